Context: an optimization exercise on an open-source flow, tuned for small area, a short achievable clock period and few clock cycles per item. The choices shown serve that exercise and are no tape-out recipe. Where RTL was checked, it was by simulation tests only, not by an equivalence proof against the original. Order is by start time. A run may have started before the one above it ended, and the first run may already hold edits. Some runs may be left out. An edit can pass the tests and still lose a function that they never use. Function not checked in run 1: the RTL went through the layout flow alone. No activity file was given, so power comes from the tool's default toggle rates.

==> flow/design.v <==
module meas_stream (
  input  wire        clk,
  input  wire        rst_n,
  input  wire        in_valid,
  output wire        in_ready,
  input  wire        in_cfg,
  input  wire [31:0] in_word,
  input  wire [3:0]  cfg_rank_win,
  input  wire [3:0]  cfg_rank,
  input  wire [2:0]  cfg_resp,
  input  wire [23:0] cfg_offset,
  input  wire [31:0] cfg_gain,
  output reg         out_valid,
  output reg  [31:0] out_value,
  output reg         out_sat,
  output reg         err_valid,
  output reg         err_fault
);
  localparam S_IDLE = 2'd0, S_RANK = 2'd1, S_MAC = 2'd2, S_SCALE = 2'd3;
  reg  [1:0]  state;
  reg  [3:0]  rank_win;
  reg  [3:0]  rank_sel;
  reg  [2:0]  resp;
  reg  [23:0] offset;
  reg  [31:0] gain;
  reg  [15:0] n;           
  reg         settled;     
  reg  [1:0]  fail_run;    
  reg  [23:0] last_val;
  reg         last_sat;
  reg         last_refns;
  reg  [23:0] win [0:8];
  reg         cur_sat;     
  reg  [23:0] hist [0:63];
  reg  [5:0]  tap;
  reg  signed [47:0] acc;
  function [6:0] taps_of(input [2:0] r);
    case (r)
      3'd0: taps_of = 7'd1;
      3'd1: taps_of = 7'd3;
      3'd2: taps_of = 7'd5;
      3'd3: taps_of = 7'd8;
      3'd4: taps_of = 7'd16;
      3'd5: taps_of = 7'd32;
      default: taps_of = 7'd64;
    endcase
  endfunction
  function [2:0] dmask_of(input [2:0] r);   
    case (r)
      3'd4: dmask_of = 3'd1;
      3'd5: dmask_of = 3'd3;
      3'd6: dmask_of = 3'd7;
      default: dmask_of = 3'd0;
    endcase
  endfunction
  function signed [23:0] coef(input [2:0] r, input [5:0] j);
    case ({r, j})
      {3'd0, 6'd0}: coef = 24'sh400000;
      {3'd1, 6'd0}: coef = 24'sh100000;
      {3'd1, 6'd1}: coef = 24'sh200000;
      {3'd1, 6'd2}: coef = 24'sh100000;
      {3'd2, 6'd0}: coef = 24'sh040000;
      {3'd2, 6'd1}: coef = 24'sh100000;
      {3'd2, 6'd2}: coef = 24'sh180000;
      {3'd2, 6'd3}: coef = 24'sh100000;
      {3'd2, 6'd4}: coef = 24'sh040000;
      {3'd3, 6'd0}: coef = 24'sh080000;
      {3'd3, 6'd1}: coef = 24'sh080000;
      {3'd3, 6'd2}: coef = 24'sh080000;
      {3'd3, 6'd3}: coef = 24'sh080000;
      {3'd3, 6'd4}: coef = 24'sh080000;
      {3'd3, 6'd5}: coef = 24'sh080000;
      {3'd3, 6'd6}: coef = 24'sh080000;
      {3'd3, 6'd7}: coef = 24'sh080000;
      {3'd4, 6'd0}: coef = 24'shffd886;
      {3'd4, 6'd1}: coef = 24'shffbbcf;
      {3'd4, 6'd2}: coef = 24'sh009c3f;
      {3'd4, 6'd3}: coef = 24'sh014734;
      {3'd4, 6'd4}: coef = 24'shfd9229;
      {3'd4, 6'd5}: coef = 24'shfb8c1e;
      {3'd4, 6'd6}: coef = 24'sh08ca85;
      {3'd4, 6'd7}: coef = 24'sh1c9f6c;
      {3'd4, 6'd8}: coef = 24'sh1c9f6c;
      {3'd4, 6'd9}: coef = 24'sh08ca85;
      {3'd4, 6'd10}: coef = 24'shfb8c1e;
      {3'd4, 6'd11}: coef = 24'shfd9229;
      {3'd4, 6'd12}: coef = 24'sh014734;
      {3'd4, 6'd13}: coef = 24'sh009c3f;
      {3'd4, 6'd14}: coef = 24'shffbbcf;
      {3'd4, 6'd15}: coef = 24'shffd886;
      {3'd5, 6'd0}: coef = 24'shfff5ac;
      {3'd5, 6'd1}: coef = 24'shffe234;
      {3'd5, 6'd2}: coef = 24'shffd606;
      {3'd5, 6'd3}: coef = 24'shffe5fe;
      {3'd5, 6'd4}: coef = 24'sh0026d2;
      {3'd5, 6'd5}: coef = 24'sh008885;
      {3'd5, 6'd6}: coef = 24'sh00c164;
      {3'd5, 6'd7}: coef = 24'sh006ebf;
      {3'd5, 6'd8}: coef = 24'shff69af;
      {3'd5, 6'd9}: coef = 24'shfe18e4;
      {3'd5, 6'd10}: coef = 24'shfd73a6;
      {3'd5, 6'd11}: coef = 24'shfe929c;
      {3'd5, 6'd12}: coef = 24'sh01fc5d;
      {3'd5, 6'd13}: coef = 24'sh071cfa;
      {3'd5, 6'd14}: coef = 24'sh0c5130;
      {3'd5, 6'd15}: coef = 24'sh0f9946;
      {3'd5, 6'd16}: coef = 24'sh0f9946;
      {3'd5, 6'd17}: coef = 24'sh0c5130;
      {3'd5, 6'd18}: coef = 24'sh071cfa;
      {3'd5, 6'd19}: coef = 24'sh01fc5d;
      {3'd5, 6'd20}: coef = 24'shfe929c;
      {3'd5, 6'd21}: coef = 24'shfd73a6;
      {3'd5, 6'd22}: coef = 24'shfe18e4;
      {3'd5, 6'd23}: coef = 24'shff69af;
      {3'd5, 6'd24}: coef = 24'sh006ebf;
      {3'd5, 6'd25}: coef = 24'sh00c164;
      {3'd5, 6'd26}: coef = 24'sh008885;
      {3'd5, 6'd27}: coef = 24'sh0026d2;
      {3'd5, 6'd28}: coef = 24'shffe5fe;
      {3'd5, 6'd29}: coef = 24'shffd606;
      {3'd5, 6'd30}: coef = 24'shffe234;
      {3'd5, 6'd31}: coef = 24'shfff5ac;
      {3'd6, 6'd0}: coef = 24'shfffd69;
      {3'd6, 6'd1}: coef = 24'shfff82a;
      {3'd6, 6'd2}: coef = 24'shfff2de;
      {3'd6, 6'd3}: coef = 24'shffeded;
      {3'd6, 6'd4}: coef = 24'shffea58;
      {3'd6, 6'd5}: coef = 24'shffe9af;
      {3'd6, 6'd6}: coef = 24'shffedc8;
      {3'd6, 6'd7}: coef = 24'shfff830;
      {3'd6, 6'd8}: coef = 24'sh000980;
      {3'd6, 6'd9}: coef = 24'sh0020b1;
      {3'd6, 6'd10}: coef = 24'sh003abb;
      {3'd6, 6'd11}: coef = 24'sh005297;
      {3'd6, 6'd12}: coef = 24'sh0061d2;
      {3'd6, 6'd13}: coef = 24'sh0061a0;
      {3'd6, 6'd14}: coef = 24'sh004c61;
      {3'd6, 6'd15}: coef = 24'sh001f43;
      {3'd6, 6'd16}: coef = 24'shffdbb5;
      {3'd6, 6'd17}: coef = 24'shff885b;
      {3'd6, 6'd18}: coef = 24'shff3121;
      {3'd6, 6'd19}: coef = 24'shfee659;
      {3'd6, 6'd20}: coef = 24'shfebad1;
      {3'd6, 6'd21}: coef = 24'shfec12c;
      {3'd6, 6'd22}: coef = 24'shff08c3;
      {3'd6, 6'd23}: coef = 24'shff9aaa;
      {3'd6, 6'd24}: coef = 24'sh007750;
      {3'd6, 6'd25}: coef = 24'sh019538;
      {3'd6, 6'd26}: coef = 24'sh02e123;
      {3'd6, 6'd27}: coef = 24'sh043fbb;
      {3'd6, 6'd28}: coef = 24'sh05909c;
      {3'd6, 6'd29}: coef = 24'sh06b253;
      {3'd6, 6'd30}: coef = 24'sh0786b9;
      {3'd6, 6'd31}: coef = 24'sh07f708;
      {3'd6, 6'd32}: coef = 24'sh07f708;
      {3'd6, 6'd33}: coef = 24'sh0786b9;
      {3'd6, 6'd34}: coef = 24'sh06b253;
      {3'd6, 6'd35}: coef = 24'sh05909c;
      {3'd6, 6'd36}: coef = 24'sh043fbb;
      {3'd6, 6'd37}: coef = 24'sh02e123;
      {3'd6, 6'd38}: coef = 24'sh019538;
      {3'd6, 6'd39}: coef = 24'sh007750;
      {3'd6, 6'd40}: coef = 24'shff9aaa;
      {3'd6, 6'd41}: coef = 24'shff08c3;
      {3'd6, 6'd42}: coef = 24'shfec12c;
      {3'd6, 6'd43}: coef = 24'shfebad1;
      {3'd6, 6'd44}: coef = 24'shfee659;
      {3'd6, 6'd45}: coef = 24'shff3121;
      {3'd6, 6'd46}: coef = 24'shff885b;
      {3'd6, 6'd47}: coef = 24'shffdbb5;
      {3'd6, 6'd48}: coef = 24'sh001f43;
      {3'd6, 6'd49}: coef = 24'sh004c61;
      {3'd6, 6'd50}: coef = 24'sh0061a0;
      {3'd6, 6'd51}: coef = 24'sh0061d2;
      {3'd6, 6'd52}: coef = 24'sh005297;
      {3'd6, 6'd53}: coef = 24'sh003abb;
      {3'd6, 6'd54}: coef = 24'sh0020b1;
      {3'd6, 6'd55}: coef = 24'sh000980;
      {3'd6, 6'd56}: coef = 24'shfff830;
      {3'd6, 6'd57}: coef = 24'shffedc8;
      {3'd6, 6'd58}: coef = 24'shffe9af;
      {3'd6, 6'd59}: coef = 24'shffea58;
      {3'd6, 6'd60}: coef = 24'shffeded;
      {3'd6, 6'd61}: coef = 24'shfff2de;
      {3'd6, 6'd62}: coef = 24'shfff82a;
      {3'd6, 6'd63}: coef = 24'shfffd69;
      default: coef = 24'sd0;
    endcase
  endfunction
  assign in_ready = (state == S_IDLE);
  wire accept   = in_valid && in_ready;
  wire par_ok   = ~^in_word;
  wire [6:0]  taps     = taps_of(resp);
  wire [15:0] settle_n = {12'd0, rank_win} + {9'd0, taps} - 16'd1;
  wire [3:0] want_rank = (rank_sel == 4'd0) ? ((rank_win + 4'd1) >> 1) : rank_sel;
  reg  [23:0] rank_out;
  reg  [3:0]  n_lt, n_le;
  reg         found;
  integer i, k;
  always @* begin
    rank_out = win[0];
    found    = 1'b0;
    for (i = 0; i < 9; i = i + 1) begin
      n_lt = 4'd0;
      n_le = 4'd0;
      for (k = 0; k < 9; k = k + 1) begin
        if (k < rank_win) begin
          if (win[k] <  win[i]) n_lt = n_lt + 4'd1;
          if (win[k] <= win[i]) n_le = n_le + 4'd1;
        end
      end
      if (!found && (i < rank_win) && (n_lt < want_rank) && (want_rank <= n_le)) begin
        rank_out = win[i];
        found    = 1'b1;
      end
    end
  end
  wire signed [26:0] x_code = {acc[47], acc[47:22]};      
  wire signed [27:0] diff   = {x_code[26], x_code} - $signed({4'd0, offset});
  wire signed [59:0] prod   = diff * $signed(gain);
  wire signed [39:0] y      = prod[59:20];                
  wire y_hi = (y >  40'sd2147483647);
  wire y_lo = (y < -40'sd2147483647);
  wire        is_sample  = accept && !in_cfg;
  wire        push       = is_sample && (par_ok || fail_run == 2'd0);
  wire        do_flush   = is_sample && !par_ok && fail_run != 2'd0;
  wire [23:0] push_val   = par_ok ? in_word[23:0] : last_val;
  wire        push_sat   = par_ok ? in_word[24]   : last_sat;
  wire        push_refns = par_ok ? in_word[25]   : last_refns;
  integer m;
  always @(posedge clk) begin
    if (!rst_n) begin
      state      <= S_IDLE;
      rank_win   <= 4'd1;
      rank_sel   <= 4'd0;
      resp       <= 3'd0;
      offset     <= 24'd0;
      gain       <= 32'h0010_0000;
      n          <= 16'd0;
      settled    <= 1'b0;
      fail_run   <= 2'd0;
      last_val   <= 24'd0;
      last_sat   <= 1'b0;
      last_refns <= 1'b0;
      cur_sat    <= 1'b0;
      tap        <= 6'd0;
      acc        <= 48'sd0;
      out_valid  <= 1'b0;
      out_value  <= 32'd0;
      out_sat    <= 1'b0;
      err_valid  <= 1'b0;
      err_fault  <= 1'b0;
      for (m = 0; m < 9; m = m + 1)  win[m]  <= 24'd0;
      for (m = 0; m < 64; m = m + 1) hist[m] <= 24'd0;
    end else begin
      out_valid <= 1'b0;
      err_valid <= 1'b0;
      err_fault <= 1'b0;
      case (state)
        S_IDLE: begin
          if (accept) begin
            if (in_cfg) begin
              if (cfg_rank_win != rank_win || cfg_rank != rank_sel || cfg_resp != resp) begin
                n       <= 16'd0;
                settled <= 1'b0;
              end
              rank_win <= cfg_rank_win;
              rank_sel <= cfg_rank;
              resp     <= cfg_resp;
              offset   <= cfg_offset;
              gain     <= cfg_gain;
            end else begin
              if (par_ok) begin
                fail_run   <= 2'd0;
                last_val   <= in_word[23:0];
                last_sat   <= in_word[24];
                last_refns <= in_word[25];
              end else begin
                err_valid <= 1'b1;
                err_fault <= (fail_run == 2'd1);
                fail_run  <= (fail_run == 2'd0) ? 2'd1 : 2'd2;
              end
              if (do_flush) begin
                n       <= 16'd0;
                settled <= 1'b0;
                for (m = 0; m < 9; m = m + 1)  win[m]  <= 24'd0;
                for (m = 0; m < 64; m = m + 1) hist[m] <= 24'd0;
              end
              if (push) begin
                win[0] <= push_val;
                for (m = 1; m < 9; m = m + 1) win[m] <= win[m-1];
                cur_sat <= push_sat;
                if (push_refns) begin
                  n       <= 16'd1;
                  settled <= 1'b0;
                end else begin
                  n <= n + 16'd1;
                end
                state <= S_RANK;
              end
            end
          end
        end
        S_RANK: begin
          hist[0] <= rank_out;
          for (m = 1; m < 64; m = m + 1) hist[m] <= hist[m-1];
          if (n >= settle_n) settled <= 1'b1;
          if ((n >= settle_n || settled) && ((n[2:0] & dmask_of(resp)) == 3'd0)) begin
            acc   <= 48'sd0;
            tap   <= 6'd0;
            state <= S_MAC;
          end else begin
            state <= S_IDLE;
          end
        end
        S_MAC: begin
          acc <= acc + coef(resp, tap) * $signed({1'b0, hist[tap]});
          if ({1'b0, tap} == taps - 7'd1) state <= S_SCALE;
          tap <= tap + 6'd1;
        end
        default: begin   
          out_valid <= 1'b1;
          out_sat   <= cur_sat | y_hi | y_lo;
          if (y_hi)      out_value <= 32'h7fff_ffff;
          else if (y_lo) out_value <= 32'h8000_0001;
          else           out_value <= y[31:0];
          state <= S_IDLE;
        end
      endcase
    end
  end
endmodule
==> flow/run.sh <==
#!/bin/bash
# synth_recipe.tcl (not shown) runs the flow's synth.tcl, then flattens the netlist and writes it again
# the make line also repeats each setting of config.mk as NAME=value (left out here)
make -C /OpenROAD-flow-scripts/flow DESIGN_CONFIG=/design/flow/config.mk WORK_HOME=/design/flow/orfs CLKGATE_MAP_FILE= SYNTH_SCRIPT=/design/flow/synth_recipe.tcl finish
==> flow/config.mk <==
export PLATFORM = sky130hd
export DESIGN_NAME = meas_stream
export DESIGN_NICKNAME = meas_stream
export VERILOG_FILES = /design/flow/design.v
export SDC_FILE = /design/flow/constraint.sdc
export NUM_CORES = 4
export LEC_CHECK = 0
export CAP_MARGIN = 20
export CORE_MARGIN = 2
export CORE_UTILIZATION = 40
export SLEW_MARGIN = 20
export SYNTH_MEMORY_MAX_BITS = 65536
==> flow/constraint.sdc <==
create_clock -name core_clock -period 15.0 [get_ports {clk}]
set_input_delay 3.0000 -clock core_clock [delete_from_list [all_inputs] [get_ports {clk}]]
set_output_delay 3.0000 -clock core_clock [all_outputs]
set_load 0.01 [all_outputs]
==> notes.md, run 1 <==
- Main synth FF type: dfxtp_1
- Area Growth Syn to Fin: 9.23%
- Wire per inst: ~26 µm
- CTS H-tree lvls: 4
- Core area: between 400000 and 500000 µm²
- Post_cts resized: 0
- Vias per std cell: 5.94
- Die height: 647 µm
- Complex-gate fraction of the synthesized area: 0.194
- RSZ-0062 raised after global routing: false
- Crit-path max FO: 58
- First-pass GRT wire length: 903 mm
- Drc violations: 0
- Row cnt: 236
- DP Wirelength: 429 mm
- Top post-synthesis cells by area: dfxtp_1 (24%), fa_1 (17%), ha_1 (11%)
- Clk pin slew, worst setup/hold paths: 60 ps
- Total die area: 419000 µm²
- Die width: 647 µm
- Fin Setup TNS: 0 ps
- Nets: roughly 21000
- Sink Count: between 1500 and 2000
- Final count of negative-setup-slack endpoints: 0
- Final Hold Viols: 0
- Mapped Cells: around 19000
- Worst slew pin tran: 1290 ps
- Grt total ovfl: 0
- Total track usage: 0.284
- Cell Area, Synth: around 170000 µm²
- Final Max Slew Viols: 0
- Adder-Cell Fraction of Synth Area: 0.283
- CTS Hold Buffers Added: 0
- Worst slew margin: 0.141
- Critical path capture point type: flip-flop
- Worst clock skew: 113 ps
- Post-CTS Setup Inserts: 0
- Remaining antenna violation count after routing: 0
- Type of the worst setup path: reg2reg
- Via count: 141000
- DRT Pass-1 Iters: 7
- Crit start category: flip-flop
- Buffers on Ports: between 100 and 150
- CP peak stage delay: 930 ps
- Post-synth EDFFs: 0
- Clock Path Buffers: 4
- Status: complete, no violations
- Starting Density: 0.401
- Gpl congestion: 1.00
- CTS tree: done
- Share of flip-flops with an asynchronous set or reset: 0
- Mapped Nets: around 22000
- Clock root cell: clkbuf_16
- Worst hold-check path type: reg2reg
- Number of library cell types mapped by synthesis: 120
- Highest clock rate: 0.0749 GHz
- Largest family of logic cells by synthesized area: adder cells
- Final worst-path cycle share: 0.890
- Flop and latch count out of synthesis: 1957
- Synth Warn #: 3
- CP max-delay cell: nor2_4
- Xor/xnor share of the synthesized area: 0.0249
- Top Ports: 140
- Seq/Total Area, Yosys: 0.237
- Yosys top cell area share: 0.237
- # Max-Cap Violations: 0
- Area leader, netlist: dfxtp_1
- Worst-skew pair later-pin latency: 970 ps
- Initial antenna violation count: 30
- Simple-Gate Fraction of Synth Area: 0.180
- WP data required: 15730 ps
- Initial DRC count: around 16000
- Cell repeated most along the worst path: fa_1
- Routed wire length: 611 mm
- Syn Area/Cell: 8.93 µm²
- WP data arrival: 14090 ps
- Share of layout cells above drive strength 1: 0.0830
- Mux cell area share after synthesis: 0.0101
- Largest net degree at the start of global routing: 298
- TritonCTS Buffers: 219
- Vias in the first global route: 136000
- Fillers: just over 40000
- Min Clock Period, post-route: 13360 ps
## critical path: cells and delay by family (launching register included)
kind / cells / cell delay, ps
fa+ha+maj: 8 / 3540
xor+xnor: 1 / 140
simple gates: 10 / 4060
flops: 1 / 540
compound gates: 12 / 3380
buf+inv: 6 / 1410
## area by class of cell
type / instances / area, µm² / share of cell area
clock inverter: 89 / 1200 / 0.00664
timing repair buffer: 549 / 4800 / 0.0265
clock buffer: 310 / 6350 / 0.0351
antenna: 8 / 20.0 / 0.000111
tap: 5474 / 6850 / 0.0379
multi-input combinational: 13500 / 115000 / 0.638
inverter: 1881 / 7060 / 0.0390
sequential: 1957 / 39200 / 0.217
## placed cells by master (no fill, tap or decap), types with 183 or more instances in the layout
cell type	synthesis	layout
and2_1	236	235
nand4_1	308	308
a22oi_1	2131	2131
a221oi_1	204	204
a21oi_1	511	507
or2_2	405	404
o21ai_0	335	306
clkbuf_16	0	222
nand3_1	307	305
inv_1	1876	1876
dfxtp_1	1957	1950
nor2b_1	1812	1811
fa_1	1414	1414
nand2_1	1327	1327
nor2_1	549	495
buf_4	8	384
a21o_1	183	183
xnor2_1	291	274
ha_1	1486	1486
## cell usage after synthesis, drive strengths merged, types with 66 or more instances
cell,count
inv,1880
a21o,183
a221oi,206
a22oi,2131
clkbuf,1133
fa,1414
o211ai,66
a21oi,512
a21boi,98
or2,410
nor3,169
a211oi,88
ha,1486
nor2b,1812
buf,102
dfxtp,1957
o21ai,381
xor2,133
nand2b,166
xnor2,297
o22ai,81
nand2,1329
nor2,551
a22o,183
nand3,307
and3,74
nand4,309
mux2,93
and2,236
## through the flow
step | util | area [µm²] | cells | worst slack (ps) | hold slack, ps
6_report | 0.438 | 181000 | 23700 | 1640 | 462
2_1_floorplan | - | 166000 | 18600 | 3910 | 424
5_1_grt | 0.438 | 181000 | 23700 | 776 | 483
3_3_place_gp | 0.420 | 173000 | 23300 | 1910 | 448
3_5_place_dp | 0.420 | 173000 | 23300 | 1860 | 455
4_1_cts | 0.438 | 181000 | 23700 | 1780 | 466
## metal layers
metal | GRT usage | vias to the layer above | routed length, µm
met5 | 0 | - | 50
met4 | 0.144 | 10 | 36700
met3 | 0.0486 | 1424 | 51300
met2 | 0.443 | 6065 | 268000
met1 | 0.379 | 70000 | 255000
li1 | - | 63400 | -
## kinds of logic (layout without fill, tap and decap cells)
| group | Yosys count | after routing |
|---|---|---|
| simple gates | 5556 | 5556 |
| compound gates | 4432 | 4432 |
| buf+inv | 3118 | 2829 |
| fa+ha+maj | 2900 | 2900 |
| flops | 1957 | 1957 |
| xor+xnor | 442 | 442 |
| mux | 151 | 151 |
| other cells | 0 | 8 |
## state kept, by name, summed over array words and instances (netlist names), 2 cells and up
name	flops
acc	48
fail_run	2
gain	32
hist	1536
last_val	24
n	16
offset	24
out_value	32
rank_sel	4
rank_win	4
resp	3
state	2
tap	6
win	216
## worst paths after layout
path	startpoint	end	slack, ps	cells past startpoint
worst max-delay path	tap[2]	acc[47]	1640	37
worst min-delay path	last_val[2]	last_val[2]	460	2
worst min register to register	last_val[2]	last_val[2]	460	2
worst max register to register	tap[2]	acc[47]	1640	37
Power of run 1 is left out: the tool's default activity adds up to more than one toggle a clock period on the data nets, which glitch-free logic cannot reach.
==> run 2: changes to the inputs <==
==> flow/design.v (replaced) <==
module meas_stream (
  input  wire        clk,
  input  wire        rst_n,
  input  wire        in_valid,
  output wire        in_ready,
  input  wire        in_cfg,
  input  wire [31:0] in_word,
  input  wire [3:0]  cfg_rank_win,
  input  wire [3:0]  cfg_rank,
  input  wire [2:0]  cfg_resp,
  input  wire [23:0] cfg_offset,
  input  wire [31:0] cfg_gain,
  output reg         out_valid,
  output reg  [31:0] out_value,
  output reg         out_sat,
  output reg         err_valid,
  output reg         err_fault
);
  integer m, mc;
  reg         r0_v, r0_cfg;
  reg  [31:0] r0_word;
  reg  [3:0]  r0_rw, r0_rk;
  reg  [2:0]  r0_rs;
  reg  [23:0] r0_off;
  reg  [31:0] r0_gain;
  reg         tk2, tk3, tk4, tk5, tk6, tk7;    
  wire        cfg_busy = tk2 | tk3 | tk4 | tk5 | tk6;
  wire        r0_hold  = r0_v & r0_cfg & cfg_busy;
  assign in_ready = ~r0_hold;
  always @(posedge clk) begin
    if (!rst_n) r0_v <= 1'b0;
    else if (!r0_hold) r0_v <= in_valid;
    r0_word <= in_word;
    if (!r0_hold) begin
      r0_cfg  <= in_cfg;
      r0_rw   <= cfg_rank_win;
      r0_rk   <= cfg_rank;
      r0_rs   <= cfg_resp;
      r0_off  <= cfg_offset;
      r0_gain <= cfg_gain;
    end
  end
  reg  [3:0]  cur_rw, cur_rk;
  reg  [2:0]  cur_rs;
  reg  [23:0] off_new, off_cur;
  reg  [31:0] gain_new, gain_cur;
  reg  [6:0]  n7;         
  reg  [2:0]  nm8;        
  reg  [1:0]  fail_run;
  reg  [23:0] last_val;
  reg         last_sat, last_refns;
  reg  [23:0] win [0:8];             
  reg  [8:0]  wlt [0:8];             
  reg  [8:0]  wgt [0:8];             
  wire        s1_go   = r0_v & ~r0_hold;
  wire        s1_cfg  = s1_go & r0_cfg;
  wire        s1_word = s1_go & ~r0_cfg;
  wire        par_ok  = ~^r0_word;
  wire        push    = s1_word & (par_ok | (fail_run == 2'd0));
  wire        flush   = s1_word & ~par_ok & (fail_run != 2'd0);
  wire [23:0] push_val   = par_ok ? r0_word[23:0] : last_val;
  wire        push_sat   = par_ok ? r0_word[24]   : last_sat;
  wire        push_refns = par_ok ? r0_word[25]   : last_refns;
  wire        restart = s1_cfg & (r0_rw != cur_rw || r0_rk != cur_rk || r0_rs != cur_rs);
  reg  [6:0]  taps;
  reg  [2:0]  dmask;
  always @* begin
    case (cur_rs)
      3'd0: begin taps = 7'd1;  dmask = 3'd0; end
      3'd1: begin taps = 7'd3;  dmask = 3'd0; end
      3'd2: begin taps = 7'd5;  dmask = 3'd0; end
      3'd3: begin taps = 7'd8;  dmask = 3'd0; end
      3'd4: begin taps = 7'd16; dmask = 3'd1; end
      3'd5: begin taps = 7'd32; dmask = 3'd3; end
      default: begin taps = 7'd64; dmask = 3'd7; end
    endcase
  end
  wire [6:0]  settle  = {3'd0, cur_rw} + taps - 7'd1;
  wire [6:0]  n7_new  = push_refns ? 7'd1 : (n7 == 7'd127 ? 7'd127 : n7 + 7'd1);
  wire [2:0]  nm8_new = push_refns ? 3'd1 : nm8 + 3'd1;
  wire        s1_out  = (n7_new >= settle) && ((nm8_new & dmask) == 3'd0);
  wire [2:0]  s1_q    = (3'd0 - nm8_new) & dmask;
  wire        s1_fresh = (s1_q == dmask);
  wire [3:0]  s1_want = (cur_rk == 4'd0) ? ((cur_rw + 4'd1) >> 1) : cur_rk;
  reg  [7:0]  c_lt, c_gt;
  always @* begin
    for (mc = 0; mc < 8; mc = mc + 1) begin
      c_lt[mc] = par_ok ? (r0_word[23:0] < win[mc]) : (mc == 0 ? 1'b0 : wlt[0][mc]);
      c_gt[mc] = par_ok ? (r0_word[23:0] > win[mc]) : (mc == 0 ? 1'b0 : wgt[0][mc]);
    end
  end
  reg         v2, o2, sat2;
  reg  [3:0]  rw2, want2;
  reg  [2:0]  rs2, q2;
  reg         fr2;
  always @(posedge clk) begin
    if (!rst_n) begin
      cur_rw   <= 4'd1;
      cur_rk   <= 4'd0;
      cur_rs   <= 3'd0;
      off_cur  <= 24'd0;
      gain_cur <= 32'h0010_0000;
      n7       <= 7'd0;
      nm8      <= 3'd0;
      fail_run <= 2'd0;
      last_val <= 24'd0;
      last_sat <= 1'b0;
      last_refns <= 1'b0;
      v2 <= 1'b0;
      tk2 <= 1'b0; tk3 <= 1'b0; tk4 <= 1'b0; tk5 <= 1'b0; tk6 <= 1'b0; tk7 <= 1'b0;
      err_valid <= 1'b0;
      err_fault <= 1'b0;
    end else begin
      tk2 <= s1_cfg; tk3 <= tk2; tk4 <= tk3; tk5 <= tk4; tk6 <= tk5; tk7 <= tk6;
      if (tk6) off_cur  <= off_new;
      if (tk7) gain_cur <= gain_new;
      err_valid <= s1_word & ~par_ok;
      err_fault <= s1_word & ~par_ok & (fail_run == 2'd1);
      v2 <= push;
      if (s1_cfg) begin
        cur_rw <= r0_rw;
        cur_rk <= r0_rk;
        cur_rs <= r0_rs;
      end
      if (s1_word) begin
        if (par_ok) begin
          fail_run   <= 2'd0;
          last_val   <= r0_word[23:0];
          last_sat   <= r0_word[24];
          last_refns <= r0_word[25];
        end else begin
          fail_run <= (fail_run == 2'd0) ? 2'd1 : 2'd2;
        end
      end
      if (restart || flush) begin
        n7  <= 7'd0;
        nm8 <= 3'd0;
      end else if (push) begin
        n7  <= n7_new;
        nm8 <= nm8_new;
      end
    end
    if (s1_cfg) begin
      off_new  <= r0_off;
      gain_new <= r0_gain;
    end
    o2    <= s1_out;
    sat2  <= push_sat;
    rw2   <= cur_rw;
    want2 <= s1_want;
    rs2   <= cur_rs;
    q2    <= s1_q;
    fr2   <= s1_fresh;
    if (push) begin
      win[0] <= push_val;
      for (m = 1; m < 9; m = m + 1) win[m] <= win[m-1];
      wlt[0] <= {c_lt, 1'b0};
      wgt[0] <= {c_gt, 1'b0};
      for (m = 1; m < 9; m = m + 1) begin
        wlt[m] <= {wlt[m-1][7:0], 1'b0};
        wgt[m] <= {wgt[m-1][7:0], 1'b0};
      end
    end
  end
  reg  [3:0]  n_lt, n_le;
  reg  [23:0] rank_out;
  integer i, k;
  always @* begin
    rank_out = 24'd0;
    for (i = 0; i < 9; i = i + 1) begin
      n_lt = 4'd0;
      n_le = 4'd1;
      for (k = 0; k < 9; k = k + 1) begin
        if (k < i && k < rw2) begin
          n_lt = n_lt + {3'd0, wlt[k][i]};
          n_le = n_le + {3'd0, ~wgt[k][i]};
        end
        if (k > i && k < rw2) begin
          n_lt = n_lt + {3'd0, wgt[i][k]};
          n_le = n_le + {3'd0, ~wlt[i][k]};
        end
      end
      if (i < rw2 && n_lt < want2 && want2 <= n_le)
        rank_out = rank_out | win[i];
    end
  end
  reg  [23:0] hist [0:63];
  reg         v3, o3, sat3;
  reg  [2:0]  s3_rs, s3_q;
  reg         fr3;
  always @(posedge clk) begin
    if (!rst_n) v3 <= 1'b0;
    else        v3 <= v2;
    o3 <= o2; sat3 <= sat2; s3_rs <= rs2; s3_q <= q2; fr3 <= fr2;
    if (v2) begin
      hist[0] <= rank_out;
      for (m = 1; m < 64; m = m + 1) hist[m] <= hist[m-1];
    end
  end
  wire s0_a0 = (s3_rs == 3'd0) | (s3_rs == 3'd1) | (s3_rs == 3'd2) | (s3_rs == 3'd3) | (s3_rs == 3'd4 && s3_q == 3'd0) | (s3_rs == 3'd4 && s3_q == 3'd1) | (s3_rs == 3'd5 && s3_q == 3'd0) | (s3_rs == 3'd5 && s3_q == 3'd1) | (s3_rs == 3'd5 && s3_q == 3'd2) | (s3_rs == 3'd5 && s3_q == 3'd3) | (s3_rs == 3'd6 && s3_q == 3'd0) | (s3_rs == 3'd6 && s3_q == 3'd1) | (s3_rs == 3'd6 && s3_q == 3'd2) | (s3_rs == 3'd6 && s3_q == 3'd3) | (s3_rs == 3'd6 && s3_q == 3'd4) | (s3_rs == 3'd6 && s3_q == 3'd5) | (s3_rs == 3'd6 && s3_q == 3'd6) | (s3_rs == 3'd6 && s3_q == 3'd7);
  wire [23:0] pre0_a = ({24{s0_a0}} & hist[0]);
  wire s0_b0 = (s3_rs == 3'd0);
  wire s0_b2 = (s3_rs == 3'd1);
  wire s0_b4 = (s3_rs == 3'd2);
  wire s0_b7 = (s3_rs == 3'd3);
  wire s0_b13 = (s3_rs == 3'd4 && s3_q == 3'd1);
  wire s0_b15 = (s3_rs == 3'd4 && s3_q == 3'd0);
  wire s0_b25 = (s3_rs == 3'd5 && s3_q == 3'd3);
  wire s0_b27 = (s3_rs == 3'd5 && s3_q == 3'd2);
  wire s0_b29 = (s3_rs == 3'd5 && s3_q == 3'd1);
  wire s0_b31 = (s3_rs == 3'd5 && s3_q == 3'd0);
  wire s0_b49 = (s3_rs == 3'd6 && s3_q == 3'd7);
  wire s0_b51 = (s3_rs == 3'd6 && s3_q == 3'd6);
  wire s0_b53 = (s3_rs == 3'd6 && s3_q == 3'd5);
  wire s0_b55 = (s3_rs == 3'd6 && s3_q == 3'd4);
  wire s0_b57 = (s3_rs == 3'd6 && s3_q == 3'd3);
  wire s0_b59 = (s3_rs == 3'd6 && s3_q == 3'd2);
  wire s0_b61 = (s3_rs == 3'd6 && s3_q == 3'd1);
  wire s0_b63 = (s3_rs == 3'd6 && s3_q == 3'd0);
  wire [23:0] pre0_b = ({24{s0_b0}} & hist[0])
    | ({24{s0_b2}} & hist[2])
    | ({24{s0_b4}} & hist[4])
    | ({24{s0_b7}} & hist[7])
    | ({24{s0_b13}} & hist[13])
    | ({24{s0_b15}} & hist[15])
    | ({24{s0_b25}} & hist[25])
    | ({24{s0_b27}} & hist[27])
    | ({24{s0_b29}} & hist[29])
    | ({24{s0_b31}} & hist[31])
    | ({24{s0_b49}} & hist[49])
    | ({24{s0_b51}} & hist[51])
    | ({24{s0_b53}} & hist[53])
    | ({24{s0_b55}} & hist[55])
    | ({24{s0_b57}} & hist[57])
    | ({24{s0_b59}} & hist[59])
    | ({24{s0_b61}} & hist[61])
    | ({24{s0_b63}} & hist[63]);
  reg signed [15:0] cf0;
  always @* begin
    case ({s3_rs, s3_q})
      {3'd0, 3'd0}: cf0 = 16'h0008;
      {3'd1, 3'd0}: cf0 = 16'h0004;
      {3'd2, 3'd0}: cf0 = 16'h0001;
      {3'd3, 3'd0}: cf0 = 16'h0002;
      {3'd4, 3'd0}: cf0 = 16'hd886;
      {3'd4, 3'd1}: cf0 = 16'hbbcf;
      {3'd5, 3'd0}: cf0 = 16'hf5ac;
      {3'd5, 3'd1}: cf0 = 16'he234;
      {3'd5, 3'd2}: cf0 = 16'hd606;
      {3'd5, 3'd3}: cf0 = 16'he5fe;
      {3'd6, 3'd0}: cf0 = 16'hfd69;
      {3'd6, 3'd1}: cf0 = 16'hf82a;
      {3'd6, 3'd2}: cf0 = 16'hf2de;
      {3'd6, 3'd3}: cf0 = 16'heded;
      {3'd6, 3'd4}: cf0 = 16'hea58;
      {3'd6, 3'd5}: cf0 = 16'he9af;
      {3'd6, 3'd6}: cf0 = 16'hedc8;
      {3'd6, 3'd7}: cf0 = 16'hf830;
      default: cf0 = 16'd0;
    endcase
  end
  wire s1_a1 = (s3_rs == 3'd1) | (s3_rs == 3'd2) | (s3_rs == 3'd3);
  wire s1_a2 = (s3_rs == 3'd4 && s3_q == 3'd0) | (s3_rs == 3'd4 && s3_q == 3'd1);
  wire s1_a4 = (s3_rs == 3'd5 && s3_q == 3'd0) | (s3_rs == 3'd5 && s3_q == 3'd1) | (s3_rs == 3'd5 && s3_q == 3'd2) | (s3_rs == 3'd5 && s3_q == 3'd3);
  wire s1_a8 = (s3_rs == 3'd6 && s3_q == 3'd0) | (s3_rs == 3'd6 && s3_q == 3'd1) | (s3_rs == 3'd6 && s3_q == 3'd2) | (s3_rs == 3'd6 && s3_q == 3'd3) | (s3_rs == 3'd6 && s3_q == 3'd4) | (s3_rs == 3'd6 && s3_q == 3'd5) | (s3_rs == 3'd6 && s3_q == 3'd6) | (s3_rs == 3'd6 && s3_q == 3'd7);
  wire [23:0] pre1_a = ({24{s1_a1}} & hist[1])
    | ({24{s1_a2}} & hist[2])
    | ({24{s1_a4}} & hist[4])
    | ({24{s1_a8}} & hist[8]);
  wire s1_b1 = (s3_rs == 3'd1);
  wire s1_b3 = (s3_rs == 3'd2);
  wire s1_b6 = (s3_rs == 3'd3);
  wire s1_b11 = (s3_rs == 3'd4 && s3_q == 3'd1);
  wire s1_b13 = (s3_rs == 3'd4 && s3_q == 3'd0);
  wire s1_b21 = (s3_rs == 3'd5 && s3_q == 3'd3);
  wire s1_b23 = (s3_rs == 3'd5 && s3_q == 3'd2);
  wire s1_b25 = (s3_rs == 3'd5 && s3_q == 3'd1);
  wire s1_b27 = (s3_rs == 3'd5 && s3_q == 3'd0);
  wire s1_b41 = (s3_rs == 3'd6 && s3_q == 3'd7);
  wire s1_b43 = (s3_rs == 3'd6 && s3_q == 3'd6);
  wire s1_b45 = (s3_rs == 3'd6 && s3_q == 3'd5);
  wire s1_b47 = (s3_rs == 3'd6 && s3_q == 3'd4);
  wire s1_b49 = (s3_rs == 3'd6 && s3_q == 3'd3);
  wire s1_b51 = (s3_rs == 3'd6 && s3_q == 3'd2);
  wire s1_b53 = (s3_rs == 3'd6 && s3_q == 3'd1);
  wire s1_b55 = (s3_rs == 3'd6 && s3_q == 3'd0);
  wire [23:0] pre1_b = ({24{s1_b1}} & hist[1])
    | ({24{s1_b3}} & hist[3])
    | ({24{s1_b6}} & hist[6])
    | ({24{s1_b11}} & hist[11])
    | ({24{s1_b13}} & hist[13])
    | ({24{s1_b21}} & hist[21])
    | ({24{s1_b23}} & hist[23])
    | ({24{s1_b25}} & hist[25])
    | ({24{s1_b27}} & hist[27])
    | ({24{s1_b41}} & hist[41])
    | ({24{s1_b43}} & hist[43])
    | ({24{s1_b45}} & hist[45])
    | ({24{s1_b47}} & hist[47])
    | ({24{s1_b49}} & hist[49])
    | ({24{s1_b51}} & hist[51])
    | ({24{s1_b53}} & hist[53])
    | ({24{s1_b55}} & hist[55]);
  reg signed [17:0] cf1;
  always @* begin
    case ({s3_rs, s3_q})
      {3'd1, 3'd0}: cf1 = 18'h00004;
      {3'd2, 3'd0}: cf1 = 18'h00004;
      {3'd3, 3'd0}: cf1 = 18'h00002;
      {3'd4, 3'd0}: cf1 = 18'h09c3f;
      {3'd4, 3'd1}: cf1 = 18'h14734;
      {3'd5, 3'd0}: cf1 = 18'h026d2;
      {3'd5, 3'd1}: cf1 = 18'h08885;
      {3'd5, 3'd2}: cf1 = 18'h0c164;
      {3'd5, 3'd3}: cf1 = 18'h06ebf;
      {3'd6, 3'd0}: cf1 = 18'h00980;
      {3'd6, 3'd1}: cf1 = 18'h020b1;
      {3'd6, 3'd2}: cf1 = 18'h03abb;
      {3'd6, 3'd3}: cf1 = 18'h05297;
      {3'd6, 3'd4}: cf1 = 18'h061d2;
      {3'd6, 3'd5}: cf1 = 18'h061a0;
      {3'd6, 3'd6}: cf1 = 18'h04c61;
      {3'd6, 3'd7}: cf1 = 18'h01f43;
      default: cf1 = 18'd0;
    endcase
  end
  wire s2_a2 = (s3_rs == 3'd2) | (s3_rs == 3'd3);
  wire s2_a4 = (s3_rs == 3'd4 && s3_q == 3'd0) | (s3_rs == 3'd4 && s3_q == 3'd1);
  wire s2_a8 = (s3_rs == 3'd5 && s3_q == 3'd0) | (s3_rs == 3'd5 && s3_q == 3'd1) | (s3_rs == 3'd5 && s3_q == 3'd2) | (s3_rs == 3'd5 && s3_q == 3'd3);
  wire s2_a16 = (s3_rs == 3'd6 && s3_q == 3'd0) | (s3_rs == 3'd6 && s3_q == 3'd1) | (s3_rs == 3'd6 && s3_q == 3'd2) | (s3_rs == 3'd6 && s3_q == 3'd3) | (s3_rs == 3'd6 && s3_q == 3'd4) | (s3_rs == 3'd6 && s3_q == 3'd5) | (s3_rs == 3'd6 && s3_q == 3'd6) | (s3_rs == 3'd6 && s3_q == 3'd7);
  wire [23:0] pre2_a = ({24{s2_a2}} & hist[2])
    | ({24{s2_a4}} & hist[4])
    | ({24{s2_a8}} & hist[8])
    | ({24{s2_a16}} & hist[16]);
  wire s2_b2 = (s3_rs == 3'd2);
  wire s2_b5 = (s3_rs == 3'd3);
  wire s2_b9 = (s3_rs == 3'd4 && s3_q == 3'd1);
  wire s2_b11 = (s3_rs == 3'd4 && s3_q == 3'd0);
  wire s2_b17 = (s3_rs == 3'd5 && s3_q == 3'd3);
  wire s2_b19 = (s3_rs == 3'd5 && s3_q == 3'd2);
  wire s2_b21 = (s3_rs == 3'd5 && s3_q == 3'd1);
  wire s2_b23 = (s3_rs == 3'd5 && s3_q == 3'd0);
  wire s2_b33 = (s3_rs == 3'd6 && s3_q == 3'd7);
  wire s2_b35 = (s3_rs == 3'd6 && s3_q == 3'd6);
  wire s2_b37 = (s3_rs == 3'd6 && s3_q == 3'd5);
  wire s2_b39 = (s3_rs == 3'd6 && s3_q == 3'd4);
  wire s2_b41 = (s3_rs == 3'd6 && s3_q == 3'd3);
  wire s2_b43 = (s3_rs == 3'd6 && s3_q == 3'd2);
  wire s2_b45 = (s3_rs == 3'd6 && s3_q == 3'd1);
  wire s2_b47 = (s3_rs == 3'd6 && s3_q == 3'd0);
  wire [23:0] pre2_b = ({24{s2_b2}} & hist[2])
    | ({24{s2_b5}} & hist[5])
    | ({24{s2_b9}} & hist[9])
    | ({24{s2_b11}} & hist[11])
    | ({24{s2_b17}} & hist[17])
    | ({24{s2_b19}} & hist[19])
    | ({24{s2_b21}} & hist[21])
    | ({24{s2_b23}} & hist[23])
    | ({24{s2_b33}} & hist[33])
    | ({24{s2_b35}} & hist[35])
    | ({24{s2_b37}} & hist[37])
    | ({24{s2_b39}} & hist[39])
    | ({24{s2_b41}} & hist[41])
    | ({24{s2_b43}} & hist[43])
    | ({24{s2_b45}} & hist[45])
    | ({24{s2_b47}} & hist[47]);
  reg signed [19:0] cf2;
  always @* begin
    case ({s3_rs, s3_q})
      {3'd2, 3'd0}: cf2 = 20'h00003;
      {3'd3, 3'd0}: cf2 = 20'h00002;
      {3'd4, 3'd0}: cf2 = 20'hd9229;
      {3'd4, 3'd1}: cf2 = 20'hb8c1e;
      {3'd5, 3'd0}: cf2 = 20'hf69af;
      {3'd5, 3'd1}: cf2 = 20'he18e4;
      {3'd5, 3'd2}: cf2 = 20'hd73a6;
      {3'd5, 3'd3}: cf2 = 20'he929c;
      {3'd6, 3'd0}: cf2 = 20'hfdbb5;
      {3'd6, 3'd1}: cf2 = 20'hf885b;
      {3'd6, 3'd2}: cf2 = 20'hf3121;
      {3'd6, 3'd3}: cf2 = 20'hee659;
      {3'd6, 3'd4}: cf2 = 20'hebad1;
      {3'd6, 3'd5}: cf2 = 20'hec12c;
      {3'd6, 3'd6}: cf2 = 20'hf08c3;
      {3'd6, 3'd7}: cf2 = 20'hf9aaa;
      default: cf2 = 20'd0;
    endcase
  end
  wire s3_a3 = (s3_rs == 3'd3);
  wire s3_a6 = (s3_rs == 3'd4 && s3_q == 3'd0) | (s3_rs == 3'd4 && s3_q == 3'd1);
  wire s3_a12 = (s3_rs == 3'd5 && s3_q == 3'd0) | (s3_rs == 3'd5 && s3_q == 3'd1) | (s3_rs == 3'd5 && s3_q == 3'd2) | (s3_rs == 3'd5 && s3_q == 3'd3);
  wire s3_a24 = (s3_rs == 3'd6 && s3_q == 3'd0) | (s3_rs == 3'd6 && s3_q == 3'd1) | (s3_rs == 3'd6 && s3_q == 3'd2) | (s3_rs == 3'd6 && s3_q == 3'd3) | (s3_rs == 3'd6 && s3_q == 3'd4) | (s3_rs == 3'd6 && s3_q == 3'd5) | (s3_rs == 3'd6 && s3_q == 3'd6) | (s3_rs == 3'd6 && s3_q == 3'd7);
  wire [23:0] pre3_a = ({24{s3_a3}} & hist[3])
    | ({24{s3_a6}} & hist[6])
    | ({24{s3_a12}} & hist[12])
    | ({24{s3_a24}} & hist[24]);
  wire s3_b4 = (s3_rs == 3'd3);
  wire s3_b7 = (s3_rs == 3'd4 && s3_q == 3'd1);
  wire s3_b9 = (s3_rs == 3'd4 && s3_q == 3'd0);
  wire s3_b13 = (s3_rs == 3'd5 && s3_q == 3'd3);
  wire s3_b15 = (s3_rs == 3'd5 && s3_q == 3'd2);
  wire s3_b17 = (s3_rs == 3'd5 && s3_q == 3'd1);
  wire s3_b19 = (s3_rs == 3'd5 && s3_q == 3'd0);
  wire s3_b25 = (s3_rs == 3'd6 && s3_q == 3'd7);
  wire s3_b27 = (s3_rs == 3'd6 && s3_q == 3'd6);
  wire s3_b29 = (s3_rs == 3'd6 && s3_q == 3'd5);
  wire s3_b31 = (s3_rs == 3'd6 && s3_q == 3'd4);
  wire s3_b33 = (s3_rs == 3'd6 && s3_q == 3'd3);
  wire s3_b35 = (s3_rs == 3'd6 && s3_q == 3'd2);
  wire s3_b37 = (s3_rs == 3'd6 && s3_q == 3'd1);
  wire s3_b39 = (s3_rs == 3'd6 && s3_q == 3'd0);
  wire [23:0] pre3_b = ({24{s3_b4}} & hist[4])
    | ({24{s3_b7}} & hist[7])
    | ({24{s3_b9}} & hist[9])
    | ({24{s3_b13}} & hist[13])
    | ({24{s3_b15}} & hist[15])
    | ({24{s3_b17}} & hist[17])
    | ({24{s3_b19}} & hist[19])
    | ({24{s3_b25}} & hist[25])
    | ({24{s3_b27}} & hist[27])
    | ({24{s3_b29}} & hist[29])
    | ({24{s3_b31}} & hist[31])
    | ({24{s3_b33}} & hist[33])
    | ({24{s3_b35}} & hist[35])
    | ({24{s3_b37}} & hist[37])
    | ({24{s3_b39}} & hist[39]);
  reg signed [21:0] cf3;
  always @* begin
    case ({s3_rs, s3_q})
      {3'd3, 3'd0}: cf3 = 22'h000002;
      {3'd4, 3'd0}: cf3 = 22'h08ca85;
      {3'd4, 3'd1}: cf3 = 22'h1c9f6c;
      {3'd5, 3'd0}: cf3 = 22'h01fc5d;
      {3'd5, 3'd1}: cf3 = 22'h071cfa;
      {3'd5, 3'd2}: cf3 = 22'h0c5130;
      {3'd5, 3'd3}: cf3 = 22'h0f9946;
      {3'd6, 3'd0}: cf3 = 22'h007750;
      {3'd6, 3'd1}: cf3 = 22'h019538;
      {3'd6, 3'd2}: cf3 = 22'h02e123;
      {3'd6, 3'd3}: cf3 = 22'h043fbb;
      {3'd6, 3'd4}: cf3 = 22'h05909c;
      {3'd6, 3'd5}: cf3 = 22'h06b253;
      {3'd6, 3'd6}: cf3 = 22'h0786b9;
      {3'd6, 3'd7}: cf3 = 22'h07f708;
      default: cf3 = 22'd0;
    endcase
  end
  reg  [24:0] pre0, pre1, pre2, pre3;
  reg  signed [15:0] k0;
  reg  signed [17:0] k1;
  reg  signed [19:0] k2;
  reg  signed [21:0] k3;
  reg         v4, o4, sat4, fr4, sm4;
  always @(posedge clk) begin
    if (!rst_n) v4 <= 1'b0;
    else        v4 <= v3;
    o4 <= o3; sat4 <= sat3; fr4 <= fr3; sm4 <= ~s3_rs[2];
    pre0 <= {1'b0, pre0_a} + {1'b0, pre0_b};
    pre1 <= {1'b0, pre1_a} + {1'b0, pre1_b};
    pre2 <= {1'b0, pre2_a} + {1'b0, pre2_b};
    pre3 <= {1'b0, pre3_a} + {1'b0, pre3_b};
    k0 <= cf0; k1 <= cf1; k2 <= cf2; k3 <= cf3;
  end
  reg  signed [40:0] p0;
  reg  signed [42:0] p1;
  reg  signed [44:0] p2;
  reg  signed [46:0] p3;
  reg         v5, o5, sat5, fr5, sm5;
  always @(posedge clk) begin
    if (!rst_n) v5 <= 1'b0;
    else        v5 <= v4;
    o5 <= o4; sat5 <= sat4; fr5 <= fr4; sm5 <= sm4;
    p0 <= $signed({1'b0, pre0}) * k0;
    p1 <= $signed({1'b0, pre1}) * k1;
    p2 <= $signed({1'b0, pre2}) * k2;
    p3 <= $signed({1'b0, pre3}) * k3;
  end
  reg  signed [47:0] acc;
  reg         v6, o6, sat6, sm6;
  always @(posedge clk) begin
    if (!rst_n) v6 <= 1'b0;
    else        v6 <= v5;
    o6 <= o5; sat6 <= sat5; sm6 <= sm5;
    if (v5)
      acc <= (fr5 ? 48'sd0 : acc) + p0 + p1 + p2 + p3;
  end
  wire signed [25:0] c6 = sm6 ? acc[29:4] : acc[47:22];
  reg  signed [25:0] diff;
  reg         v7, sat7;
  always @(posedge clk) begin
    if (!rst_n) v7 <= 1'b0;
    else        v7 <= v6 & o6;
    sat7 <= sat6;
    diff <= c6 - $signed({2'b0, off_cur});
  end
  reg  signed [57:0] prod;
  reg         v8, sat8;
  always @(posedge clk) begin
    if (!rst_n) v8 <= 1'b0;
    else        v8 <= v7;
    sat8 <= sat7;
    prod <= diff * $signed(gain_cur);
  end
  wire signed [37:0] y = prod[57:20];
  wire y_hi = (y >  38'sd2147483647);
  wire y_lo = (y < -38'sd2147483647);
  always @(posedge clk) begin
    if (!rst_n) out_valid <= 1'b0;
    else        out_valid <= v8;
    out_sat <= sat8 | y_hi | y_lo;
    if (y_hi)      out_value <= 32'h7fff_ffff;
    else if (y_lo) out_value <= 32'h8000_0001;
    else           out_value <= y[31:0];
  end
endmodule
==> run 2 against run 1 <==
Net effect: still clean on timing, DRC and antenna; first-iteration DRC count is 9.3% lower; synthesized cell count rose by 1.2%; register-to-register slack better by 3700 ps; sequential share of layout area up 11 points; critical path depth down 3; cell area increased by 24%; global-route usage decreased by 5.5 points; worst hold slack got worse by 140 ps; largest cell class unchanged; highest routed layer unchanged.
==> notes.md, run 2 <==
- Post-CTS Setup Inserts: 0 (unchanged)
- Seq/Total Area, Yosys: 0.354 (+0.117)
- Largest net degree at the start of global routing: 186 (-38%)
- Clock Path Buffers: 4 (unchanged)
- Cell Area, Synth: 206000 µm² (+24%)
- CP max-delay cell: nor3_1
- Routed wire length: 604 mm (-1.1%)
- Worst Reg-to-Reg Cells: 34 (-8.1%)
- Worst hold-check path type: reg2reg
- Clk pin slew, worst setup/hold paths: 60 ps (about the same)
- Buffers on Ports: 139 (unchanged)
- Reg area: 72700 µm² (+86%)
- Remaining antenna violation count after routing: 0 (unchanged)
- Placed Instance Area: 215000 µm² (+24%)
- Crit start category: flip-flop
- Total track usage: 0.230 (-0.0548)
- Worst slew pin tran: 1310 ps (+21.8 ps)
- Design area: 225000 µm² (+24%)
- Grt total ovfl: 0 (unchanged)
- Flop and latch count out of synthesis: 2632 (+34%)
- Reg with most FFs: hist
- Worst-skew pair later-pin latency: 1010 ps (+40 ps)
- Area leader, netlist: edfxtp_1
- Final Max Slew Viols: 0 (unchanged)
- WP data arrival: 10450 ps (-3640 ps)
- Yosys top cell area share: 0.292 (+0.0551)
- Commonest non-fill, non-tap cell in the layout: inv_1
- R2r startpoint: rw2[3]
- Status: complete, no violations
- Type of the worst setup path: reg2reg
- Wire per inst: 23.6 µm (-8.5%)
- Mapped Cells: 18800 (+1.2%)
- Hold Path Stages: 0 (-2)
- Post_cts resized: 0 (unchanged)
- Top flop regs: hist x1536, win x216, acc x48
- First-pass GRT wire length: 909 mm (+0.66%)
- Post-route setup slack: 5300 ps (+3660 ps)
- Core area: 512000 µm² (+24%)
- Max reg flops: 1536 (unchanged)
- Number of library cell types mapped by synthesis: 98 (-18%)
- Critical path capture point type: flip-flop
- CTS H-tree lvls: 5 (+1)
- Die width: 721 µm (+11%)
- Die height: 721 µm (+11%)
- Nets: 22700 (+7.7%)
- Worst clock skew: 115 ps (+1.72 ps)
- Footprint of the multi-input gates: 119000 µm² (+2.9%)
- Worst vdd ir: between 100 and 150 µV
- Cell repeated most along the worst path: ha_1
- Highest clock rate: 0.103 GHz (+38%)
- WP data required: 15760 ps (+30 ps)
- TritonCTS Buffers: 300 (+37%)
- Initial antenna violation count: 42 (+40%)
- Crit-path max FO: 59 (+1.7%)
- CTS Hold Buffers Added: 0 (unchanged)
- Main synth FF type: edfxtp_1
- Pwr Density: about 91 nW/µm²
- Worst slew margin: 0.124 (-0.0175)
- Gpl congestion: 0.921 (-8.3%)
- Sink Count: 2632 (+34%)
- DRT Pass-1 Iters: 14 (+7)
- # Max-Cap Violations: 0 (unchanged)
- Mapped Nets: 22900 (+6.1%)
- RSZ-0062 raised after global routing: false
- Final worst-path cycle share: 0.647 (-0.244)
- Min Clock Period, post-route: 9700 ps (-3660 ps)
- R2r endpoint: hist[0][9]
- Synth cell count leaders: inv_1 (2896), fa_1 (2509), nand2_1 (2465)
- Share of layout cells above drive strength 1: 0.0562 (-0.0268)
- Final count of negative-setup-slack endpoints: 0 (unchanged)
- Area Growth Syn to Fin: 9.45%
- Total die area: 520000 µm² (+24%)
- Leakage power: about 93 nW
- Final Hold Viols: 0 (unchanged)
- CP peak stage delay: 930 ps (about the same)
- Commonest non-fill, non-tap cells in the layout: inv_1 (2894), fa_1 (2508), nand2_1 (2462)
- Top post-synthesis cells by area: edfxtp_1 (29%), fa_1 (24%), ha_1 (9.1%)
- Initial DRC count: 14700 (-9.3%)
- Dpl ws: 5650 ps (+3790 ps)
- Starting Density: 0.401 (about the same)
- Syn Area/Cell: 10.9 µm² (+23%)
- Reg2reg setup slack: 5300 ps (+3660 ps)
- Fillers: 47800 (+18%)
- Drc violations: 0 (unchanged)
- Fin Setup TNS: 0 ps (unchanged)
- DP Wirelength: 442 mm (+2.9%)
- Share of flip-flops with an asynchronous set or reset: 0 (unchanged)
- Worst hold endpoint: s3_rs[1]
- Clock root cell: clkbuf_16
- Top Ports: 140 (unchanged)
- Vias per std cell: 5.50 (-7.3%)
- Via count: 141000 (+0.12%)
- Tot Pwr: 0.0206 W
- Synth Warn #: 5 (+2)
- CTS tree: done
- Row cnt: 263 (+11%)
- Top-count cell post-synth: inv_1
- Hold Crit Start: rs2[1]
- Vias in the first global route: 143000 (+5.1%)
- Post-synth EDFFs: 1996 (+1996)
run 2: cell count changes in the layout (fill, tap and decap cells not counted), moves of 177 or more:
| cell | delta |
|---|---|
| nor2b_1 | -1595 |
| nand4_1 | -177 |
| nand2_1 | +1135 |
| inv_1 | +1018 |
| and2_1 | +732 |
| dfxtp_1 | -1341 |
| a22oi_1 | -1818 |
| fa_1 | +1094 |
| or2_2 | -377 |
| edfxtp_1 | +1996 |
| a222oi_1 | +181 |
run 2: metrics by stage:
stage,std cells,hold slack (ps),util
2_1_floorplan,18800,310,-
5_1_grt,25600,329,0.439
6_report,25700,319,0.439
4_1_cts,25600,326,0.439
3_3_place_gp,25100,311,0.419
3_5_place_dp,25100,312,0.419
run 2: metal layers:
layer  up-vias  routed length [µm]  global-route usage  share of wire
li1      61900                   -                   -              -
met1     72000              250000               0.310           0.41
met2      6108              276000               0.367           0.46
met3      1131               49100              0.0390          0.081
met4        22               28200              0.0948          0.047
met5         -                 144                   0        0.00024
run 2: cell families (layout without fill, tap and decap cells):
kind of cell / Yosys count / in the layout / synth area share
flip-flops: 2632 / 2632 / 0.354
buffers and inverters: 3800 / 3885 / 0.0696
XOR/XNOR: 565 / 565 / 0.0241
multiplexers: 300 / 300 / 0.0157
other: 0 / 39 / 0
AO/OA/AOI/OAI: 2437 / 2437 / 0.0850
adder cells (fa/ha/maj): 4002 / 4002 / 0.335
AND/OR/NAND/NOR: 5037 / 5037 / 0.117
run 2: critical path: cells and delay by family, from the launching register on:
kind                       cells  cell delay [ps]
DFF                            1              800
AOI/OAI and AO/OA              9             1810
muxes                          1              280
xor gates and xnor gates       2              300
adders and majority gates      8             2220
buffers and inverters          5             1480
and+or+nand+nor                9             2490
run 2: cell type report:
cell class	count	area share
clock buffer	413	0.0381
clock inverter	133	0.00698
timing repair buffer	439	0.0170
antenna	39	0.000434
inverter	2900	0.0484
sequential	2632	0.323
multi-input combinational	12300	0.528
tap	6757	0.0376
run 2: power breakdown:
group          internal (W)  switching, W  leakage (nW)
registers           0.00828      0.000533          22.2
clock network       0.00443       0.00318          4.92
logic               0.00159       0.00256          66.3
total                0.0143       0.00628          93.4
run 2: how the worst max path moves through the flow:
| stage | from | to | slack [ps] | depth (start not counted) |
|---|---|---|---|---|
| 3_5_place_dp | rw2[3] | hist[0][0] | 5650 | 36 |
| 3_3_place_gp | rw2[3] | hist[0][1] | 5530 | 34 |
| 6_report | rw2[3] | hist[0][9] | 5300 | 34 |
| 4_1_cts | rw2[3] | hist[0][9] | 5540 | 34 |
| 5_1_grt | rw2[3] | hist[0][9] | 4860 | 34 |
| 2_1_floorplan | v2 | hist[0][0] | 3730 | 0 |
Testbench counts for the RTL of run 2, summed over its fixed seeds: cycles 29,080, items 28,800.
## Run 3: large edit since run 2, in outline
flow/design.v: 515 -> 8544 lines; modules unchanged: 0
  meas_stream: edited, 515 -> 8544 lines, shown in part
==> module meas_stream, changes in run 3, first 48 of 8638 lines <==
@@ -18,4 +18,5 @@
 );
   integer m, mc;
+  reg         rdy;
   reg         r0_v, r0_cfg;
   reg  [31:0] r0_word;
@@ -25,10 +26,16 @@
   reg  [31:0] r0_gain;
   reg         tk2, tk3, tk4, tk5, tk6, tk7;    
-  wire        cfg_busy = tk2 | tk3 | tk4 | tk5 | tk6;
-  wire        r0_hold  = r0_v & r0_cfg & cfg_busy;
-  assign in_ready = ~r0_hold;
+  wire        r0_hold = ~rdy;
+  wire        s1_cfg;
+  assign in_ready = rdy;
   always @(posedge clk) begin
-    if (!rst_n) r0_v <= 1'b0;
-    else if (!r0_hold) r0_v <= in_valid;
+    if (!rst_n) begin
+      r0_v <= 1'b0;
+      rdy  <= 1'b1;
+    end else begin
+      if (!r0_hold) r0_v <= in_valid;
+      rdy <= ~(r0_hold ? (tk2 | tk3 | tk4 | tk5)
+                       : (in_valid & in_cfg & (s1_cfg | tk2 | tk3 | tk4 | tk5)));
+    end
     r0_word <= in_word;
     if (!r0_hold) begin
@@ -53,10 +60,9 @@
   reg  [8:0]  wlt [0:8];             
   reg  [8:0]  wgt [0:8];             
-  wire        s1_go   = r0_v & ~r0_hold;
-  wire        s1_cfg  = s1_go & r0_cfg;
-  wire        s1_word = s1_go & ~r0_cfg;
+  assign      s1_cfg  = r0_v & r0_cfg & ~r0_hold;
+  wire        s1_word = r0_v & ~r0_cfg;
   wire        par_ok  = ~^r0_word;
-  wire        push    = s1_word & (par_ok | (fail_run == 2'd0));
-  wire        flush   = s1_word & ~par_ok & (fail_run != 2'd0);
+  wire        enter   = par_ok | (fail_run == 2'd0);    
+  wire        flush   = s1_word & ~enter;
   wire [23:0] push_val   = par_ok ? r0_word[23:0] : last_val;
   wire        push_sat   = par_ok ? r0_word[24]   : last_sat;
@@ -77,10 +83,17 @@
   end
   wire [6:0]  settle  = {3'd0, cur_rw} + taps - 7'd1;
-  wire [6:0]  n7_new  = push_refns ? 7'd1 : (n7 == 7'd127 ? 7'd127 : n7 + 7'd1);
-  wire [2:0]  nm8_new = push_refns ? 3'd1 : nm8 + 3'd1;
==> run 3 against run 2 <==
Net effect: worst hold slack improved by 4.5 ps; highest routed layer unchanged; setup slack improved by 4600 ps; area after synthesis down 13%; register-to-register slack improved by 4600 ps; final cell count decreased by 20%; total power rose by 55%; first-iteration DRC count up 12%; routed wire length decreased by 2.6%.
==> notes.md, run 3 <==
- Status: complete, no violations
- Cell Area, Synth: 179000 µm² (-13%)
- Number of library cell types mapped by synthesis: 101 (+3.1%)
- CP bufs+invs: 2 (-3)
- Leakage power: 73.0 nW (-22%)
- TritonCTS Buffers: 341 (+14%)
- Final worst-path cycle share: 0.340 (-0.307)
- Vias in the first global route: 122000 (-15%)
- Buffers on Ports: 139 (unchanged)
- Sequential Power Share: 0.347 (-0.081)
- Clock root cell: clkbuf_16
- Syn Area/Cell: 12.2 µm² (+11%)
- Commonest non-fill, non-tap cell in the layout: edfxtp_1
- CP top delay family: compound AO/OA/AOI/OAI gates
- CP cell instances: buf_4 -> buf_4 -> a22oi_1 -> nand3_1 -> nor2_1 -> nand2_1 -> ha_1 -> nand2_1 -> o21ai_0 -> o21a_1 -> o21ai_0 -> a21oi_1 -> a22oi_1 -> a2111oi_0 -> a211o_1 -> o41ai_1 -> o21ai_0
- Crit start category: flip-flop
- Int Pwr: 0.0201 W (+41%)
- Worst vdd ir: 230 µV (+64%)
- Final count of negative-setup-slack endpoints: 0 (unchanged)
- Mapped Nets: 16900 (-26%)
- Worst-skew pair later-pin latency: 990 ps (-20 ps)
- Seq/Total Area, Yosys: 0.457 (+0.104)
- Highest clock rate: 0.196 GHz (+90%)
- Comb pwr share: 0.379 (+0.177)
- Row cnt: 245 (-6.8%)
- Starting Density: 0.401 (about the same)
- CP peak stage delay: 730 ps (-200 ps)
- Placed Instance Area: 186000 µm² (-13%)
- Crit-path max FO: 52 (-12%)
- Cell repeated most along the worst path: o21ai_0
- Switching power: 0.0117 W (+86%)
- Nets: 16600 (-27%)
- Flop and latch count out of synthesis: 3061 (+16%)
- Critical path capture point type: flip-flop
- Reg area: 82000 µm² (+13%)
- Share of layout cells above drive strength 1: 0.0745 (+0.0183)
- Area leader, netlist: edfxtp_1
- Post-CTS Setup Inserts: 0 (unchanged)
- WHS: 324 ps (+4.54 ps)
- WP data required: 15840 ps (+80 ps)
- Post-synth EDFFs: 2044 (+2.4%)
- DP Wirelength: 406 mm (-8.0%)
- Area Growth Syn to Fin: 10.6%
- Share of flip-flops with an asynchronous set or reset: 0 (unchanged)
- Synth cell count leaders: edfxtp_1 (2044), a22oi_1 (1721), inv_1 (1649)
- CTS tree: done
- Top flop regs: hist x1536, fh5 x265, win x216
- Reg with most FFs: hist
- Design area: 198000 µm² (-12%)
- WP data arrival: 5930 ps (-4520 ps)
- Gpl congestion: 0.986 (+7.0%)
- Min Clock Period, post-route: 5090 ps (-4610 ps)
- Remaining antenna violation count after routing: 0 (unchanged)
- Die width: 672 µm (-6.7%)
- Final Max Slew Viols: 0 (unchanged)
- Main synth FF type: edfxtp_1
- Core area: 445000 µm² (-13%)
- Synth Warn #: 5 (unchanged)
- Clock Path Buffers: 4 (unchanged)
- Post_cts resized: 0 (unchanged)
- Tot Pwr: 0.0318 W (+55%)
- Yosys top cell area share: 0.344 (+0.0519)
- RSZ-0062 raised after global routing: false
- Sw frac: 0.368 (+0.0625)
- Wire per inst: 28.6 µm (+22%)
- Final Hold Viols: 0 (unchanged)
- Die height: 672 µm (-6.7%)
- CTS H-tree lvls: 5 (unchanged)
- Top Ports: 140 (unchanged)
- Worst hold-check path type: reg2reg
- Fillers: 40700 (-15%)
- Initial antenna violation count: 28 (-33%)
- CP max-delay cell: buf_4
- Type of the worst setup path: reg2reg
- Clk pwr share: 0.273 (-0.097)
- Mapped Cells: 14600 (-22%)
- Via count: 121000 (-14%)
- DRT Pass-1 Iters: 9 (-5)
- Total track usage: 0.255 (+0.0251)
- Total die area: 452000 µm² (-13%)
- Sink Count: 3061 (+16%)
- Footprint of the multi-input gates: 86800 µm² (-27%)
- Top post-synthesis cells by area: edfxtp_1 (34%), fa_1 (17%), dfxtp_1 (11%)
- Worst clock skew: 111 ps (-3.43 ps)
- Max reg flops: 1536 (unchanged)
- Dpl cells: 19900 (-21%)
- Grt total ovfl: 0 (unchanged)
- Drc violations: 0 (unchanged)
- # Max-Cap Violations: 0 (unchanged)
- Routed wire length: 588 mm (-2.6%)
- First-pass GRT wire length: 853 mm (-6.1%)
- Worst slew margin: 0.137 (+0.0135)
- Worst slew pin tran: 1290 ps (-17.5 ps)
- Largest net degree at the start of global routing: 165 (-11%)
- Pwr Density: 161 nW/µm² (+76%)
- Commonest non-fill, non-tap cells in the layout: edfxtp_1 (2044), a22oi_1 (1721), inv_1 (1645)
- Top-count cell post-synth: edfxtp_1
- Initial DRC count: 16400 (+12%)
- Fin cells: 20500 (-20%)
- Vias per std cell: 5.88 (+6.9%)
- CTS Hold Buffers Added: 0 (unchanged)
- Clk pin slew, worst setup/hold paths: 70 ps (about the same)
- Fin Setup TNS: 0 ps (unchanged)
-- run 3: cell count changes after synthesis, sizes merged, moves of 191 or more --
cell,previous run,this run
fa,2509,1479
a22oi,313,1721
nand2,2465,439
xor2,166,636
inv,2898,1658
nor2,457,266
and2,971,116
ha,1492,709
dfxtp,636,1017
xnor2,399,911
-- run 3: stage by stage --
stage                util  worst slack (ps)
detailed placement  0.418             10080
finish              0.444              9910
CTS                 0.444              9870
floorplan               -              3730
global route        0.444              9700
global placement    0.418             10090
-- run 3: power groups by stage --
stage	clock network (W)	registers [W]	logic (W)
finish	0.00870	0.0111	0.0121
global route	0.00920	0.0111	0.0135
CTS	0.00889	0.0110	0.0120
detailed placement	0	0.0112	0.0119
global placement	0	0.0112	0.0117
floorplan	0	0.0107	0.00832
-- run 3: worst paths after layout --
check	from	endpoint	slack, ps	cells after the start
setup / recovery	s3_b9	pre4_1[24]	9910	17
hold / removal	sm5	sm6	320	0
setup reg to reg	s3_b9	pre4_1[24]	9910	17
hold reg to reg	sm5	sm6	320	0
-- run 3: final cells by class --
| cell class | count | share of cell area |
|---|---|---|
| Multi-Input combinational cell | 8844 | 0.439 |
| Antenna cell | 6 | 0.0000760 |
| Inverter | 1660 | 0.0316 |
| Sequential cell | 3061 | 0.415 |
| Tap cell | 5928 | 0.0375 |
| Clock inverter | 196 | 0.0114 |
| Timing Repair Buffer | 413 | 0.0175 |
| Clock buffer | 436 | 0.0477 |
-- run 3: logic make-up after synthesis --
family                     count (synthesis)  synth area share
AOI/OAI and AO/OA                       3148             0.131
DFF                                     3061             0.457
buffers and inverters                   2744            0.0578
adders and majority gates               2188             0.215
and+or+nand+nor                         1790            0.0522
xor gates and xnor gates                1547            0.0760
muxes                                    171            0.0101
-- run 3: worst reg2reg max path, delay by kind of cell, from the launching register on --
family                     cells  cell delay [ps]
AOI/OAI and AO/OA             10             2540
adders and majority gates      1              280
buffers and inverters          2             1320
DFF                            1              430
and+or+nand+nor                4              350
-- run 3: routing by layer --
layer | part of all wire | GRT usage
met1 | 0.39 | 0.334
met5 | 0.00040 | 0.00170
met3 | 0.11 | 0.0623
met2 | 0.44 | 0.393
met4 | 0.060 | 0.129
Testbench counts for the RTL of run 3, summed over its fixed seeds: cycles 29,088, items 28,800.
==> run 4: changes to the inputs <==
==> flow/flow/run.sh (new file) <==
#!/bin/bash
# Standard ORFS layout (standard.sh: standard synthesis, floorplan,
# placement, CTS, routing, finish), with the timing repair steps asked to
# aim for a setup slack well above the 15 ns constraint so that they work
# on the design's real critical paths. The clock period and the SDC are
# unchanged. Every tool's output goes to make_*.log in this folder.
set -euo pipefail
MARGIN=${MARGIN:-10.4}
bash standard.sh SETUP_SLACK_MARGIN=$MARGIN finish > make_finish.log 2>&1
==> flow/standard.sh (new file) <==
#!/bin/bash
# synth_recipe.tcl (not shown) runs the flow's synth.tcl, then flattens the netlist and writes it again
# the make line also repeats each setting of config.mk as NAME=value (left out here)
make -C /OpenROAD-flow-scripts/flow DESIGN_CONFIG=/design/flow/config.mk WORK_HOME=/design/flow/orfs CLKGATE_MAP_FILE= SYNTH_SCRIPT=/design/flow/synth_recipe.tcl "${@:-finish}"
removed: flow/run.sh
==> run 4 against run 3 <==
Net effect: still clean; clock power barely moved; sequential share of layout area fell by 0.18 points; die area did not move; setup slack improved by 420 ps; critical path depth fell by 8; total power rose by 0.26%; cell area rose by 0.48%; synthesized cell count did not move; combinational power barely moved; first-iteration DRC count rose by 1.1%; largest cell class unchanged.
==> notes.md, run 4 <==
- Area leader, netlist: edfxtp_1
- WHS: 324 ps (-0.495 ps)
- Final Max Slew Viols: 0 (unchanged)
- Initial DRC count: 16600 (+1.1%)
- Share of flip-flops with an asynchronous set or reset: 0 (unchanged)
- Cell Area, Synth: 179000 µm² (unchanged)
- Remaining antenna violation count after routing: 0 (unchanged)
- TritonCTS Buffers: 341 (unchanged)
- Grt total ovfl: 0 (unchanged)
- Post-synth EDFFs: 2044 (unchanged)
- CTS tree: done
- DRT Pass-1 Iters: 9 (unchanged)
- Buffers on Ports: 139 (unchanged)
- Pwr Density: 161 nW/µm² (-0.22%)
- CTS Hold Buffers Added: 0 (unchanged)
- CTS H-tree lvls: 5 (unchanged)
- Yosys top cell area share: 0.344 (unchanged)
- Worst vdd ir: 231 µV (+0.60%)
- Highest clock rate: 0.214 GHz (+9.0%)
- Crit path launch: dg4_2[7]
- Starting Density: 0.401 (unchanged)
- Crit-path max FO: 25 (-52%)
- Core area: 445000 µm² (unchanged)
- Critical path capture point type: flip-flop
- Max reg flops: 1536 (unchanged)
- Largest net degree at the start of global routing: 165 (unchanged)
- Nets: 16600 (+0.19%)
- Top flop regs: hist x1536, fh5 x265, win x216
- Routed wire length: 593 mm (+0.79%)
- Int Pwr: 0.0201 W (+0.13%)
- Clock root cell: clkbuf_16
- Syn Area/Cell: 12.2 µm² (unchanged)
- Clk pin slew, worst setup/hold paths: 60 ps (about the same)
- # Max-Cap Violations: 0 (unchanged)
- Mapped Cells: 14600 (unchanged)
- Die height: 672 µm (unchanged)
- Synth Warn #: 5 (unchanged)
- Switching power: 0.0118 W (+0.49%)
- Fin cells: 20600 (+0.18%)
- Crit start category: flip-flop
- Seq/Total Area, Yosys: 0.457 (unchanged)
- Sw frac: 0.368 (+0.000823)
- Clock Path Buffers: 4 (unchanged)
- RSZ-0062 raised after global routing: true
- Post-route setup slack: 10330 ps (+420 ps)
- WP data arrival: 5450 ps (-480 ps)
- Vias in the first global route: 122000 (-0.0074%)
- Die width: 672 µm (unchanged)
- Clk pwr share: 0.273 (about the same)
- Wire per inst: 28.8 µm (+0.62%)
- Worst clock skew: 115 ps (+3.77 ps)
- Top post-synthesis cells by area: edfxtp_1 (34%), fa_1 (17%), dfxtp_1 (11%)
- Number of library cell types mapped by synthesis: 101 (unchanged)
- DP Wirelength: 406 mm (unchanged)
- WP data required: 15780 ps (-60 ps)
- Sink Count: 3061 (unchanged)
- Sequential Power Share: 0.346 (about the same)
- Status: complete, no violations
- Gpl congestion: 0.986 (unchanged)
- Drc violations: 0 (unchanged)
- Flop and latch count out of synthesis: 3061 (unchanged)
- Final count of negative-setup-slack endpoints: 0 (unchanged)
- Leakage power: 73.4 nW (+0.49%)
- Commonest non-fill, non-tap cells in the layout: edfxtp_1 (2044), a22oi_1 (1720), inv_1 (1645)
- Worst slew pin tran: 1290 ps (-4.20 ps)
- Main synth FF type: edfxtp_1
- Row cnt: 245 (unchanged)
- Total track usage: 0.255 (about the same)
- Final worst-path cycle share: 0.312 (-0.0280)
- Mapped Nets: 16900 (unchanged)
- Hold Crit Start: sm5
- Min Clock Period, post-route: 4670 ps (-420 ps)
- Dpl cells: 19900 (unchanged)
- Initial antenna violation count: 29 (+3.6%)
- Synth cell count leaders: edfxtp_1 (2044), a22oi_1 (1721), inv_1 (1649)
- First-pass GRT wire length: 854 mm (about the same)
- Total die area: 452000 µm² (unchanged)
- Dpl ws: 10080 ps (unchanged)
- Worst hold-check path type: reg2reg
- Commonest non-fill, non-tap cell in the layout: edfxtp_1
- Area Growth Syn to Fin: 11.1%
- Via count: 121000 (+0.36%)
- Top Ports: 140 (unchanged)
- Fin Setup TNS: 0 ps (unchanged)
- Comb pwr share: 0.381 (+0.002)
- Final Hold Viols: 0 (unchanged)
- Worst slew margin: 0.140 (+0.00281)
- Share of layout cells above drive strength 1: 0.0806 (+0.00606)
- Top-count cell post-synth: edfxtp_1
- R2r startpoint: dg4_2[7]
- Reg with most FFs: hist
- Worst-skew pair later-pin latency: 1000 ps (about the same)
- Vias per std cell: 5.89 (+0.19%)
- Type of the worst setup path: reg2reg
-- run 4: changes by cell type in the layout (fill, tap and decap cells not counted), sizes merged --
cell,delta
clkdlybuf4s15,+8
clkbuf,+5
dlygate4sd2,+24
clkdlybuf4s50,-37
buf,+31
diode,+5
-- run 4: logic make-up (layout without fill, tap and decap cells) --
group	Yosys count	after routing	share of synthesized area
AO/OA/AOI/OAI	3148	3148	0.131
other	0	11	0
AND/OR/NAND/NOR	1790	1790	0.0522
XOR/XNOR	1547	1547	0.0760
buffers and inverters	2744	2736	0.0578
adder cells (fa/ha/maj)	2188	2188	0.215
flip-flops	3061	3061	0.457
multiplexers	171	171	0.0101
-- run 4: path summary, 6_finish.rpt --
kind              endpoint  slack, ps  cells past startpoint
setup reg to reg  fh5[184]      10330                      9
setup / recovery  fh5[184]      10330                      9
hold reg to reg        sm6        320                      0
hold / removal         sm6        320                      0
-- run 4: power by group through the flow --
stage	clock, W	combinational, W	sequential, W
after floorplan	0	0.00832	0.0107
after global placement	0	0.0117	0.0112
after detailed placement	0	0.0119	0.0112
after CTS	0.00889	0.0120	0.0110
after global routing	0.00920	0.0136	0.0111
final	0.00870	0.0121	0.0111
-- run 4: layout make-up --
| class | count | area, µm² |
|---|---|---|
| antenna | 11 | 27.5 |
| inverter | 1660 | 6240 |
| tap | 5928 | 7420 |
| timing repair buffer | 444 | 4050 |
| sequential | 3061 | 82000 |
| clock inverter | 196 | 2250 |
| fill | 40600 | 247000 |
| multi-input combinational | 8844 | 87100 |
| clock buffer | 436 | 9430 |
-- run 4: metal layers --
layer	vias to the layer above	track usage	part of all wire
met5	-	0.00170	0.00043
met4	24	0.128	0.059
met3	1939	0.0629	0.11
met2	7847	0.394	0.45
met1	60600	0.334	0.39
li1	50800	-	-
-- run 4: worst max-delay path, stage by stage (launching register included) --
cell	delay [ps]
dfxtp_2	850
nand2_1	420
xnor2_2	600
fa_1	550
fa_1	470
fa_1	500
inv_1	50
fa_1	490
inv_1	60
fa_1	470
-- run 4: what timing repair did --
item                       CTS  global route
resized for setup          101           110
gates cloned                 0             5
setup buffers                1            25
setup endpoints to repair  256           212
pin swaps                    1            27
-- run 4: stage by stage --
step / utilization / total power, W / instance area (µm²)
floorplan: - / 0.0190 / 179000
CTS: 0.444 / 0.0319 / 198000
global route: 0.446 / 0.0339 / 199000
detailed placement: 0.418 / 0.0231 / 186000
global placement: 0.418 / 0.0229 / 186000
finish: 0.446 / 0.0319 / 199000
==> run 5: too many edits to list; what changed since run 4 <==
flow/design.v: 8544 -> 8929 lines; modules unchanged: 0
  meas_stream: edited, 8544 -> 8929 lines, shown in part
==> module meas_stream, changes in run 5, first 47 of 2547 lines <==
@@ -26,5 +26,5 @@
   reg  [31:0] r0_gain;
   reg         tk2, tk3, tk4, tk5, tk6, tk7;    
-  wire        r0_hold = ~rdy;
+  wire        r0_hold = r0_v & r0_cfg & (tk2 | tk3 | tk4 | tk5 | tk6);
   wire        s1_cfg;
   assign in_ready = rdy;
@@ -105,5 +105,5 @@
   reg         v2, o2, sat2;
   reg  [8:0]  wm2;
-  reg  [3:0]  want2;
+  reg  [9:1]  wh2;       
   reg  [2:0]  rs2, q2;
   reg         fr2;
@@ -162,5 +162,5 @@
     sat2  <= push_sat;
     wm2   <= s1_wmask;
-    want2 <= s1_want;
+    for (m = 1; m < 10; m = m + 1) wh2[m] <= (s1_want == m);
     rs2   <= cur_rs;
     q2    <= s1_q;
@@ -177,463 +177,877 @@
     end
   end
-  wire rk_3027;
-  wire rk_3028;
-  assign rk_3027 = (wm2[1] & wgt[0][1]) ^ (wm2[2] & wgt[0][2]) ^ (wm2[3] & wgt[0][3]);
-  assign rk_3028 = ((wm2[1] & wgt[0][1]) & (wm2[2] & wgt[0][2])) | ((wm2[1] & wgt[0][1]) & (wm2[3] & wgt[0][3])) | ((wm2[2] & wgt[0][2]) & (wm2[3] & wgt[0][3]));
-  wire rk_3029;
-  wire rk_3030;
-  assign rk_3029 = (wm2[4] & wgt[0][4]) ^ (wm2[5] & wgt[0][5]) ^ (wm2[6] & wgt[0][6]);
-  assign rk_3030 = ((wm2[4] & wgt[0][4]) & (wm2[5] & wgt[0][5])) | ((wm2[4] & wgt[0][4]) & (wm2[6] & wgt[0][6])) | ((wm2[5] & wgt[0][5]) & (wm2[6] & wgt[0][6]));
-  wire rk_3031;
-  wire rk_3032;
-  assign rk_3031 = (wm2[7] & wgt[0][7]) ^ (wm2[8] & wgt[0][8]);
-  assign rk_3032 = (wm2[7] & wgt[0][7]) & (wm2[8] & wgt[0][8]);
-  wire rk_3033;
-  wire rk_3034;
-  assign rk_3033 = rk_3027 ^ rk_3029;
-  assign rk_3034 = rk_3027 & rk_3029;
-  wire rk_3035;
-  wire rk_3036;
-  assign rk_3035 = rk_3028 ^ rk_3030 ^ rk_3032;
-  assign rk_3036 = (rk_3028 & rk_3030) | (rk_3028 & rk_3032) | (rk_3030 & rk_3032);
-  wire [3:0] nlt0 = {1'b0, rk_3036, rk_3034, rk_3031} + {1'b0, 1'b0, rk_3035, rk_3033};
-  wire rk_3037;
-  wire rk_3038;
==> flow/flow/run.sh (replaced) <==
#!/bin/bash
# Standard ORFS layout (standard.sh: standard synthesis, floorplan,
# placement, CTS, routing, finish) with two repair settings changed:
#  - the timing repair steps aim for a setup slack well above the 15 ns
#    constraint, so that they work on the design's real critical paths
#    (the clock period and the SDC are unchanged);
#  - gate sizing may pick any drive strength, not only cells of the same
#    footprint.
# The tools' output goes to make_finish.log in this folder (ORFS also keeps
# its per-step logs under orfs/logs).
set -euo pipefail
MARGIN=${MARGIN:-10.5}
bash standard.sh SETUP_SLACK_MARGIN=$MARGIN MATCH_CELL_FOOTPRINT=0 finish > make_finish.log 2>&1
==> run 5 against run 4 <==
Net effect: highest routed layer unchanged; register-to-register slack improved by 50 ps; clock-buffer cell count decreased by 8; largest cell class unchanged; worst hold slack got worse by 0.81 ps; clock power decreased by 2%; non-clock buffer count increased by 126; cell area decreased by 1.9%; global-route usage increased by 0.54 points; combinational power about the same; sequential share of layout area decreased by 0.098 points; still clean on timing, DRC and antenna; critical endpoint is now pre4_3[22]; final cell count decreased by 0.55%; clock skew decreased by 7.3 ps; critical path type unchanged.
==> notes.md, run 5 <==
- Final Hold Viols: 0 (unchanged)
- Cell Area, Synth: 174000 µm² (-2.6%)
- Die width: 664 µm (-1.3%)
- WP data arrival: 5500 ps (+50 ps)
- Reg area: 80300 µm² (-2.1%)
- Mapped Cells: 14600 (-0.29%)
- Share of layout cells above drive strength 1: 0.0908 (+0.0102)
- Main synth FF type: edfxtp_1
- Initial DRC count: 16800 (+1.5%)
- Starting Density: 0.401 (about the same)
- Worst Reg-to-Reg Cells: 22 (+13)
- Worst-skew pair later-pin latency: 1000 ps (about the same)
- Drc violations: 0 (unchanged)
- Fillers: 39500 (-2.7%)
- Switching power: 0.0117 W (-0.30%)
- Flop and latch count out of synthesis: 3025 (-1.2%)
- Max reg flops: 1536 (unchanged)
- Clk pwr share: 0.269 (-0.004)
- Met1 Routed Length: 226 mm (-1.4%)
- R2r endpoint: pre4_3[22]
- Wire per inst: 28.8 µm (about the same)
- Area leader, netlist: edfxtp_1
- CP top delay family: compound AO/OA/AOI/OAI gates
- Type of the worst setup path: reg2reg
- Cell repeated most along the worst path: a21oi_2
- Synth cell count leaders: edfxtp_1 (1948), a22oi_1 (1677), inv_1 (1623)
- Fin Setup TNS: 0 ps (unchanged)
- Yosys top cell area share: 0.336 (-0.00749)
- Fin cells: 20500 (-0.55%)
- Gpl congestion: 0.955 (-3.1%)
- Worst slew pin tran: 1150 ps (-135 ps)
- Sw frac: 0.370 (+0.00197)
- Top layer in use: met5
- DRT Pass-1 Iters: 10 (+1)
- Crit-path max FO: 4 (-84%)
- Worst vdd ir: 162 µV (-30%)
- Final Max Slew Viols: 0 (unchanged)
- Tot Pwr: 0.0316 W (-0.83%)
- Hold Path Stages: 0 (unchanged)
- Commonest non-fill, non-tap cell in the layout: edfxtp_1
- Largest net degree at the start of global routing: 194 (+18%)
- Pwr Density: 162 nW/µm² (+1.0%)
- Highest clock rate: 0.216 GHz (+1.1%)
- First-pass GRT wire length: 849 mm (-0.56%)
- CP cell instances: buf_12 -> buf_16 -> buf_4 -> a22o_1 -> a221oi_1 -> nand4_1 -> ha_1 -> a21o_1 -> a21oi_2 -> o21bai_2 -> a21oi_2 -> o21bai_1 -> a21oi_2 -> nor2b_2 -> o21a_1 -> o41ai_4 -> buf_6 -> o21ai_4 -> o41a_1 -> a41oi_2 -> a211o_1 -> xnor2_1
- R2r startpoint: s0_b15
- Crit path launch: s0_b15
- Dpl cells: 19700 (-0.90%)
- TritonCTS Buffers: 331 (-2.9%)
- Top-count cell post-synth: edfxtp_1
- Critical path capture point type: flip-flop
- Die height: 664 µm (-1.3%)
- Worst clock skew: 108 ps (-7.32 ps)
- Int Pwr: 0.0199 W (-1.1%)
- Worst hold-check path type: reg2reg
- WP data required: 15870 ps (+90 ps)
- Number of library cell types mapped by synthesis: 86 (-15%)
- Final worst-path cycle share: 0.308 (-0.00334)
- Commonest non-fill, non-tap cells in the layout: edfxtp_1 (1948), a22oi_1 (1677), inv_1 (1616)
- Post-synth EDFFs: 1948 (-4.7%)
- Total track usage: 0.260 (+0.00541)
- Sink Count: 3025 (-1.2%)
- Nets: 16500 (-0.86%)
- Worst hold endpoint: sm6
- Grt total ovfl: 0 (unchanged)
- Total die area: 440000 µm² (-2.6%)
- Core area: 434000 µm² (-2.5%)
- Sequential Power Share: 0.343 (-0.003)
- Routed wire length: 590 mm (-0.49%)
- Clock root cell: clkbuf_16
- Seq/Total Area, Yosys: 0.460 (+0.00242)
- Clk pin slew, worst setup/hold paths: 70 ps (about the same)
- Reg with most FFs: hist
- CTS tree: done
- Vias per std cell: 5.95 (+1.1%)
- Row cnt: 242 (-1.2%)
- CTS Hold Buffers Added: 0 (unchanged)
- Top Ports: 140 (unchanged)
- CTS H-tree lvls: 5 (unchanged)
- Footprint of the multi-input gates: 84500 µm² (-3.0%)
- Leakage power: 71.3 nW (-2.8%)
- Post-layout util: 0.449 (+0.00304)
- Clock Path Buffers: 4 (unchanged)
- DP Wirelength: 405 mm (-0.40%)
- Area Growth Syn to Fin: 11.9%
- Comb pwr share: 0.388 (+0.007)
- CP peak stage delay: 370 ps (-480 ps)
- Buffers on Ports: 139 (unchanged)
- Status: complete, no violations
- Final count of negative-setup-slack endpoints: 0 (unchanged)
- Dpl ws: 9070 ps (-1020 ps)
- CP max-delay cell: ha_1
- Mapped Nets: 16700 (-1.6%)
- Synth Warn #: 5 (unchanged)
- Met3 Wirelength: 71.2 mm (+11%)
- Top flop regs: hist x1536, fh5 x264, win x216
- Top post-synthesis cells by area: edfxtp_1 (34%), fa_1 (16%), dfxtp_1 (12%)
- Reg2reg setup slack: 10380 ps (+50 ps)
- Syn Area/Cell: 11.9 µm² (-2.3%)
- Remaining antenna violation count after routing: 0 (unchanged)
- Met2 WL post-DR: 260 mm (-1.7%)
- Vias in the first global route: 121000 (-0.82%)
- RSZ-0062 raised after global routing: true
- Via count: 122000 (+0.50%)
- Hold Crit Start: sm5
- Worst slew margin: 0.231 (+0.0912)
- Crit start category: flip-flop
- # Max-Cap Violations: 0 (unchanged)
- Initial antenna violation count: 33 (+14%)
- CP bufs+invs: 4 (+2)
- Post-route setup slack: 10380 ps (+50.1 ps)
- Share of flip-flops with an asynchronous set or reset: 0 (unchanged)
- Min Clock Period, post-route: 4620 ps (-50.1 ps)
run 5: worst max path at each step:
stage	to	depth (start not counted)
final	pre4_3[22]	22
after global routing	pre4_3[22]	20
after CTS	pre4_3[24]	22
after detailed placement	pre4_3[24]	20
after global placement	pre4_3[24]	20
after floorplan	hist[0][0]	0
run 5: through the flow:
stage                     instance area, µm²  hold slack, ps
after CTS                             194000             314
after global routing                  195000             330
after detailed placement              181000             312
final                                 195000             323
after floorplan                       174000             310
after global placement                181000             310
run 5: power groups by stage:
stage	Sequential, W	Combinational (W)	Clock [W]
global route	0.0109	0.0139	0.00899
floorplan	0.0104	0.00861	0
global placement	0.0110	0.0119	0
detailed placement	0.0110	0.0121	0
finish	0.0109	0.0123	0.00851
CTS	0.0108	0.0122	0.00869
run 5: kinds of logic after synthesis:
family | count (synthesis) | share of synthesized area
buffers and inverters | 2705 | 0.0583
and+or+nand+nor | 2047 | 0.0598
AOI/OAI and AO/OA | 3165 | 0.133
xor gates and xnor gates | 1521 | 0.0765
DFF | 3025 | 0.460
adders and majority gates | 1964 | 0.202
muxes | 180 | 0.0108
run 5: repair_timing:
| item | CTS | global route |
|---|---|---|
| hold endpoints to repair | 0 | 0 |
| cloned | 6 | 0 |
| gates resized for setup | 250 | 81 |
| pin swaps | 31 | 69 |
| setup buffers | 60 | 49 |
| setup endpoints to repair | 146 | 70 |
run 5: layer usage:
metal / track usage / up-vias
met1: 0.338 / 60800
li1: - / 51000
met2: 0.398 / 8109
met5: 0.00195 / -
met4: 0.124 / 32
met3: 0.0776 / 1938
run 5: final cells by class:
type | count | area share
multi-input combinational | 8877 | 0.434
sequential | 3025 | 0.412
clock buffer | 428 | 0.0465
tap | 5734 | 0.0368
inverter | 1635 | 0.0316
timing repair buffer | 570 | 0.0273
clock inverter | 183 | 0.0117
antenna | 14 | 0.000180
Testbench counts for the RTL of run 5, summed over its fixed seeds: cycles 29,088, items 28,800.
==> run 6: changes to the inputs <==
--- a/flow/config.mk
+++ b/flow/config.mk
@@ -9,4 +9,6 @@
 export CORE_MARGIN = 2
 export CORE_UTILIZATION = 40
+export CTS_CLUSTER_DIAMETER = 70
+export CTS_CLUSTER_SIZE = 22
 export SLEW_MARGIN = 20
 export SYNTH_MEMORY_MAX_BITS = 65536
==> run 6 against run 5 <==
Net effect: still clean on timing, DRC and antenna; total power down 7.5%; critical path depth unchanged; synthesized cell count is the same; cell area down 2.2%; clock skew grew 9.8 ps; area after synthesis unchanged; sequential power hardly changed; sequential cell count unchanged; first-iteration DRC count shrank 0.46%; clock power shrank 28%; highest routed layer unchanged.
==> notes.md, run 6 <==
- Status: complete, no violations
- Commonest non-fill, non-tap cells in the layout: edfxtp_1 (1948), a22oi_1 (1677), inv_1 (1617)
- RSZ-0062 raised after global routing: true
- Vias in the first global route: 119000 (-1.3%)
- Largest net degree at the start of global routing: 194 (unchanged)
- Buffers on Ports: 139 (unchanged)
- Type of the worst setup path: reg2reg
- Worst slew pin tran: 1220 ps (+68.6 ps)
- Mapped Nets: 16700 (unchanged)
- Post-synth EDFFs: 1948 (unchanged)
- Top Ports: 140 (unchanged)
- Area leader, netlist: edfxtp_1
- Flop and latch count out of synthesis: 3025 (unchanged)
- Drc violations: 0 (unchanged)
- Worst clock skew: 118 ps (+9.78 ps)
- Clock root cell: clkbuf_16
- Share of flip-flops with an asynchronous set or reset: 0 (unchanged)
- Met3 Wirelength: 69.0 mm (-3.1%)
- Min Clock Period, post-route: 4670 ps (+45.0 ps)
- Cell repeated most along the worst path: a21oi_2
- Reg with most FFs: hist
- Total track usage: 0.258 (-0.00174)
- R2r startpoint: s0_b15
- # Max-Cap Violations: 0 (unchanged)
- Crit start category: flip-flop
- Reg2reg setup slack: 10330 ps (-40 ps)
- Clock Path Buffers: 4 (unchanged)
- Worst-skew pair later-pin latency: 1000 ps (about the same)
- Nets: 16400 (-0.79%)
- Cell Area, Synth: 174000 µm² (unchanged)
- Crit-path max FO: 4 (unchanged)
- Top-count cell post-synth: edfxtp_1
- Area Growth Syn to Fin: 9.52%
- Total die area: 440000 µm² (unchanged)
- CP bufs+invs: 4 (unchanged)
- Worst Reg-to-Reg Cells: 22 (unchanged)
- CP top delay family: compound AO/OA/AOI/OAI gates
- Final count of negative-setup-slack endpoints: 0 (unchanged)
- Vias per std cell: 5.97 (+0.27%)
- Leakage power: 69.2 nW (-3.0%)
- Gpl congestion: 0.955 (unchanged)
- Met1 Routed Length: 227 mm (+0.27%)
- R2r endpoint: pre4_3[22]
- Synth cell count leaders: edfxtp_1 (1948), a22oi_1 (1677), inv_1 (1623)
- CP max-delay cell: dfxtp_4
- Remaining antenna violation count after routing: 0 (unchanged)
- Initial DRC count: 16700 (-0.46%)
- Die width: 664 µm (unchanged)
- DRT Pass-1 Iters: 10 (unchanged)
- Clk pin slew, worst setup/hold paths: 90 ps (+20 ps)
- Syn Area/Cell: 11.9 µm² (unchanged)
- Hold Crit Start: o2
- Xor/xnor share of the synthesized area: 0.0765 (unchanged)
- Hold Path Stages: 0 (unchanged)
- Final Hold Viols: 0 (unchanged)
- Worst slew margin: 0.185 (-0.0457)
- Top layer in use: met5
- Critical path capture point type: flip-flop
- CTS tree: done
- DP Wirelength: 405 mm (unchanged)
- Main synth FF type: edfxtp_1
- Share of layout cells above drive strength 1: 0.0797 (-0.0111)
- WP data arrival: 5500 ps (about the same)
- Commonest non-fill, non-tap cell in the layout: edfxtp_1
- Top post-synthesis cells by area: edfxtp_1 (34%), fa_1 (16%), dfxtp_1 (12%)
- CP peak stage delay: 370 ps (about the same)
- Worst hold endpoint: o3
- CTS H-tree lvls: 4 (-1)
- CP cell instances: buf_12 -> buf_16 -> buf_4 -> a22o_1 -> a221oi_1 -> nand4_1 -> ha_1 -> a21o_1 -> a21oi_2 -> o21bai_2 -> a21oi_2 -> o21bai_1 -> a21oi_2 -> nor2b_2 -> o21a_1 -> o41ai_4 -> buf_6 -> o21ai_4 -> o41a_1 -> a41oi_2 -> a211o_1 -> xnor2_1
- Adder-Cell Fraction of Synth Area: 0.202 (unchanged)
- Mux cell area share after synthesis: 0.0108 (unchanged)
- Routed wire length: 587 mm (-0.55%)
- Pwr Density: 153 nW/µm² (-5.4%)
- Wire per inst: 29.0 µm (+0.60%)
- TritonCTS Buffers: 208 (-37%)
- Simple-Gate Fraction of Synth Area: 0.0598 (unchanged)
- Met2 WL post-DR: 258 mm (-0.72%)
- Die height: 664 µm (unchanged)
- Complex-gate fraction of the synthesized area: 0.133 (unchanged)
- Post-layout util: 0.439 (-0.00970)
- Starting Density: 0.401 (unchanged)
- Mapped Cells: 14600 (unchanged)
- Top flop regs: hist x1536, fh5 x264, win x216
- Max reg flops: 1536 (unchanged)
- Grt total ovfl: 0 (unchanged)
- Number of library cell types mapped by synthesis: 86 (unchanged)
- First-pass GRT wire length: 843 mm (-0.74%)
- Yosys top cell area share: 0.336 (unchanged)
- Via count: 121000 (-0.87%)
- Crit path launch: s0_b15
- Final worst-path cycle share: 0.311 (+0.00300)
- Highest clock rate: 0.214 GHz (-0.96%)
- Fin Setup TNS: 0 ps (unchanged)
- Core area: 434000 µm² (unchanged)
- Row cnt: 242 (unchanged)
- Synth Warn #: 5 (unchanged)
- Largest family of logic cells by synthesized area: adder cells
- WP data required: 15830 ps (-40 ps)
- Worst vdd ir: 160 µV (-1.2%)
- Worst hold-check path type: reg2reg
- Sink Count: 3025 (unchanged)
- Initial antenna violation count: 25 (-24%)
- Final Max Slew Viols: 0 (unchanged)
- Seq/Total Area, Yosys: 0.460 (unchanged)
[run 6: logic make-up (layout without fill, tap and decap cells)]
kind of cell | Yosys count | after routing
AOI/OAI and AO/OA | 3165 | 3165
xor gates and xnor gates | 1521 | 1521
adders and majority gates | 1964 | 1964
buffers and inverters | 2705 | 2568
DFF | 3025 | 3025
muxes | 180 | 180
other | 0 | 29
and+or+nand+nor | 2047 | 2047
[run 6: area by class of cell]
type                            instances  area, µm²
Fill cell                           39900     243000
Multi-Input combinational cell       8877      84600
Sequential cell                      3025      80300
Tap cell                             5734       7170
Inverter                             1635       6160
Clock buffer                          258       5620
Timing Repair Buffer                  563       5300
Clock inverter                        112       1410
Antenna cell                           29       72.6
[run 6: worst register-to-register path, cell delays in order (launching register included)]
cell and delay (ps):
dfxtp_4 370, buf_12 140, buf_16 140, buf_4 170, a22o_1 210, a221oi_1 210
nand4_1 140, ha_1 370, a21o_1 250, a21oi_2 190, o21bai_2 100, a21oi_2 230
o21bai_1 130, a21oi_2 180, nor2b_2 70, o21a_1 210, o41ai_4 230, buf_6 190
o21ai_4 60, o41a_1 360, a41oi_2 240, a211o_1 190, xnor2_1 110
[run 6: through the flow]
stage / total power, W / hold WS, ps / cell area (µm²) / instances / worst slack [ps]
floorplan: 0.0191 / 310 / 174000 / 14600 / 3730
detailed placement: 0.0231 / 312 / 181000 / 19700 / 9070
global route: 0.0314 / 327 / 191000 / 20200 / 10150
global placement: 0.0229 / 310 / 181000 / 19700 / 9010
finish: 0.0293 / 323 / 191000 / 20200 / 10330
CTS: 0.0293 / 326 / 190000 / 20200 / 10290
[run 6: how the worst max path moves through the flow]
stage                            end  slack (ps)  cells past startpoint
after global placement    pre4_3[24]        9010                     20
after CTS                 pre4_3[24]       10290                     20
after floorplan           hist[0][0]        3730                      0
after detailed placement  pre4_3[24]        9070                     20
after global routing      pre4_3[22]       10150                     20
final                     pre4_3[22]       10330                     22
[run 6: repair_timing]
action | in CTS | in global routing
hold buffers | 0 | 0
setup buffers | 62 | 39
endpoints found under the hold margin | 0 | 0
cloned | 5 | 2
pin swaps | 39 | 80
gates resized for setup | 247 | 98
setup endpoints to repair | 148 | 72
[run 6: where the power goes]
part | switching [W] | internal (W) | leakage (nW)
Clock | 0.00326 | 0.00288 | 3.42
Combinational | 0.00720 | 0.00509 | 40.3
Sequential | 0.000972 | 0.00987 | 25.5
[run 6: routing by layer]
metal  vias to the layer above  global-route usage
met5                         -             0.00195
met4                        22               0.121
met3                      1884              0.0731
met2                      7876               0.395
met1                     60400               0.339
li1                      50600                   -
==> run 7: changes to the inputs <==
--- a/flow/design.v
+++ b/flow/design.v
@@ -96,4 +96,61 @@
     for (mc = 0; mc < 9; mc = mc + 1) s1_wmask[mc] = (mc < cur_rw);
   end
+  reg  [23:0] hist [0:63];
+  reg v0_b2;
+  reg v0_b4;
+  reg v0_b7;
+  reg v0_b13;
+  reg v0_b15;
+  reg v0_b25;
+  reg v0_b27;
+  reg v0_b29;
+  reg v0_b31;
+  reg v0_b49;
+  reg v0_b51;
+  reg v0_b53;
+  reg v0_b55;
+  reg v0_b57;
+  reg v0_b59;
+  reg v0_b61;
+  reg v0_b63;
+  reg [23:0] vop0;
+  reg v1_a1;
+  reg v1_a3;
+  reg v1_a5;
+  reg v1_a7;
+  reg v1_a9;
+  reg v1_a11;
+  reg v1_a13;
+  reg v1_a15;
+  reg [23:0] vop1;
+  reg v2_a2;
+  reg v2_a3;
+  reg v2_a5;
+  reg v2_a7;
+  reg v2_a9;
+  reg v2_a11;
+  reg v2_a13;
+  reg v2_a15;
+  reg v2_a17;
+  reg v2_a19;
+  reg v2_a21;
+  reg v2_a23;
+  reg [23:0] vop2;
+  reg v3_a3;
+  reg v3_a5;
+  reg v3_a7;
+  reg v3_a9;
+  reg v3_a11;
+  reg v3_a13;
+  reg v3_a15;
+  reg v3_a17;
+  reg v3_a19;
+  reg v3_a21;
+  reg v3_a23;
+  reg v3_a25;
+  reg v3_a27;
+  reg v3_a29;
+  reg v3_a31;
+  reg [23:0] vop3;
   reg  [7:0]  c_lt, c_gt;
   always @* begin
@@ -166,4 +223,56 @@
     q2    <= s1_q;
     fr2   <= s1_fresh;
+    v0_b2 <= (cur_rs == 3'd1);
+    v0_b4 <= (cur_rs == 3'd2);
+    v0_b7 <= (cur_rs == 3'd3);
+    v0_b13 <= (cur_rs == 3'd4 && s1_q == 3'd1);
+    v0_b15 <= (cur_rs == 3'd4 && s1_q == 3'd0);
+    v0_b25 <= (cur_rs == 3'd5 && s1_q == 3'd3);
+    v0_b27 <= (cur_rs == 3'd5 && s1_q == 3'd2);
+    v0_b29 <= (cur_rs == 3'd5 && s1_q == 3'd1);
+    v0_b31 <= (cur_rs == 3'd5 && s1_q == 3'd0);
+    v0_b49 <= (cur_rs == 3'd6 && s1_q == 3'd7);
+    v0_b51 <= (cur_rs == 3'd6 && s1_q == 3'd6);
+    v0_b53 <= (cur_rs == 3'd6 && s1_q == 3'd5);
+    v0_b55 <= (cur_rs == 3'd6 && s1_q == 3'd4);
+    v0_b57 <= (cur_rs == 3'd6 && s1_q == 3'd3);
+    v0_b59 <= (cur_rs == 3'd6 && s1_q == 3'd2);
+    v0_b61 <= (cur_rs == 3'd6 && s1_q == 3'd1);
+    v0_b63 <= (cur_rs == 3'd6 && s1_q == 3'd0);
+    v1_a1 <= (cur_rs == 3'd1) | (cur_rs == 3'd2) | (cur_rs == 3'd3) | (cur_rs == 3'd4 && s1_q == 3'd1) | (cur_rs == 3'd5 && s1_q == 3'd3) | (cur_rs == 3'd6 && s1_q == 3'd7);
+    v1_a3 <= (cur_rs == 3'd4 && s1_q == 3'd0) | (cur_rs == 3'd5 && s1_q == 3'd2) | (cur_rs == 3'd6 && s1_q == 3'd6);
+    v1_a5 <= (cur_rs == 3'd5 && s1_q == 3'd1) | (cur_rs == 3'd6 && s1_q == 3'd5);
+    v1_a7 <= (cur_rs == 3'd5 && s1_q == 3'd0) | (cur_rs == 3'd6 && s1_q == 3'd4);
+    v1_a9 <= (cur_rs == 3'd6 && s1_q == 3'd3);
+    v1_a11 <= (cur_rs == 3'd6 && s1_q == 3'd2);
+    v1_a13 <= (cur_rs == 3'd6 && s1_q == 3'd1);
+    v1_a15 <= (cur_rs == 3'd6 && s1_q == 3'd0);
+    v2_a2 <= (cur_rs == 3'd2) | (cur_rs == 3'd3);
+    v2_a3 <= (cur_rs == 3'd4 && s1_q == 3'd1);
+    v2_a5 <= (cur_rs == 3'd4 && s1_q == 3'd0) | (cur_rs == 3'd5 && s1_q == 3'd3);
+    v2_a7 <= (cur_rs == 3'd5 && s1_q == 3'd2);
+    v2_a9 <= (cur_rs == 3'd5 && s1_q == 3'd1) | (cur_rs == 3'd6 && s1_q == 3'd7);
+    v2_a11 <= (cur_rs == 3'd5 && s1_q == 3'd0) | (cur_rs == 3'd6 && s1_q == 3'd6);
+    v2_a13 <= (cur_rs == 3'd6 && s1_q == 3'd5);
+    v2_a15 <= (cur_rs == 3'd6 && s1_q == 3'd4);
+    v2_a17 <= (cur_rs == 3'd6 && s1_q == 3'd3);
+    v2_a19 <= (cur_rs == 3'd6 && s1_q == 3'd2);
+    v2_a21 <= (cur_rs == 3'd6 && s1_q == 3'd1);
+    v2_a23 <= (cur_rs == 3'd6 && s1_q == 3'd0);
+    v3_a3 <= (cur_rs == 3'd3);
+    v3_a5 <= (cur_rs == 3'd4 && s1_q == 3'd1);
+    v3_a7 <= (cur_rs == 3'd4 && s1_q == 3'd0);
+    v3_a9 <= (cur_rs == 3'd5 && s1_q == 3'd3);
+    v3_a11 <= (cur_rs == 3'd5 && s1_q == 3'd2);
+    v3_a13 <= (cur_rs == 3'd5 && s1_q == 3'd1);
+    v3_a15 <= (cur_rs == 3'd5 && s1_q == 3'd0);
+    v3_a17 <= (cur_rs == 3'd6 && s1_q == 3'd7);
+    v3_a19 <= (cur_rs == 3'd6 && s1_q == 3'd6);
+    v3_a21 <= (cur_rs == 3'd6 && s1_q == 3'd5);
+    v3_a23 <= (cur_rs == 3'd6 && s1_q == 3'd4);
+    v3_a25 <= (cur_rs == 3'd6 && s1_q == 3'd3);
+    v3_a27 <= (cur_rs == 3'd6 && s1_q == 3'd2);
+    v3_a29 <= (cur_rs == 3'd6 && s1_q == 3'd1);
+    v3_a31 <= (cur_rs == 3'd6 && s1_q == 3'd0);
     if (s1_word) begin
       win[0] <= push_val;
@@ -1059,5 +1168,4 @@
     | ({24{match7}} & win[7])
     | ({24{match8}} & win[8]);
-  reg  [23:0] hist [0:63];
   reg         v3, o3, sat3;
   reg  [2:0]  s3_rs, s3_q;
@@ -1071,46 +1179,10 @@
   reg  [38:0] dg7;
   reg         fr5;
-  reg s0_a0;
-  wire [23:0] pre0_a = ({24{s0_a0}} & hist[0]);
-  reg s0_b0;
-  reg s0_b2;
-  reg s0_b4;
-  reg s0_b7;
-  reg s0_b13;
-  reg s0_b15;
-  reg s0_b25;
-  reg s0_b27;
-  reg s0_b29;
-  reg s0_b31;
-  reg s0_b49;
-  reg s0_b51;
-  reg s0_b53;
-  reg s0_b55;
-  reg s0_b57;
-  reg s0_b59;
-  reg s0_b61;
-  reg s0_b63;
-  wire [23:0] pre0_b = ({24{s0_b0}} & hist[0])
-    | ({24{s0_b2}} & hist[2])
-    | ({24{s0_b4}} & hist[4])
-    | ({24{s0_b7}} & hist[7])
-    | ({24{s0_b13}} & hist[13])
-    | ({24{s0_b15}} & hist[15])
-    | ({24{s0_b25}} & hist[25])
-    | ({24{s0_b27}} & hist[27])
-    | ({24{s0_b29}} & hist[29])
-    | ({24{s0_b31}} & hist[31])
-    | ({24{s0_b49}} & hist[49])
-    | ({24{s0_b51}} & hist[51])
-    | ({24{s0_b53}} & hist[53])
-    | ({24{s0_b55}} & hist[55])
-    | ({24{s0_b57}} & hist[57])
-    | ({24{s0_b59}} & hist[59])
-    | ({24{s0_b61}} & hist[61])
-    | ({24{s0_b63}} & hist[63]);
+  wire [23:0] pre0_a = hist[0];
+  wire [23:0] pre0_b = vop0;
   reg [23:0] dg0;    
   always @* begin
     case ({s3_rs, s3_q})
-      {3'd0, 3'd0}: dg0 = 24'h70;
+      {3'd0, 3'd0}: dg0 = 24'h40;
       {3'd1, 3'd0}: dg0 = 24'h8;
       {3'd2, 3'd0}: dg0 = 24'h1;
@@ -1133,20 +1205,5 @@
     endcase
   end
-  reg s1_a1;
-  reg s1_a3;
-  reg s1_a5;
-  reg s1_a7;
-  reg s1_a9;
-  reg s1_a11;
-  reg s1_a13;
-  reg s1_a15;
-  wire [23:0] pre1_a = ({24{s1_a1}} & hist[1])
-    | ({24{s1_a3}} & hist[3])
-    | ({24{s1_a5}} & hist[5])
-    | ({24{s1_a7}} & hist[7])
-    | ({24{s1_a9}} & hist[9])
-    | ({24{s1_a11}} & hist[11])
-    | ({24{s1_a13}} & hist[13])
-    | ({24{s1_a15}} & hist[15]);
+  wire [23:0] pre1_a = vop1;
   reg s1_b1;
   reg s1_b3;
@@ -1184,28 +1241,5 @@
     endcase
   end
-  reg s2_a2;
-  reg s2_a3;
-  reg s2_a5;
-  reg s2_a7;
-  reg s2_a9;
-  reg s2_a11;
-  reg s2_a13;
-  reg s2_a15;
-  reg s2_a17;
-  reg s2_a19;
-  reg s2_a21;
-  reg s2_a23;
-  wire [23:0] pre2_a = ({24{s2_a2}} & hist[2])
-    | ({24{s2_a3}} & hist[3])
-    | ({24{s2_a5}} & hist[5])
-    | ({24{s2_a7}} & hist[7])
-    | ({24{s2_a9}} & hist[9])
-    | ({24{s2_a11}} & hist[11])
-    | ({24{s2_a13}} & hist[13])
-    | ({24{s2_a15}} & hist[15])
-    | ({24{s2_a17}} & hist[17])
-    | ({24{s2_a19}} & hist[19])
-    | ({24{s2_a21}} & hist[21])
-    | ({24{s2_a23}} & hist[23]);
+  wire [23:0] pre2_a = vop2;
   reg s2_b2;
   reg s2_b5;
@@ -1240,34 +1274,5 @@
     endcase
   end
-  reg s3_a3;
-  reg s3_a5;
-  reg s3_a7;
-  reg s3_a9;
-  reg s3_a11;
-  reg s3_a13;
-  reg s3_a15;
-  reg s3_a17;
-  reg s3_a19;
-  reg s3_a21;
-  reg s3_a23;
-  reg s3_a25;
-  reg s3_a27;
-  reg s3_a29;
-  reg s3_a31;
-  wire [23:0] pre3_a = ({24{s3_a3}} & hist[3])
-    | ({24{s3_a5}} & hist[5])
-    | ({24{s3_a7}} & hist[7])
-    | ({24{s3_a9}} & hist[9])
-    | ({24{s3_a11}} & hist[11])
-    | ({24{s3_a13}} & hist[13])
-    | ({24{s3_a15}} & hist[15])
-    | ({24{s3_a17}} & hist[17])
-    | ({24{s3_a19}} & hist[19])
-    | ({24{s3_a21}} & hist[21])
-    | ({24{s3_a23}} & hist[23])
-    | ({24{s3_a25}} & hist[25])
-    | ({24{s3_a27}} & hist[27])
-    | ({24{s3_a29}} & hist[29])
-    | ({24{s3_a31}} & hist[31]);
+  wire [23:0] pre3_a = vop3;
   reg s3_b4;
   reg s3_b8;
@@ -8778,31 +8783,29 @@
     else        v3 <= v2;
     o3 <= o2; sat3 <= sat2; s3_rs <= rs2; s3_q <= q2; fr3 <= fr2;
-    s0_a0 <= (rs2 == 3'd0) | (rs2 == 3'd1) | (rs2 == 3'd2) | (rs2 == 3'd3) | (rs2 == 3'd4 && q2 == 3'd0) | (rs2 == 3'd4 && q2 == 3'd1) | (rs2 == 3'd5 && q2 == 3'd0) | (rs2 == 3'd5 && q2 == 3'd1) | (rs2 == 3'd5 && q2 == 3'd2) | (rs2 == 3'd5 && q2 == 3'd3) | (rs2 == 3'd6 && q2 == 3'd0) | (rs2 == 3'd6 && q2 == 3'd1) | (rs2 == 3'd6 && q2 == 3'd2) | (rs2 == 3'd6 && q2 == 3'd3) | (rs2 == 3'd6 && q2 == 3'd4) | (rs2 == 3'd6 && q2 == 3'd5) | (rs2 == 3'd6 && q2 == 3'd6) | (rs2 == 3'd6 && q2 == 3'd7);
-    s0_b0 <= (rs2 == 3'd0);
-    s0_b2 <= (rs2 == 3'd1);
-    s0_b4 <= (rs2 == 3'd2);
-    s0_b7 <= (rs2 == 3'd3);
-    s0_b13 <= (rs2 == 3'd4 && q2 == 3'd1);
-    s0_b15 <= (rs2 == 3'd4 && q2 == 3'd0);
-    s0_b25 <= (rs2 == 3'd5 && q2 == 3'd3);
-    s0_b27 <= (rs2 == 3'd5 && q2 == 3'd2);
-    s0_b29 <= (rs2 == 3'd5 && q2 == 3'd1);
-    s0_b31 <= (rs2 == 3'd5 && q2 == 3'd0);
-    s0_b49 <= (rs2 == 3'd6 && q2 == 3'd7);
-    s0_b51 <= (rs2 == 3'd6 && q2 == 3'd6);
-    s0_b53 <= (rs2 == 3'd6 && q2 == 3'd5);
-    s0_b55 <= (rs2 == 3'd6 && q2 == 3'd4);
-    s0_b57 <= (rs2 == 3'd6 && q2 == 3'd3);
-    s0_b59 <= (rs2 == 3'd6 && q2 == 3'd2);
-    s0_b61 <= (rs2 == 3'd6 && q2 == 3'd1);
-    s0_b63 <= (rs2 == 3'd6 && q2 == 3'd0);
-    s1_a1 <= (rs2 == 3'd1) | (rs2 == 3'd2) | (rs2 == 3'd3) | (rs2 == 3'd4 && q2 == 3'd1) | (rs2 == 3'd5 && q2 == 3'd3) | (rs2 == 3'd6 && q2 == 3'd7);
-    s1_a3 <= (rs2 == 3'd4 && q2 == 3'd0) | (rs2 == 3'd5 && q2 == 3'd2) | (rs2 == 3'd6 && q2 == 3'd6);
-    s1_a5 <= (rs2 == 3'd5 && q2 == 3'd1) | (rs2 == 3'd6 && q2 == 3'd5);
-    s1_a7 <= (rs2 == 3'd5 && q2 == 3'd0) | (rs2 == 3'd6 && q2 == 3'd4);
-    s1_a9 <= (rs2 == 3'd6 && q2 == 3'd3);
-    s1_a11 <= (rs2 == 3'd6 && q2 == 3'd2);
-    s1_a13 <= (rs2 == 3'd6 && q2 == 3'd1);
-    s1_a15 <= (rs2 == 3'd6 && q2 == 3'd0);
+    vop0 <= ({24{v0_b2}} & hist[1])
+      | ({24{v0_b4}} & hist[3])
+      | ({24{v0_b7}} & hist[6])
+      | ({24{v0_b13}} & hist[12])
+      | ({24{v0_b15}} & hist[14])
+      | ({24{v0_b25}} & hist[24])
+      | ({24{v0_b27}} & hist[26])
+      | ({24{v0_b29}} & hist[28])
+      | ({24{v0_b31}} & hist[30])
+      | ({24{v0_b49}} & hist[48])
+      | ({24{v0_b51}} & hist[50])
+      | ({24{v0_b53}} & hist[52])
+      | ({24{v0_b55}} & hist[54])
+      | ({24{v0_b57}} & hist[56])
+      | ({24{v0_b59}} & hist[58])
+      | ({24{v0_b61}} & hist[60])
+      | ({24{v0_b63}} & hist[62]);
+    vop1 <= ({24{v1_a1}} & hist[0])
+      | ({24{v1_a3}} & hist[2])
+      | ({24{v1_a5}} & hist[4])
+      | ({24{v1_a7}} & hist[6])
+      | ({24{v1_a9}} & hist[8])
+      | ({24{v1_a11}} & hist[10])
+      | ({24{v1_a13}} & hist[12])
+      | ({24{v1_a15}} & hist[14]);
     s1_b1 <= (rs2 == 3'd1);
     s1_b3 <= (rs2 == 3'd2);
@@ -8811,16 +8814,16 @@
     s1_b24 <= (rs2 == 3'd5 && q2 == 3'd0) | (rs2 == 3'd5 && q2 == 3'd1) | (rs2 == 3'd5 && q2 == 3'd2) | (rs2 == 3'd5 && q2 == 3'd3);
     s1_b48 <= (rs2 == 3'd6 && q2 == 3'd0) | (rs2 == 3'd6 && q2 == 3'd1) | (rs2 == 3'd6 && q2 == 3'd2) | (rs2 == 3'd6 && q2 == 3'd3) | (rs2 == 3'd6 && q2 == 3'd4) | (rs2 == 3'd6 && q2 == 3'd5) | (rs2 == 3'd6 && q2 == 3'd6) | (rs2 == 3'd6 && q2 == 3'd7);
-    s2_a2 <= (rs2 == 3'd2) | (rs2 == 3'd3);
-    s2_a3 <= (rs2 == 3'd4 && q2 == 3'd1);
-    s2_a5 <= (rs2 == 3'd4 && q2 == 3'd0) | (rs2 == 3'd5 && q2 == 3'd3);
-    s2_a7 <= (rs2 == 3'd5 && q2 == 3'd2);
-    s2_a9 <= (rs2 == 3'd5 && q2 == 3'd1) | (rs2 == 3'd6 && q2 == 3'd7);
-    s2_a11 <= (rs2 == 3'd5 && q2 == 3'd0) | (rs2 == 3'd6 && q2 == 3'd6);
-    s2_a13 <= (rs2 == 3'd6 && q2 == 3'd5);
-    s2_a15 <= (rs2 == 3'd6 && q2 == 3'd4);
-    s2_a17 <= (rs2 == 3'd6 && q2 == 3'd3);
-    s2_a19 <= (rs2 == 3'd6 && q2 == 3'd2);
-    s2_a21 <= (rs2 == 3'd6 && q2 == 3'd1);
-    s2_a23 <= (rs2 == 3'd6 && q2 == 3'd0);
+    vop2 <= ({24{v2_a2}} & hist[1])
+      | ({24{v2_a3}} & hist[2])
+      | ({24{v2_a5}} & hist[4])
+      | ({24{v2_a7}} & hist[6])
+      | ({24{v2_a9}} & hist[8])
+      | ({24{v2_a11}} & hist[10])
+      | ({24{v2_a13}} & hist[12])
+      | ({24{v2_a15}} & hist[14])
+      | ({24{v2_a17}} & hist[16])
+      | ({24{v2_a19}} & hist[18])
+      | ({24{v2_a21}} & hist[20])
+      | ({24{v2_a23}} & hist[22]);
     s2_b2 <= (rs2 == 3'd2);
     s2_b5 <= (rs2 == 3'd3);
@@ -8828,19 +8831,19 @@
     s2_b20 <= (rs2 == 3'd5 && q2 == 3'd0) | (rs2 == 3'd5 && q2 == 3'd1) | (rs2 == 3'd5 && q2 == 3'd2) | (rs2 == 3'd5 && q2 == 3'd3);
     s2_b40 <= (rs2 == 3'd6 && q2 == 3'd0) | (rs2 == 3'd6 && q2 == 3'd1) | (rs2 == 3'd6 && q2 == 3'd2) | (rs2 == 3'd6 && q2 == 3'd3) | (rs2 == 3'd6 && q2 == 3'd4) | (rs2 == 3'd6 && q2 == 3'd5) | (rs2 == 3'd6 && q2 == 3'd6) | (rs2 == 3'd6 && q2 == 3'd7);
-    s3_a3 <= (rs2 == 3'd3);
-    s3_a5 <= (rs2 == 3'd4 && q2 == 3'd1);
-    s3_a7 <= (rs2 == 3'd4 && q2 == 3'd0);
-    s3_a9 <= (rs2 == 3'd5 && q2 == 3'd3);
-    s3_a11 <= (rs2 == 3'd5 && q2 == 3'd2);
-    s3_a13 <= (rs2 == 3'd5 && q2 == 3'd1);
-    s3_a15 <= (rs2 == 3'd5 && q2 == 3'd0);
-    s3_a17 <= (rs2 == 3'd6 && q2 == 3'd7);
-    s3_a19 <= (rs2 == 3'd6 && q2 == 3'd6);
-    s3_a21 <= (rs2 == 3'd6 && q2 == 3'd5);
-    s3_a23 <= (rs2 == 3'd6 && q2 == 3'd4);
-    s3_a25 <= (rs2 == 3'd6 && q2 == 3'd3);
-    s3_a27 <= (rs2 == 3'd6 && q2 == 3'd2);
-    s3_a29 <= (rs2 == 3'd6 && q2 == 3'd1);
-    s3_a31 <= (rs2 == 3'd6 && q2 == 3'd0);
+    vop3 <= ({24{v3_a3}} & hist[2])
+      | ({24{v3_a5}} & hist[4])
+      | ({24{v3_a7}} & hist[6])
+      | ({24{v3_a9}} & hist[8])
+      | ({24{v3_a11}} & hist[10])
+      | ({24{v3_a13}} & hist[12])
+      | ({24{v3_a15}} & hist[14])
+      | ({24{v3_a17}} & hist[16])
+      | ({24{v3_a19}} & hist[18])
+      | ({24{v3_a21}} & hist[20])
+      | ({24{v3_a23}} & hist[22])
+      | ({24{v3_a25}} & hist[24])
+      | ({24{v3_a27}} & hist[26])
+      | ({24{v3_a29}} & hist[28])
+      | ({24{v3_a31}} & hist[30]);
     s3_b4 <= (rs2 == 3'd3);
     s3_b8 <= (rs2 == 3'd4 && q2 == 3'd0) | (rs2 == 3'd4 && q2 == 3'd1);
@@ -8878,10 +8881,8 @@
     else        v6 <= v5;
     o6 <= o5; sat6 <= sat5; sm6 <= sm5;
-    acc_s <= acc_s_nx;
-    acc_c <= acc_c_nx;
+    acc_s <= sm5 ? {acc_s_nx[29:0], 18'd0} : acc_s_nx;
+    acc_c <= sm5 ? {acc_c_nx[29:0], 18'd0} : acc_c_nx;
   end
-  wire [47:0] a6_s = sm6 ? {acc_s[29:0], 18'd0} : acc_s;
-  wire [47:0] a6_c = sm6 ? {acc_c[29:0], 18'd0} : acc_c;
-  wire [47:0] a6   = a6_s + a6_c - {off_cur, 22'd0};
+  wire [47:0] a6   = acc_s + acc_c - {2'd0, off_cur, 22'd0};
   wire [25:0] diff = a6[47:22];
   reg  [38:0] dg6;
==> run 7 against run 6 <==
Net effect: non-clock buffer count is 132 lower; first-iteration DRC count is 7.2% higher; fmax is 4.0% higher; die area is 0.62% higher; sequential cell count is 72 higher; synthesized cell count is 0.33% higher; via count is 0.89% higher; core utilization is 0.59 points lower; critical path depth is 11 lower; combinational power is 15% lower; critical path type unchanged; largest power group is now registers.
==> notes.md, run 7 <==
- Die height: 666 µm (+0.31%)
- Commonest non-fill, non-tap cells in the layout: edfxtp_1 (1924), a22oi_1 (1805), inv_1 (1546)
- CP top delay family: simple AND/OR/NAND/NOR gates
- Starting Density: 0.401 (about the same)
- Pwr Density: 143 nW/µm² (-6.9%)
- Top flop regs: hist x1512, fh5 x264, win x216
- Reg area: 81500 µm² (+1.5%)
- Initial antenna violation count: 32 (+28%)
- Worst slew pin tran: 1410 ps (+192 ps)
- Main synth FF type: edfxtp_1
- Worst clock skew: 98.1 ps (-19.5 ps)
- Reg2reg setup slack: 10510 ps (+180 ps)
- CP max-delay cell: nor4_1
- Vias per std cell: 6.03 (+1.1%)
- Min Clock Period, post-route: 4490 ps (-180 ps)
- Seq/Total Area, Yosys: 0.464 (+0.00401)
- Highest clock rate: 0.223 GHz (+4.0%)
- R2r startpoint: wm2[8]
- Max reg flops: 1512 (-1.6%)
- CTS H-tree lvls: 4 (unchanged)
- Number of library cell types mapped by synthesis: 97 (+13%)
- Remaining antenna violation count after routing: 0 (unchanged)
- Total track usage: 0.265 (+0.00618)
- Sink Count: 3097 (+2.4%)
- Synth cell count leaders: edfxtp_1 (1924), a22oi_1 (1805), inv_1 (1549)
- First-pass GRT wire length: 861 mm (+2.2%)
- Xor/xnor share of the synthesized area: 0.0758 (-0.000731)
- Buffers on Ports: 139 (unchanged)
- Largest family of logic cells by synthesized area: adder cells
- DRT Pass-1 Iters: 10 (unchanged)
- Worst-skew pair later-pin latency: 1020 ps (+20 ps)
- Worst Reg-to-Reg Cells: 11 (-50%)
- Placed Instance Area: 182000 µm² (+0.46%)
- Die width: 666 µm (+0.31%)
- Dpl cells: 19800 (+0.21%)
- Flop and latch count out of synthesis: 3097 (+2.4%)
- RSZ-0062 raised after global routing: false
- Clk pin slew, worst setup/hold paths: 90 ps (about the same)
- Hold Crit Start: o3
- Fin cells: 20200 (-0.21%)
- WP data required: 15740 ps (-90 ps)
- Total die area: 443000 µm² (+0.62%)
- Cell Area, Synth: 175000 µm² (+0.62%)
- Grt total ovfl: 0 (unchanged)
- Mapped Cells: 14700 (+0.33%)
- R2r endpoint: hist[0][1]
- Worst hold-check path type: reg2reg
- Synth Warn #: 5 (unchanged)
- CP peak stage delay: 1070 ps (+700 ps)
- Leakage power: 69.2 nW (about the same)
- Via count: 122000 (+0.89%)
- Commonest non-fill, non-tap cell in the layout: edfxtp_1
- CTS Hold Buffers Added: 0 (unchanged)
- TritonCTS Buffers: 200 (-3.8%)
- Complex-gate fraction of the synthesized area: 0.134 (+0.000770)
- Share of layout cells above drive strength 1: 0.0679 (-0.0118)
- Final Max Slew Viols: 0 (unchanged)
- Cell repeated most along the worst path: nand3_1
- Largest net degree at the start of global routing: 182 (-6.2%)
- # Max-Cap Violations: 0 (unchanged)
- Fin Setup TNS: 0 ps (unchanged)
- Mux cell area share after synthesis: 0.0108 (+0.0000476)
- Clock root cell: clkbuf_16
- Top post-synthesis cells by area: edfxtp_1 (33%), fa_1 (16%), dfxtp_1 (13%)
- Reg with most FFs: hist
- Mapped Nets: 16700 (+0.28%)
- Share of flip-flops with an asynchronous set or reset: 0 (unchanged)
- Type of the worst setup path: reg2reg
- Clock Path Buffers: 4 (unchanged)
- Footprint of the multi-input gates: 84200 µm² (-0.45%)
- Worst slew margin: 0.0485 (-0.137)
- Final Hold Viols: 0 (unchanged)
- Routed wire length: 603 mm (+2.8%)
- Top Ports: 140 (unchanged)
- Crit-path max FO: 23 (+19)
- Area Growth Syn to Fin: 8.13%
- Status: complete, no violations
- CTS tree: done
- Worst hold endpoint: o4
- Yosys top cell area share: 0.330 (-0.00619)
- Crit start category: flip-flop
- Wire per inst: 29.9 µm (+3.0%)
- Hold Path Stages: 0 (unchanged)
- Gpl congestion: 0.981 (+2.8%)
- Adder-Cell Fraction of Synth Area: 0.201 (-0.000683)
- Design area: 189000 µm² (-0.65%)
- Post-synth EDFFs: 1924 (-1.2%)
- Simple-Gate Fraction of Synth Area: 0.0581 (-0.00168)
- Fillers: 40100 (+0.60%)
- Area leader, netlist: edfxtp_1
- CP cell instances: buf_4 -> and2_1 -> nand3_1 -> o21a_1 -> or3_1 -> nor3_1 -> nor4_1 -> o2111a_2 -> a222oi_1 -> nand3_1 -> a221o_2
- DP Wirelength: 402 mm (-0.59%)
- Final worst-path cycle share: 0.299 (-0.0120)
- Critical path capture point type: flip-flop
- Top-count cell post-synth: edfxtp_1
- Initial DRC count: 17900 (+7.2%)
- Row cnt: 243 (+0.41%)
- WP data arrival: 5230 ps (-270 ps)
- Nets: 16300 (-0.54%)
- Drc violations: 0 (unchanged)
- Vias in the first global route: 120000 (+0.47%)
- Worst vdd ir: 149 µV (-7.3%)
- Final count of negative-setup-slack endpoints: 0 (unchanged)
- Core area: 437000 µm² (+0.69%)
- CP bufs+invs: 1 (-3)
- Syn Area/Cell: 12.0 µm² (+0.29%)
==> run 7: routing by layer <==
metal | wire, µm | global-route usage
met3 | 81800 | 0.0914
met1 | 235000 | 0.355
met4 | 35900 | 0.126
met2 | 250000 | 0.382
met5 | 115 | 0.00239
==> run 7: through the flow <==
stage               setup slack, ps  hold slack, ps  utilization  total power [W]
floorplan                      3890             310            -           0.0175
detailed placement             9660             312        0.417           0.0211
CTS                           10470             303        0.433           0.0272
global route                  10440             317        0.433           0.0288
global placement               9600             311        0.417           0.0210
finish                        10510             308        0.434           0.0271
==> run 7: kinds of logic after synthesis <==
| kind of cell | count (synthesis) |
|---|---|
| mux | 175 |
| flops | 3097 |
| fa+ha+maj | 1974 |
| buf+inv | 2632 |
| xor+xnor | 1515 |
| compound gates | 3216 |
| simple gates | 2046 |
==> run 7: layout make-up <==
class,instances,area share
antenna,38,0.000502
clock buffer,280,0.0289
clock inverter,94,0.00674
inverter,1566,0.0311
multi-input combinational,8927,0.445
sequential,3097,0.430
tap,5757,0.0380
timing repair buffer,431,0.0198
==> run 7: repair_timing <==
action / CTS / global route
pin swaps: 3 / 5
endpoints found under the setup margin: 301 / 456
resized for setup: 70 / 22
cloned: 0 / 1
setup buffers: 4 / 5
==> run 7: worst max path at each step <==
stage          startpoint    endpoint  slack [ps]  depth (start not counted)
3_5_place_dp      sh8[53]       y[32]        9660                         13
3_3_place_gp      sh8[53]       y[32]        9600                         13
2_1_floorplan          v2  hist[0][0]        3890                          0
4_1_cts         err_fault   err_fault       10470                          1
5_1_grt            wm2[8]  hist[0][2]       10440                         11
6_report           wm2[8]  hist[0][1]       10510                         11
==> run 7: power by group <==
group	total [W]	switching [W]	leakage, nW	internal, W
Combinational	0.0104	0.00617	39.9	0.00422
Sequential	0.0106	0.000743	26.1	0.00990
Clock	0.00606	0.00327	3.25	0.00279
Testbench counts for the RTL of run 7, summed over its fixed seeds: cycles 29,088, items 28,800.
==> run 8: changes to the inputs <==
--- a/flow/config.mk
+++ b/flow/config.mk
@@ -8,7 +8,8 @@
 export CAP_MARGIN = 20
 export CORE_MARGIN = 2
-export CORE_UTILIZATION = 40
+export CORE_UTILIZATION = 55
 export CTS_CLUSTER_DIAMETER = 70
 export CTS_CLUSTER_SIZE = 22
+export PLACE_DENSITY = 0.68
 export SLEW_MARGIN = 20
 export SYNTH_MEMORY_MAX_BITS = 65536
==> run 8 against run 7 <==
Net effect: largest cell class unchanged; sequential share of layout area is 0.48 points higher; total power decreased by 0.95%; synthesized cell count did not move; clock power is 5.0% lower; core utilization increased by 16 points; still clean on timing, DRC and antenna.
==> notes.md, run 8 <==
- Status: complete, no violations
- Vias in the first global route: 119000 (-0.88%)
- CTS Hold Buffers Added: 0 (unchanged)
- Via count: 122000 (-0.22%)
- Total track usage: 0.354 (+0.0894)
- Top flop regs: hist x1512, fh5 x264, win x216
- Synth Warn #: 5 (unchanged)
- CP cell instances: a22oi_1 -> xnor2_1 -> fa_1 -> inv_1 -> fa_1 -> fa_1 -> fa_1 -> inv_1 -> fa_1
- Main synth FF type: edfxtp_1
- Worst hold-check path type: reg2reg
- Commonest non-fill, non-tap cells in the layout: edfxtp_1 (1924), a22oi_1 (1805), inv_1 (1547)
- RSZ-0062 raised after global routing: true
- Total die area: 323000 µm² (-27%)
- Grt total ovfl: 0 (unchanged)
- Remaining antenna violation count after routing: 0 (unchanged)
- CP top delay family: adder cells
- Worst slew pin tran: 1260 ps (-155 ps)
- Final Hold Viols: 0 (unchanged)
- Crit path launch: pre4_1[19]
- Top post-synthesis cells by area: edfxtp_1 (33%), fa_1 (16%), dfxtp_1 (13%)
- Core area: 318000 µm² (-27%)
- Area Growth Syn to Fin: 6.87%
- Reg2reg setup slack: 10470 ps (-50 ps)
- Nets: 16300 (+0.11%)
- CP max-delay cell: dfxtp_1
- Worst slew margin: 0.161 (+0.112)
- Yosys top cell area share: 0.330 (unchanged)
- Min Clock Period, post-route: 4530 ps (+46.0 ps)
- Wire per inst: 31.2 µm (+4.3%)
- Initial DRC count: 18700 (+4.5%)
- Clock Path Buffers: 4 (unchanged)
- Commonest non-fill, non-tap cell in the layout: edfxtp_1
- Largest family of logic cells by synthesized area: adder cells
- Pwr Density: 143 nW/µm² (+0.22%)
- Share of flip-flops with an asynchronous set or reset: 0 (unchanged)
- Mux cell area share after synthesis: 0.0108 (unchanged)
- Worst vdd ir: 180 µV (+21%)
- Drc violations: 0 (unchanged)
- Fillers: 25800 (-36%)
- R2r startpoint: pre4_1[19]
- Final count of negative-setup-slack endpoints: 0 (unchanged)
- Mapped Nets: 16700 (unchanged)
- Die height: 568 µm (-15%)
- Starting Density: 0.552 (+0.151)
- Final worst-path cycle share: 0.302 (+0.00307)
- Vias per std cell: 6.54 (+8.3%)
- Type of the worst setup path: reg2reg
- Post-synth EDFFs: 1924 (unchanged)
- Simple-Gate Fraction of Synth Area: 0.0581 (unchanged)
- Reg with most FFs: hist
- Die width: 568 µm (-15%)
- Worst clock skew: 75.4 ps (-22.7 ps)
- Top-count cell post-synth: edfxtp_1
- Sink Count: 3097 (unchanged)
- Buffers on Ports: 139 (unchanged)
- Adder-Cell Fraction of Synth Area: 0.201 (unchanged)
- TritonCTS Buffers: 194 (-3.0%)
- CTS tree: done
- Post-route setup slack: 10470 ps (-46.0 ps)
- Routed wire length: 580 mm (-3.9%)
- DRT Pass-1 Iters: 10 (unchanged)
- Clock root cell: clkbuf_16
- Leakage power: 69.2 nW (about the same)
- Dpl ws: 9770 ps (+115 ps)
- Fin Setup TNS: 0 ps (unchanged)
- Hold Crit Start: fr4
- Xor/xnor share of the synthesized area: 0.0758 (unchanged)
- Worst-skew pair later-pin latency: 960 ps (-60 ps)
- Share of layout cells above drive strength 1: 0.0654 (-0.00248)
- Max reg flops: 1512 (unchanged)
- CTS H-tree lvls: 4 (unchanged)
- Cell repeated most along the worst path: fa_1
- WP data arrival: 5310 ps (+80 ps)
- WHS: 331 ps (+23.2 ps)
- Number of library cell types mapped by synthesis: 97 (unchanged)
- Synth cell count leaders: edfxtp_1 (1924), a22oi_1 (1805), inv_1 (1549)
- Row cnt: 207 (-15%)
- Critical path capture point type: flip-flop
- # Max-Cap Violations: 0 (unchanged)
- Crit-path max FO: 17 (-26%)
- Seq/Total Area, Yosys: 0.464 (unchanged)
- Cell Area, Synth: 175000 µm² (unchanged)
- Critical Path Stages: 9 (-2)
- First-pass GRT wire length: 836 mm (-2.9%)
- Gpl congestion: 1.02 (+3.5%)
- Largest net degree at the start of global routing: 208 (+14%)
- DP Wirelength: 393 mm (-2.3%)
- CP bufs+invs: 2 (+1)
- Crit start category: flip-flop
- Worst Reg-to-Reg Cells: 9 (-2)
- Mapped Cells: 14700 (unchanged)
- Syn Area/Cell: 12.0 µm² (unchanged)
- Flop and latch count out of synthesis: 3097 (unchanged)
- Final Max Slew Viols: 0 (unchanged)
- WP data required: 15770 ps (+30 ps)
- Top Ports: 140 (unchanged)
- Highest clock rate: 0.221 GHz (-1.0%)
- CP peak stage delay: 1150 ps (+80 ps)
- Hold Path Stages: 0 (unchanged)
- Complex-gate fraction of the synthesized area: 0.134 (unchanged)
- R2r endpoint: fh5[160]
- CP endpoint: fh5[160]
- Clk pin slew, worst setup/hold paths: 90 ps (about the same)
- Initial antenna violation count: 23 (-28%)
- Area leader, netlist: edfxtp_1
[run 8: logic make-up (layout without fill, tap and decap cells)]
logic type,count (synthesis),count (layout)
multiplexers,175,175
AO/OA/AOI/OAI,3216,3216
AND/OR/NAND/NOR,2046,2046
flip-flops,3097,3097
adder cells (fa/ha/maj),1974,1974
other,0,8
XOR/XNOR,1515,1515
buffers and inverters,2632,2383
[run 8: how the worst min path moves through the flow]
stage	slack (ps)	endpoint
2_1_floorplan	310	fr3
3_3_place_gp	310	o3
3_5_place_dp	310	sat5
4_1_cts	330	fr5
5_1_grt	340	fr5
6_report	330	fr5
[run 8: cell type report]
type	count	area [µm²]	area share
diodes	8	20.0	0.000107
well taps	4180	5230	0.0279
multi-input cells	8926	84200	0.450
clock inverters	81	1040	0.00558
inverters	1566	5890	0.0315
clock buffers	280	5290	0.0282
flip-flops and latches	3097	81500	0.435
repair buffers	456	4080	0.0218
[run 8: what timing repair did]
| item | in CTS | in global routing |
|---|---|---|
| pin swaps | 3 | 4 |
| endpoints found under the setup margin | 124 | 103 |
| setup buffers | 11 | 4 |
| gates resized for setup | 65 | 22 |
[run 8: per-stage QoR]
step	cell area (µm²)	instances	util	total power, W
6_report	187000	18600	0.590	0.0268
5_1_grt	187000	18600	0.590	0.0285
4_1_cts	187000	18600	0.589	0.0268
3_5_place_dp	180000	18200	0.568	0.0211
3_3_place_gp	180000	18200	0.568	0.0209
2_1_floorplan	175000	14700	-	0.0175
[run 8: per-layer routing]
metal  routed length, µm  GRT usage
met1              224000      0.491
met2              239000      0.501
met3               82600      0.117
met4               33800      0.167
met5                  82          0
[run 8: power breakdown]
| group | internal [W] | total [W] | switching [W] |
|---|---|---|---|
| Clock | 0.00263 | 0.00576 | 0.00313 |
| Combinational | 0.00425 | 0.0104 | 0.00617 |
| Sequential | 0.00990 | 0.0106 | 0.000741 |
==> run 9: changes to the inputs <==
--- a/flow/flow/run.sh
+++ b/flow/flow/run.sh
@@ -10,4 +10,4 @@
 # its per-step logs under orfs/logs).
 set -euo pipefail
-MARGIN=${MARGIN:-10.5}
+MARGIN=${MARGIN:-10.75}
 bash standard.sh SETUP_SLACK_MARGIN=$MARGIN MATCH_CELL_FOOTPRINT=0 finish > make_finish.log 2>&1
--- a/flow/config.mk
+++ b/flow/config.mk
@@ -8,8 +8,7 @@
 export CAP_MARGIN = 20
 export CORE_MARGIN = 2
-export CORE_UTILIZATION = 55
+export CORE_UTILIZATION = 40
 export CTS_CLUSTER_DIAMETER = 70
 export CTS_CLUSTER_SIZE = 22
-export PLACE_DENSITY = 0.68
 export SLEW_MARGIN = 20
 export SYNTH_MEMORY_MAX_BITS = 65536
==> run 9 against run 8 <==
Net effect: still clean; combinational power about the same; first-iteration DRC count shrank 5.7%; non-clock buffer count shrank 12; cell area rose by 1.4%; critical path depth is 8 lower; register-to-register slack improved by 280 ps; setup slack better by 71 ps; final cell count rose by 8.7%; via count up 0.51%; total power is 1.2% higher; clock power increased by 5.2%; area after synthesis is the same.
==> notes.md, run 9 <==
- Total die area: 443000 µm² (+37%)
- Total track usage: 0.265 (-0.0889)
- Core area: 437000 µm² (+38%)
- Gpl congestion: 0.981 (-3.3%)
- Crit-path max FO: 1 (-16)
- Final count of negative-setup-slack endpoints: 0 (unchanged)
- Initial antenna violation count: 32 (+39%)
- Clock root cell: clkbuf_16
- Routed wire length: 604 mm (+4.3%)
- Sequential Power Share: 0.392 (-0.005)
- Largest family of logic cells by synthesized area: adder cells
- # Max-Cap Violations: 0 (unchanged)
- Comb pwr share: 0.384 (-0.005)
- Remaining antenna violation count after routing: 0 (unchanged)
- Worst slew margin: 0.146 (-0.0149)
- Worst clock skew: 106 ps (+31.1 ps)
- Top Ports: 140 (unchanged)
- Fin cells: 20200 (+8.7%)
- Type of the worst setup path: reg2out
- Via count: 122000 (+0.51%)
- Final Hold Viols: 0 (unchanged)
- CP cell instances: buf_6
- Reg with most FFs: hist
- Clk pwr share: 0.223 (+0.008)
- Int Pwr: 0.0169 W (+0.85%)
- Complex-gate fraction of the synthesized area: 0.134 (unchanged)
- Worst hold-check path type: reg2reg
- Xor/xnor share of the synthesized area: 0.0758 (unchanged)
- Mux cell area share after synthesis: 0.0108 (unchanged)
- Critical path capture point type: primary output
- First-pass GRT wire length: 862 mm (+3.1%)
- Dpl cells: 19800 (+8.6%)
- Top flop regs: hist x1512, fh5 x264, win x216
- Reg2reg setup slack: 10750 ps (+280 ps)
- Worst-skew pair later-pin latency: 1030 ps (+70 ps)
- CP top delay family: flip-flops
- Main synth FF type: edfxtp_1
- Final worst-path cycle share: 0.298 (-0.00473)
- Initial DRC count: 17700 (-5.7%)
- WP data required: 12000 ps (-3770 ps)
- CTS Hold Buffers Added: 0 (unchanged)
- Max reg flops: 1512 (unchanged)
- RSZ-0062 raised after global routing: true
- Top-count cell post-synth: edfxtp_1
- Simple-Gate Fraction of Synth Area: 0.0581 (unchanged)
- R2r startpoint: pre4_2[18]
- Die width: 666 µm (+17%)
- Highest clock rate: 0.224 GHz (+1.6%)
- Wire per inst: 29.9 µm (-4.0%)
- Yosys top cell area share: 0.330 (unchanged)
- Flop and latch count out of synthesis: 3097 (unchanged)
- Nets: 16300 (-0.031%)
- R2r endpoint: fh5[124]
- Crit path launch: err_fault
- Final Max Slew Viols: 0 (unchanged)
- Drc violations: 0 (unchanged)
- Largest net degree at the start of global routing: 182 (-13%)
- Mapped Nets: 16700 (unchanged)
- Top post-synthesis cells by area: edfxtp_1 (33%), fa_1 (16%), dfxtp_1 (13%)
- WP data arrival: 1460 ps (-3850 ps)
- Syn Area/Cell: 12.0 µm² (unchanged)
- DP Wirelength: 402 mm (+2.4%)
- Hold Path Stages: 0 (unchanged)
- Cell Area, Synth: 175000 µm² (unchanged)
- Seq/Total Area, Yosys: 0.464 (unchanged)
- Share of flip-flops with an asynchronous set or reset: 0 (unchanged)
- CP bufs+invs: 1 (-1)
- Sw frac: 0.376 (+0.00199)
- DRT Pass-1 Iters: 9 (-1)
- Buffers on Ports: 139 (unchanged)
- CTS tree: done
- Area leader, netlist: edfxtp_1
- Critical Path Stages: 1 (-8)
- CP endpoint: err_fault
- Share of layout cells above drive strength 1: 0.0760 (+0.0106)
- Worst slew pin tran: 1280 ps (+22.4 ps)
- Worst Reg-to-Reg Cells: 9 (unchanged)
- Worst vdd ir: 148 µV (-18%)
- CP peak stage delay: 370 ps (-780 ps)
- Clock Path Buffers: 4 (unchanged)
- Clk pin slew, worst setup/hold paths: 80 ps (about the same)
- Crit start category: flip-flop
- Synth cell count leaders: edfxtp_1 (1924), a22oi_1 (1805), inv_1 (1549)
- Die height: 666 µm (+17%)
- Commonest non-fill, non-tap cell in the layout: edfxtp_1
- Mapped Cells: 14700 (unchanged)
- Vias per std cell: 6.05 (-7.5%)
- Starting Density: 0.401 (-0.151)
- Vias in the first global route: 120000 (+0.95%)
- Leakage power: 69.2 nW (about the same)
- Sink Count: 3097 (unchanged)
- CP max-delay cell: dfxtp_4
- Status: complete, no violations
- CTS H-tree lvls: 4 (unchanged)
- Switching power: 0.0102 W (+1.7%)
- Min Clock Period, post-route: 4460 ps (-70.9 ps)
- Adder-Cell Fraction of Synth Area: 0.201 (unchanged)
- Number of library cell types mapped by synthesis: 97 (unchanged)
- Synth Warn #: 5 (unchanged)
- TritonCTS Buffers: 200 (+3.1%)
- Fin Setup TNS: 0 ps (unchanged)
- Fillers: 40100 (+55%)
- Area Growth Syn to Fin: 8.33%
- Pwr Density: 143 nW/µm² (-0.19%)
- Grt total ovfl: 0 (unchanged)
- Commonest non-fill, non-tap cells in the layout: edfxtp_1 (1924), a22oi_1 (1804), inv_1 (1544)
- Row cnt: 243 (+17%)
- Post-synth EDFFs: 1924 (unchanged)
run 9: cell types whose count changed in the layout (fill, tap and decap cells not counted), sizes merged:
cell and change:
clkbuf -2, o2111a +1, buf +26, diode +36, clkinv +9, dlymetal6s2s -36, clkinvlp -2, bufinv +2
inv +4
run 9: how the worst min path moves through the flow:
stage,to,startpoint,slack [ps]
floorplan,fr3,fr2,310
global placement,o4,o3,310
detailed placement,sat5,sat4,310
CTS,o4,o3,300
global route,o4,o3,320
finish,o4,o3,310
run 9: layout make-up:
type                       instances  area, µm²  share of cell area
multi-input combinational       8927      84400               0.445
clock inverter                    94       1280             0.00673
tap                             5757       7200              0.0380
sequential                      3097      81600               0.430
clock buffer                     280       5470              0.0288
inverter                        1566       5900              0.0311
timing repair buffer             444       3760              0.0198
antenna                           44        110            0.000580
run 9: cells by family after synthesis:
kind of cell	after synthesis
compound gates	3216
flops	3097
buf+inv	2632
simple gates	2046
fa+ha+maj	1974
xor+xnor	1515
mux	175
run 9: repair_timing:
action / 4_1_cts / 5_1_grt
gates cloned: 1 / 0
endpoints found under the setup margin: 535 / 522
gates resized for setup: 192 / 116
endpoints found under the hold margin: 0 / 0
setup buffers: 11 / 11
pin swaps: 20 / 15
run 9: per-layer routing:
| layer | part of all wire | GRT usage | vias up |
|---|---|---|---|
| li1 | - | - | 50600 |
| met2 | 0.42 | 0.383 | 8539 |
| met3 | 0.14 | 0.0923 | 1937 |
| met5 | 0.00017 | 0.00239 | - |
| met1 | 0.39 | 0.355 | 61100 |
| met4 | 0.059 | 0.125 | 14 |
run 9: through the flow:
stage	hold WS, ps	util	area [µm²]	worst slack (ps)	total power (W)
floorplan	310	-	175000	3890	0.0175
global placement	311	0.417	182000	9600	0.0210
detailed placement	312	0.417	182000	9660	0.0211
CTS	303	0.433	189000	10470	0.0272
global route	317	0.434	190000	10500	0.0289
finish	306	0.434	190000	10540	0.0271
run 9: power groups by stage:
| stage | Combinational [W] | Clock [W] | Sequential [W] |
|---|---|---|---|
| finish | 0.0104 | 0.00606 | 0.0107 |
| global route | 0.0117 | 0.00646 | 0.0107 |
| CTS | 0.0104 | 0.00619 | 0.0106 |
| detailed placement | 0.0103 | 0 | 0.0108 |
| global placement | 0.0102 | 0 | 0.0108 |
| floorplan | 0.00709 | 0 | 0.0104 |
==> run 10: changes to the inputs <==
--- a/flow/design.v
+++ b/flow/design.v
@@ -160,4 +160,5 @@
     end
   end
+  reg         err_v2, err_f2;     
   reg         v2, o2, sat2;
   reg  [8:0]  wm2;
@@ -182,10 +183,14 @@
       err_valid <= 1'b0;
       err_fault <= 1'b0;
+      err_v2    <= 1'b0;
+      err_f2    <= 1'b0;
     end else begin
       tk2 <= s1_cfg; tk3 <= tk2; tk4 <= tk3; tk5 <= tk4; tk6 <= tk5; tk7 <= tk6;
       if (tk6) off_cur  <= off_new;
       if (tk7) gain_cur <= gain_new;
-      err_valid <= s1_word & ~par_ok;
-      err_fault <= s1_word & ~par_ok & (fail_run == 2'd1);
+      err_v2    <= s1_word & ~par_ok;
+      err_f2    <= s1_word & ~par_ok & (fail_run == 2'd1);
+      err_valid <= err_v2;
+      err_fault <= err_f2;
       v2 <= s1_word;
       if (s1_cfg) begin
==> run 10 against run 9 <==
Net effect: still clean on timing, DRC and antenna; routed wire length rose by 2.2%; via count fell by 0.13%; fmax about the same; synthesized cell count fell by 0.31%; register-to-register slack about the same; global-route usage rose by 0.75 points; final cell count shrank 0.46%; sequential share of layout area rose by 0.16 points; clock skew down 22 ps; critical path type unchanged; largest power group unchanged.
==> notes.md, run 10 <==
- Leakage power: 69.0 nW (-0.21%)
- Area Growth Syn to Fin: 8.21%
- Max reg flops: 1512 (unchanged)
- CP top delay family: flip-flops
- Clk pin slew, worst setup/hold paths: 90 ps (about the same)
- Worst slew margin: 0.220 (+0.0740)
- Die height: 665 µm (about the same)
- Crit-path max FO: 1 (unchanged)
- First-pass GRT wire length: 878 mm (+1.8%)
- Worst clock skew: 84.4 ps (-22.1 ps)
- Crit start category: flip-flop
- Synth Warn #: 5 (unchanged)
- Via count: 122000 (-0.13%)
- Dpl ws: 9850 ps (+193 ps)
- Total track usage: 0.273 (+0.00752)
- Total die area: 443000 µm² (-0.16%)
- CP bufs+invs: 1 (unchanged)
- Routed wire length: 618 mm (+2.2%)
- Status: complete, no violations
- Worst-skew pair later-pin latency: 1030 ps (about the same)
- Reg with most FFs: hist
- Sink Count: 3099 (+0.065%)
- Fin Setup TNS: 0 ps (unchanged)
- Final Hold Viols: 0 (unchanged)
- CTS H-tree lvls: 4 (unchanged)
- Gpl congestion: 1.03 (+5.0%)
- Remaining antenna violation count after routing: 0 (unchanged)
- CP peak stage delay: 370 ps (about the same)
- Area leader, netlist: edfxtp_1
- WP data required: 12000 ps (about the same)
- Die width: 665 µm (about the same)
- Commonest non-fill, non-tap cells in the layout: edfxtp_1 (1924), a22oi_1 (1781), inv_1 (1541)
- Vias per std cell: 6.07 (+0.33%)
- Top Ports: 140 (unchanged)
- Yosys top cell area share: 0.330 (+0.000531)
- Vias in the first global route: 120000 (-0.12%)
- CTS tree: done
- Final worst-path cycle share: 0.297 (about the same)
- TritonCTS Buffers: 199 (-0.50%)
- WP data arrival: 1460 ps (about the same)
- Main synth FF type: edfxtp_1
- Placed Instance Area: 182000 µm² (-0.10%)
- Clock Path Buffers: 4 (unchanged)
- # Max-Cap Violations: 0 (unchanged)
- Clock root cell: clkbuf_16
- Starting Density: 0.402 (+0.00129)
- CP cell instances: buf_6
- Reg2reg setup slack: 10760 ps (about the same)
- Top flop regs: hist x1512, fh5 x264, win x216
- Number of library cell types mapped by synthesis: 95 (-2.1%)
- Share of layout cells above drive strength 1: 0.0775 (+0.00154)
- Row cnt: 242 (-0.41%)
- Buffers on Ports: 139 (unchanged)
- Drc violations: 0 (unchanged)
- Largest net degree at the start of global routing: 193 (+6.0%)
- Final count of negative-setup-slack endpoints: 0 (unchanged)
- DP Wirelength: 409 mm (+1.8%)
- Core area: 435000 µm² (-0.48%)
- Commonest non-fill, non-tap cell in the layout: edfxtp_1
- Grt total ovfl: 0 (unchanged)
- DRT Pass-1 Iters: 13 (+4)
- Top-count cell post-synth: edfxtp_1
- Final Max Slew Viols: 0 (unchanged)
- Mapped Cells: 14600 (-0.31%)
- Min Clock Period, post-route: 4460 ps (-3.70 ps)
- Critical path capture point type: primary output
- Top post-synthesis cells by area: edfxtp_1 (33%), fa_1 (16%), dfxtp_1 (13%)
- Flop and latch count out of synthesis: 3099 (+0.065%)
- Seq/Total Area, Yosys: 0.465 (+0.000976)
- Highest clock rate: 0.224 GHz (about the same)
- Syn Area/Cell: 12.0 µm² (+0.15%)
- Worst hold-check path type: reg2reg
- Wire per inst: 30.7 µm (+2.7%)
- Initial DRC count: 18000 (+2.2%)
- Design area: 189000 µm² (-0.27%)
- Initial antenna violation count: 28 (-13%)
- Worst vdd ir: 186 µV (+26%)
- Post-synth EDFFs: 1924 (unchanged)
- Nets: 16300 (-0.23%)
- Synth cell count leaders: edfxtp_1 (1924), a22oi_1 (1781), inv_1 (1546)
- Worst slew pin tran: 1170 ps (-111 ps)
- Cell Area, Synth: 175000 µm² (-0.16%)
- Pwr Density: 143 nW/µm² (+0.20%)
- Post-route setup slack: 10540 ps (+3.70 ps)
- Mapped Nets: 16700 (-0.27%)
- RSZ-0062 raised after global routing: true
- Type of the worst setup path: reg2out
- CP max-delay cell: dfxtp_4
- Share of flip-flops with an asynchronous set or reset: 0 (unchanged)
## run 10: cell count changes after synthesis, moves of 13 or more
cell	before	now
a21oi_1	303	324
a221o_1	27	5
a22o_1	120	139
a22oi_1	1805	1781
buf_2	15	33
clkbuf_1	902	885
nand2_1	509	522
nand2b_1	150	133
nor3_1	92	65
o21ai_0	268	249
## run 10: stage by stage
stage,cells,hold slack (ps),power (W),util
CTS,20100,333,0.0272,0.434
global placement,19700,311,0.0212,0.419
global route,20100,344,0.0289,0.435
floorplan,14600,310,0.0175,-
detailed placement,19700,312,0.0213,0.419
finish,20100,333,0.0271,0.435
## run 10: final timing paths
path                                   to  cells past startpoint  startpoint
worst max-delay path            err_valid                      1   err_valid
worst min register to register         o5                      0          o4
worst min-delay path                   o5                      0          o4
worst max register to register   fh5[130]                     10   dg4_2[21]
## run 10: cell type report
| cell class | count | area (µm²) |
|---|---|---|
| clock buffers | 282 | 5390 |
| fillers | 40200 | 246000 |
| diodes | 17 | 42.5 |
| clock inverters | 87 | 1150 |
| inverters | 1562 | 5880 |
| well taps | 5734 | 7170 |
| repair buffers | 463 | 4010 |
| flip-flops and latches | 3099 | 81700 |
| multi-input cells | 8873 | 83900 |
## run 10: repair_timing
action | in CTS | in global routing
hold endpoints to repair | 0 | 0
setup endpoints to repair | 290 | 277
cloned | 0 | 2
hold buffers | 0 | 0
pin swaps | 3 | 8
setup buffers | 3 | 14
resized for setup | 182 | 117
## run 10: power breakdown
group / internal [W] / switching, W
sequential: 0.00991 / 0.000701
combinational: 0.00429 / 0.00631
clock: 0.00270 / 0.00321
## run 10: per-layer routing
metal  GRT usage  vias up  part of all wire
met5    0.000651        -          0.000081
met4       0.143        8             0.066
met3      0.0850     2005              0.13
met2       0.397     8614              0.42
met1       0.364    61000              0.39
li1            -    50400                 -
## run 10: cell families after synthesis
logic type      share of synthesized area
fa+ha+maj                           0.201
flops                               0.465
buf+inv                            0.0570
simple gates                       0.0562
mux                                0.0113
compound gates                      0.134
xor+xnor                           0.0763
Testbench counts for the RTL of run 10, summed over its fixed seeds: cycles 29,088, items 28,800.
==> run 11: changes to the inputs <==
--- a/flow/flow/run.sh
+++ b/flow/flow/run.sh
@@ -10,4 +10,4 @@
 # its per-step logs under orfs/logs).
 set -euo pipefail
-MARGIN=${MARGIN:-10.75}
+MARGIN=${MARGIN:-11.0}
 bash standard.sh SETUP_SLACK_MARGIN=$MARGIN MATCH_CELL_FOOTPRINT=0 finish > make_finish.log 2>&1
==> run 11 against run 10 <==
Net effect: sequential power about the same; largest cell class unchanged; still clean; clock power about the same; cell area increased by 0.93%; clock skew decreased by 2.4 ps.
==> notes.md, run 11 <==
- Top flop regs: hist x1512, fh5 x264, win x216
- Post-layout util: 0.439 (+0.00406)
- TritonCTS Buffers: 199 (unchanged)
- Critical path capture point type: primary output
- DRT Pass-1 Iters: 9 (-4)
- RSZ-0062 raised after global routing: true
- First-pass GRT wire length: 881 mm (+0.36%)
- Vias in the first global route: 120000 (+0.38%)
- Synth cell count leaders: edfxtp_1 (1924), a22oi_1 (1781), inv_1 (1546)
- Yosys top cell area share: 0.330 (unchanged)
- Buffers on Ports: 139 (unchanged)
- Area Growth Syn to Fin: 9.22%
- Synth Warn #: 5 (unchanged)
- Share of flip-flops with an asynchronous set or reset: 0 (unchanged)
- Initial antenna violation count: 31 (+11%)
- Reg with most FFs: hist
- Total track usage: 0.274 (+0.00100)
- Final Hold Viols: 0 (unchanged)
- Drc violations: 0 (unchanged)
- Min Clock Period, post-route: 4440 ps (-25.0 ps)
- Wire per inst: 30.8 µm (+0.33%)
- CTS tree: done
- CP cell instances: buf_6
- Commonest non-fill, non-tap cell in the layout: edfxtp_1
- CP top delay family: flip-flops
- Mapped Nets: 16700 (unchanged)
- Mapped Cells: 14600 (unchanged)
- Top post-synthesis cells by area: edfxtp_1 (33%), fa_1 (16%), dfxtp_1 (13%)
- Flop and latch count out of synthesis: 3099 (unchanged)
- Area leader, netlist: edfxtp_1
- Total die area: 443000 µm² (unchanged)
- Placed Instance Area: 182000 µm² (unchanged)
- CP bufs+invs: 1 (unchanged)
- Die height: 665 µm (unchanged)
- CP max-delay cell: dfxtp_4
- Top-count cell post-synth: edfxtp_1
- Core area: 435000 µm² (unchanged)
- Commonest non-fill, non-tap cells in the layout: edfxtp_1 (1924), a22oi_1 (1779), inv_1 (1535)
- Number of library cell types mapped by synthesis: 95 (unchanged)
- Max reg flops: 1512 (unchanged)
- CTS H-tree lvls: 4 (unchanged)
- WP data required: 12000 ps (about the same)
- Highest clock rate: 0.225 GHz (+0.57%)
- CP peak stage delay: 370 ps (about the same)
- Via count: 122000 (+0.38%)
- Cell Area, Synth: 175000 µm² (unchanged)
- Nets: 16300 (+0.50%)
- Main synth FF type: edfxtp_1
- Grt total ovfl: 0 (unchanged)
- Initial DRC count: 18200 (+0.84%)
- Routed wire length: 622 mm (+0.72%)
- Crit-path max FO: 1 (unchanged)
- WP data arrival: 1430 ps (-30 ps)
- Crit start category: flip-flop
- Final worst-path cycle share: 0.296 (-0.00167)
- CTS Hold Buffers Added: 0 (unchanged)
- Worst vdd ir: 187 µV (+0.56%)
- Largest net degree at the start of global routing: 193 (unchanged)
- Worst hold-check path type: reg2reg
- Starting Density: 0.402 (unchanged)
- Vias per std cell: 6.06 (about the same)
- Fin Setup TNS: 0 ps (unchanged)
- Top Ports: 140 (unchanged)
- Sink Count: 3099 (unchanged)
- Worst slew pin tran: 1220 ps (+52.6 ps)
- Remaining antenna violation count after routing: 0 (unchanged)
- Gpl congestion: 1.03 (unchanged)
- Worst slew margin: 0.185 (-0.0351)
- Syn Area/Cell: 12.0 µm² (unchanged)
- Die width: 665 µm (unchanged)
- Final Max Slew Viols: 0 (unchanged)
- # Max-Cap Violations: 0 (unchanged)
- Share of layout cells above drive strength 1: 0.0870 (+0.00946)
- Seq/Total Area, Yosys: 0.465 (unchanged)
- Leakage power: 69.8 nW (+1.1%)
- Status: complete, no violations
- Post-synth EDFFs: 1924 (unchanged)
- Design area: 191000 µm² (+0.93%)
- Row cnt: 242 (unchanged)
- Final count of negative-setup-slack endpoints: 0 (unchanged)
- Type of the worst setup path: reg2out
- Clock Path Buffers: 4 (unchanged)
- Worst clock skew: 82.0 ps (-2.39 ps)
- Clk pin slew, worst setup/hold paths: 90 ps (about the same)
- DP Wirelength: 409 mm (unchanged)
- Pwr Density: 143 nW/µm² (-0.43%)
- Clock root cell: clkbuf_16
- Worst-skew pair later-pin latency: 1000 ps (-30 ps)
==> run 11: area by class of cell <==
| class | instances | area [µm²] |
|---|---|---|
| repair buffers | 544 | 5370 |
| clock inverters | 87 | 1150 |
| clock buffers | 282 | 5390 |
| flip-flops and latches | 3099 | 81800 |
| diodes | 15 | 37.5 |
| fillers | 40100 | 244000 |
| well taps | 5734 | 7170 |
| multi-input cells | 8873 | 84200 |
| inverters | 1562 | 5910 |
==> run 11: power breakdown <==
group / switching (W) / internal, W / total (W) / leakage [nW]
sequential: 0.000673 / 0.00991 / 0.0106 / 26.2
clock: 0.00321 / 0.00270 / 0.00591 / 3.15
combinational: 0.00639 / 0.00437 / 0.0108 / 40.4
==> run 11: worst paths after layout <==
check | start | to | slack (ps) | depth (start not counted)
max reg2reg | dg4_3[31] | fh5[147] | 10960 | 9
min reg2reg | o4 | o5 | 330 | 0
max | err_valid | err_valid | 10570 | 1
min | o4 | o5 | 330 | 0
==> run 11: cell families after synthesis <==
family	count (synthesis)	synth area share
AOI/OAI and AO/OA	3207	0.134
DFF	3099	0.465
buffers and inverters	2638	0.0570
and+or+nand+nor	1997	0.0562
adders and majority gates	1963	0.201
xor gates and xnor gates	1523	0.0763
muxes	183	0.0113
==> run 11: stage by stage <==
step | total power (W) | worst slack [ps] | hold slack, ps | std cells
global route | 0.0291 | 10530 | 344 | 20200
finish | 0.0273 | 10570 | 333 | 20200
detailed placement | 0.0213 | 9850 | 312 | 19700
floorplan | 0.0175 | 3890 | 310 | 14600
CTS | 0.0273 | 10500 | 333 | 20100
global placement | 0.0212 | 9840 | 311 | 19700
==> run 11: what timing repair did <==
item,CTS,global route
endpoints found under the setup margin,384,329
setup buffers,23,74
gates resized for setup,316,220
gates cloned,1,2
pin swaps,15,33
==> run 11: routing by layer <==
layer  share of wire  GRT usage  vias up  wire (µm)
met1            0.38      0.363    61000     239000
met3            0.13     0.0878     2067      81700
met5         0.00034   0.000217        -        213
met2            0.41      0.396     8858     258000
met4           0.070      0.150       14      43500
li1                -          -    50500          -
==> run 12: changes to the inputs <==
--- a/flow/flow/run.sh
+++ b/flow/flow/run.sh
@@ -10,4 +10,4 @@
 # its per-step logs under orfs/logs).
 set -euo pipefail
-MARGIN=${MARGIN:-11.0}
+MARGIN=${MARGIN:-10.75}
 bash standard.sh SETUP_SLACK_MARGIN=$MARGIN MATCH_CELL_FOOTPRINT=0 finish > make_finish.log 2>&1
--- a/flow/config.mk
+++ b/flow/config.mk
@@ -9,4 +9,5 @@
 export CORE_MARGIN = 2
 export CORE_UTILIZATION = 40
+export CTS_BUF_LIST = sky130_fd_sc_hd__clkbuf_8 sky130_fd_sc_hd__clkbuf_16
 export CTS_CLUSTER_DIAMETER = 70
 export CTS_CLUSTER_SIZE = 22
==> run 12 against run 11 <==
Net effect: still clean; worst hold slack about the same; setup slack got worse by 24 ps; sequential power about the same; register-to-register slack got worse by 210 ps; critical path type unchanged; critical endpoint unchanged; largest power group is now registers.
==> notes.md, run 12 <==
- Status: complete, no violations
- Worst hold-check path type: reg2reg
- Seq/Total Area, Yosys: 0.465 (unchanged)
- Grt total ovfl: 0 (unchanged)
- Share of layout cells above drive strength 1: 0.0774 (-0.00960)
- DP Wirelength: 409 mm (unchanged)
- Synth Warn #: 5 (unchanged)
- CTS H-tree lvls: 4 (unchanged)
- DRT Pass-1 Iters: 7 (-2)
- Initial DRC count: 18200 (-0.088%)
- Starting Density: 0.402 (unchanged)
- Commonest non-fill, non-tap cells in the layout: edfxtp_1 (1924), a22oi_1 (1781), inv_1 (1618)
- Sink Count: 3099 (unchanged)
- WP data required: 12000 ps (about the same)
- Clock Path Buffers: 4 (unchanged)
- Pwr Density: 143 nW/µm² (+0.33%)
- RSZ-0062 raised after global routing: true
- Number of library cell types mapped by synthesis: 95 (unchanged)
- Worst-skew pair later-pin latency: 1020 ps (+20 ps)
- Max reg flops: 1512 (unchanged)
- Clk pin slew, worst setup/hold paths: 90 ps (about the same)
- Fillers: 40200 (+0.34%)
- Die width: 665 µm (unchanged)
- TritonCTS Buffers: 199 (unchanged)
- CTS tree: done
- Tot Pwr: 0.0271 W (-0.61%)
- Critical path capture point type: primary output
- Top-count cell post-synth: edfxtp_1
- Worst clock skew: 82.1 ps (+0.0626 ps)
- Post-synth EDFFs: 1924 (unchanged)
- Min Clock Period, post-route: 4460 ps (+23.5 ps)
- Total track usage: 0.273 (-0.000881)
- Row cnt: 242 (unchanged)
- Main synth FF type: edfxtp_1
- Gpl congestion: 1.03 (unchanged)
- Worst slew pin tran: 1190 ps (-33.4 ps)
- Largest net degree at the start of global routing: 193 (unchanged)
- Yosys top cell area share: 0.330 (unchanged)
- Type of the worst setup path: reg2out
- Mapped Nets: 16700 (unchanged)
- Final Hold Viols: 0 (unchanged)
- Core area: 435000 µm² (unchanged)
- CP max-delay cell: dfxtp_4
- Die height: 665 µm (unchanged)
- Vias in the first global route: 120000 (-0.37%)
- Crit start category: flip-flop
- CP top delay family: flip-flops
- Final Max Slew Viols: 0 (unchanged)
- Initial antenna violation count: 30 (-3.2%)
- Area leader, netlist: edfxtp_1
- Flop and latch count out of synthesis: 3099 (unchanged)
- Vias per std cell: 6.05 (-0.18%)
- Highest clock rate: 0.224 GHz (-0.53%)
- Total die area: 443000 µm² (unchanged)
- CP peak stage delay: 370 ps (about the same)
- Cell Area, Synth: 175000 µm² (unchanged)
- Share of flip-flops with an asynchronous set or reset: 0 (unchanged)
- Commonest non-fill, non-tap cell in the layout: edfxtp_1
- Mapped Cells: 14600 (unchanged)
- Final worst-path cycle share: 0.297 (+0.00157)
- Top Ports: 140 (unchanged)
- Fin Setup TNS: 0 ps (unchanged)
- Buffers on Ports: 139 (unchanged)
- Clock root cell: clkbuf_16
- Syn Area/Cell: 12.0 µm² (unchanged)
- CTS Hold Buffers Added: 0 (unchanged)
- CP bufs+invs: 1 (unchanged)
- Worst vdd ir: 187 µV (about the same)
- Drc violations: 0 (unchanged)
- Nets: 16300 (-0.50%)
- Area Growth Syn to Fin: 8.19%
- Worst slew margin: 0.207 (+0.0223)
- WP data arrival: 1460 ps (+30 ps)
- CP cell instances: buf_6
- Wire per inst: 30.7 µm (-0.35%)
- Final count of negative-setup-slack endpoints: 0 (unchanged)
- Reg with most FFs: hist
- Via count: 122000 (-0.62%)
- Leakage power: 69.3 nW (-0.59%)
- Remaining antenna violation count after routing: 0 (unchanged)
- Top post-synthesis cells by area: edfxtp_1 (33%), fa_1 (16%), dfxtp_1 (13%)
- Crit-path max FO: 1 (unchanged)
- Synth cell count leaders: edfxtp_1 (1924), a22oi_1 (1781), inv_1 (1546)
- Top flop regs: hist x1512, fh5 x264, win x216
- Routed wire length: 617 mm (-0.79%)
- First-pass GRT wire length: 878 mm (-0.32%)
- # Max-Cap Violations: 0 (unchanged)
[run 12: cell counts after synthesis]
Identical to the previous run, type by type.
[run 12: final cells by class]
class / count / area (µm²) / share of cell area
sequential: 3099 / 81700 / 0.432
inverter: 1562 / 5880 / 0.0311
clock buffer: 205 / 5100 / 0.0269
timing repair buffer: 463 / 4010 / 0.0212
antenna: 8 / 20.0 / 0.000106
tap: 5734 / 7170 / 0.0379
clock inverter: 164 / 1440 / 0.00760
multi-input combinational: 8873 / 83900 / 0.443
[run 12: kinds of logic after synthesis]
kind of cell / count (synthesis) / share of synthesized area
simple gates: 1997 / 0.0562
compound gates: 3207 / 0.134
fa+ha+maj: 1963 / 0.201
xor+xnor: 1523 / 0.0763
mux: 183 / 0.0113
flops: 3099 / 0.465
buf+inv: 2638 / 0.0570
[run 12: what timing repair did]
| action | in CTS | in global routing |
|---|---|---|
| gates cloned | 0 | 2 |
| pin swaps | 3 | 8 |
| hold endpoints to repair | 0 | 0 |
| endpoints found under the setup margin | 290 | 278 |
| setup buffers | 3 | 14 |
| gates resized for setup | 184 | 114 |
[run 12: stage by stage]
step	util	setup WS, ps	instance area (µm²)	instances	hold WS (ps)
after floorplan	-	3890	175000	14600	310
after global placement	0.419	9840	182000	19700	311
after detailed placement	0.419	9850	182000	19700	312
after CTS	0.434	10500	189000	20100	333
after global routing	0.435	10510	189000	20100	344
final	0.435	10540	189000	20100	333
[run 12: path summary, 6_finish.rpt]
check        cells past startpoint        end  slack, ps      start
max                              1  err_valid      10540  err_valid
min                              0         o5        330         o4
max reg2reg                     10   fh5[124]      10750  dg4_2[15]
min reg2reg                      0         o5        330         o4
[run 12: metal layers]
layer / GRT usage / wire length (µm)
met2: 0.396 / 257000
met3: 0.0852 / 80600
met5: 0.000651 / 71
met1: 0.364 / 238000
met4: 0.144 / 41300
[run 12: report_power, final]
group	internal [W]	total, W	switching, W
combinational	0.00429	0.0106	0.00633
clock	0.00265	0.00586	0.00321
sequential	0.00991	0.0106	0.000700
total	0.0168	0.0271	0.0102
==> run 13: changes to the inputs <==
--- a/flow/design.v
+++ b/flow/design.v
@@ -8561,227 +8561,227 @@
   assign g_2915 = sp11_32 ^ sp12_30;
   assign g_2916 = sp11_32 & sp12_30;
-  reg [166:0] sh8;
-  wire gr_2917;
-  wire gr_2918;
-  assign gr_2917 = sh8[3] ^ sh8[4];
-  assign gr_2918 = sh8[3] & sh8[4];
-  wire gr_2919;
-  wire gr_2920;
-  assign gr_2919 = sh8[6] ^ sh8[7];
-  assign gr_2920 = sh8[6] & sh8[7];
-  wire gr_2921;
-  wire gr_2922;
-  assign gr_2921 = sh8[8] ^ sh8[9] ^ sh8[10];
-  assign gr_2922 = (sh8[8] & sh8[9]) | (sh8[8] & sh8[10]) | (sh8[9] & sh8[10]);
-  wire gr_2923;
-  wire gr_2924;
-  assign gr_2923 = sh8[11] ^ sh8[12] ^ sh8[13];
-  assign gr_2924 = (sh8[11] & sh8[12]) | (sh8[11] & sh8[13]) | (sh8[12] & sh8[13]);
-  wire gr_2925;
-  wire gr_2926;
-  assign gr_2925 = sh8[14] ^ sh8[15] ^ sh8[16];
-  assign gr_2926 = (sh8[14] & sh8[15]) | (sh8[14] & sh8[16]) | (sh8[15] & sh8[16]);
-  wire gr_2927;
-  wire gr_2928;
-  assign gr_2927 = sh8[17] ^ sh8[18] ^ sh8[19];
-  assign gr_2928 = (sh8[17] & sh8[18]) | (sh8[17] & sh8[19]) | (sh8[18] & sh8[19]);
-  wire gr_2929;
-  wire gr_2930;
-  assign gr_2929 = sh8[20] ^ sh8[21] ^ sh8[22];
-  assign gr_2930 = (sh8[20] & sh8[21]) | (sh8[20] & sh8[22]) | (sh8[21] & sh8[22]);
-  wire gr_2931;
-  wire gr_2932;
-  assign gr_2931 = sh8[23] ^ sh8[24] ^ sh8[25];
-  assign gr_2932 = (sh8[23] & sh8[24]) | (sh8[23] & sh8[25]) | (sh8[24] & sh8[25]);
-  wire gr_2933;
-  wire gr_2934;
-  assign gr_2933 = sh8[26] ^ sh8[27] ^ sh8[28];
-  assign gr_2934 = (sh8[26] & sh8[27]) | (sh8[26] & sh8[28]) | (sh8[27] & sh8[28]);
-  wire gr_2935;
-  wire gr_2936;
-  assign gr_2935 = sh8[29] ^ sh8[30] ^ sh8[31];
-  assign gr_2936 = (sh8[29] & sh8[30]) | (sh8[29] & sh8[31]) | (sh8[30] & sh8[31]);
-  wire gr_2937;
-  wire gr_2938;
-  assign gr_2937 = sh8[32] ^ sh8[33] ^ sh8[34];
-  assign gr_2938 = (sh8[32] & sh8[33]) | (sh8[32] & sh8[34]) | (sh8[33] & sh8[34]);
-  wire gr_2939;
-  wire gr_2940;
-  assign gr_2939 = sh8[35] ^ sh8[36] ^ sh8[37];
-  assign gr_2940 = (sh8[35] & sh8[36]) | (sh8[35] & sh8[37]) | (sh8[36] & sh8[37]);
-  wire gr_2941;
-  wire gr_2942;
-  assign gr_2941 = sh8[38] ^ sh8[39] ^ sh8[40];
-  assign gr_2942 = (sh8[38] & sh8[39]) | (sh8[38] & sh8[40]) | (sh8[39] & sh8[40]);
-  wire gr_2943;
-  wire gr_2944;
-  assign gr_2943 = sh8[41] ^ sh8[42] ^ sh8[43];
-  assign gr_2944 = (sh8[41] & sh8[42]) | (sh8[41] & sh8[43]) | (sh8[42] & sh8[43]);
-  wire gr_2945;
-  wire gr_2946;
-  assign gr_2945 = sh8[44] ^ sh8[45] ^ sh8[46];
-  assign gr_2946 = (sh8[44] & sh8[45]) | (sh8[44] & sh8[46]) | (sh8[45] & sh8[46]);
-  wire gr_2947;
-  wire gr_2948;
-  assign gr_2947 = sh8[47] ^ sh8[48] ^ sh8[49];
-  assign gr_2948 = (sh8[47] & sh8[48]) | (sh8[47] & sh8[49]) | (sh8[48] & sh8[49]);
-  wire gr_2949;
-  wire gr_2950;
-  assign gr_2949 = sh8[50] ^ sh8[51] ^ sh8[52];
-  assign gr_2950 = (sh8[50] & sh8[51]) | (sh8[50] & sh8[52]) | (sh8[51] & sh8[52]);
-  wire gr_2951;
-  wire gr_2952;
-  assign gr_2951 = sh8[53] ^ sh8[54] ^ sh8[55];
-  assign gr_2952 = (sh8[53] & sh8[54]) | (sh8[53] & sh8[55]) | (sh8[54] & sh8[55]);
-  wire gr_2953;
-  wire gr_2954;
-  assign gr_2953 = sh8[56] ^ sh8[57] ^ sh8[58];
-  assign gr_2954 = (sh8[56] & sh8[57]) | (sh8[56] & sh8[58]) | (sh8[57] & sh8[58]);
-  wire gr_2955;
-  wire gr_2956;
-  assign gr_2955 = sh8[59] ^ sh8[60] ^ sh8[61];
-  assign gr_2956 = (sh8[59] & sh8[60]) | (sh8[59] & sh8[61]) | (sh8[60] & sh8[61]);
-  wire gr_2957;
-  wire gr_2958;
-  assign gr_2957 = sh8[62] ^ sh8[63] ^ sh8[64];
-  assign gr_2958 = (sh8[62] & sh8[63]) | (sh8[62] & sh8[64]) | (sh8[63] & sh8[64]);
-  wire gr_2959;
-  wire gr_2960;
-  assign gr_2959 = sh8[65] ^ sh8[66] ^ sh8[67];
-  assign gr_2960 = (sh8[65] & sh8[66]) | (sh8[65] & sh8[67]) | (sh8[66] & sh8[67]);
-  wire gr_2961;
-  wire gr_2962;
-  assign gr_2961 = sh8[68] ^ sh8[69] ^ sh8[70];
-  assign gr_2962 = (sh8[68] & sh8[69]) | (sh8[68] & sh8[70]) | (sh8[69] & sh8[70]);
-  wire gr_2963;
-  wire gr_2964;
-  assign gr_2963 = sh8[71] ^ sh8[72] ^ sh8[73];
-  assign gr_2964 = (sh8[71] & sh8[72]) | (sh8[71] & sh8[73]) | (sh8[72] & sh8[73]);
-  wire gr_2965;
-  wire gr_2966;
-  assign gr_2965 = sh8[74] ^ sh8[75] ^ sh8[76];
-  assign gr_2966 = (sh8[74] & sh8[75]) | (sh8[74] & sh8[76]) | (sh8[75] & sh8[76]);
-  wire gr_2967;
-  wire gr_2968;
-  assign gr_2967 = sh8[77] ^ sh8[78] ^ sh8[79];
-  assign gr_2968 = (sh8[77] & sh8[78]) | (sh8[77] & sh8[79]) | (sh8[78] & sh8[79]);
-  wire gr_2969;
-  wire gr_2970;
-  assign gr_2969 = sh8[80] ^ sh8[81] ^ sh8[82];
-  assign gr_2970 = (sh8[80] & sh8[81]) | (sh8[80] & sh8[82]) | (sh8[81] & sh8[82]);
-  wire gr_2971;
-  wire gr_2972;
-  assign gr_2971 = sh8[83] ^ sh8[84] ^ sh8[85];
-  assign gr_2972 = (sh8[83] & sh8[84]) | (sh8[83] & sh8[85]) | (sh8[84] & sh8[85]);
-  wire gr_2973;
-  wire gr_2974;
-  assign gr_2973 = sh8[86] ^ sh8[87] ^ sh8[88];
-  assign gr_2974 = (sh8[86] & sh8[87]) | (sh8[86] & sh8[88]) | (sh8[87] & sh8[88]);
-  wire gr_2975;
-  wire gr_2976;
-  assign gr_2975 = sh8[89] ^ sh8[90] ^ sh8[91];
-  assign gr_2976 = (sh8[89] & sh8[90]) | (sh8[89] & sh8[91]) | (sh8[90] & sh8[91]);
-  wire gr_2977;
-  wire gr_2978;
-  assign gr_2977 = sh8[92] ^ sh8[93] ^ sh8[94];
-  assign gr_2978 = (sh8[92] & sh8[93]) | (sh8[92] & sh8[94]) | (sh8[93] & sh8[94]);
-  wire gr_2979;
-  wire gr_2980;
-  assign gr_2979 = sh8[95] ^ sh8[96] ^ sh8[97];
-  assign gr_2980 = (sh8[95] & sh8[96]) | (sh8[95] & sh8[97]) | (sh8[96] & sh8[97]);
-  wire gr_2981;
-  wire gr_2982;
-  assign gr_2981 = sh8[98] ^ sh8[99] ^ sh8[100];
-  assign gr_2982 = (sh8[98] & sh8[99]) | (sh8[98] & sh8[100]) | (sh8[99] & sh8[100]);
-  wire gr_2983;
-  wire gr_2984;
-  assign gr_2983 = sh8[101] ^ sh8[102] ^ sh8[103];
-  assign gr_2984 = (sh8[101] & sh8[102]) | (sh8[101] & sh8[103]) | (sh8[102] & sh8[103]);
-  wire gr_2985;
-  wire gr_2986;
-  assign gr_2985 = sh8[104] ^ sh8[105] ^ sh8[106];
-  assign gr_2986 = (sh8[104] & sh8[105]) | (sh8[104] & sh8[106]) | (sh8[105] & sh8[106]);
-  wire gr_2987;
-  wire gr_2988;
-  assign gr_2987 = sh8[107] ^ sh8[108] ^ sh8[109];
-  assign gr_2988 = (sh8[107] & sh8[108]) | (sh8[107] & sh8[109]) | (sh8[108] & sh8[109]);
-  wire gr_2989;
-  wire gr_2990;
-  assign gr_2989 = sh8[110] ^ sh8[111] ^ sh8[112];
-  assign gr_2990 = (sh8[110] & sh8[111]) | (sh8[110] & sh8[112]) | (sh8[111] & sh8[112]);
-  wire gr_2991;
-  wire gr_2992;
-  assign gr_2991 = sh8[113] ^ sh8[114] ^ sh8[115];
-  assign gr_2992 = (sh8[113] & sh8[114]) | (sh8[113] & sh8[115]) | (sh8[114] & sh8[115]);
-  wire gr_2993;
-  wire gr_2994;
-  assign gr_2993 = sh8[116] ^ sh8[117] ^ sh8[118];
-  assign gr_2994 = (sh8[116] & sh8[117]) | (sh8[116] & sh8[118]) | (sh8[117] & sh8[118]);
-  wire gr_2995;
-  wire gr_2996;
-  assign gr_2995 = sh8[119] ^ sh8[120] ^ sh8[121];
-  assign gr_2996 = (sh8[119] & sh8[120]) | (sh8[119] & sh8[121]) | (sh8[120] & sh8[121]);
-  wire gr_2997;
-  wire gr_2998;
-  assign gr_2997 = sh8[122] ^ sh8[123] ^ sh8[124];
-  assign gr_2998 = (sh8[122] & sh8[123]) | (sh8[122] & sh8[124]) | (sh8[123] & sh8[124]);
-  wire gr_2999;
-  wire gr_3000;
-  assign gr_2999 = sh8[125] ^ sh8[126] ^ sh8[127];
-  assign gr_3000 = (sh8[125] & sh8[126]) | (sh8[125] & sh8[127]) | (sh8[126] & sh8[127]);
-  wire gr_3001;
-  wire gr_3002;
-  assign gr_3001 = sh8[128] ^ sh8[129] ^ sh8[130];
-  assign gr_3002 = (sh8[128] & sh8[129]) | (sh8[128] & sh8[130]) | (sh8[129] & sh8[130]);
-  wire gr_3003;
-  wire gr_3004;
-  assign gr_3003 = sh8[131] ^ sh8[132] ^ sh8[133];
-  assign gr_3004 = (sh8[131] & sh8[132]) | (sh8[131] & sh8[133]) | (sh8[132] & sh8[133]);
-  wire gr_3005;
-  wire gr_3006;
-  assign gr_3005 = sh8[134] ^ sh8[135] ^ sh8[136];
-  assign gr_3006 = (sh8[134] & sh8[135]) | (sh8[134] & sh8[136]) | (sh8[135] & sh8[136]);
-  wire gr_3007;
-  wire gr_3008;
-  assign gr_3007 = sh8[137] ^ sh8[138] ^ sh8[139];
-  assign gr_3008 = (sh8[137] & sh8[138]) | (sh8[137] & sh8[139]) | (sh8[138] & sh8[139]);
-  wire gr_3009;
-  wire gr_3010;
-  assign gr_3009 = sh8[140] ^ sh8[141] ^ sh8[142];
-  assign gr_3010 = (sh8[140] & sh8[141]) | (sh8[140] & sh8[142]) | (sh8[141] & sh8[142]);
-  wire gr_3011;
-  wire gr_3012;
-  assign gr_3011 = sh8[143] ^ sh8[144] ^ sh8[145];
-  assign gr_3012 = (sh8[143] & sh8[144]) | (sh8[143] & sh8[145]) | (sh8[144] & sh8[145]);
-  wire gr_3013;
-  wire gr_3014;
-  assign gr_3013 = sh8[146] ^ sh8[147] ^ sh8[148];
-  assign gr_3014 = (sh8[146] & sh8[147]) | (sh8[146] & sh8[148]) | (sh8[147] & sh8[148]);
-  wire gr_3015;
-  wire gr_3016;
-  assign gr_3015 = sh8[149] ^ sh8[150] ^ sh8[151];
-  assign gr_3016 = (sh8[149] & sh8[150]) | (sh8[149] & sh8[151]) | (sh8[150] & sh8[151]);
-  wire gr_3017;
-  wire gr_3018;
-  assign gr_3017 = sh8[152] ^ sh8[153] ^ sh8[154];
-  assign gr_3018 = (sh8[152] & sh8[153]) | (sh8[152] & sh8[154]) | (sh8[153] & sh8[154]);
-  wire gr_3019;
-  wire gr_3020;
-  assign gr_3019 = sh8[155] ^ sh8[156] ^ sh8[157];
-  assign gr_3020 = (sh8[155] & sh8[156]) | (sh8[155] & sh8[157]) | (sh8[156] & sh8[157]);
-  wire gr_3021;
-  wire gr_3022;
-  assign gr_3021 = sh8[158] ^ sh8[159] ^ sh8[160];
-  assign gr_3022 = (sh8[158] & sh8[159]) | (sh8[158] & sh8[160]) | (sh8[159] & sh8[160]);
-  wire gr_3023;
-  wire gr_3024;
-  assign gr_3023 = sh8[161] ^ sh8[162] ^ sh8[163];
-  assign gr_3024 = (sh8[161] & sh8[162]) | (sh8[161] & sh8[163]) | (sh8[162] & sh8[163]);
-  wire gr_3025;
-  wire gr_3026;
-  assign gr_3025 = sh8[164] ^ sh8[165];
-  assign gr_3026 = sh8[164] & sh8[165];
-  wire [57:0] sc_s = {sh8[166], gr_3024, gr_3022, gr_3020, gr_3018, gr_3016, gr_3014, gr_3012, gr_3010, gr_3008, gr_3006, gr_3004, gr_3002, gr_3000, gr_2998, gr_2996, gr_2994, gr_2992, gr_2990, gr_2988, gr_2986, gr_2984, gr_2982, gr_2980, gr_2978, gr_2976, gr_2974, gr_2972, gr_2970, gr_2968, gr_2966, gr_2964, gr_2962, gr_2960, gr_2958, gr_2956, gr_2954, gr_2952, gr_2950, gr_2948, gr_2946, gr_2944, gr_2942, gr_2940, gr_2938, gr_2936, gr_2934, gr_2932, gr_2930, gr_2928, gr_2926, gr_2924, gr_2922, gr_2920, gr_2918, sh8[5], sh8[2], sh8[0]};
-  wire [57:0] sc_c = {gr_3026, gr_3025, gr_3023, gr_3021, gr_3019, gr_3017, gr_3015, gr_3013, gr_3011, gr_3009, gr_3007, gr_3005, gr_3003, gr_3001, gr_2999, gr_2997, gr_2995, gr_2993, gr_2991, gr_2989, gr_2987, gr_2985, gr_2983, gr_2981, gr_2979, gr_2977, gr_2975, gr_2973, gr_2971, gr_2969, gr_2967, gr_2965, gr_2963, gr_2961, gr_2959, gr_2957, gr_2955, gr_2953, gr_2951, gr_2949, gr_2947, gr_2945, gr_2943, gr_2941, gr_2939, gr_2937, gr_2935, gr_2933, gr_2931, gr_2929, gr_2927, gr_2925, gr_2923, gr_2921, gr_2919, gr_2917, 1'b0, sh8[1]};
+  wire g_2917;
+  wire g_2918;
+  assign g_2917 = sp0_2 ^ sp1_0;
+  assign g_2918 = sp0_2 & sp1_0;
+  wire g_2919;
+  wire g_2920;
+  assign g_2919 = sp0_3 ^ sp1_1;
+  assign g_2920 = sp0_3 & sp1_1;
+  wire g_2921;
+  wire g_2922;
+  assign g_2921 = sp2_0 ^ dg7[8] ^ g_2815;
+  assign g_2922 = (sp2_0 & dg7[8]) | (sp2_0 & g_2815) | (dg7[8] & g_2815);
+  wire g_2923;
+  wire g_2924;
+  assign g_2923 = sp2_1 ^ g_2816 ^ g_2817;
+  assign g_2924 = (sp2_1 & g_2816) | (sp2_1 & g_2817) | (g_2816 & g_2817);
+  wire g_2925;
+  wire g_2926;
+  assign g_2925 = g_2635 ^ g_2818 ^ g_2819;
+  assign g_2926 = (g_2635 & g_2818) | (g_2635 & g_2819) | (g_2818 & g_2819);
+  wire g_2927;
+  wire g_2928;
+  assign g_2927 = g_2637 ^ g_2820 ^ g_2821;
+  assign g_2928 = (g_2637 & g_2820) | (g_2637 & g_2821) | (g_2820 & g_2821);
+  wire g_2929;
+  wire g_2930;
+  assign g_2929 = g_2641 ^ g_2822 ^ g_2823;
+  assign g_2930 = (g_2641 & g_2822) | (g_2641 & g_2823) | (g_2822 & g_2823);
+  wire g_2931;
+  wire g_2932;
+  assign g_2931 = g_2645 ^ g_2824 ^ g_2825;
+  assign g_2932 = (g_2645 & g_2824) | (g_2645 & g_2825) | (g_2824 & g_2825);
+  wire g_2933;
+  wire g_2934;
+  assign g_2933 = g_2649 ^ g_2826 ^ g_2827;
+  assign g_2934 = (g_2649 & g_2826) | (g_2649 & g_2827) | (g_2826 & g_2827);
+  wire g_2935;
+  wire g_2936;
+  assign g_2935 = g_2653 ^ g_2828 ^ g_2829;
+  assign g_2936 = (g_2653 & g_2828) | (g_2653 & g_2829) | (g_2828 & g_2829);
+  wire g_2937;
+  wire g_2938;
+  assign g_2937 = g_2657 ^ g_2830 ^ g_2831;
+  assign g_2938 = (g_2657 & g_2830) | (g_2657 & g_2831) | (g_2830 & g_2831);
+  wire g_2939;
+  wire g_2940;
+  assign g_2939 = g_2661 ^ g_2832 ^ g_2833;
+  assign g_2940 = (g_2661 & g_2832) | (g_2661 & g_2833) | (g_2832 & g_2833);
+  wire g_2941;
+  wire g_2942;
+  assign g_2941 = g_2665 ^ g_2834 ^ g_2835;
+  assign g_2942 = (g_2665 & g_2834) | (g_2665 & g_2835) | (g_2834 & g_2835);
+  wire g_2943;
+  wire g_2944;
+  assign g_2943 = g_2669 ^ g_2836 ^ g_2837;
+  assign g_2944 = (g_2669 & g_2836) | (g_2669 & g_2837) | (g_2836 & g_2837);
+  wire g_2945;
+  wire g_2946;
+  assign g_2945 = g_2673 ^ g_2838 ^ g_2839;
+  assign g_2946 = (g_2673 & g_2838) | (g_2673 & g_2839) | (g_2838 & g_2839);
+  wire g_2947;
+  wire g_2948;
+  assign g_2947 = g_2677 ^ g_2840 ^ g_2841;
+  assign g_2948 = (g_2677 & g_2840) | (g_2677 & g_2841) | (g_2840 & g_2841);
+  wire g_2949;
+  wire g_2950;
+  assign g_2949 = g_2681 ^ g_2842 ^ g_2843;
+  assign g_2950 = (g_2681 & g_2842) | (g_2681 & g_2843) | (g_2842 & g_2843);
+  wire g_2951;
+  wire g_2952;
+  assign g_2951 = g_2685 ^ g_2844 ^ g_2845;
+  assign g_2952 = (g_2685 & g_2844) | (g_2685 & g_2845) | (g_2844 & g_2845);
+  wire g_2953;
+  wire g_2954;
+  assign g_2953 = g_2689 ^ g_2846 ^ g_2847;
+  assign g_2954 = (g_2689 & g_2846) | (g_2689 & g_2847) | (g_2846 & g_2847);
+  wire g_2955;
+  wire g_2956;
+  assign g_2955 = g_2693 ^ g_2848 ^ g_2849;
+  assign g_2956 = (g_2693 & g_2848) | (g_2693 & g_2849) | (g_2848 & g_2849);
+  wire g_2957;
+  wire g_2958;
+  assign g_2957 = g_2697 ^ g_2850 ^ g_2851;
+  assign g_2958 = (g_2697 & g_2850) | (g_2697 & g_2851) | (g_2850 & g_2851);
+  wire g_2959;
+  wire g_2960;
+  assign g_2959 = g_2701 ^ g_2852 ^ g_2853;
+  assign g_2960 = (g_2701 & g_2852) | (g_2701 & g_2853) | (g_2852 & g_2853);
+  wire g_2961;
+  wire g_2962;
+  assign g_2961 = g_2705 ^ g_2854 ^ g_2855;
+  assign g_2962 = (g_2705 & g_2854) | (g_2705 & g_2855) | (g_2854 & g_2855);
+  wire g_2963;
+  wire g_2964;
+  assign g_2963 = g_2709 ^ g_2856 ^ g_2857;
+  assign g_2964 = (g_2709 & g_2856) | (g_2709 & g_2857) | (g_2856 & g_2857);
+  wire g_2965;
+  wire g_2966;
+  assign g_2965 = g_2713 ^ g_2858 ^ g_2859;
+  assign g_2966 = (g_2713 & g_2858) | (g_2713 & g_2859) | (g_2858 & g_2859);
+  wire g_2967;
+  wire g_2968;
+  assign g_2967 = g_2717 ^ g_2860 ^ g_2861;
+  assign g_2968 = (g_2717 & g_2860) | (g_2717 & g_2861) | (g_2860 & g_2861);
+  wire g_2969;
+  wire g_2970;
+  assign g_2969 = g_2721 ^ g_2862 ^ g_2863;
+  assign g_2970 = (g_2721 & g_2862) | (g_2721 & g_2863) | (g_2862 & g_2863);
+  wire g_2971;
+  wire g_2972;
+  assign g_2971 = g_2725 ^ g_2864 ^ g_2865;
+  assign g_2972 = (g_2725 & g_2864) | (g_2725 & g_2865) | (g_2864 & g_2865);
+  wire g_2973;
+  wire g_2974;
+  assign g_2973 = g_2729 ^ g_2866 ^ g_2867;
+  assign g_2974 = (g_2729 & g_2866) | (g_2729 & g_2867) | (g_2866 & g_2867);
+  wire g_2975;
+  wire g_2976;
+  assign g_2975 = g_2733 ^ g_2868 ^ g_2869;
+  assign g_2976 = (g_2733 & g_2868) | (g_2733 & g_2869) | (g_2868 & g_2869);
+  wire g_2977;
+  wire g_2978;
+  assign g_2977 = g_2737 ^ g_2870 ^ g_2871;
+  assign g_2978 = (g_2737 & g_2870) | (g_2737 & g_2871) | (g_2870 & g_2871);
+  wire g_2979;
+  wire g_2980;
+  assign g_2979 = g_2741 ^ g_2872 ^ g_2873;
+  assign g_2980 = (g_2741 & g_2872) | (g_2741 & g_2873) | (g_2872 & g_2873);
+  wire g_2981;
+  wire g_2982;
+  assign g_2981 = g_2745 ^ g_2874 ^ g_2875;
+  assign g_2982 = (g_2745 & g_2874) | (g_2745 & g_2875) | (g_2874 & g_2875);
+  wire g_2983;
+  wire g_2984;
+  assign g_2983 = g_2749 ^ g_2876 ^ g_2877;
+  assign g_2984 = (g_2749 & g_2876) | (g_2749 & g_2877) | (g_2876 & g_2877);
+  wire g_2985;
+  wire g_2986;
+  assign g_2985 = g_2753 ^ g_2878 ^ g_2879;
+  assign g_2986 = (g_2753 & g_2878) | (g_2753 & g_2879) | (g_2878 & g_2879);
+  wire g_2987;
+  wire g_2988;
+  assign g_2987 = g_2757 ^ g_2880 ^ g_2881;
+  assign g_2988 = (g_2757 & g_2880) | (g_2757 & g_2881) | (g_2880 & g_2881);
+  wire g_2989;
+  wire g_2990;
+  assign g_2989 = g_2761 ^ g_2882 ^ g_2883;
+  assign g_2990 = (g_2761 & g_2882) | (g_2761 & g_2883) | (g_2882 & g_2883);
+  wire g_2991;
+  wire g_2992;
+  assign g_2991 = g_2765 ^ g_2884 ^ g_2885;
+  assign g_2992 = (g_2765 & g_2884) | (g_2765 & g_2885) | (g_2884 & g_2885);
+  wire g_2993;
+  wire g_2994;
+  assign g_2993 = g_2769 ^ g_2886 ^ g_2887;
+  assign g_2994 = (g_2769 & g_2886) | (g_2769 & g_2887) | (g_2886 & g_2887);
+  wire g_2995;
+  wire g_2996;
+  assign g_2995 = g_2773 ^ g_2888 ^ g_2889;
+  assign g_2996 = (g_2773 & g_2888) | (g_2773 & g_2889) | (g_2888 & g_2889);
+  wire g_2997;
+  wire g_2998;
+  assign g_2997 = g_2777 ^ g_2890 ^ g_2891;
+  assign g_2998 = (g_2777 & g_2890) | (g_2777 & g_2891) | (g_2890 & g_2891);
+  wire g_2999;
+  wire g_3000;
+  assign g_2999 = g_2781 ^ g_2892 ^ g_2893;
+  assign g_3000 = (g_2781 & g_2892) | (g_2781 & g_2893) | (g_2892 & g_2893);
+  wire g_3001;
+  wire g_3002;
+  assign g_3001 = g_2785 ^ g_2894 ^ g_2895;
+  assign g_3002 = (g_2785 & g_2894) | (g_2785 & g_2895) | (g_2894 & g_2895);
+  wire g_3003;
+  wire g_3004;
+  assign g_3003 = g_2789 ^ g_2896 ^ g_2897;
+  assign g_3004 = (g_2789 & g_2896) | (g_2789 & g_2897) | (g_2896 & g_2897);
+  wire g_3005;
+  wire g_3006;
+  assign g_3005 = g_2793 ^ g_2898 ^ g_2899;
+  assign g_3006 = (g_2793 & g_2898) | (g_2793 & g_2899) | (g_2898 & g_2899);
+  wire g_3007;
+  wire g_3008;
+  assign g_3007 = g_2797 ^ g_2900 ^ g_2901;
+  assign g_3008 = (g_2797 & g_2900) | (g_2797 & g_2901) | (g_2900 & g_2901);
+  wire g_3009;
+  wire g_3010;
+  assign g_3009 = g_2801 ^ g_2902 ^ g_2903;
+  assign g_3010 = (g_2801 & g_2902) | (g_2801 & g_2903) | (g_2902 & g_2903);
+  wire g_3011;
+  wire g_3012;
+  assign g_3011 = g_2805 ^ g_2904 ^ g_2905;
+  assign g_3012 = (g_2805 & g_2904) | (g_2805 & g_2905) | (g_2904 & g_2905);
+  wire g_3013;
+  wire g_3014;
+  assign g_3013 = g_2809 ^ g_2906 ^ g_2907;
+  assign g_3014 = (g_2809 & g_2906) | (g_2809 & g_2907) | (g_2906 & g_2907);
+  wire g_3015;
+  wire g_3016;
+  assign g_3015 = g_2811 ^ g_2908 ^ g_2909;
+  assign g_3016 = (g_2811 & g_2908) | (g_2811 & g_2909) | (g_2908 & g_2909);
+  wire g_3017;
+  wire g_3018;
+  assign g_3017 = g_2813 ^ g_2910 ^ g_2911;
+  assign g_3018 = (g_2813 & g_2910) | (g_2813 & g_2911) | (g_2910 & g_2911);
+  wire g_3019;
+  wire g_3020;
+  assign g_3019 = g_2814 ^ g_2912 ^ g_2913;
+  assign g_3020 = (g_2814 & g_2912) | (g_2814 & g_2913) | (g_2912 & g_2913);
+  wire g_3021;
+  wire g_3022;
+  assign g_3021 = 1'b1 ^ g_2914 ^ g_2915;
+  assign g_3022 = (1'b1 & g_2914) | (1'b1 & g_2915) | (g_2914 & g_2915);
+  wire g_3023;
+  wire g_3024;
+  assign g_3023 = ~sp11_32 ^ sp12_31 ^ g_2916;
+  assign g_3024 = (~sp11_32 & sp12_31) | (~sp11_32 & g_2916) | (sp12_31 & g_2916);
+  wire g_3025;
+  wire g_3026;
+  assign g_3025 = sp12_32 ^ 1'b1;
+  assign g_3026 = sp12_32 & 1'b1;
+  reg [114:0] sh8;
+  wire [57:0] sc_s = {sh8[113], sh8[111], sh8[109], sh8[107], sh8[105], sh8[103], sh8[101], sh8[99], sh8[97], sh8[95], sh8[93], sh8[91], sh8[89], sh8[87], sh8[85], sh8[83], sh8[81], sh8[79], sh8[77], sh8[75], sh8[73], sh8[71], sh8[69], sh8[67], sh8[65], sh8[63], sh8[61], sh8[59], sh8[57], sh8[55], sh8[53], sh8[51], sh8[49], sh8[47], sh8[45], sh8[43], sh8[41], sh8[39], sh8[37], sh8[35], sh8[33], sh8[31], sh8[29], sh8[27], sh8[25], sh8[23], sh8[21], sh8[19], sh8[17], sh8[15], sh8[13], sh8[11], sh8[9], sh8[7], sh8[5], sh8[3], sh8[2], sh8[0]};
+  wire [57:0] sc_c = {sh8[114], sh8[112], sh8[110], sh8[108], sh8[106], sh8[104], sh8[102], sh8[100], sh8[98], sh8[96], sh8[94], sh8[92], sh8[90], sh8[88], sh8[86], sh8[84], sh8[82], sh8[80], sh8[78], sh8[76], sh8[74], sh8[72], sh8[70], sh8[68], sh8[66], sh8[64], sh8[62], sh8[60], sh8[58], sh8[56], sh8[54], sh8[52], sh8[50], sh8[48], sh8[46], sh8[44], sh8[42], sh8[40], sh8[38], sh8[36], sh8[34], sh8[32], sh8[30], sh8[28], sh8[26], sh8[24], sh8[22], sh8[20], sh8[18], sh8[16], sh8[14], sh8[12], sh8[10], sh8[8], sh8[6], sh8[4], 1'b0, sh8[1]};
   always @(posedge clk) begin
     if (!rst_n) v3 <= 1'b0;
@@ -8912,5 +8912,5 @@
     else        v8 <= v7;
     sat8 <= sat7;
-    sh8 <= {~sp12_32, 1'b1, sp12_32, g_2916, sp12_31, ~sp11_32, g_2915, g_2914, 1'b1, g_2913, g_2912, g_2814, g_2911, g_2910, g_2813, g_2909, g_2908, g_2811, g_2907, g_2906, g_2809, g_2905, g_2904, g_2805, g_2903, g_2902, g_2801, g_2901, g_2900, g_2797, g_2899, g_2898, g_2793, g_2897, g_2896, g_2789, g_2895, g_2894, g_2785, g_2893, g_2892, g_2781, g_2891, g_2890, g_2777, g_2889, g_2888, g_2773, g_2887, g_2886, g_2769, g_2885, g_2884, g_2765, g_2883, g_2882, g_2761, g_2881, g_2880, g_2757, g_2879, g_2878, g_2753, g_2877, g_2876, g_2749, g_2875, g_2874, g_2745, g_2873, g_2872, g_2741, g_2871, g_2870, g_2737, g_2869, g_2868, g_2733, g_2867, g_2866, g_2729, g_2865, g_2864, g_2725, g_2863, g_2862, g_2721, g_2861, g_2860, g_2717, g_2859, g_2858, g_2713, g_2857, g_2856, g_2709, g_2855, g_2854, g_2705, g_2853, g_2852, g_2701, g_2851, g_2850, g_2697, g_2849, g_2848, g_2693, g_2847, g_2846, g_2689, g_2845, g_2844, g_2685, g_2843, g_2842, g_2681, g_2841, g_2840, g_2677, g_2839, g_2838, g_2673, g_2837, g_2836, g_2669, g_2835, g_2834, g_2665, g_2833, g_2832, g_2661, g_2831, g_2830, g_2657, g_2829, g_2828, g_2653, g_2827, g_2826, g_2649, g_2825, g_2824, g_2645, g_2823, g_2822, g_2641, g_2821, g_2820, g_2637, g_2819, g_2818, g_2635, g_2817, g_2816, sp2_1, g_2815, dg7[8], sp2_0, sp1_1, sp0_3, dg7[5], sp1_0, sp0_2, sp0_1, dg7[2], sp0_0};
+    sh8 <= {g_3026, ~sp12_32, g_3025, g_3024, g_3023, g_3022, g_3021, g_3020, g_3019, g_3018, g_3017, g_3016, g_3015, g_3014, g_3013, g_3012, g_3011, g_3010, g_3009, g_3008, g_3007, g_3006, g_3005, g_3004, g_3003, g_3002, g_3001, g_3000, g_2999, g_2998, g_2997, g_2996, g_2995, g_2994, g_2993, g_2992, g_2991, g_2990, g_2989, g_2988, g_2987, g_2986, g_2985, g_2984, g_2983, g_2982, g_2981, g_2980, g_2979, g_2978, g_2977, g_2976, g_2975, g_2974, g_2973, g_2972, g_2971, g_2970, g_2969, g_2968, g_2967, g_2966, g_2965, g_2964, g_2963, g_2962, g_2961, g_2960, g_2959, g_2958, g_2957, g_2956, g_2955, g_2954, g_2953, g_2952, g_2951, g_2950, g_2949, g_2948, g_2947, g_2946, g_2945, g_2944, g_2943, g_2942, g_2941, g_2940, g_2939, g_2938, g_2937, g_2936, g_2935, g_2934, g_2933, g_2932, g_2931, g_2930, g_2929, g_2928, g_2927, g_2926, g_2925, g_2924, g_2923, g_2922, g_2921, g_2920, g_2919, g_2918, g_2917, dg7[5], sp0_1, dg7[2], sp0_0};
   end
   wire [57:0] prod = sc_s + sc_c;
--- a/flow/config.mk
+++ b/flow/config.mk
@@ -9,5 +9,4 @@
 export CORE_MARGIN = 2
 export CORE_UTILIZATION = 40
-export CTS_BUF_LIST = sky130_fd_sc_hd__clkbuf_8 sky130_fd_sc_hd__clkbuf_16
 export CTS_CLUSTER_DIAMETER = 70
 export CTS_CLUSTER_SIZE = 22
==> run 13 against run 12 <==
Net effect: clock-buffer cell count rose by 77; synthesized cell count is 0.36% higher; sequential power hardly changed; first-iteration DRC count shrank 6.2%; sequential cell count fell by 51.
==> notes.md, run 13 <==
- DRT Pass-1 Iters: 9 (+2)
- Share of flip-flops with an asynchronous set or reset: 0 (unchanged)
- CTS H-tree lvls: 4 (unchanged)
- Worst hold-check path type: reg2reg
- Synth Warn #: 5 (unchanged)
- Reg with most FFs: hist
- Sink Count: 3048 (-1.6%)
- RSZ-0062 raised after global routing: true
- Row cnt: 242 (unchanged)
- Wire per inst: 29.7 µm (-3.4%)
- Commonest non-fill, non-tap cell in the layout: edfxtp_1
- Top flop regs: hist x1512, fh5 x264, win x216
- Final Hold Viols: 0 (unchanged)
- Seq/Total Area, Yosys: 0.460 (-0.00478)
- Post-synth EDFFs: 1924 (unchanged)
- WP data arrival: 1370 ps (-90 ps)
- Initial DRC count: 17100 (-6.2%)
- Final count of negative-setup-slack endpoints: 0 (unchanged)
- Flop and latch count out of synthesis: 3048 (-1.6%)
- Fin Setup TNS: 0 ps (unchanged)
- Main synth FF type: edfxtp_1
- Nets: 16300 (+0.15%)
- Top post-synthesis cells by area: edfxtp_1 (33%), fa_1 (16%), dfxtp_1 (13%)
- CP bufs+invs: 1 (unchanged)
- Die width: 664 µm (-0.11%)
- Critical path capture point type: primary output
- Core area: 435000 µm² (about the same)
- Type of the worst setup path: reg2out
- Commonest non-fill, non-tap cells in the layout: edfxtp_1 (1924), a22oi_1 (1798), inv_1 (1609)
- Grt total ovfl: 0 (unchanged)
- Total track usage: 0.263 (-0.00943)
- Remaining antenna violation count after routing: 0 (unchanged)
- WHS: 332 ps (-0.424 ps)
- Mapped Nets: 16700 (+0.31%)
- Status: complete, no violations
- Synth cell count leaders: edfxtp_1 (1924), a22oi_1 (1798), inv_1 (1613)
- TritonCTS Buffers: 195 (-2.0%)
- Crit-path max FO: 1 (unchanged)
- CTS tree: done
- Area Growth Syn to Fin: 8.07%
- Crit start category: flip-flop
- Worst slew margin: 0.203 (-0.00446)
- Highest clock rate: 0.229 GHz (+1.9%)
- Fillers: 40100 (-0.25%)
- Vias per std cell: 5.99 (-1.1%)
- Largest net degree at the start of global routing: 179 (-7.3%)
- WP data required: 12000 ps (about the same)
- Yosys top cell area share: 0.331 (+0.000760)
- Via count: 121000 (-0.95%)
- Drc violations: 0 (unchanged)
- Worst vdd ir: 232 µV (+24%)
- Number of library cell types mapped by synthesis: 91 (-4.2%)
- Initial antenna violation count: 17 (-43%)
- Dpl cells: 19700 (+0.13%)
- Gpl congestion: 0.976 (-5.2%)
- Routed wire length: 597 mm (-3.3%)
- Post-route setup slack: 10630 ps (+84.5 ps)
- Clk pin slew, worst setup/hold paths: 80 ps (about the same)
- Top-count cell post-synth: edfxtp_1
- Worst slew pin tran: 1190 ps (+5.06 ps)
- Cell Area, Synth: 174000 µm² (-0.23%)
- Vias in the first global route: 119000 (-0.62%)
- Worst-skew pair later-pin latency: 1000 ps (-20 ps)
- DP Wirelength: 404 mm (-1.4%)
- Dpl ws: 9830 ps (-16.8 ps)
- Min Clock Period, post-route: 4370 ps (-84.5 ps)
- Pwr Density: 152 nW/µm² (+6.0%)
- Clock Path Buffers: 4 (unchanged)
- # Max-Cap Violations: 0 (unchanged)
- Final Max Slew Viols: 0 (unchanged)
- Share of layout cells above drive strength 1: 0.0722 (-0.00519)
- Final worst-path cycle share: 0.292 (-0.00563)
- Clock root cell: clkbuf_16
- Starting Density: 0.402 (-0.000644)
- CP cell instances: buf_2
- Max reg flops: 1512 (unchanged)
- Worst clock skew: 99.1 ps (+17.1 ps)
- Mapped Cells: 14700 (+0.36%)
- Fin cells: 20100 (+0.12%)
- Syn Area/Cell: 11.9 µm² (-0.59%)
- Buffers on Ports: 139 (unchanged)
- First-pass GRT wire length: 857 mm (-2.5%)
- Top Ports: 140 (unchanged)
- Area leader, netlist: edfxtp_1
- Die height: 664 µm (-0.11%)
- CP peak stage delay: 320 ps (-50 ps)
- CP top delay family: flip-flops
- Leakage power: 69.1 nW (-0.38%)
- CP max-delay cell: dfxtp_1
- Total die area: 442000 µm² (-0.23%)
-- run 13: path summary, 6_finish.rpt --
kind                start      endpoint  slack [ps]  cells past startpoint
max reg2reg    pre4_0[23]      fh5[160]       10780                      9
max          out_value[7]  out_value[7]       10630                      1
min                    o2            o3         330                      0
min reg2reg            o2            o3         330                      0
-- run 13: repair_timing --
action                                  4_1_cts  5_1_grt
pin swaps                                     1       11
endpoints found under the setup margin      254      256
hold buffers                                  0        0
setup buffers                                 9       13
hold endpoints to repair                      0        0
resized for setup                           194      125
gates cloned                                  0        0
-- run 13: logic make-up after synthesis --
| group | synth area share |
|---|---|
| and+or+nand+nor | 0.0585 |
| buffers and inverters | 0.0582 |
| muxes | 0.0110 |
| AOI/OAI and AO/OA | 0.134 |
| DFF | 0.460 |
| adders and majority gates | 0.201 |
| xor gates and xnor gates | 0.0767 |
-- run 13: layer usage --
layer / vias up / track usage / share of wire
met5: - / 0.00402 / 0.00049
met4: 12 / 0.115 / 0.052
met3: 1620 / 0.0846 / 0.13
met2: 7981 / 0.392 / 0.43
met1: 60500 / 0.351 / 0.39
li1: 50500 / - / -
-- run 13: final cells by class --
cell class	count	area, µm²	share of cell area
multi-input cells	8918	84300	0.447
flip-flops and latches	3048	80700	0.428
well taps	5734	7170	0.0380
inverters	1625	6130	0.0325
clock buffers	282	5440	0.0288
repair buffers	435	3750	0.0199
clock inverters	79	1030	0.00547
diodes	11	27.5	0.000146
-- run 13: stage by stage --
step                      power (W)  utilization  instance area (µm²)
final                        0.0286        0.434               189000
after global routing         0.0309        0.434               189000
after CTS                    0.0287        0.433               188000
after detailed placement     0.0229        0.418               181000
after global placement       0.0226        0.418               181000
after floorplan              0.0188            -               174000
-- run 13: where the power goes --
part           leakage (nW)  internal (W)  switching [W]  total [W]
clock                  3.10       0.00272        0.00313    0.00586
sequential             25.7       0.00980       0.000732     0.0105
combinational          40.3       0.00498        0.00726     0.0122
Testbench counts for the RTL of run 13, summed over its fixed seeds: cycles 29,088, items 28,800.
==> run 14: changes to the inputs <==
--- a/flow/config.mk
+++ b/flow/config.mk
@@ -11,4 +11,5 @@
 export CTS_CLUSTER_DIAMETER = 70
 export CTS_CLUSTER_SIZE = 22
+export PLACE_DENSITY = 0.7
 export SLEW_MARGIN = 20
 export SYNTH_MEMORY_MAX_BITS = 65536
==> run 14 against run 13 <==
Net effect: critical endpoint is now out_value[31]; combinational power rose by 4%; register-to-register slack got worse by 60 ps; clock-buffer cell count fell by 7; routed wire length fell by 2.4%; clock skew fell by 13 ps; largest power group unchanged; largest cell class unchanged; sequential share of layout area rose by 0.064 points.
==> notes.md, run 14 <==
- Die width: 664 µm (unchanged)
- Commonest non-fill, non-tap cells in the layout: edfxtp_1 (1924), a22oi_1 (1798), inv_1 (1609)
- Share of layout cells above drive strength 1: 0.0702 (-0.00198)
- Worst clock skew: 86.3 ps (-12.8 ps)
- WP data arrival: 1350 ps (-20 ps)
- Mapped Cells: 14700 (unchanged)
- Fin Setup TNS: 0 ps (unchanged)
- Starting Density: 0.402 (unchanged)
- RSZ-0062 raised after global routing: true
- Pwr Density: 152 nW/µm² (+0.38%)
- Initial antenna violation count: 26 (+9)
- WP data required: 12000 ps (about the same)
- Flop and latch count out of synthesis: 3048 (unchanged)
- Final worst-path cycle share: 0.290 (-0.00182)
- Min Clock Period, post-route: 4350 ps (-27.3 ps)
- Max reg flops: 1512 (unchanged)
- Initial DRC count: 19300 (+13%)
- Grt total ovfl: 0 (unchanged)
- Synth cell count leaders: edfxtp_1 (1924), a22oi_1 (1798), inv_1 (1613)
- DP Wirelength: 390 mm (-3.5%)
- Cell Area, Synth: 174000 µm² (unchanged)
- Gpl congestion: 1.02 (+4.4%)
- Row cnt: 242 (unchanged)
- Critical path capture point type: primary output
- CP max-delay cell: dfxtp_2
- Top flop regs: hist x1512, fh5 x264, win x216
- Post-synth EDFFs: 1924 (unchanged)
- Highest clock rate: 0.230 GHz (+0.63%)
- Crit-path max FO: 1 (unchanged)
- Die height: 664 µm (unchanged)
- Buffers on Ports: 139 (unchanged)
- Worst vdd ir: 449 µV (+94%)
- Final Max Slew Viols: 0 (unchanged)
- Top-count cell post-synth: edfxtp_1
- Adder-Cell Fraction of Synth Area: 0.201 (unchanged)
- Design area: 188000 µm² (-0.20%)
- DRT Pass-1 Iters: 17 (+8)
- CP bufs+invs: 1 (unchanged)
- Main synth FF type: edfxtp_1
- Xor/xnor share of the synthesized area: 0.0767 (unchanged)
- Crit start category: flip-flop
- Clock Path Buffers: 4 (unchanged)
- Wire per inst: 29.0 µm (-2.3%)
- Reg with most FFs: hist
- Drc violations: 0 (unchanged)
- Area leader, netlist: edfxtp_1
- Commonest non-fill, non-tap cell in the layout: edfxtp_1
- Placed Instance Area: 182000 µm² (about the same)
- Mux cell area share after synthesis: 0.0110 (unchanged)
- CP cell instances: buf_6
- Worst hold-check path type: reg2reg
- Top post-synthesis cells by area: edfxtp_1 (33%), fa_1 (16%), dfxtp_1 (13%)
- TritonCTS Buffers: 186 (-4.6%)
- Leakage power: 68.9 nW (-0.21%)
- Total die area: 442000 µm² (unchanged)
- Type of the worst setup path: reg2out
- Simple-Gate Fraction of Synth Area: 0.0585 (unchanged)
- Worst slew pin tran: 1240 ps (+45.8 ps)
- WHS: 331 ps (-1.40 ps)
- Largest family of logic cells by synthesized area: adder cells
- Worst slew margin: 0.173 (-0.0294)
- Largest net degree at the start of global routing: 213 (+19%)
- Seq/Total Area, Yosys: 0.460 (unchanged)
- Share of flip-flops with an asynchronous set or reset: 0 (unchanged)
- Core area: 435000 µm² (unchanged)
- Clock root cell: clkbuf_16
- Area Growth Syn to Fin: 7.86%
- Via count: 123000 (+2.3%)
- Routed wire length: 583 mm (-2.4%)
- Synth Warn #: 5 (unchanged)
- CTS Hold Buffers Added: 0 (unchanged)
- Final count of negative-setup-slack endpoints: 0 (unchanged)
- Complex-gate fraction of the synthesized area: 0.134 (unchanged)
- CTS tree: done
- # Max-Cap Violations: 0 (unchanged)
- Top Ports: 140 (unchanged)
- Total track usage: 0.256 (-0.00767)
- Vias in the first global route: 121000 (+2.1%)
- Nets: 16300 (+0.025%)
- Sink Count: 3048 (unchanged)
- Vias per std cell: 6.13 (+2.3%)
- CP top delay family: flip-flops
- CTS H-tree lvls: 4 (unchanged)
- Syn Area/Cell: 11.9 µm² (unchanged)
- Number of library cell types mapped by synthesis: 91 (unchanged)
- Mapped Nets: 16700 (unchanged)
- First-pass GRT wire length: 841 mm (-1.9%)
- Remaining antenna violation count after routing: 0 (unchanged)
- CP peak stage delay: 320 ps (about the same)
- Status: complete, no violations
- Clk pin slew, worst setup/hold paths: 80 ps (about the same)
- Yosys top cell area share: 0.331 (unchanged)
- Worst-skew pair later-pin latency: 970 ps (-30 ps)
- Final Hold Viols: 0 (unchanged)
==> run 14: cell counts after synthesis <==
No cell type changed its count.
==> run 14: path summary, 6_finish.rpt <==
path                       from       endpoint  slack, ps  depth (start not counted)
setup / recovery  out_value[31]  out_value[31]      10650                          1
hold / removal               o5             o6        330                          0
setup reg to reg     pre4_2[15]       fh5[106]      10720                         10
hold reg to reg              o5             o6        330                          0
==> run 14: area by class of cell <==
cell class	instances	area (µm²)
clock buffers	275	5080
fillers	39500	246000
multi-input cells	8918	84400
well taps	5734	7170
flip-flops and latches	3048	80600
repair buffers	448	3890
inverters	1625	6130
diodes	14	35.0
clock inverters	65	870
==> run 14: per-stage QoR <==
stage,instances,utilization,worst slack [ps],total power (W)
after detailed placement,19800,0.418,9820,0.0232
after global placement,19800,0.418,9880,0.0229
final,20100,0.433,10650,0.0287
after CTS,20100,0.432,10590,0.0287
after floorplan,14700,-,3890,0.0188
after global routing,20100,0.433,10600,0.0309
==> run 14: kinds of logic (layout without fill, tap and decap cells) <==
logic type,Yosys count,count (layout)
AO/OA/AOI/OAI,3207,3207
flip-flops,3048,3048
buffers and inverters,2697,2413
AND/OR/NAND/NOR,2038,2038
adder cells (fa/ha/maj),1969,1969
XOR/XNOR,1527,1527
multiplexers,177,177
other,0,14
==> run 14: routing by layer <==
metal	global-route usage	wire length (µm)
met5	0.00152	170
met4	0.132	39000
met3	0.0978	87200
met2	0.372	242000
met1	0.331	214000
==> run 14: what timing repair did <==
item,in CTS,in global routing
pin swaps,7,14
setup endpoints to repair,213,444
setup buffers,9,6
gates resized for setup,195,133
gates cloned,0,1
endpoints found under the hold margin,0,0
==> run 14: power breakdown <==
| group | internal (W) | switching [W] |
|---|---|---|
| Sequential | 0.00980 | 0.000676 |
| Combinational | 0.00512 | 0.00754 |
| Clock | 0.00251 | 0.00303 |
==> run 15: changes to the inputs <==
--- a/flow/config.mk
+++ b/flow/config.mk
@@ -9,7 +9,6 @@
 export CORE_MARGIN = 2
 export CORE_UTILIZATION = 40
-export CTS_CLUSTER_DIAMETER = 70
-export CTS_CLUSTER_SIZE = 22
-export PLACE_DENSITY = 0.7
+export CTS_CLUSTER_DIAMETER = 80
+export CTS_CLUSTER_SIZE = 24
 export SLEW_MARGIN = 20
 export SYNTH_MEMORY_MAX_BITS = 65536
==> run 15 against run 14 <==
Net effect: via count shrank 2.5%; still clean on timing, DRC and antenna; combinational power shrank 4%; setup slack worse by 18 ps; critical path depth stayed put; total power fell by 1.8%; worst hold slack gained 1.6 ps; clock skew up 10 ps; first-iteration DRC count down 13%; core utilization down 0.11 points; fmax shrank 0.42%.
==> notes.md, run 15 <==
- Status: complete, no violations
- Mapped Cells: 14700 (unchanged)
- Top Ports: 140 (unchanged)
- Buffers on Ports: 139 (unchanged)
- Final Hold Viols: 0 (unchanged)
- Synth Warn #: 5 (unchanged)
- Crit start category: flip-flop
- Initial DRC count: 16800 (-13%)
- Share of layout cells above drive strength 1: 0.0695 (-0.000735)
- Wire per inst: 29.7 µm (+2.4%)
- Total track usage: 0.263 (+0.00724)
- CP max-delay cell: dfxtp_1
- Cell Area, Synth: 174000 µm² (unchanged)
- Die height: 664 µm (unchanged)
- Sink Count: 3048 (unchanged)
- Switching power: 0.0110 W (-1.9%)
- Reg with most FFs: hist
- Clk pwr share: 0.193 (about the same)
- Final Max Slew Viols: 0 (unchanged)
- Mapped Nets: 16700 (unchanged)
- Top flop regs: hist x1512, fh5 x264, win x216
- Syn Area/Cell: 11.9 µm² (unchanged)
- Flop and latch count out of synthesis: 3048 (unchanged)
- Routed wire length: 596 mm (+2.2%)
- Share of flip-flops with an asynchronous set or reset: 0 (unchanged)
- Area Growth Syn to Fin: 7.60%
- Vias in the first global route: 119000 (-2.3%)
- Worst vdd ir: 235 µV (-48%)
- CP top delay family: flip-flops
- Synth cell count leaders: edfxtp_1 (1924), a22oi_1 (1798), inv_1 (1613)
- Number of library cell types mapped by synthesis: 91 (unchanged)
- CP bufs+invs: 1 (unchanged)
- Clk pin slew, worst setup/hold paths: 90 ps (about the same)
- Pwr Density: 150 nW/µm² (-1.5%)
- CP peak stage delay: 320 ps (about the same)
- Commonest non-fill, non-tap cells in the layout: edfxtp_1 (1924), a22oi_1 (1798), inv_1 (1609)
- Highest clock rate: 0.229 GHz (-0.42%)
- Seq/Total Area, Yosys: 0.460 (unchanged)
- CTS tree: done
- Max reg flops: 1512 (unchanged)
- Top post-synthesis cells by area: edfxtp_1 (33%), fa_1 (16%), dfxtp_1 (13%)
- Worst hold-check path type: reg2reg
- Dpl ws: 9830 ps (+14.8 ps)
- Drc violations: 0 (unchanged)
- TritonCTS Buffers: 175 (-5.9%)
- Grt total ovfl: 0 (unchanged)
- Leakage power: 68.7 nW (-0.37%)
- DP Wirelength: 404 mm (+3.6%)
- Fin Setup TNS: 0 ps (unchanged)
- Largest net degree at the start of global routing: 179 (-16%)
- Critical path capture point type: primary output
- Clock root cell: clkbuf_16
- Worst clock skew: 96.5 ps (+10.2 ps)
- CP cell instances: buf_2
- Worst-skew pair later-pin latency: 980 ps (about the same)
- Nets: 16300 (-0.17%)
- Initial antenna violation count: 22 (-15%)
- Total die area: 442000 µm² (unchanged)
- Sw frac: 0.391 (-0.000655)
- Worst slew pin tran: 1200 ps (-39.2 ps)
- Commonest non-fill, non-tap cell in the layout: edfxtp_1
- Fillers: 40200 (+1.7%)
- Die width: 664 µm (unchanged)
- DRT Pass-1 Iters: 8 (-9)
- Final worst-path cycle share: 0.291 (+0.00122)
- Worst slew margin: 0.198 (+0.0251)
- Yosys top cell area share: 0.331 (unchanged)
- Final count of negative-setup-slack endpoints: 0 (unchanged)
- CTS H-tree lvls: 4 (unchanged)
- Sequential Power Share: 0.374 (+0.009)
- # Max-Cap Violations: 0 (unchanged)
- Top-count cell post-synth: edfxtp_1
- Vias per std cell: 5.99 (-2.3%)
- RSZ-0062 raised after global routing: true
- Post-synth EDFFs: 1924 (unchanged)
- WP data required: 12000 ps (about the same)
- WHS: 333 ps (+1.64 ps)
- Core area: 435000 µm² (unchanged)
- Clock Path Buffers: 4 (unchanged)
- Post-route setup slack: 10640 ps (-18.3 ps)
- Row cnt: 242 (unchanged)
- Main synth FF type: edfxtp_1
- WP data arrival: 1360 ps (about the same)
- Crit-path max FO: 1 (unchanged)
- Via count: 120000 (-2.5%)
- Remaining antenna violation count after routing: 0 (unchanged)
- Int Pwr: 0.0171 W (-1.7%)
- Area leader, netlist: edfxtp_1
- First-pass GRT wire length: 855 mm (+1.7%)
- Min Clock Period, post-route: 4370 ps (+18.3 ps)
- Type of the worst setup path: reg2out
- Comb pwr share: 0.433 (-0.009)
- Gpl congestion: 0.976 (-4.2%)
- Starting Density: 0.402 (unchanged)
-- run 15: power by group through the flow --
stage               clock network [W]  logic, W  registers [W]
floorplan                           0   0.00854         0.0102
global placement                    0    0.0120         0.0107
detailed placement                  0    0.0122         0.0107
global route                  0.00583    0.0140         0.0106
CTS                           0.00557    0.0123         0.0105
finish                        0.00543    0.0122         0.0105
-- run 15: what timing repair did --
| item | CTS | global route |
|---|---|---|
| setup buffers | 9 | 9 |
| setup endpoints to repair | 252 | 250 |
| gates resized for setup | 191 | 123 |
| hold buffers | 0 | 0 |
| hold endpoints to repair | 0 | 0 |
| pin swaps | 1 | 6 |
-- run 15: layout make-up --
| type | count | area, µm² | area share |
|---|---|---|---|
| Multi-Input combinational cell | 8918 | 84300 | 0.449 |
| Sequential cell | 3048 | 80700 | 0.430 |
| Tap cell | 5734 | 7170 | 0.0382 |
| Inverter | 1625 | 6130 | 0.0327 |
| Clock buffer | 250 | 4690 | 0.0250 |
| Timing Repair Buffer | 431 | 3680 | 0.0196 |
| Clock inverter | 72 | 1000 | 0.00534 |
| Antenna cell | 11 | 27.5 | 0.000147 |
-- run 15: final timing paths --
kind | startpoint | to | cells past startpoint | slack (ps)
max | out_value[27] | out_value[27] | 1 | 10640
min | o5 | o6 | 0 | 330
max reg2reg | pre4_0[3] | fh5[106] | 8 | 10740
min reg2reg | o5 | o6 | 0 | 330
-- run 15: worst register-to-register path: stages, from the launching register on --
cell and delay [ps]:
dfxtp_1 920, a22oi_1 200, xor2_1 200, fa_1 420
fa_1 820, fa_1 510, fa_1 550, inv_1 60
fa_1 520
-- run 15: metal layers --
metal,up-vias,routed length [µm],track usage,part of all wire
met2,7889,254000,0.391,0.43
met4,14,32100,0.115,0.054
met3,1668,74700,0.0836,0.13
li1,50400,-,-,-
met1,60300,235000,0.352,0.39
met5,-,283,0.00260,0.00047
-- run 15: cell families after synthesis --
family / Yosys count / share of synthesized area
compound gates: 3207 / 0.134
flops: 3048 / 0.460
buf+inv: 2697 / 0.0582
simple gates: 2038 / 0.0585
fa+ha+maj: 1969 / 0.201
xor+xnor: 1527 / 0.0767
mux: 177 / 0.0110
-- run 15: stage by stage --
stage	total power, W	std cells	utilization	instance area (µm²)
after detailed placement	0.0229	19700	0.418	181000
after CTS	0.0283	20100	0.431	187000
final	0.0282	20100	0.432	188000
after global placement	0.0226	19700	0.418	181000
after floorplan	0.0188	14700	-	174000
after global routing	0.0304	20100	0.432	188000

port drivers added, routing unchanged:
Ports are ideal in the flow. The routed layouts listed here were re-timed in OpenROAD. Step 1: set_driving_cell puts a clkbuf_16 on clk and a buf_2 on each other input, an assumption about the parent block. Step 2, shift: input delay + t, output delay - t, t = (earliest + latest rising clock arrival at the registers) / 2. This alone moves slack from input paths to output paths. a / b / c = ideal / step 1 / step 2; a / b = the first two.
run | t (ns) | setup slack, ns | clock arrival spread, ns
run 1 | 1.010 | 1.644 / 1.644 / 1.644 | 0.135 / 0.135
run 2 | 1.085 | 5.301 / 5.301 / 5.301 | 0.130 / 0.130
run 3 | 1.058 | 9.907 / 9.876 / 9.907 | 0.123 / 0.123
run 4 | 1.060 | 10.327 / 10.299 / 10.327 | 0.126 / 0.126
run 5 | 1.068 | 10.377 / 10.377 / 9.966 | 0.116 / 0.116
run 6 | 1.066 | 10.332 / 10.332 / 9.968 | 0.119 / 0.119
run 7 | 1.087 | 10.511 / 10.416 / 10.434 | 0.106 / 0.107
run 8 | 1.022 | 10.465 / 10.415 / 10.393 | 0.086 / 0.087
run 9 | 1.092 | 10.536 / 10.415 / 10.457 | 0.115 / 0.115
run 10 | 1.080 | 10.540 / 10.443 / 10.103 | 0.092 / 0.092
run 11 | 1.075 | 10.565 / 10.447 / 10.243 | 0.091 / 0.091
run 12 | 1.079 | 10.542 / 10.443 / 10.100 | 0.096 / 0.096
run 13 | 1.059 | 10.626 / 10.511 / 10.272 | 0.113 / 0.113
run 14 | 1.046 | 10.653 / 10.539 / 10.198 | 0.105 / 0.105
run 15 | 1.054 | 10.635 / 10.519 / 10.283 | 0.114 / 0.114
After both steps setup and hold are still met in every run listed. The setup slack of run 14, which loses most, moves by -0.114 ns with the drivers and by -0.455 ns with both steps.
